This design comes from an exercise in tuning for small area, a short achievable clock period and few clock cycles per item on the open sky130 flow, not from production work. Function was checked by simulation only, so behaviour that the tests miss may differ from the original. Order is by start time. A run may have started before the one above it ended, and the first run may already hold edits. The series may have gaps, and a smaller design here may also do less where the tests do not look.

<file path="flow/design.v">
module mon_thresh (
    input  wire [1:0]         state,
    input  wire [7:0]         cnt_above,
    input  wire [7:0]         cnt_below,
    input  wire               en,        
    input  wire               init,      
    input  wire               uns,       
    input  wire signed [31:0] eng,
    input  wire signed [31:0] level,
    input  wire [15:0]        hyst,
    input  wire [7:0]         dwell,
    input  wire               falling,
    output reg  [1:0]         nstate,
    output reg  [7:0]         nabove,
    output reg  [7:0]         nbelow,
    output wire               event_o
);
    localparam [1:0] ST_INIT = 2'd0, ST_CLEAR = 2'd1, ST_SET = 2'd2;
    wire [1:0] s0 = init ? ST_INIT : state;
    wire [7:0] a0 = init ? 8'd0 : cnt_above;
    wire [7:0] b0 = init ? 8'd0 : cnt_below;
    wire [7:0] dw = (dwell == 8'd0) ? 8'd1 : dwell;
    wire signed [33:0] e  = eng;
    wire signed [33:0] lv = level;
    wire signed [33:0] hy = {18'd0, hyst};
    wire is_above = falling ? (e <= lv) : (e >= lv);
    wire is_below = falling ? (e >= lv + hy) : (e <= lv - hy);
    wire [7:0] a_inc = (a0 == 8'hff) ? a0 : a0 + 8'd1;
    wire [7:0] b_inc = (b0 == 8'hff) ? b0 : b0 + 8'd1;
    always @* begin
        nstate = s0;
        nabove = a0;
        nbelow = b0;
        if (!en) begin
            nstate = ST_INIT;
            nabove = 8'd0;
            nbelow = 8'd0;
        end else if (!uns) begin
            if (is_above) begin
                nabove = a_inc;
                nbelow = 8'd0;
                if (s0 != ST_SET && a_inc >= dw) nstate = ST_SET;
            end else if (is_below) begin
                nabove = 8'd0;
                nbelow = b_inc;
                if (s0 != ST_CLEAR && b_inc >= dw) nstate = ST_CLEAR;
            end else begin
                nabove = 8'd0;
                nbelow = 8'd0;
            end
        end
    end
    assign event_o = en && ((nstate == ST_SET && s0 != ST_SET) ||
                            (s0 == ST_SET && nstate == ST_CLEAR));
endmodule
module mon_post (
    input  wire               clk,
    input  wire               rst,
    input  wire               in_valid,
    output wire               in_ready,
    input  wire [4:0]         in_ch,
    input  wire signed [27:0] in_x,
    input  wire               in_ovf,
    input  wire               in_clip,
    input  wire               in_settle,
    input  wire               in_sharp,
    input  wire               in_clear,
    input  wire               in_enable,
    input  wire [2:0]         cfg_sh2,
    input  wire               cfg_dcb_en,
    input  wire               cfg_dcb_freeze,
    input  wire [4:0]         cfg_dcb_k,
    input  wire signed [31:0] cfg_gain,
    input  wire signed [31:0] cfg_offset,
    input  wire               cfg_tha_en,
    input  wire               cfg_tha_dir,
    input  wire [7:0]         cfg_tha_dwell,
    input  wire [15:0]        cfg_tha_hyst,
    input  wire signed [31:0] cfg_tha_level,
    input  wire               cfg_thb_en,
    input  wire               cfg_thb_dir,
    input  wire [7:0]         cfg_thb_dwell,
    input  wire [15:0]        cfg_thb_hyst,
    input  wire signed [31:0] cfg_thb_level,
    input  wire [15:0]        therm_warn,
    input  wire [15:0]        therm_alarm,
    input  wire [15:0]        therm_shut,
    input  wire [7:0]         therm_hyst,
    input  wire [7:0]         therm_dwell,
    output reg                out_valid,
    output reg  [4:0]         out_ch,
    output reg  [31:0]        out_eng,
    output reg  [23:0]        out_y,
    output reg  [5:0]         out_flags,
    output reg                out_evt_a,
    output reg                out_evt_b,
    output reg  [1:0]         out_tha_state,
    output reg  [1:0]         out_thb_state,
    output reg  [5:0]         out_uns_left,
    output reg  [2:0]         out_therm_set,
    output reg  [1:0]         out_therm_level
);
    localparam NCH = 24;
    localparam [1:0] ST_SET = 2'd2;
    assign in_ready = 1'b1;
    reg               s1_valid;
    reg [4:0]         s1_ch;
    reg signed [27:0] s1_x;
    reg               s1_ovf, s1_clip, s1_settle, s1_sharp, s1_clear, s1_enable;
    reg [2:0]         s1_sh2;
    reg               s1_dcb_en, s1_dcb_freeze;
    reg [4:0]         s1_dcb_k;
    reg signed [31:0] s1_gain, s1_offset;
    reg               s1_tha_en, s1_tha_dir, s1_thb_en, s1_thb_dir;
    reg [7:0]         s1_tha_dwell, s1_thb_dwell;
    reg [15:0]        s1_tha_hyst, s1_thb_hyst;
    reg signed [31:0] s1_tha_level, s1_thb_level;
    reg [15:0]        s1_warn, s1_alarm, s1_shut;
    reg [7:0]         s1_thyst, s1_tdwell;
    always @(posedge clk) begin
        if (rst) begin
            s1_valid <= 1'b0;
        end else begin
            s1_valid <= in_valid;
        end
        if (in_valid) begin
            s1_ch         <= in_ch;
            s1_x          <= in_x;
            s1_ovf        <= in_ovf;
            s1_clip       <= in_clip;
            s1_settle     <= in_settle;
            s1_sharp      <= in_sharp;
            s1_clear      <= in_clear;
            s1_enable     <= in_enable;
            s1_sh2        <= cfg_sh2;
            s1_dcb_en     <= cfg_dcb_en;
            s1_dcb_freeze <= cfg_dcb_freeze;
            s1_dcb_k      <= cfg_dcb_k;
            s1_gain       <= cfg_gain;
            s1_offset     <= cfg_offset;
            s1_tha_en     <= cfg_tha_en;
            s1_tha_dir    <= cfg_tha_dir;
            s1_tha_dwell  <= cfg_tha_dwell;
            s1_tha_hyst   <= cfg_tha_hyst;
            s1_tha_level  <= cfg_tha_level;
            s1_thb_en     <= cfg_thb_en;
            s1_thb_dir    <= cfg_thb_dir;
            s1_thb_dwell  <= cfg_thb_dwell;
            s1_thb_hyst   <= cfg_thb_hyst;
            s1_thb_level  <= cfg_thb_level;
            s1_warn       <= therm_warn;
            s1_alarm      <= therm_alarm;
            s1_shut       <= therm_shut;
            s1_thyst      <= therm_hyst;
            s1_tdwell     <= therm_dwell;
        end
    end
    reg signed [23:0] dcb_m    [0:NCH-1];    
    reg [5:0]         uns_rem  [0:NCH-1];    
    reg [1:0]         tha_st   [0:NCH-1];
    reg [7:0]         tha_ab   [0:NCH-1];
    reg [7:0]         tha_bl   [0:NCH-1];
    reg [1:0]         thb_st   [0:NCH-1];
    reg [7:0]         thb_ab   [0:NCH-1];
    reg [7:0]         thb_bl   [0:NCH-1];
    reg [1:0]         tm_st    [0:23];
    reg [7:0]         tm_ab    [0:23];
    reg [7:0]         tm_bl    [0:23];
    wire is_sensor = (s1_ch < 5'd8);
    wire has_dcb   = (s1_ch >= 5'd12);
    wire [2:0] sidx = s1_ch[2:0];
    wire [4:0] tm_base = sidx * 5'd3;
    wire signed [27:0] x_sh   = s1_x >>> s1_sh2;
    wire               ovf2   = (x_sh > 28'sd8388607) || (x_sh < -28'sd8388608);
    wire signed [23:0] y      = (x_sh > 28'sd8388607)  ? 24'sh7fffff :
                                (x_sh < -28'sd8388608) ? 24'sh800000 : x_sh[23:0];
    wire               dcb_on  = has_dcb && s1_dcb_en;
    wire signed [23:0] m_cur   = (s1_clear || s1_enable || !dcb_on) ? 24'sd0 : dcb_m[s1_ch];
    wire [4:0]         dk      = (s1_dcb_k < 5'd4) ? 5'd4 : (s1_dcb_k > 5'd16) ? 5'd16 : s1_dcb_k;
    wire signed [24:0] d       = {y[23], y} - {m_cur[23], m_cur};
    wire signed [24:0] d_sh    = d >>> dk;
    wire signed [24:0] m_sum   = {m_cur[23], m_cur} + d_sh;
    wire signed [23:0] m_next  = (dcb_on && !s1_dcb_freeze) ? m_sum[23:0] : m_cur;
    wire signed [24:0] yp      = dcb_on ? d : {y[23], y};
    wire               frozen  = dcb_on && s1_dcb_freeze;
    wire signed [56:0] prod    = yp * s1_gain;
    wire signed [37:0] eng_w   = (prod >>> 20) + s1_offset;
    wire signed [31:0] eng     = (eng_w > 38'sd2147483647)  ? 32'sh7fffffff :
                                 (eng_w < -38'sd2147483648) ? 32'sh80000000 : eng_w[31:0];
    wire [5:0] rem_cur  = s1_settle ? (s1_sharp ? 6'd34 : 6'd17) : uns_rem[s1_ch];
    wire       uns      = (rem_cur != 6'd0);
    wire [5:0] rem_next = uns ? rem_cur - 6'd1 : 6'd0;
    wire feed_ch = (s1_ch == 5'd8) || (s1_ch == 5'd10);
    wire tha_en  = s1_tha_en  || feed_ch;
    wire tha_dir = s1_tha_dir || feed_ch;
    wire [1:0] tha_ns, thb_ns;
    wire [7:0] tha_na, tha_nb, thb_na, thb_nb;
    wire       evt_a, evt_b;
    mon_thresh u_tha (
        .state(tha_st[s1_ch]), .cnt_above(tha_ab[s1_ch]), .cnt_below(tha_bl[s1_ch]),
        .en(tha_en), .init(s1_enable), .uns(uns), .eng(eng),
        .level(s1_tha_level), .hyst(s1_tha_hyst), .dwell(s1_tha_dwell), .falling(tha_dir),
        .nstate(tha_ns), .nabove(tha_na), .nbelow(tha_nb), .event_o(evt_a)
    );
    mon_thresh u_thb (
        .state(thb_st[s1_ch]), .cnt_above(thb_ab[s1_ch]), .cnt_below(thb_bl[s1_ch]),
        .en(s1_thb_en), .init(s1_enable), .uns(uns), .eng(eng),
        .level(s1_thb_level), .hyst(s1_thb_hyst), .dwell(s1_thb_dwell), .falling(s1_thb_dir),
        .nstate(thb_ns), .nabove(thb_na), .nbelow(thb_nb), .event_o(evt_b)
    );
    wire [15:0] tlev [0:2];
    assign tlev[0] = s1_warn;
    assign tlev[1] = s1_alarm;
    assign tlev[2] = s1_shut;
    wire [1:0] tm_ns [0:2];
    wire [7:0] tm_na [0:2];
    wire [7:0] tm_nb [0:2];
    genvar k;
    generate
        for (k = 0; k < 3; k = k + 1) begin : g_therm
            wire unused_evt;
            mon_thresh u_tm (
                .state(tm_st[tm_base + k]), .cnt_above(tm_ab[tm_base + k]), .cnt_below(tm_bl[tm_base + k]),
                .en(1'b1), .init(s1_enable), .uns(uns), .eng(eng),
                .level({{16{tlev[k][15]}}, tlev[k]}), .hyst({8'd0, s1_thyst}),
                .dwell(s1_tdwell), .falling(1'b0),
                .nstate(tm_ns[k]), .nabove(tm_na[k]), .nbelow(tm_nb[k]), .event_o(unused_evt)
            );
        end
    endgenerate
    reg [2:0] lvl_any;
    integer s, j;
    always @* begin
        for (j = 0; j < 3; j = j + 1) begin
            lvl_any[j] = 1'b0;
            for (s = 0; s < 8; s = s + 1) begin
                if (is_sensor && sidx == s[2:0])
                    lvl_any[j] = lvl_any[j] | (tm_ns[j] == ST_SET);
                else
                    lvl_any[j] = lvl_any[j] | (tm_st[3 * s + j] == ST_SET);
            end
        end
    end
    wire [1:0] level_now = lvl_any[2] ? 2'd3 : lvl_any[1] ? 2'd2 : lvl_any[0] ? 2'd1 : 2'd0;
    integer c, t;
    always @(posedge clk) begin
        if (rst) begin
            for (c = 0; c < NCH; c = c + 1) begin
                dcb_m[c]   <= 24'sd0;
                uns_rem[c] <= 6'd0;
                tha_st[c]  <= 2'd0;
                tha_ab[c]  <= 8'd0;
                tha_bl[c]  <= 8'd0;
                thb_st[c]  <= 2'd0;
                thb_ab[c]  <= 8'd0;
                thb_bl[c]  <= 8'd0;
            end
            for (c = 0; c < 24; c = c + 1) begin
                tm_st[c] <= 2'd0;
                tm_ab[c] <= 8'd0;
                tm_bl[c] <= 8'd0;
            end
        end else if (s1_valid) begin
            dcb_m[s1_ch]   <= m_next;
            uns_rem[s1_ch] <= rem_next;
            tha_st[s1_ch]  <= tha_ns;
            tha_ab[s1_ch]  <= tha_na;
            tha_bl[s1_ch]  <= tha_nb;
            thb_st[s1_ch]  <= thb_ns;
            thb_ab[s1_ch]  <= thb_na;
            thb_bl[s1_ch]  <= thb_nb;
            if (is_sensor) begin
                for (t = 0; t < 3; t = t + 1) begin
                    tm_st[tm_base + t] <= tm_ns[t];
                    tm_ab[tm_base + t] <= tm_na[t];
                    tm_bl[tm_base + t] <= tm_nb[t];
                end
            end
        end
    end
    always @(posedge clk) begin
        if (rst) begin
            out_valid <= 1'b0;
        end else begin
            out_valid <= s1_valid;
        end
        if (s1_valid) begin
            out_ch          <= s1_ch;
            out_eng         <= eng;
            out_y           <= yp[23:0];
            out_flags       <= {thb_ns == ST_SET, tha_ns == ST_SET, frozen, s1_clip,
                                s1_ovf | ovf2, uns};
            out_evt_a       <= evt_a;
            out_evt_b       <= evt_b;
            out_tha_state   <= tha_ns;
            out_thb_state   <= thb_ns;
            out_uns_left    <= rem_next;
            out_therm_set   <= is_sensor ? {tm_ns[2] == ST_SET, tm_ns[1] == ST_SET,
                                            tm_ns[0] == ST_SET} : 3'd0;
            out_therm_level <= level_now;
        end
    end
endmodule
</file>
<file path="flow/run.sh">
#!/bin/bash
# synth_recipe.tcl (not shown) runs the flow's synth.tcl, then flattens the netlist and writes it again
# the make line also repeats each setting of config.mk as NAME=value (left out here)
make -C /OpenROAD-flow-scripts/flow DESIGN_CONFIG=/design/flow/config.mk WORK_HOME=/design/flow/orfs CLKGATE_MAP_FILE= SYNTH_SCRIPT=/design/flow/synth_recipe.tcl finish
</file>
<file path="flow/config.mk">
export PLATFORM = sky130hd
export DESIGN_NAME = mon_post
export DESIGN_NICKNAME = mon_post
export VERILOG_FILES = /design/flow/design.v
export SDC_FILE = /design/flow/constraint.sdc
export NUM_CORES = 4
export LEC_CHECK = 0
export CAP_MARGIN = 20
export CORE_MARGIN = 2
export CORE_UTILIZATION = 25
export PLACE_DENSITY = 0.35
export SLEW_MARGIN = 20
</file>
<file path="flow/constraint.sdc">
create_clock -name core_clock -period 24.0 [get_ports {clk}]
set_input_delay 4.8000 -clock core_clock [delete_from_list [all_inputs] [get_ports {clk}]]
set_output_delay 4.8000 -clock core_clock [all_outputs]
set_load 0.01 [all_outputs]
</file>
==> flow_metrics.tcl, run 1 <==
set metrics [dict create \
    status "no timing/DRC/antenna violations" \
    worst_skew_pair.late_latency_ns 1.09 \
    post_drt_wl_per_cell_um 33.5 \
    hold_violations 0 \
    routabilityCongestion 0.922 \
    synth_ff_type "edfxtp_1" \
    critPathSlowestCell "dfxtp_4" \
    hp-start "s1_clip$_DFFE_PP_" \
    synthArstFlopShare 0 \
    dpl.hpwl_um 620000 \
    root_buffer "clkbuf_16" \
    rows 324 \
    finalClockSkew_ns 0.117 \
    first_pass_iters 7 \
    io_pins 382 \
    portBuffers 380 \
    h-tree-depth 5 \
    r2r-end "tm_bl[13][3]$_DFFE_PP_" \
    finalCritPeriodShare 0.944 \
    grt_max_degree 103 \
    drt_iter0_markers 14583 \
    worstSetupPathType "reg -> reg" \
    crit_path_max_incr_delay_ns 0.68 \
    core_um2 778000 \
    grt_overflow 0 \
    cp-start-kind "register" \
    crit_path_frequent_cell "buf_4" \
    nFillCells 79179 \
    vias_per_cell 5.16 \
    cts_buffer_depth 4 \
    synth_top_area_cell "edfxtp_1" \
    syn_area_per_cell_um2 12.2 \
    synth_edf_count 3065 \
    whs_path_depth 0 \
    synthTopCellsByCount "edfxtp_1, nor2_1, nand2_1, inv_1, mux4_2" \
    worstPathMaxFanout 23 \
    yosys_warnings 2 \
    max_freq_ghz 0.0442 \
    die-area_um2 786000 \
    r2r_slack_ns 1.35 \
    tns_ns 0 \
    ys_ff_latch 3072 \
    r2r_cells 74 \
    cap_violations 0 \
    vias 140479 \
    die_w_um 887 \
    start_util 0.251 \
    cts.clk_slew.worst_paths_ns 0.06 \
    min_to "out_flags[2]$_DFFE_PP_" \
    cts_tree "done" \
    routed_wl_um 913000 \
    drive_gt1_frac 0.163 \
    synth_top_area_share 0.472 \
    slew_headroom 0.0901 \
    area_growth_pct 16.9 \
    seq_area_frac_synth 0.473 \
    chipHeight_um 887 \
    grt_pass1_wl_um 1240000 \
    min_path_type "reg -> reg" \
    multi_input_area_um2 96500 \
    worst_slack_ns 1.35 \
    yosysMostFrequentCell "edfxtp_1" \
    drc 0 \
    antenna_left 0 \
    nets 18536 \
    cts_hold_buf 0 \
    cts_made_buffers 387 \
    place_ws_ns 0.650 \
    crit_path_end_kind "register" \
    fin_crit_ns 22.65 \
    grt_pass1_vias 142009 \
    ys_types 103 \
    ff_latch_area_um2 92200 \
    worstPathRequired_ns 24.72 \
    tightest_slew_ns 1.36 \
    crit_arrival_ns 23.37 \
    utilization 0.293 \
    maxSlewViolCount 0 \
    grt_usage 0.226 \
    antenna_found_initial 86 \
    synthTopCellsByArea "edfxtp_1, mux4_2, fa_1" \
    rsz0062_at_grt "false" \
    netlist_instances 16020 \
    finalSetupViolations 0 \
    syn-cell-area_um2 195000 \
    cts_sinks 3072 \
]
==> worst max-delay path by stage <==
| stage | startpoint | end | cells after the start |
|---|---|---|---|
| final | register | tm_bl[13][3]$_DFFE_PP_ | 74 |
| after global routing | register | tm_bl[9][2]$_DFFE_PP_ | 79 |
| after CTS | s1_sh2[1]$_DFFE_PP_ | thb_bl[27][1]$_DFFE_PP_ | 74 |
| after detailed placement | s1_sh2[1]$_DFFE_PP_ | thb_bl[24][1]$_DFFE_PP_ | 74 |
| after global placement | s1_sh2[1]$_DFFE_PP_ | thb_bl[25][1]$_DFFE_PP_ | 74 |
| after floorplan | register | tm_ab[31][7]$_DFFE_PP_ | 93 |
==> critical path: cells and delay by family, from the launching register on <==
family	cells	cell delay (ns)
XOR/XNOR	1	0.52
adder cells (fa/ha/maj)	11	4.64
flip-flops	1	0.68
multiplexers	3	1.56
AO/OA/AOI/OAI	26	7.18
buffers and inverters	12	2.44
AND/OR/NAND/NOR	21	5.14
==> metrics by stage <==
step | std cells | hold WS, ns | area, um2
2_1_floorplan | 16307 | 0.400 | 196000
3_3_place_gp | 26462 | 0.411 | 215000
3_5_place_dp | 26470 | 0.422 | 215000
4_1_cts | 27178 | 0.422 | 227000
5_1_grt | 27228 | 0.429 | 228000
6_report | 27249 | 0.419 | 228000
==> layout make-up <==
class / count / area share
timing repair buffer: 1068 / 0.0412
tap: 10269 / 0.0564
multi-input combinational: 10914 / 0.424
antenna: 51 / 0.000560
clock inverter: 247 / 0.0102
sequential: 3072 / 0.405
inverter: 1167 / 0.0193
clock buffer: 461 / 0.0440
==> timing repair <==
action	4_1_cts	5_1_grt
setup endpoints to repair	0	982
resized for setup	0	10
setup buffers	0	17
==> cells in the final DEF (no fill, tap or decap), drive strengths merged, types with 72 or more instances in the layout <==
master,n
a211oi,132
a21o,172
a21oi,790
a221oi,72
a31oi,84
and2,314
buf,690
clkbuf,461
clkdlybuf4s50,378
clkinv,189
conb,289
edfxtp,3065
fa,829
ha,801
inv,1183
mux2i,290
mux4,1069
nand2,1400
nand2b,139
nand3,206
nand4,118
nor2,2009
nor2b,121
nor3,145
o211ai,94
o21ai,623
o22ai,205
xnor2,288
==> per-layer routing <==
metal / track usage / wire length, um
met1: 0.309 / 396000
met2: 0.365 / 422000
met3: 0.0347 / 57000
met4: 0.0786 / 38100
met5: 0 / 58
==> state kept, by name (all words and copies together), names as in the netlist, 16 cells and up, named ones only <==
register,count
tm_st,64
tha_st,64
s1_gain,32
s1_alarm,16
out_eng,32
s1_shut,16
tha_ab,256
s1_x,28
s1_tha_level,32
tm_ab,256
thb_st,64
tm_bl,256
s1_thb_level,32
s1_thb_hyst,16
s1_warn,16
s1_tha_hyst,16
out_y,24
dcb_m,768
uns_rem,192
thb_ab,256
tha_bl,256
thb_bl,256
s1_offset,32
==> cells by family (layout without fill, tap and decap cells) <==
group / Yosys count / count (layout) / share of synthesized area
compound gates: 2532 / 2533 / 0.0803
xor+xnor: 342 / 342 / 0.0154
fa+ha+maj: 1630 / 1630 / 0.137
buf+inv: 2322 / 2943 / 0.0465
flops: 3072 / 3072 / 0.473
mux: 1420 / 1420 / 0.142
other cells: 2 / 340 / 0.0000385
simple gates: 4700 / 4700 / 0.106
Testbench counts, summed over its fixed seeds: cycles 32,016, items 32,000.
Power of run 1 is not shown: default switching activity piles up to over one toggle a cycle in this logic, so the estimate is an artifact.
==> inputs of run 2 (changes only) <==
==> flow/design.v (replaced) <==
module mon_thresh (
    input  wire [1:0] st,
    input  wire [7:0] cnt,
    input  wire       en,        
    input  wire       init,      
    input  wire       uns,       
    input  wire       above,
    input  wire       below,
    input  wire [7:0] dwell,
    output reg  [1:0] nst,
    output reg  [7:0] ncnt,
    output wire [1:0] state_o,   
    output wire       event_o
);
    wire [1:0] s = init ? 2'b00 : st;
    wire [7:0] c = init ? 8'd0 : cnt;
    wire       is_set   = s[1] & s[0];
    wire       is_clear = s[1] & ~s[0];
    wire [7:0] a   = s[0] ? 8'd0 : c;
    wire [7:0] b   = s[0] ? c : 8'd0;
    wire [7:0] cs  = above ? a : b;
    wire [7:0] inc = (cs == 8'hff) ? cs : cs + 8'd1;
    wire       reach = (inc >= dwell);    
    always @* begin
        nst  = s;
        ncnt = c;
        if (!en) begin
            nst  = 2'b00;
            ncnt = 8'd0;
        end else if (!uns) begin
            if (above) begin
                if (is_set || reach) begin
                    nst  = 2'b11;
                    ncnt = 8'd0;
                end else begin
                    nst  = {s[1], 1'b0};
                    ncnt = inc;
                end
            end else if (below) begin
                if (is_clear || reach) begin
                    nst  = 2'b10;
                    ncnt = 8'd0;
                end else begin
                    nst  = {s[1], 1'b1};
                    ncnt = inc;
                end
            end else begin
                ncnt = 8'd0;
            end
        end
    end
    wire n_set = nst[1] & nst[0];
    assign state_o = {n_set, nst[1] & ~nst[0]};
    assign event_o = (n_set & ~is_set) | (is_set & nst[1] & ~nst[0]);
endmodule
module mon_post (
    input  wire               clk,
    input  wire               rst,
    input  wire               in_valid,
    output wire               in_ready,
    input  wire [4:0]         in_ch,
    input  wire signed [27:0] in_x,
    input  wire               in_ovf,
    input  wire               in_clip,
    input  wire               in_settle,
    input  wire               in_sharp,
    input  wire               in_clear,
    input  wire               in_enable,
    input  wire [2:0]         cfg_sh2,
    input  wire               cfg_dcb_en,
    input  wire               cfg_dcb_freeze,
    input  wire [4:0]         cfg_dcb_k,
    input  wire signed [31:0] cfg_gain,
    input  wire signed [31:0] cfg_offset,
    input  wire               cfg_tha_en,
    input  wire               cfg_tha_dir,
    input  wire [7:0]         cfg_tha_dwell,
    input  wire [15:0]        cfg_tha_hyst,
    input  wire signed [31:0] cfg_tha_level,
    input  wire               cfg_thb_en,
    input  wire               cfg_thb_dir,
    input  wire [7:0]         cfg_thb_dwell,
    input  wire [15:0]        cfg_thb_hyst,
    input  wire signed [31:0] cfg_thb_level,
    input  wire [15:0]        therm_warn,
    input  wire [15:0]        therm_alarm,
    input  wire [15:0]        therm_shut,
    input  wire [7:0]         therm_hyst,
    input  wire [7:0]         therm_dwell,
    output reg                out_valid,
    output reg  [4:0]         out_ch,
    output reg  [31:0]        out_eng,
    output reg  [23:0]        out_y,
    output reg  [5:0]         out_flags,
    output reg                out_evt_a,
    output reg                out_evt_b,
    output reg  [1:0]         out_tha_state,
    output reg  [1:0]         out_thb_state,
    output reg  [5:0]         out_uns_left,
    output reg  [2:0]         out_therm_set,
    output reg  [1:0]         out_therm_level
);
    assign in_ready = 1'b1;
    reg               s0_valid;
    reg [4:0]         s0_ch;
    reg signed [27:0] s0_x;
    reg               s0_ovf, s0_clip, s0_settle, s0_sharp, s0_clear, s0_enable;
    reg [2:0]         s0_sh2;
    reg               s0_dcb_en, s0_dcb_freeze;
    reg [4:0]         s0_dcb_k;
    reg signed [31:0] s0_gain, s0_offset;
    reg               s0_tha_en, s0_tha_dir, s0_thb_en, s0_thb_dir;
    reg [7:0]         s0_tha_dwell, s0_thb_dwell;
    reg [15:0]        s0_tha_hyst, s0_thb_hyst;
    reg signed [31:0] s0_tha_level, s0_thb_level;
    reg [15:0]        s0_warn, s0_alarm, s0_shut;
    reg [7:0]         s0_thyst, s0_tdwell;
    always @(posedge clk) begin
        if (rst) s0_valid <= 1'b0;
        else     s0_valid <= in_valid;
        s0_ch         <= in_ch;
        s0_x          <= in_x;
        s0_ovf        <= in_ovf;
        s0_clip       <= in_clip;
        s0_settle     <= in_settle;
        s0_sharp      <= in_sharp;
        s0_clear      <= in_clear;
        s0_enable     <= in_enable;
        s0_sh2        <= cfg_sh2;
        s0_dcb_en     <= cfg_dcb_en;
        s0_dcb_freeze <= cfg_dcb_freeze;
        s0_dcb_k      <= cfg_dcb_k;
        s0_gain       <= cfg_gain;
        s0_offset     <= cfg_offset;
        s0_tha_en     <= cfg_tha_en;
        s0_tha_dir    <= cfg_tha_dir;
        s0_tha_dwell  <= cfg_tha_dwell;
        s0_tha_hyst   <= cfg_tha_hyst;
        s0_tha_level  <= cfg_tha_level;
        s0_thb_en     <= cfg_thb_en;
        s0_thb_dir    <= cfg_thb_dir;
        s0_thb_dwell  <= cfg_thb_dwell;
        s0_thb_hyst   <= cfg_thb_hyst;
        s0_thb_level  <= cfg_thb_level;
        s0_warn       <= therm_warn;
        s0_alarm      <= therm_alarm;
        s0_shut       <= therm_shut;
        s0_thyst      <= therm_hyst;
        s0_tdwell     <= therm_dwell;
    end
    wire signed [27:0] x_sh = s0_x >>> s0_sh2;
    wire               ovf2 = (x_sh[27:23] != {5{x_sh[27]}});
    wire signed [23:0] y    = ovf2 ? {x_sh[27], {23{~x_sh[27]}}} : x_sh[23:0];
    reg  [24*12-1:0] dcb_m;
    wire       has_dcb = s0_ch[4] | (s0_ch[3] & s0_ch[2]);
    wire [3:0] didx    = s0_ch[4] ? {1'b0, s0_ch[2:0]} : {2'b10, s0_ch[1:0]};
    wire signed [23:0] m_rd = dcb_m[didx * 24 +: 24];
    wire               dcb_on = has_dcb & s0_dcb_en;
    wire signed [23:0] m_cur  = (s0_clear | s0_enable | ~dcb_on) ? 24'sd0 : m_rd;
    wire [4:0]         dk     = (s0_dcb_k < 5'd4) ? 5'd4 : (s0_dcb_k > 5'd16) ? 5'd16 : s0_dcb_k;
    wire signed [24:0] d      = {y[23], y} - {m_cur[23], m_cur};
    wire signed [24:0] d_sh   = d >>> dk;
    wire signed [23:0] m_sum  = m_cur + d_sh[23:0];
    wire signed [23:0] m_next = (dcb_on & ~s0_dcb_freeze) ? m_sum : m_cur;    
    wire               frozen = dcb_on & s0_dcb_freeze;
    reg  [6*24-1:0] uns_rem;
    wire [5:0] rem_rd   = uns_rem[s0_ch * 6 +: 6];
    wire [5:0] rem_cur  = s0_settle ? (s0_sharp ? 6'd34 : 6'd17) : rem_rd;
    wire       uns      = (rem_cur != 6'd0);
    wire [5:0] rem_next = uns ? rem_cur - 6'd1 : 6'd0;
    wire [23:0] m_wr   = rst ? 24'd0 : m_next;
    wire [5:0]  rem_wr = rst ? 6'd0 : rem_next;
    genvar g;
    generate
        for (g = 0; g < 12; g = g + 1) begin : g_dcb
            wire sel = s0_valid & (s0_ch == (g < 8 ? g + 16 : g + 4));
            always @(posedge clk)
                if (rst | sel) dcb_m[g * 24 +: 24] <= m_wr;
        end
        for (g = 0; g < 24; g = g + 1) begin : g_uns
            wire sel = s0_valid & (s0_ch == g);
            always @(posedge clk)
                if (rst | sel) uns_rem[g * 6 +: 6] <= rem_wr;
        end
    endgenerate
    reg               s1_valid;
    reg [4:0]         s1_ch;
    reg signed [24:0] s1_yp;
    reg               s1_ovf, s1_clip, s1_frozen, s1_uns, s1_init;
    reg [5:0]         s1_rem;
    reg signed [31:0] s1_gain, s1_offset;
    reg               s1_tha_en, s1_tha_dir, s1_thb_en, s1_thb_dir;
    reg [7:0]         s1_tha_dwell, s1_thb_dwell;
    reg [15:0]        s1_tha_hyst, s1_thb_hyst;
    reg signed [31:0] s1_tha_level, s1_thb_level;
    reg [15:0]        s1_warn, s1_alarm, s1_shut;
    reg [7:0]         s1_thyst, s1_tdwell;
    wire feed_ch = (s0_ch == 5'd8) || (s0_ch == 5'd10);
    always @(posedge clk) begin
        if (rst) s1_valid <= 1'b0;
        else     s1_valid <= s0_valid;
        s1_ch        <= s0_ch;
        s1_yp        <= d;
        s1_ovf       <= s0_ovf | ovf2;
        s1_clip      <= s0_clip;
        s1_frozen    <= frozen;
        s1_uns       <= uns;
        s1_init      <= s0_enable;
        s1_rem       <= rem_next;
        s1_gain      <= s0_gain;
        s1_offset    <= s0_offset;
        s1_tha_en    <= s0_tha_en | feed_ch;
        s1_tha_dir   <= s0_tha_dir | feed_ch;
        s1_tha_dwell <= s0_tha_dwell;
        s1_tha_hyst  <= s0_tha_hyst;
        s1_tha_level <= s0_tha_level;
        s1_thb_en    <= s0_thb_en;
        s1_thb_dir   <= s0_thb_dir;
        s1_thb_dwell <= s0_thb_dwell;
        s1_thb_hyst  <= s0_thb_hyst;
        s1_thb_level <= s0_thb_level;
        s1_warn      <= s0_warn;
        s1_alarm     <= s0_alarm;
        s1_shut      <= s0_shut;
        s1_thyst     <= s0_thyst;
        s1_tdwell    <= s0_tdwell;
    end
    reg [57:0] pp_row [0:13];
    reg [57:0] negs, cst;
    reg [2:0]  bd;
    reg        b_one, b_two, b_neg;
    reg [32:0] b_mag, b_pp;
    wire [25:0] ypx = {s1_yp[24], s1_yp};
    integer bi;
    always @* begin
        negs = 58'd0;
        cst  = 58'd0;
        for (bi = 0; bi < 13; bi = bi + 1) begin
            bd    = {ypx[2 * bi + 1], ypx[2 * bi], (bi == 0) ? 1'b0 : ypx[2 * bi - 1]};
            b_one = bd[1] ^ bd[0];
            b_two = (bd == 3'b100) || (bd == 3'b011);
            b_neg = bd[2];
            b_mag = b_one ? {s1_gain[31], s1_gain} : b_two ? {s1_gain, 1'b0} : 33'd0;
            b_pp  = b_mag ^ {33{b_neg}};
            pp_row[bi] = {25'd0, ~b_pp[32], b_pp[31:0]} << (2 * bi);
            negs[2 * bi] = b_neg;
            cst = cst - (58'd1 << (2 * bi + 32));
        end
        pp_row[13] = {6'd0, ~s1_offset[31], s1_offset[30:0], 20'd0};
        cst = cst - (58'd1 << 51);
    end
    wire [57:0] acc = pp_row[0] + pp_row[1] + pp_row[2] + pp_row[3] + pp_row[4] + pp_row[5]
                    + pp_row[6] + pp_row[7] + pp_row[8] + pp_row[9] + pp_row[10] + pp_row[11]
                    + pp_row[12] + pp_row[13] + negs + cst;
    wire               eng_ovf = (acc[57:51] != {7{acc[57]}});
    wire signed [31:0] eng = eng_ovf ? {acc[57], {31{~acc[57]}}} : acc[51:20];
    reg               s2_valid;
    reg [4:0]         s2_ch;
    reg signed [31:0] s2_eng;
    reg [23:0]        s2_y;
    reg               s2_ovf, s2_clip, s2_frozen, s2_uns, s2_init;
    reg [5:0]         s2_rem;
    reg               s2_tha_en, s2_tha_dir, s2_thb_en, s2_thb_dir;
    reg [7:0]         s2_tha_dwell, s2_thb_dwell;
    reg [15:0]        s2_tha_hyst, s2_thb_hyst;
    reg signed [31:0] s2_tha_level, s2_thb_level;
    reg [15:0]        s2_warn, s2_alarm, s2_shut;
    reg [7:0]         s2_thyst, s2_tdwell;
    always @(posedge clk) begin
        if (rst) s2_valid <= 1'b0;
        else     s2_valid <= s1_valid;
        s2_ch        <= s1_ch;
        s2_eng       <= eng;
        s2_y         <= s1_yp[23:0];
        s2_ovf       <= s1_ovf;
        s2_clip      <= s1_clip;
        s2_frozen    <= s1_frozen;
        s2_uns       <= s1_uns;
        s2_init      <= s1_init;
        s2_rem       <= s1_rem;
        s2_tha_en    <= s1_tha_en;
        s2_tha_dir   <= s1_tha_dir;
        s2_tha_dwell <= s1_tha_dwell;
        s2_tha_hyst  <= s1_tha_hyst;
        s2_tha_level <= s1_tha_level;
        s2_thb_en    <= s1_thb_en;
        s2_thb_dir   <= s1_thb_dir;
        s2_thb_dwell <= s1_thb_dwell;
        s2_thb_hyst  <= s1_thb_hyst;
        s2_thb_level <= s1_thb_level;
        s2_warn      <= s1_warn;
        s2_alarm     <= s1_alarm;
        s2_shut      <= s1_shut;
        s2_thyst     <= s1_thyst;
        s2_tdwell    <= s1_tdwell;
    end
    wire signed [31:0] e = s2_eng;
    wire signed [16:0] hya = {1'b0, s2_tha_hyst};
    wire signed [16:0] hyb = {1'b0, s2_thb_hyst};
    wire signed [8:0]  hyt = {1'b0, s2_thyst};
    wire signed [33:0] eha = s2_tha_dir ? (e - hya) : (e + hya);
    wire signed [33:0] ehb = s2_thb_dir ? (e - hyb) : (e + hyb);
    wire ab_a = s2_tha_dir ? (e <= s2_tha_level) : (e >= s2_tha_level);
    wire bl_a = s2_tha_dir ? (eha >= s2_tha_level) : (eha <= s2_tha_level);
    wire ab_b = s2_thb_dir ? (e <= s2_thb_level) : (e >= s2_thb_level);
    wire bl_b = s2_thb_dir ? (ehb >= s2_thb_level) : (ehb <= s2_thb_level);
    wire signed [32:0] eht  = e + hyt;
    wire signed [15:0] e16  = e[15:0];
    wire signed [15:0] eh16 = eht[15:0];
    wire e_fit  = (e[31:15] == {17{e[15]}});
    wire eh_fit = (eht[32:15] == {18{eht[15]}});
    wire signed [15:0] tlev [0:2];
    assign tlev[0] = s2_warn;
    assign tlev[1] = s2_alarm;
    assign tlev[2] = s2_shut;
    reg  [10*24-1:0] tha_q, thb_q;
    reg  [30*8-1:0]  tm_q;       
    wire [9:0]  tha_rd = tha_q[s2_ch * 10 +: 10];
    wire [9:0]  thb_rd = thb_q[s2_ch * 10 +: 10];
    wire [29:0] tm_rd  = tm_q[s2_ch[2:0] * 30 +: 30];
    wire        is_sensor = ~s2_ch[4] & ~s2_ch[3];
    wire [1:0] tha_nst, thb_nst, tha_so, thb_so;
    wire [7:0] tha_ncnt, thb_ncnt;
    wire       evt_a, evt_b;
    mon_thresh u_tha (
        .st(tha_rd[9:8]), .cnt(tha_rd[7:0]), .en(s2_tha_en), .init(s2_init), .uns(s2_uns),
        .above(ab_a), .below(bl_a), .dwell(s2_tha_dwell),
        .nst(tha_nst), .ncnt(tha_ncnt), .state_o(tha_so), .event_o(evt_a)
    );
    mon_thresh u_thb (
        .st(thb_rd[9:8]), .cnt(thb_rd[7:0]), .en(s2_thb_en), .init(s2_init), .uns(s2_uns),
        .above(ab_b), .below(bl_b), .dwell(s2_thb_dwell),
        .nst(thb_nst), .ncnt(thb_ncnt), .state_o(thb_so), .event_o(evt_b)
    );
    wire [29:0] tm_nq;
    wire [2:0]  tm_set;
    genvar k;
    generate
        for (k = 0; k < 3; k = k + 1) begin : g_therm
            wire ab = e_fit  ? (e16 >= tlev[k]) : ~e[31];
            wire bl = eh_fit ? (eh16 <= tlev[k]) : eht[32];
            wire [1:0] so;
            wire       unused_evt;
            mon_thresh u_tm (
                .st(tm_rd[10 * k + 8 +: 2]), .cnt(tm_rd[10 * k +: 8]), .en(1'b1), .init(s2_init),
                .uns(s2_uns), .above(ab), .below(bl), .dwell(s2_tdwell),
                .nst(tm_nq[10 * k + 8 +: 2]), .ncnt(tm_nq[10 * k +: 8]), .state_o(so),
                .event_o(unused_evt)
            );
            assign tm_set[k] = so[1];
        end
    endgenerate
    reg [2:0] lvl_any;
    integer s, j;
    always @* begin
        for (j = 0; j < 3; j = j + 1) begin
            lvl_any[j] = 1'b0;
            for (s = 0; s < 8; s = s + 1) begin
                if (is_sensor && s2_ch[2:0] == s)
                    lvl_any[j] = lvl_any[j] | tm_set[j];
                else
                    lvl_any[j] = lvl_any[j] | (tm_q[30 * s + 10 * j + 9] & tm_q[30 * s + 10 * j + 8]);
            end
        end
    end
    wire [1:0] level_now = lvl_any[2] ? 2'd3 : lvl_any[1] ? 2'd2 : lvl_any[0] ? 2'd1 : 2'd0;
    wire [9:0]  tha_wr = rst ? 10'd0 : {tha_nst, tha_ncnt};
    wire [9:0]  thb_wr = rst ? 10'd0 : {thb_nst, thb_ncnt};
    wire [29:0] tm_wr  = rst ? 30'd0 : tm_nq;
    generate
        for (g = 0; g < 24; g = g + 1) begin : g_th
            wire sel = s2_valid & (s2_ch == g);
            always @(posedge clk)
                if (rst | sel) begin
                    tha_q[g * 10 +: 10] <= tha_wr;
                    thb_q[g * 10 +: 10] <= thb_wr;
                end
        end
        for (g = 0; g < 8; g = g + 1) begin : g_tm
            wire sel = s2_valid & (s2_ch == g);
            always @(posedge clk)
                if (rst | sel) tm_q[g * 30 +: 30] <= tm_wr;
        end
    endgenerate
    always @(posedge clk) begin
        if (rst) out_valid <= 1'b0;
        else     out_valid <= s2_valid;
        out_ch          <= s2_ch;
        out_eng         <= s2_eng;
        out_y           <= s2_y;
        out_flags       <= {thb_so[1], tha_so[1], s2_frozen, s2_clip, s2_ovf, s2_uns};
        out_evt_a       <= evt_a;
        out_evt_b       <= evt_b;
        out_tha_state   <= tha_so;
        out_thb_state   <= thb_so;
        out_uns_left    <= s2_rem;
        out_therm_set   <= is_sensor ? tm_set : 3'd0;
        out_therm_level <= level_now;
    end
endmodule
--- a/flow/config.mk
+++ b/flow/config.mk
@@ -7,6 +7,6 @@
 export LEC_CHECK = 0
 export CAP_MARGIN = 20
 export CORE_MARGIN = 2
-export CORE_UTILIZATION = 25
-export PLACE_DENSITY = 0.35
+export CORE_UTILIZATION = 45
+export PLACE_DENSITY = 0.55
 export SLEW_MARGIN = 20
==> run 2 against run 1 <==
  * Global-route usage up 2.1 points
  * Via count down 54%
  * Die area down 71%
  * Hold slack worse by 0.16 ns
  * Clock skew down 0.040 ns
  * Synthesized area down 47%
  * Cell area down 49%
  * Sequential share of layout area up 4.8 points
  * Utilization up 22 points
  * Non-clock buffer count down 492
  * Wire length down 68%
  * Worst setup slack better by 12 ns
  * Critical path type unchanged
  * Critical endpoint is now s2_eng[14]$_DFF_P_
==> flow_metrics.tcl, run 2 <==
set metrics [dict create \
    status "no timing/DRC/antenna violations" \
    rows 175 \
    grt_usage 0.247 \
    seq_area_frac_synth 0.517 \
    synth_top_area_share 0.338 \
    tightest_slew_ns 1.22 \
    syn-cell-area_um2 102000 \
    cts_buffer_depth 3 \
    post_drt_wl_per_cell_um 25.1 \
    ys_types 97 \
    cts_sinks 2068 \
    max_freq_ghz 0.0942 \
    rsz0062_at_grt "false" \
    synth_edf_count 1152 \
    finalCritPeriodShare 0.442 \
    crit_path_frequent_cell "fa_1" \
    postCtsSetupBuffers 0 \
    synthTopCellsByArea "edfxtp_1, dfxtp_1, ha_1" \
    routed_wl_um 288000 \
    grt_pass1_wl_um 428000 \
    synthArstFlopShare 0 \
    vias_per_cell 5.66 \
    netlist_instances 7938 \
    tns_ns 0 \
    crit_path_max_incr_delay_ns 0.67 \
    top_register "dcb_m" \
    worstPathMaxFanout 35 \
    routabilityCongestion 0.921 \
    start_util 0.452 \
    area_growth_pct 14.2 \
    synth_ff_type "edfxtp_1" \
    grt_overflow 0 \
    first_pass_iters 6 \
    root_buffer "clkbuf_16" \
    drc 0 \
    min_path_type "reg -> reg" \
    r2r_slack_ns 13.38 \
    h-tree-depth 4 \
    cp-start-kind "register" \
    layout_commonest_cell "edfxtp_1" \
    worst-path-buf-inv 6 \
    drt_iter0_markers 5111 \
    cts.clk_slew.worst_paths_ns 0.07 \
    highest_layer "met4" \
    hold_violations 0 \
    worstPathRequired_ns 24.66 \
    antenna_left 0 \
    die-area_um2 231000 \
    crit_arrival_ns 11.28 \
    wl_met1_um 124000 \
    dpl.hpwl_um 196000 \
    yosysMostFrequentCell "edfxtp_1" \
    chipHeight_um 481 \
    fin_crit_ns 10.62 \
    grt_max_degree 85 \
    ys_ff_latch 2068 \
    synth_top_area_cell "edfxtp_1" \
    layout_common_cells "edfxtp_1, dfxtp_1, inv_1, ha_1, xnor2_1" \
    wl_met2_um 138000 \
    worstSetupPathType "reg -> reg" \
    grt_pass1_vias 66673 \
    synthTopCellsByCount "edfxtp_1, dfxtp_1, inv_1, ha_1, xnor2_1" \
    portBuffers 380 \
    cts_hold_buf 0 \
    crit_path_end_kind "register" \
    wl_met3_um 15700 \
    core_um2 227000 \
    largest_register_ffs 288 \
    worst_skew_pair.late_latency_ns 0.86 \
    nets 9551 \
    critPathSlowestCell "nand2_1" \
    vias 64989 \
    slew_headroom 0.181 \
    cts_tree "done" \
    syn_area_per_cell_um2 12.9 \
    antenna_found_initial 11 \
    finalSetupViolations 0 \
    drive_gt1_frac 0.122 \
    maxSlewViolCount 0 \
    cap_violations 0 \
    finalClockSkew_ns 0.0770 \
    cts_resized 0 \
    io_pins 382 \
    cts_made_buffers 205 \
    yosys_warnings 3 \
    crit_family "adder cells" \
    die_w_um 481 \
]
## run 2: cell type report
class                      instances  area (um2)
clock buffer                     267        5600
tap                             3009        3760
sequential                      2068       53000
inverter                         638        2390
antenna                            4        10.0
fill                           19541      110000
multi-input combinational       4792       45600
clock inverter                   120        1390
timing repair buffer             576        5290
## run 2: cells by family (layout without fill, tap and decap cells)
family | Yosys count | after routing | share of synthesized area
flip-flops | 2068 | 2068 | 0.517
buffers and inverters | 1078 | 1601 | 0.0403
AND/OR/NAND/NOR | 1252 | 1252 | 0.0597
other | 1 | 5 | 0.0000366
multiplexers | 535 | 535 | 0.0913
adder cells (fa/ha/maj) | 974 | 974 | 0.146
AO/OA/AOI/OAI | 1477 | 1477 | 0.0985
XOR/XNOR | 553 | 553 | 0.0475
## run 2: per-layer routing
metal  vias up  track usage
met5         -            0
met4         0       0.0820
met3       460       0.0341
met2      2020        0.407
met1     32954        0.337
li1      29555            -
## run 2: through the flow
stage                     instance area, um2  setup slack [ns]  hold slack (ns)   util  cells
after floorplan                       102000             14.96            0.310      -   7938
after global placement                110000             13.72            0.310  0.485  11083
after detailed placement              110000             13.48            0.312  0.485  11083
after CTS                             117000             13.41            0.267  0.516  11470
after global routing                  117000             12.58            0.266  0.516  11472
final                                 117000             13.38            0.260  0.516  11474
## run 2: final timing paths
| kind | from | endpoint | cells past startpoint |
|---|---|---|---|
| max | s1_yp[17]$_DFF_P_ | s2_eng[14]$_DFF_P_ | 29 |
| min reg2reg | s0_gain[4]$_DFF_P_ | s1_gain[4]$_DFF_P_ | 0 |
| min | s0_gain[4]$_DFF_P_ | s1_gain[4]$_DFF_P_ | 0 |
| max reg2reg | s1_yp[17]$_DFF_P_ | s2_eng[14]$_DFF_P_ | 29 |
Testbench counts for the RTL of run 2, summed over its fixed seeds: cycles 32,032, items 32,000.
Power of run 2 is left out for the same reason.
==> inputs of run 3 (changes only) <==
==> flow/flow/run.sh (new file) <==
#!/bin/bash
cp standard.sh standard.sh.txt
export SETUP_SLACK_MARGIN=17
bash standard.sh > standard.log 2>&1
==> flow/standard.sh (new file) <==
#!/bin/bash
# synth_recipe.tcl (not shown) runs the flow's synth.tcl, then flattens the netlist and writes it again
# the make line also repeats each setting of config.mk as NAME=value (left out here)
make -C /OpenROAD-flow-scripts/flow DESIGN_CONFIG=/design/flow/config.mk WORK_HOME=/design/flow/orfs CLKGATE_MAP_FILE= SYNTH_SCRIPT=/design/flow/synth_recipe.tcl "${@:-finish}"
removed: flow/run.sh
==> run 3 against run 2 <==
  * First-iteration DRC count up 14%
  * Non-clock buffer count up 455
  * Count of clock-buffer cells in the layout up 19
  * Flip-flop and latch count unchanged
  * Final cell count up 4.4%
  * Die area unchanged
  * Synthesized cell count unchanged
  * Clock skew down 0.0095 ns
  * Utilization up 4.6 points
==> flow_metrics.tcl, run 3 <==
set metrics [dict create \
    syn_area_per_cell_um2 12.9 \
    cap_violations 0 \
    tns_ns 0 \
    synth_fa_ha_area_frac 0.146 \
    die_w_um 481 \
    cts_made_buffers 210 \
    ys_ff_latch 2068 \
    hold-worst-slack_ns 0.284 \
    r2r_cells 29 \
    ys_types 97 \
    post_dp_cell_area_um2 111000 \
    root_buffer "clkbuf_16" \
    r2r_slack_ns 15.98 \
    status "no timing/DRC/antenna violations" \
    cts_sinks 2068 \
    start_util 0.452 \
    grt_max_degree 72 \
    cts.clk_slew.worst_paths_ns 0.08 \
    r2r_start "s1_yp[1]$_DFF_P_" \
    routed_wl_um 310000 \
    synth_xor_area_frac 0.0475 \
    worstPathMaxFanout 7 \
    cts_hold_buf 0 \
    syn-cell-area_um2 102000 \
    cts_buffer_depth 3 \
    min_path_type "reg -> reg" \
    grt_pass1_wl_um 453000 \
    chipHeight_um 481 \
    top_register "dcb_m" \
    synth_comb_area_leader "adder cells" \
    max_freq_ghz 0.125 \
    grt_pass1_vias 69679 \
    synth_ff_type "edfxtp_1" \
    utilization 0.562 \
    tightest_slew_ns 1.10 \
    hp-start "s0_offset[9]$_DFF_P_" \
    fin_area_um2 128000 \
    portBuffers 380 \
    synth_mux_area_frac 0.0913 \
    crit_path_max_incr_delay_ns 0.63 \
    drive_gt1_frac 0.234 \
    r2r-end "s2_eng[4]$_DFF_P_" \
    synthTopCellsByArea "edfxtp_1, dfxtp_1, ha_1" \
    nFillCells 18592 \
    synthArstFlopShare 0 \
    rows 175 \
    die-area_um2 231000 \
    worstSetupPathType "reg -> reg" \
    whs_path_depth 0 \
    finalCritPeriodShare 0.334 \
    yosysMostFrequentCell "edfxtp_1" \
    seq_area_frac_synth 0.517 \
    antenna_found_initial 9 \
    hold_violations 0 \
    core_um2 227000 \
    slew_headroom 0.245 \
    synth_top_area_share 0.338 \
    cp-start-kind "register" \
    yosys.area_share.simple 0.0597 \
    dpl.hpwl_um 193000 \
    rsz0062_at_grt "true" \
    io_pins 382 \
    layout_commonest_cell "edfxtp_1" \
    synth_compound_area_frac 0.0985 \
    grt_overflow 0 \
    routabilityCongestion 0.904 \
    grt_usage 0.263 \
    first_pass_iters 6 \
    finalClockSkew_ns 0.0676 \
    netlist_instances 7938 \
    finalSetupViolations 0 \
    critPathSlowestCell "fa_2" \
    synthTopCellsByCount "edfxtp_1, dfxtp_1, inv_1, ha_1, xnor2_1" \
    fin_crit_ns 8.02 \
    drt_iter0_markers 5801 \
    crit_arrival_ns 8.71 \
    crit_path_frequent_cell "fa_1" \
    antenna_left 0 \
    vias 68681 \
    nets 10052 \
    vias_per_cell 5.74 \
    synth_top_area_cell "edfxtp_1" \
    yosys_warnings 3 \
    post_drt_wl_per_cell_um 25.9 \
    h-tree-depth 4 \
    maxSlewViolCount 0 \
    synth_edf_count 1152 \
    crit_path_end_kind "register" \
    drc 0 \
    min_to "s1_offset[9]$_DFF_P_" \
    area_growth_pct 24.5 \
    layout_common_cells "edfxtp_1, dfxtp_1, inv_1, ha_1, xnor2_1" \
    worstPathRequired_ns 24.69 \
    cts_tree "done" \
    largest_register_ffs 288 \
    worst_skew_pair.late_latency_ns 0.87 \
]
==> run 3: per-stage QoR <==
| stage | setup slack, ns | instances |
|---|---|---|
| finish | 15.98 | 11975 |
| floorplan | 16.72 | 7938 |
| detailed placement | 13.98 | 11052 |
| global route | 15.74 | 11970 |
| CTS | 15.96 | 11812 |
| global placement | 14.09 | 11052 |
==> run 3: worst max path at each step <==
| stage | from | end |
|---|---|---|
| after floorplan | s1_yp[17]$_DFF_P_ | s2_eng[10]$_DFF_P_ |
| after global placement | s1_yp[3]$_DFF_P_ | s2_eng[4]$_DFF_P_ |
| after detailed placement | s1_yp[3]$_DFF_P_ | s2_eng[28]$_DFF_P_ |
| after CTS | s1_yp[1]$_DFF_P_ | s2_eng[4]$_DFF_P_ |
| after global routing | s1_yp[1]$_DFF_P_ | s2_eng[4]$_DFF_P_ |
| final | s1_yp[1]$_DFF_P_ | s2_eng[4]$_DFF_P_ |
==> run 3: kinds of logic after synthesis <==
family,after synthesis
adders and majority gates,974
DFF,2068
muxes,535
AOI/OAI and AO/OA,1477
and+or+nand+nor,1252
xor gates and xnor gates,553
buffers and inverters,1078
other,1
==> run 3: layout make-up <==
cell class                 instances  area [um2]  share of cell area
sequential                      2068       53000               0.416
multi-input combinational       4831       50000               0.392
timing repair buffer            1031       11200              0.0877
clock buffer                     286        5840              0.0458
tap                             3009        3760              0.0295
inverter                         638        2540              0.0199
clock inverter                   103        1130             0.00887
timing repair inverter             2        17.5            0.000137
antenna                            7        17.5            0.000137
==> run 3: layer usage <==
metal	track usage	routed length [um]	vias to the layer above	share of wire
li1	-	-	30693	-
met1	0.364	134000	35027	0.43
met2	0.423	146000	2430	0.47
met3	0.0391	19100	527	0.062
met4	0.0896	11500	4	0.037
met5	0	26	-	0.000084
==> run 3: timing repair <==
| item | CTS | global route |
|---|---|---|
| gates resized for setup | 642 | 311 |
| endpoints found under the setup margin | 1103 | 993 |
| cloned | 72 | 11 |
| setup buffers | 299 | 145 |
| pin swaps | 252 | 220 |
==> run 3: worst max-delay path: cells and delay by family (launching register included) <==
kind / cells / cell delay, ns
compound gates: 9 / 1.95
flops: 1 / 0.36
xor+xnor: 1 / 0.16
mux: 1 / 0.18
simple gates: 5 / 1.15
fa+ha+maj: 8 / 3.33
buf+inv: 5 / 0.68
Power of run 3 is left out for the same reason.
==> inputs of run 4 (changes only) <==
==> flow/design.v (replaced) <==
module mon_thresh (
    input  wire [1:0] st,
    input  wire [7:0] cnt,
    input  wire       en,        
    input  wire       init,      
    input  wire       uns,       
    input  wire       above,
    input  wire       below,
    input  wire [7:0] dwell,
    output reg  [1:0] nst,
    output reg  [7:0] ncnt,
    output wire [1:0] state_o,   
    output wire       event_o
);
    wire [1:0] s = init ? 2'b00 : st;
    wire [7:0] c = init ? 8'd0 : cnt;
    wire       is_set   = s[1] & s[0];
    wire       is_clear = s[1] & ~s[0];
    wire [7:0] a   = s[0] ? 8'd0 : c;
    wire [7:0] b   = s[0] ? c : 8'd0;
    wire [7:0] cs  = above ? a : b;
    wire [7:0] inc = (cs == 8'hff) ? cs : cs + 8'd1;
    wire       reach = (inc >= dwell);    
    always @* begin
        nst  = s;
        ncnt = c;
        if (!en) begin
            nst  = 2'b00;
            ncnt = 8'd0;
        end else if (!uns) begin
            if (above) begin
                if (is_set || reach) begin
                    nst  = 2'b11;
                    ncnt = 8'd0;
                end else begin
                    nst  = {s[1], 1'b0};
                    ncnt = inc;
                end
            end else if (below) begin
                if (is_clear || reach) begin
                    nst  = 2'b10;
                    ncnt = 8'd0;
                end else begin
                    nst  = {s[1], 1'b1};
                    ncnt = inc;
                end
            end else begin
                ncnt = 8'd0;
            end
        end
    end
    wire n_set = nst[1] & nst[0];
    assign state_o = {n_set, nst[1] & ~nst[0]};
    assign event_o = (n_set & ~is_set) | (is_set & nst[1] & ~nst[0]);
endmodule
module mon_post (
    input  wire               clk,
    input  wire               rst,
    input  wire               in_valid,
    output wire               in_ready,
    input  wire [4:0]         in_ch,
    input  wire signed [27:0] in_x,
    input  wire               in_ovf,
    input  wire               in_clip,
    input  wire               in_settle,
    input  wire               in_sharp,
    input  wire               in_clear,
    input  wire               in_enable,
    input  wire [2:0]         cfg_sh2,
    input  wire               cfg_dcb_en,
    input  wire               cfg_dcb_freeze,
    input  wire [4:0]         cfg_dcb_k,
    input  wire signed [31:0] cfg_gain,
    input  wire signed [31:0] cfg_offset,
    input  wire               cfg_tha_en,
    input  wire               cfg_tha_dir,
    input  wire [7:0]         cfg_tha_dwell,
    input  wire [15:0]        cfg_tha_hyst,
    input  wire signed [31:0] cfg_tha_level,
    input  wire               cfg_thb_en,
    input  wire               cfg_thb_dir,
    input  wire [7:0]         cfg_thb_dwell,
    input  wire [15:0]        cfg_thb_hyst,
    input  wire signed [31:0] cfg_thb_level,
    input  wire [15:0]        therm_warn,
    input  wire [15:0]        therm_alarm,
    input  wire [15:0]        therm_shut,
    input  wire [7:0]         therm_hyst,
    input  wire [7:0]         therm_dwell,
    output reg                out_valid,
    output reg  [4:0]         out_ch,
    output reg  [31:0]        out_eng,
    output reg  [23:0]        out_y,
    output reg  [5:0]         out_flags,
    output reg                out_evt_a,
    output reg                out_evt_b,
    output reg  [1:0]         out_tha_state,
    output reg  [1:0]         out_thb_state,
    output reg  [5:0]         out_uns_left,
    output reg  [2:0]         out_therm_set,
    output reg  [1:0]         out_therm_level
);
    assign in_ready = 1'b1;
    reg rst_q;
    always @(posedge clk) rst_q <= rst;
    wire signed [27:0] x_sh = in_x >>> cfg_sh2;
    wire               ovf2 = (x_sh[27:23] != {5{x_sh[27]}});
    wire signed [23:0] y_in = ovf2 ? {x_sh[27], {23{~x_sh[27]}}} : x_sh[23:0];
    wire in_has_dcb = in_ch[4] | (in_ch[3] & in_ch[2]);
    wire in_dcb_on  = in_has_dcb & cfg_dcb_en;
    wire in_feed    = (in_ch == 5'd8) || (in_ch == 5'd10);
    wire [23:0] in_oh = 24'd1 << in_ch;
    reg               s0_valid;
    reg [4:0]         s0_ch;
    reg [23:0]        s0_oh;
    reg signed [23:0] s0_y;
    reg               s0_ovf, s0_clip, s0_settle, s0_sharp, s0_enable;
    reg               s0_use_m, s0_upd, s0_frozen;
    reg [4:0]         s0_dcb_k;
    reg signed [31:0] s0_gain, s0_offset;
    reg               s0_tha_en, s0_tha_dir, s0_thb_en, s0_thb_dir;
    reg [7:0]         s0_tha_dwell, s0_thb_dwell;
    reg [15:0]        s0_tha_hyst, s0_thb_hyst;
    reg signed [31:0] s0_tha_level, s0_thb_level;
    reg [15:0]        s0_warn, s0_alarm, s0_shut;
    reg [7:0]         s0_thyst, s0_tdwell;
    always @(posedge clk) begin
        if (rst) s0_valid <= 1'b0;
        else     s0_valid <= in_valid;
        s0_ch         <= in_ch;
        s0_oh         <= in_oh;
        s0_y          <= y_in;
        s0_ovf        <= in_ovf | ovf2;
        s0_clip       <= in_clip;
        s0_settle     <= in_settle;
        s0_sharp      <= in_sharp;
        s0_enable     <= in_enable;
        s0_use_m      <= in_dcb_on & ~in_clear & ~in_enable;
        s0_upd        <= in_dcb_on & ~cfg_dcb_freeze;
        s0_frozen     <= in_dcb_on & cfg_dcb_freeze;
        s0_dcb_k      <= (cfg_dcb_k < 5'd4) ? 5'd4 : (cfg_dcb_k > 5'd16) ? 5'd16 : cfg_dcb_k;
        s0_gain       <= cfg_gain;
        s0_offset     <= cfg_offset;
        s0_tha_en     <= cfg_tha_en | in_feed;
        s0_tha_dir    <= cfg_tha_dir | in_feed;
        s0_tha_dwell  <= cfg_tha_dwell;
        s0_tha_hyst   <= cfg_tha_hyst;
        s0_tha_level  <= cfg_tha_level;
        s0_thb_en     <= cfg_thb_en;
        s0_thb_dir    <= cfg_thb_dir;
        s0_thb_dwell  <= cfg_thb_dwell;
        s0_thb_hyst   <= cfg_thb_hyst;
        s0_thb_level  <= cfg_thb_level;
        s0_warn       <= therm_warn;
        s0_alarm      <= therm_alarm;
        s0_shut       <= therm_shut;
        s0_thyst      <= therm_hyst;
        s0_tdwell     <= therm_dwell;
    end
    reg  [24*12-1:0] dcb_m;
    reg  [6*24-1:0]  uns_rem;
    reg  [5:0]       rem_rd;
    integer c;
    always @* begin
        rem_rd = 6'd0;
        for (c = 0; c < 24; c = c + 1)
            rem_rd = rem_rd | (uns_rem[c * 6 +: 6] & {6{s0_oh[c]}});
    end
    wire signed [24:0] d;
    wire signed [23:0] m_next;
    mon_dcb u_dcb (
        .mq(dcb_m), .sel(s0_oh[23:12]), .y(s0_y), .use_m(s0_use_m), .upd(s0_upd),
        .k(s0_dcb_k), .d(d), .m_next(m_next)
    );
    wire [5:0] rem_cur  = s0_settle ? (s0_sharp ? 6'd34 : 6'd17) : rem_rd;
    wire       uns      = (rem_cur != 6'd0);
    wire [5:0] rem_next = uns ? rem_cur - 6'd1 : 6'd0;
    wire [23:0] m_wr   = rst_q ? 24'd0 : m_next;
    wire [5:0]  rem_wr = rst_q ? 6'd0 : rem_next;
    genvar g;
    generate
        for (g = 0; g < 12; g = g + 1) begin : g_dcb
            wire sel = s0_valid & s0_oh[g + 12];
            always @(posedge clk)
                if (rst_q | sel) dcb_m[g * 24 +: 24] <= m_wr;
        end
        for (g = 0; g < 24; g = g + 1) begin : g_uns
            wire sel = s0_valid & s0_oh[g];
            always @(posedge clk)
                if (rst_q | sel) uns_rem[g * 6 +: 6] <= rem_wr;
        end
    endgenerate
    reg               s1_valid;
    reg [4:0]         s1_ch;
    reg signed [24:0] s1_yp;
    reg               s1_ovf, s1_clip, s1_frozen, s1_uns, s1_init;
    reg [5:0]         s1_rem;
    reg signed [31:0] s1_gain, s1_offset;
    reg               s1_tha_en, s1_tha_dir, s1_thb_en, s1_thb_dir;
    reg [7:0]         s1_tha_dwell, s1_thb_dwell;
    reg [15:0]        s1_tha_hyst, s1_thb_hyst;
    reg signed [31:0] s1_tha_level, s1_thb_level;
    reg [15:0]        s1_warn, s1_alarm, s1_shut;
    reg [7:0]         s1_thyst, s1_tdwell;
    always @(posedge clk) begin
        if (rst) s1_valid <= 1'b0;
        else     s1_valid <= s0_valid;
        s1_ch        <= s0_ch;
        s1_yp        <= d;
        s1_ovf       <= s0_ovf;
        s1_clip      <= s0_clip;
        s1_frozen    <= s0_frozen;
        s1_uns       <= uns;
        s1_init      <= s0_enable;
        s1_rem       <= rem_next;
        s1_gain      <= s0_gain;
        s1_offset    <= s0_offset;
        s1_tha_en    <= s0_tha_en;
        s1_tha_dir   <= s0_tha_dir;
        s1_tha_dwell <= s0_tha_dwell;
        s1_tha_hyst  <= s0_tha_hyst;
        s1_tha_level <= s0_tha_level;
        s1_thb_en    <= s0_thb_en;
        s1_thb_dir   <= s0_thb_dir;
        s1_thb_dwell <= s0_thb_dwell;
        s1_thb_hyst  <= s0_thb_hyst;
        s1_thb_level <= s0_thb_level;
        s1_warn      <= s0_warn;
        s1_alarm     <= s0_alarm;
        s1_shut      <= s0_shut;
        s1_thyst     <= s0_thyst;
        s1_tdwell    <= s0_tdwell;
    end
    wire [57:0] ps, pc;
    mon_mul u_mul (.yp(s1_yp), .gain(s1_gain), .offset(s1_offset), .ps(ps), .pc(pc));
    wire signed [33:0] tha_lb, thb_lb;
    wire [50:0]        tm_lb;
    mon_bounds u_bnd (
        .a_dir(s1_tha_dir), .a_hyst(s1_tha_hyst), .a_level(s1_tha_level),
        .b_dir(s1_thb_dir), .b_hyst(s1_thb_hyst), .b_level(s1_thb_level),
        .warn(s1_warn), .alarm(s1_alarm), .shut(s1_shut), .thyst(s1_thyst),
        .a_lb(tha_lb), .b_lb(thb_lb), .t_lb(tm_lb)
    );
    reg               s2_valid;
    reg [4:0]         s2_ch;
    reg [57:0]        s2_ps, s2_pc;
    reg [23:0]        s2_y;
    reg               s2_ovf, s2_clip, s2_frozen, s2_uns, s2_init;
    reg [5:0]         s2_rem;
    reg               s2_tha_en, s2_tha_dir, s2_thb_en, s2_thb_dir;
    reg [7:0]         s2_tha_dwell, s2_thb_dwell;
    reg signed [33:0] s2_tha_lb, s2_thb_lb;
    reg signed [31:0] s2_tha_level, s2_thb_level;
    reg [15:0]        s2_warn, s2_alarm, s2_shut;
    reg [50:0]        s2_tlb;
    reg [7:0]         s2_tdwell;
    always @(posedge clk) begin
        if (rst) s2_valid <= 1'b0;
        else     s2_valid <= s1_valid;
        s2_ch        <= s1_ch;
        s2_ps        <= ps;
        s2_pc        <= pc;
        s2_y         <= s1_yp[23:0];
        s2_ovf       <= s1_ovf;
        s2_clip      <= s1_clip;
        s2_frozen    <= s1_frozen;
        s2_uns       <= s1_uns;
        s2_init      <= s1_init;
        s2_rem       <= s1_rem;
        s2_tha_en    <= s1_tha_en;
        s2_tha_dir   <= s1_tha_dir;
        s2_tha_dwell <= s1_tha_dwell;
        s2_tha_lb    <= tha_lb;
        s2_tha_level <= s1_tha_level;
        s2_thb_en    <= s1_thb_en;
        s2_thb_dir   <= s1_thb_dir;
        s2_thb_dwell <= s1_thb_dwell;
        s2_thb_lb    <= thb_lb;
        s2_thb_level <= s1_thb_level;
        s2_warn      <= s1_warn;
        s2_alarm     <= s1_alarm;
        s2_shut      <= s1_shut;
        s2_tlb       <= tm_lb;
        s2_tdwell    <= s1_tdwell;
    end
    wire signed [31:0] e;
    wire ab_a, bl_a, ab_b, bl_b;
    wire [2:0] ab_t, bl_t;
    mon_eng u_eng (
        .ps(s2_ps), .pc(s2_pc),
        .a_dir(s2_tha_dir), .a_lb(s2_tha_lb), .a_level(s2_tha_level),
        .b_dir(s2_thb_dir), .b_lb(s2_thb_lb), .b_level(s2_thb_level),
        .warn(s2_warn), .alarm(s2_alarm), .shut(s2_shut), .t_lb(s2_tlb),
        .e(e), .ab_a(ab_a), .bl_a(bl_a), .ab_b(ab_b), .bl_b(bl_b), .ab_t(ab_t), .bl_t(bl_t)
    );
    reg               s3_valid;
    reg [4:0]         s3_ch;
    reg [23:0]        s3_oh;
    reg [31:0]        s3_eng;
    reg [23:0]        s3_y;
    reg               s3_ovf, s3_clip, s3_frozen, s3_uns, s3_init;
    reg [5:0]         s3_rem;
    reg               s3_tha_en, s3_thb_en;
    reg               s3_ab_a, s3_bl_a, s3_ab_b, s3_bl_b;
    reg [2:0]         s3_ab_t, s3_bl_t;
    reg [7:0]         s3_tha_dwell, s3_thb_dwell, s3_tdwell;
    always @(posedge clk) begin
        if (rst) s3_valid <= 1'b0;
        else     s3_valid <= s2_valid;
        s3_ch        <= s2_ch;
        s3_oh        <= 24'd1 << s2_ch;
        s3_eng       <= e;
        s3_y         <= s2_y;
        s3_ovf       <= s2_ovf;
        s3_clip      <= s2_clip;
        s3_frozen    <= s2_frozen;
        s3_uns       <= s2_uns;
        s3_init      <= s2_init;
        s3_rem       <= s2_rem;
        s3_tha_en    <= s2_tha_en;
        s3_thb_en    <= s2_thb_en;
        s3_ab_a      <= ab_a;
        s3_bl_a      <= bl_a;
        s3_ab_b      <= ab_b;
        s3_bl_b      <= bl_b;
        s3_ab_t      <= ab_t;
        s3_bl_t      <= bl_t;
        s3_tha_dwell <= s2_tha_dwell;
        s3_thb_dwell <= s2_thb_dwell;
        s3_tdwell    <= s2_tdwell;
    end
    reg  [10*24-1:0] tha_q, thb_q;
    reg  [30*8-1:0]  tm_q;       
    reg  [9:0]  tha_rd, thb_rd;
    reg  [29:0] tm_rd;
    always @* begin
        tha_rd = 10'd0;
        thb_rd = 10'd0;
        tm_rd  = 30'd0;
        for (c = 0; c < 24; c = c + 1) begin
            tha_rd = tha_rd | (tha_q[c * 10 +: 10] & {10{s3_oh[c]}});
            thb_rd = thb_rd | (thb_q[c * 10 +: 10] & {10{s3_oh[c]}});
        end
        for (c = 0; c < 8; c = c + 1)
            tm_rd = tm_rd | (tm_q[c * 30 +: 30] & {30{s3_oh[c]}});
    end
    wire        is_sensor = ~s3_ch[4] & ~s3_ch[3];
    wire [1:0] tha_nst, thb_nst, tha_so, thb_so;
    wire [7:0] tha_ncnt, thb_ncnt;
    wire       evt_a, evt_b;
    mon_thresh u_tha (
        .st(tha_rd[9:8]), .cnt(tha_rd[7:0]), .en(s3_tha_en), .init(s3_init), .uns(s3_uns),
        .above(s3_ab_a), .below(s3_bl_a), .dwell(s3_tha_dwell),
        .nst(tha_nst), .ncnt(tha_ncnt), .state_o(tha_so), .event_o(evt_a)
    );
    mon_thresh u_thb (
        .st(thb_rd[9:8]), .cnt(thb_rd[7:0]), .en(s3_thb_en), .init(s3_init), .uns(s3_uns),
        .above(s3_ab_b), .below(s3_bl_b), .dwell(s3_thb_dwell),
        .nst(thb_nst), .ncnt(thb_ncnt), .state_o(thb_so), .event_o(evt_b)
    );
    genvar k;
    wire [29:0] tm_nq;
    wire [2:0]  tm_set;
    generate
        for (k = 0; k < 3; k = k + 1) begin : g_therm
            wire [1:0] so;
            wire       unused_evt;
            mon_thresh u_tm (
                .st(tm_rd[10 * k + 8 +: 2]), .cnt(tm_rd[10 * k +: 8]), .en(1'b1), .init(s3_init),
                .uns(s3_uns), .above(s3_ab_t[k]), .below(s3_bl_t[k]), .dwell(s3_tdwell),
                .nst(tm_nq[10 * k + 8 +: 2]), .ncnt(tm_nq[10 * k +: 8]), .state_o(so),
                .event_o(unused_evt)
            );
            assign tm_set[k] = so[1];
        end
    endgenerate
    reg [2:0] lvl_any;
    integer s, j;
    always @* begin
        for (j = 0; j < 3; j = j + 1) begin
            lvl_any[j] = 1'b0;
            for (s = 0; s < 8; s = s + 1) begin
                if (s3_oh[s])
                    lvl_any[j] = lvl_any[j] | tm_set[j];
                else
                    lvl_any[j] = lvl_any[j] | (tm_q[30 * s + 10 * j + 9] & tm_q[30 * s + 10 * j + 8]);
            end
        end
    end
    wire [1:0] level_now = lvl_any[2] ? 2'd3 : lvl_any[1] ? 2'd2 : lvl_any[0] ? 2'd1 : 2'd0;
    wire [9:0]  tha_wr = rst_q ? 10'd0 : {tha_nst, tha_ncnt};
    wire [9:0]  thb_wr = rst_q ? 10'd0 : {thb_nst, thb_ncnt};
    wire [29:0] tm_wr  = rst_q ? 30'd0 : tm_nq;
    generate
        for (g = 0; g < 24; g = g + 1) begin : g_th
            wire sel = s3_valid & s3_oh[g];
            always @(posedge clk)
                if (rst_q | sel) begin
                    tha_q[g * 10 +: 10] <= tha_wr;
                    thb_q[g * 10 +: 10] <= thb_wr;
                end
        end
        for (g = 0; g < 8; g = g + 1) begin : g_tm
            wire sel = s3_valid & s3_oh[g];
            always @(posedge clk)
                if (rst_q | sel) tm_q[g * 30 +: 30] <= tm_wr;
        end
    endgenerate
    always @(posedge clk) begin
        if (rst) out_valid <= 1'b0;
        else     out_valid <= s3_valid;
        out_ch          <= s3_ch;
        out_eng         <= s3_eng;
        out_y           <= s3_y;
        out_flags       <= {thb_so[1], tha_so[1], s3_frozen, s3_clip, s3_ovf, s3_uns};
        out_evt_a       <= evt_a;
        out_evt_b       <= evt_b;
        out_tha_state   <= tha_so;
        out_thb_state   <= thb_so;
        out_uns_left    <= s3_rem;
        out_therm_set   <= is_sensor ? tm_set : 3'd0;
        out_therm_level <= level_now;
    end
endmodule
module mon_dcb (
    input  wire [24*12-1:0]   mq,       
    input  wire [11:0]        sel,      
    input  wire signed [23:0] y,
    input  wire               use_m,    
    input  wire               upd,      
    input  wire [4:0]         k,        
    output wire signed [24:0] d,
    output wire signed [23:0] m_next
);
    reg signed [23:0] m_rd;
    integer c;
    always @* begin
        m_rd = 24'd0;
        for (c = 0; c < 12; c = c + 1)
            m_rd = m_rd | (mq[c * 24 +: 24] & {24{sel[c]}});
    end
    wire signed [23:0] m_cur = use_m ? m_rd : 24'sd0;
    assign d = {y[23], y} - {m_cur[23], m_cur};
    wire signed [23:0] mh    = m_cur >>> k;
    wire signed [23:0] yh    = y >>> k;
    wire [15:0]        lmask = ~(16'hffff << k);
    wire               b     = (y[15:0] & lmask) < (m_cur[15:0] & lmask);
    wire [23:0]        m_sum = m_cur + ~mh + yh + {23'd0, ~b};
    assign m_next = upd ? m_sum : m_cur;    
endmodule
module mon_mul (
    input  wire signed [24:0] yp,
    input  wire signed [31:0] gain,
    input  wire signed [31:0] offset,
    output wire [57:0]        ps,
    output wire [57:0]        pc
);
    function [115:0] csa;    
        input [57:0] a, b, c;
        begin
            csa[57:0]   = a ^ b ^ c;
            csa[115:58] = {(a[56:0] & b[56:0]) | (a[56:0] & c[56:0]) | (b[56:0] & c[56:0]), 1'b0};
        end
    endfunction
    reg [57:0] r [0:14];
    reg [2:0]  bd;
    reg        b_one, b_two;
    reg [12:0] b_neg;
    reg [32:0] b_mag, b_pp;
    reg [57:0] cst;
    wire [25:0] ypx = {yp[24], yp};
    integer bi;
    always @* begin
        cst = 58'd0;
        for (bi = 0; bi < 13; bi = bi + 1) begin
            bd        = {ypx[2 * bi + 1], ypx[2 * bi], (bi == 0) ? 1'b0 : ypx[2 * bi - 1]};
            b_one     = bd[1] ^ bd[0];
            b_two     = (bd == 3'b100) || (bd == 3'b011);
            b_neg[bi] = bd[2];
            b_mag     = b_one ? {gain[31], gain} : b_two ? {gain, 1'b0} : 33'd0;
            b_pp      = b_mag ^ {33{bd[2]}};
            r[bi]     = {25'd0, ~b_pp[32], b_pp[31:0]} << (2 * bi);
            if (bi > 0) r[bi][2 * bi - 2] = b_neg[bi - 1];
            cst = cst - (58'd1 << (2 * bi + 32));
        end
        cst = cst - (58'd1 << 51);
        r[13] = {6'd0, ~offset[31], offset[30:0], 20'd0};
        r[14] = cst | {33'd0, b_neg[12], 24'd0};
    end
    wire [115:0] l1a = csa(r[0], r[1], r[2]);
    wire [115:0] l1b = csa(r[3], r[4], r[5]);
    wire [115:0] l1c = csa(r[6], r[7], r[8]);
    wire [115:0] l1d = csa(r[9], r[10], r[11]);
    wire [115:0] l1e = csa(r[12], r[13], r[14]);
    wire [115:0] l2a = csa(l1a[57:0], l1a[115:58], l1b[57:0]);
    wire [115:0] l2b = csa(l1b[115:58], l1c[57:0], l1c[115:58]);
    wire [115:0] l2c = csa(l1d[57:0], l1d[115:58], l1e[57:0]);
    wire [115:0] l3a = csa(l2a[57:0], l2a[115:58], l2b[57:0]);
    wire [115:0] l3b = csa(l2b[115:58], l2c[57:0], l2c[115:58]);
    wire [115:0] l4a = csa(l3a[57:0], l3a[115:58], l3b[57:0]);
    wire [115:0] l5a = csa(l4a[57:0], l4a[115:58], l3b[115:58]);
    wire [115:0] l6a = csa(l5a[57:0], l5a[115:58], l1e[115:58]);
    assign ps = l6a[57:0];
    assign pc = l6a[115:58];
endmodule
module mon_eng (
    input  wire [57:0]        ps,
    input  wire [57:0]        pc,
    input  wire               a_dir,
    input  wire signed [33:0] a_lb,
    input  wire signed [31:0] a_level,
    input  wire               b_dir,
    input  wire signed [33:0] b_lb,
    input  wire signed [31:0] b_level,
    input  wire [15:0]        warn,
    input  wire [15:0]        alarm,
    input  wire [15:0]        shut,
    input  wire [50:0]        t_lb,
    output wire signed [31:0] e,
    output wire               ab_a,
    output wire               bl_a,
    output wire               ab_b,
    output wire               bl_b,
    output wire [2:0]         ab_t,
    output wire [2:0]         bl_t
);
    wire [57:0]        acc     = ps + pc;
    wire               eng_ovf = (acc[57:51] != {7{acc[57]}});
    assign e = eng_ovf ? {acc[57], {31{~acc[57]}}} : acc[51:20];
    assign ab_a = a_dir ? (e <= a_level) : (e >= a_level);
    assign bl_a = a_dir ? (e >= a_lb) : (e <= a_lb);
    assign ab_b = b_dir ? (e <= b_level) : (e >= b_level);
    assign bl_b = b_dir ? (e >= b_lb) : (e <= b_lb);
    wire signed [16:0] e17   = e[16:0];
    wire               e_fit = (e[31:16] == {16{e[16]}});
    wire signed [16:0] tlev [0:2];
    wire signed [16:0] tlb  [0:2];
    assign tlev[0] = {warn[15], warn};
    assign tlev[1] = {alarm[15], alarm};
    assign tlev[2] = {shut[15], shut};
    genvar k;
    generate
        for (k = 0; k < 3; k = k + 1) begin : g_tcmp
            assign tlb[k]  = t_lb[17 * k +: 17];
            assign ab_t[k] = e_fit ? (e17 >= tlev[k]) : ~e[31];
            assign bl_t[k] = e_fit ? (e17 <= tlb[k])  : e[31];
        end
    endgenerate
endmodule
module mon_bounds (
    input  wire               a_dir,
    input  wire [15:0]        a_hyst,
    input  wire signed [31:0] a_level,
    input  wire               b_dir,
    input  wire [15:0]        b_hyst,
    input  wire signed [31:0] b_level,
    input  wire signed [15:0] warn,
    input  wire signed [15:0] alarm,
    input  wire signed [15:0] shut,
    input  wire [7:0]         thyst,
    output wire signed [33:0] a_lb,
    output wire signed [33:0] b_lb,
    output wire [50:0]        t_lb
);
    wire signed [16:0] hya = {1'b0, a_hyst};
    wire signed [16:0] hyb = {1'b0, b_hyst};
    wire signed [8:0]  hyt = {1'b0, thyst};
    assign a_lb = a_dir ? (a_level + hya) : (a_level - hya);
    assign b_lb = b_dir ? (b_level + hyb) : (b_level - hyb);
    wire signed [16:0] lw = warn - hyt;
    wire signed [16:0] la = alarm - hyt;
    wire signed [16:0] ls = shut - hyt;
    assign t_lb = {ls, la, lw};
endmodule
==> flow/run.sh (new file) <==
#!/bin/bash
# synth_recipe.tcl (not shown) runs the flow's synth.tcl, then flattens the netlist and writes it again
# the make line also repeats each setting of config.mk as NAME=value (left out here)
make -C /OpenROAD-flow-scripts/flow DESIGN_CONFIG=/design/flow/config.mk WORK_HOME=/design/flow/orfs CLKGATE_MAP_FILE= SYNTH_SCRIPT=/design/flow/synth_recipe.tcl finish
--- a/flow/config.mk
+++ b/flow/config.mk
@@ -7,6 +7,7 @@
 export LEC_CHECK = 0
 export CAP_MARGIN = 20
 export CORE_MARGIN = 2
-export CORE_UTILIZATION = 45
-export PLACE_DENSITY = 0.55
+export CORE_UTILIZATION = 50
+export PLACE_DENSITY = 0.6
 export SLEW_MARGIN = 20
+export SYNTH_HIERARCHICAL = 1
removed: flow/flow/run.sh
removed: flow/standard.sh
==> run 4 against run 3 <==
  * Wire length grew 11%
  * Synthesized cell count is 21% higher
  * Non-clock buffer count decreased by 437
  * Still clean
  * Fmax is 7.7% higher
  * Die area fell by 0.70%
  * Final cell count increased by 10%
  * Via count is 13% higher
  * Sequential share of layout area grew 4.5 points
==> flow_metrics.tcl, run 4 <==
set metrics [dict create \
    grt_overflow 0 \
    portBuffers 380 \
    antenna_found_initial 20 \
    layout_commonest_cell "dfxtp_1" \
    die-area_um2 230000 \
    start_util 0.503 \
    r2r_cells 29 \
    routabilityCongestion 0.949 \
    hold_violations 0 \
    worstSetupPathDepth 29 \
    hp-start "s0_offset[6]$_DFF_P_" \
    maxSlewViolCount 0 \
    largest_register_ffs 288 \
    min_to "s1_offset[6]$_DFF_P_" \
    vias_per_cell 5.91 \
    critPathSlowestCell "dfxtp_1" \
    status "no timing/DRC/antenna violations" \
    crit_arrival_ns 8.09 \
    worstPathMaxFanout 25 \
    chipHeight_um 479 \
    cap_violations 0 \
    worst_skew_pair.late_latency_ns 0.93 \
    cts_buffer_depth 3 \
    dpl.hpwl_um 231000 \
    yosys_warnings 12 \
    h-tree-depth 4 \
    vias 77883 \
    cts_made_buffers 235 \
    cts_resized 0 \
    max_freq_ghz 0.134 \
    core_um2 225000 \
    worstPathRequired_ns 24.64 \
    cts_sinks 2382 \
    netlist_instances 9628 \
    syn_area_per_cell_um2 11.7 \
    first_pass_iters 6 \
    antenna_left 0 \
    postCtsSetupBuffers 0 \
    tns_ns 0 \
    crit_path_max_incr_delay_ns 0.60 \
    rows 174 \
    cts.clk_slew.worst_paths_ns 0.06 \
    finalClockSkew_ns 0.0973 \
    worstSetupPathType "reg -> reg" \
    crit_path_end_kind "register" \
    area_growth_pct 13.7 \
    root_buffer "clkbuf_16" \
    routed_wl_um 344000 \
    die_w_um 479 \
    crit_path_frequent_cell "nor2b_1" \
    grt_pass1_vias 78798 \
    cts_hold_buf 0 \
    layout_common_cells "dfxtp_1, edfxtp_1, inv_1, a22oi_1, ha_1" \
    drive_gt1_frac 0.0865 \
    crit_family "compound AO/OA/AOI/OAI gates" \
    io_pins 382 \
    nets 11293 \
    grt_max_degree 66 \
    min_path_type "reg -> reg" \
    r2r_slack_ns 16.55 \
    slew_headroom 0.205 \
    fin_crit_ns 7.45 \
    finalCritPeriodShare 0.310 \
    grt_pass1_wl_um 506000 \
    tightest_slew_ns 1.19 \
    top_register "dcb_m" \
    cp-start-kind "register" \
    r2r-end "dcb_m[214]$_DFFE_PP_" \
    post_drt_wl_per_cell_um 26.1 \
    r2r_start "s0_oh[12]$_SDFF_PP0_" \
    finalSetupViolations 0 \
    utilization 0.572 \
    cts_tree "done" \
    rsz0062_at_grt "false" \
    syn-cell-area_um2 113000 \
    grt_usage 0.294 \
    drc 0 \
    whs_path_depth 0 \
    startpoint "s0_oh[12]$_SDFF_PP0_" \
    drt_iter0_markers 7433 \
    worst-path-buf-inv 2 \
]
==> run 4: worst max path at each step <==
stage | endpoint | slack (ns)
after floorplan | s0_y[8]$_DFF_P_ | 17.45
after global placement | s0_y[5]$_DFF_P_ | 16.53
after detailed placement | s0_y[12]$_DFF_P_ | 16.47
after CTS | dcb_m[214]$_DFFE_PP_ | 16.59
after global routing | s3_bl_b$_DFF_P_ | 16.05
final | dcb_m[214]$_DFFE_PP_ | 16.55
==> run 4: worst register-to-register path: cells and delay by family (launching register included) <==
kind	cells	cell delay, ns
AO/OA/AOI/OAI	14	2.73
adder cells (fa/ha/maj)	4	1.49
AND/OR/NAND/NOR	7	1.41
flip-flops	1	0.60
buffers and inverters	2	0.56
multiplexers	1	0.23
XOR/XNOR	1	0.17
==> run 4: routing by layer <==
layer / track usage / vias to the layer above / wire (um)
li1: - / 35014 / -
met1: 0.378 / 38663 / 138000
met2: 0.489 / 3426 / 164000
met3: 0.0469 / 778 / 25700
met4: 0.132 / 2 / 16800
met5: 0 / - / 12
==> run 4: area by class of cell <==
| cell class | count | area (um2) |
|---|---|---|
| Fill cell | 18785 | 96200 |
| Sequential cell | 2382 | 59300 |
| Multi-Input combinational cell | 5849 | 48300 |
| Clock buffer | 315 | 6740 |
| Timing Repair Buffer | 594 | 5410 |
| Tap cell | 2992 | 3740 |
| Inverter | 892 | 3350 |
| Clock inverter | 135 | 1620 |
| Antenna cell | 17 | 42.5 |
==> run 4: through the flow <==
stage | hold slack [ns] | std cells | setup slack [ns] | instance area, um2
4_1_cts | 0.277 | 13158 | 16.59 | 128000
3_5_place_dp | 0.312 | 12708 | 16.47 | 120000
5_1_grt | 0.301 | 13172 | 16.05 | 128000
6_report | 0.281 | 13176 | 16.55 | 128000
2_1_floorplan | 0.310 | 9652 | 17.45 | 113000
3_3_place_gp | 0.311 | 12708 | 16.53 | 120000
Testbench counts for the RTL of run 4, summed over its fixed seeds: cycles 32,040, items 32,000.
Power of run 4 is left out for the same reason.
==> inputs of run 5 (changes only) <==
--- a/flow/design.v
+++ b/flow/design.v
@@ -231,19 +231,25 @@
         s1_thyst     <= s0_thyst;
         s1_tdwell    <= s0_tdwell;
     end
-    wire [57:0] ps, pc;
-    mon_mul u_mul (.yp(s1_yp), .gain(s1_gain), .offset(s1_offset), .ps(ps), .pc(pc));
-    wire signed [33:0] tha_lb, thb_lb;
-    wire [50:0]        tm_lb;
-    mon_bounds u_bnd (
-        .a_dir(s1_tha_dir), .a_hyst(s1_tha_hyst), .a_level(s1_tha_level),
-        .b_dir(s1_thb_dir), .b_hyst(s1_thb_hyst), .b_level(s1_thb_level),
-        .warn(s1_warn), .alarm(s1_alarm), .shut(s1_shut), .thyst(s1_thyst),
-        .a_lb(tha_lb), .b_lb(thb_lb), .t_lb(tm_lb)
-    );
+    wire [37:0] ps, pc;
+    wire        pcy;
+    mon_mul u_mul (.yp(s1_yp), .gain(s1_gain), .offset(s1_offset), .ps(ps), .pc(pc), .cy(pcy));
+    wire signed [33:0] hxa = s1_tha_dir ? {18'd0, s1_tha_hyst} : ~{18'd0, s1_tha_hyst};
+    wire signed [33:0] hxb = s1_thb_dir ? {18'd0, s1_thb_hyst} : ~{18'd0, s1_thb_hyst};
+    wire signed [1:0]  cia = {1'b0, ~s1_tha_dir};
+    wire signed [1:0]  cib = {1'b0, ~s1_thb_dir};
+    wire signed [33:0] tha_lb = s1_tha_level + hxa + cia;
+    wire signed [33:0] thb_lb = s1_thb_level + hxb + cib;
+    wire signed [8:0]  hyt = {1'b0, s1_thyst};
+    wire signed [15:0] lw = s1_warn, la = s1_alarm, ls = s1_shut;
+    wire signed [16:0] tlw = lw - hyt;
+    wire signed [16:0] tla = la - hyt;
+    wire signed [16:0] tls = ls - hyt;
+    wire [50:0]        tm_lb = {tls, tla, tlw};
     reg               s2_valid;
     reg [4:0]         s2_ch;
-    reg [57:0]        s2_ps, s2_pc;
+    reg [37:0]        s2_ps, s2_pc;
+    reg               s2_cy;
     reg [23:0]        s2_y;
     reg               s2_ovf, s2_clip, s2_frozen, s2_uns, s2_init;
     reg [5:0]         s2_rem;
@@ -260,6 +266,7 @@
         s2_ch        <= s1_ch;
         s2_ps        <= ps;
         s2_pc        <= pc;
+        s2_cy        <= pcy;
         s2_y         <= s1_yp[23:0];
         s2_ovf       <= s1_ovf;
         s2_clip      <= s1_clip;
@@ -287,7 +294,7 @@
     wire ab_a, bl_a, ab_b, bl_b;
     wire [2:0] ab_t, bl_t;
     mon_eng u_eng (
-        .ps(s2_ps), .pc(s2_pc),
+        .ps(s2_ps), .pc(s2_pc), .cy(s2_cy),
         .a_dir(s2_tha_dir), .a_lb(s2_tha_lb), .a_level(s2_tha_level),
         .b_dir(s2_thb_dir), .b_lb(s2_thb_lb), .b_level(s2_thb_level),
         .warn(s2_warn), .alarm(s2_alarm), .shut(s2_shut), .t_lb(s2_tlb),
@@ -452,60 +459,914 @@
     input  wire signed [24:0] yp,
     input  wire signed [31:0] gain,
     input  wire signed [31:0] offset,
-    output wire [57:0]        ps,
-    output wire [57:0]        pc
+    output wire [37:0]        ps,
+    output wire [37:0]        pc,
+    output wire               cy
 );
-    function [115:0] csa;    
-        input [57:0] a, b, c;
-        begin
-            csa[57:0]   = a ^ b ^ c;
-            csa[115:58] = {(a[56:0] & b[56:0]) | (a[56:0] & c[56:0]) | (b[56:0] & c[56:0]), 1'b0};
-        end
-    endfunction
-    reg [57:0] r [0:14];
-    reg [2:0]  bd;
-    reg        b_one, b_two;
-    reg [12:0] b_neg;
-    reg [32:0] b_mag, b_pp;
-    reg [57:0] cst;
     wire [25:0] ypx = {yp[24], yp};
-    integer bi;
-    always @* begin
-        cst = 58'd0;
-        for (bi = 0; bi < 13; bi = bi + 1) begin
-            bd        = {ypx[2 * bi + 1], ypx[2 * bi], (bi == 0) ? 1'b0 : ypx[2 * bi - 1]};
-            b_one     = bd[1] ^ bd[0];
-            b_two     = (bd == 3'b100) || (bd == 3'b011);
-            b_neg[bi] = bd[2];
-            b_mag     = b_one ? {gain[31], gain} : b_two ? {gain, 1'b0} : 33'd0;
-            b_pp      = b_mag ^ {33{bd[2]}};
-            r[bi]     = {25'd0, ~b_pp[32], b_pp[31:0]} << (2 * bi);
-            if (bi > 0) r[bi][2 * bi - 2] = b_neg[bi - 1];
-            cst = cst - (58'd1 << (2 * bi + 32));
-        end
-        cst = cst - (58'd1 << 51);
-        r[13] = {6'd0, ~offset[31], offset[30:0], 20'd0};
-        r[14] = cst | {33'd0, b_neg[12], 24'd0};
-    end
-    wire [115:0] l1a = csa(r[0], r[1], r[2]);
-    wire [115:0] l1b = csa(r[3], r[4], r[5]);
-    wire [115:0] l1c = csa(r[6], r[7], r[8]);
-    wire [115:0] l1d = csa(r[9], r[10], r[11]);
-    wire [115:0] l1e = csa(r[12], r[13], r[14]);
-    wire [115:0] l2a = csa(l1a[57:0], l1a[115:58], l1b[57:0]);
-    wire [115:0] l2b = csa(l1b[115:58], l1c[57:0], l1c[115:58]);
-    wire [115:0] l2c = csa(l1d[57:0], l1d[115:58], l1e[57:0]);
-    wire [115:0] l3a = csa(l2a[57:0], l2a[115:58], l2b[57:0]);
-    wire [115:0] l3b = csa(l2b[115:58], l2c[57:0], l2c[115:58]);
-    wire [115:0] l4a = csa(l3a[57:0], l3a[115:58], l3b[57:0]);
-    wire [115:0] l5a = csa(l4a[57:0], l4a[115:58], l3b[115:58]);
-    wire [115:0] l6a = csa(l5a[57:0], l5a[115:58], l1e[115:58]);
-    assign ps = l6a[57:0];
-    assign pc = l6a[115:58];
+    wire [32:0] gx  = {gain[31], gain};
+    wire [2:0] bd0 = {ypx[1], ypx[0], 1'b0};
+    wire one0 = bd0[1] ^ bd0[0];
+    wire two0 = (bd0 == 3'b100) | (bd0 == 3'b011);
+    wire neg0 = bd0[2];
+    wire [32:0] pp0 = ((one0 ? gx : 33'd0) | (two0 ? {gx[31:0], 1'b0} : 33'd0)) ^ {33{neg0}};
+    wire [2:0] bd1 = {ypx[3], ypx[2], ypx[1]};
+    wire one1 = bd1[1] ^ bd1[0];
+    wire two1 = (bd1 == 3'b100) | (bd1 == 3'b011);
+    wire neg1 = bd1[2];
+    wire [32:0] pp1 = ((one1 ? gx : 33'd0) | (two1 ? {gx[31:0], 1'b0} : 33'd0)) ^ {33{neg1}};
+    wire [2:0] bd2 = {ypx[5], ypx[4], ypx[3]};
+    wire one2 = bd2[1] ^ bd2[0];
+    wire two2 = (bd2 == 3'b100) | (bd2 == 3'b011);
+    wire neg2 = bd2[2];
+    wire [32:0] pp2 = ((one2 ? gx : 33'd0) | (two2 ? {gx[31:0], 1'b0} : 33'd0)) ^ {33{neg2}};
+    wire [2:0] bd3 = {ypx[7], ypx[6], ypx[5]};
+    wire one3 = bd3[1] ^ bd3[0];
+    wire two3 = (bd3 == 3'b100) | (bd3 == 3'b011);
+    wire neg3 = bd3[2];
+    wire [32:0] pp3 = ((one3 ? gx : 33'd0) | (two3 ? {gx[31:0], 1'b0} : 33'd0)) ^ {33{neg3}};
+    wire [2:0] bd4 = {ypx[9], ypx[8], ypx[7]};
+    wire one4 = bd4[1] ^ bd4[0];
+    wire two4 = (bd4 == 3'b100) | (bd4 == 3'b011);
+    wire neg4 = bd4[2];
+    wire [32:0] pp4 = ((one4 ? gx : 33'd0) | (two4 ? {gx[31:0], 1'b0} : 33'd0)) ^ {33{neg4}};
+    wire [2:0] bd5 = {ypx[11], ypx[10], ypx[9]};
+    wire one5 = bd5[1] ^ bd5[0];
+    wire two5 = (bd5 == 3'b100) | (bd5 == 3'b011);
+    wire neg5 = bd5[2];
+    wire [32:0] pp5 = ((one5 ? gx : 33'd0) | (two5 ? {gx[31:0], 1'b0} : 33'd0)) ^ {33{neg5}};
+    wire [2:0] bd6 = {ypx[13], ypx[12], ypx[11]};
+    wire one6 = bd6[1] ^ bd6[0];
+    wire two6 = (bd6 == 3'b100) | (bd6 == 3'b011);
+    wire neg6 = bd6[2];
+    wire [32:0] pp6 = ((one6 ? gx : 33'd0) | (two6 ? {gx[31:0], 1'b0} : 33'd0)) ^ {33{neg6}};
+    wire [2:0] bd7 = {ypx[15], ypx[14], ypx[13]};
+    wire one7 = bd7[1] ^ bd7[0];
+    wire two7 = (bd7 == 3'b100) | (bd7 == 3'b011);
+    wire neg7 = bd7[2];
+    wire [32:0] pp7 = ((one7 ? gx : 33'd0) | (two7 ? {gx[31:0], 1'b0} : 33'd0)) ^ {33{neg7}};
+    wire [2:0] bd8 = {ypx[17], ypx[16], ypx[15]};
+    wire one8 = bd8[1] ^ bd8[0];
+    wire two8 = (bd8 == 3'b100) | (bd8 == 3'b011);
+    wire neg8 = bd8[2];
+    wire [32:0] pp8 = ((one8 ? gx : 33'd0) | (two8 ? {gx[31:0], 1'b0} : 33'd0)) ^ {33{neg8}};
+    wire [2:0] bd9 = {ypx[19], ypx[18], ypx[17]};
+    wire one9 = bd9[1] ^ bd9[0];
+    wire two9 = (bd9 == 3'b100) | (bd9 == 3'b011);
+    wire neg9 = bd9[2];
+    wire [32:0] pp9 = ((one9 ? gx : 33'd0) | (two9 ? {gx[31:0], 1'b0} : 33'd0)) ^ {33{neg9}};
+    wire [2:0] bd10 = {ypx[21], ypx[20], ypx[19]};
+    wire one10 = bd10[1] ^ bd10[0];
+    wire two10 = (bd10 == 3'b100) | (bd10 == 3'b011);
+    wire neg10 = bd10[2];
+    wire [32:0] pp10 = ((one10 ? gx : 33'd0) | (two10 ? {gx[31:0], 1'b0} : 33'd0)) ^ {33{neg10}};
+    wire [2:0] bd11 = {ypx[23], ypx[22], ypx[21]};
+    wire one11 = bd11[1] ^ bd11[0];
+    wire two11 = (bd11 == 3'b100) | (bd11 == 3'b011);
+    wire neg11 = bd11[2];
+    wire [32:0] pp11 = ((one11 ? gx : 33'd0) | (two11 ? {gx[31:0], 1'b0} : 33'd0)) ^ {33{neg11}};
+    wire [2:0] bd12 = {ypx[25], ypx[24], ypx[23]};
+    wire one12 = bd12[1] ^ bd12[0];
+    wire two12 = (bd12 == 3'b100) | (bd12 == 3'b011);
+    wire neg12 = bd12[2];
+    wire [32:0] pp12 = ((one12 ? gx : 33'd0) | (two12 ? {gx[31:0], 1'b0} : 33'd0)) ^ {33{neg12}};
+    wire s1 = pp0[22] ^ pp1[20];
+    wire c2 = pp0[22] & pp1[20];
+    wire s3 = pp0[23] ^ pp1[21];
+    wire c4 = pp0[23] & pp1[21];
+    wire s5 = pp0[24] ^ pp1[22] ^ pp2[20];
+    wire c6 = (pp0[24] & pp1[22]) | (pp0[24] & pp2[20]) | (pp1[22] & pp2[20]);
+    wire s7 = pp3[18] ^ pp4[16];
+    wire c8 = pp3[18] & pp4[16];
+    wire s9 = pp0[25] ^ pp1[23] ^ pp2[21];
+    wire c10 = (pp0[25] & pp1[23]) | (pp0[25] & pp2[21]) | (pp1[23] & pp2[21]);
+    wire s11 = pp3[19] ^ pp4[17];
+    wire c12 = pp3[19] & pp4[17];
+    wire s13 = pp0[26] ^ pp1[24] ^ pp2[22];
+    wire c14 = (pp0[26] & pp1[24]) | (pp0[26] & pp2[22]) | (pp1[24] & pp2[22]);
+    wire s15 = pp3[20] ^ pp4[18];
+    wire c16 = pp3[20] & pp4[18];
+    wire s17 = pp0[27] ^ pp1[25] ^ pp2[23];
+    wire c18 = (pp0[27] & pp1[25]) | (pp0[27] & pp2[23]) | (pp1[25] & pp2[23]);
+    wire s19 = pp3[21] ^ pp4[19];
+    wire c20 = pp3[21] & pp4[19];
+    wire s21 = pp0[28] ^ pp1[26] ^ pp2[24];
+    wire c22 = (pp0[28] & pp1[26]) | (pp0[28] & pp2[24]) | (pp1[26] & pp2[24]);
+    wire s23 = pp3[22] ^ pp4[20];
+    wire c24 = pp3[22] & pp4[20];
+    wire s25 = pp0[29] ^ pp1[27] ^ pp2[25];
+    wire c26 = (pp0[29] & pp1[27]) | (pp0[29] & pp2[25]) | (pp1[27] & pp2[25]);
+    wire s27 = pp3[23] ^ pp4[21];
+    wire c28 = pp3[23] & pp4[21];
+    wire s29 = pp0[30] ^ pp1[28] ^ pp2[26];
+    wire c30 = (pp0[30] & pp1[28]) | (pp0[30] & pp2[26]) | (pp1[28] & pp2[26]);
+    wire s31 = pp3[24] ^ pp4[22];
+    wire c32 = pp3[24] & pp4[22];
+    wire s33 = pp0[31] ^ pp1[29] ^ pp2[27];
+    wire c34 = (pp0[31] & pp1[29]) | (pp0[31] & pp2[27]) | (pp1[29] & pp2[27]);
+    wire s35 = pp3[25] ^ pp4[23];
+    wire c36 = pp3[25] & pp4[23];
+    wire s37 = ~pp0[32] ^ pp1[30] ^ pp2[28];
+    wire c38 = (~pp0[32] & pp1[30]) | (~pp0[32] & pp2[28]) | (pp1[30] & pp2[28]);
+    wire s39 = pp3[26] ^ pp4[24] ^ pp5[22];
+    wire c40 = (pp3[26] & pp4[24]) | (pp3[26] & pp5[22]) | (pp4[24] & pp5[22]);
+    wire s41 = pp1[31] ^ pp2[29] ^ pp3[27];
+    wire c42 = (pp1[31] & pp2[29]) | (pp1[31] & pp3[27]) | (pp2[29] & pp3[27]);
+    wire s43 = pp4[25] ^ pp5[23];
+    wire c44 = pp4[25] & pp5[23];
+    wire s45 = ~pp1[32] ^ pp2[30] ^ pp3[28];
+    wire c46 = (~pp1[32] & pp2[30]) | (~pp1[32] & pp3[28]) | (pp2[30] & pp3[28]);
+    wire s47 = pp2[31] ^ pp3[29];
+    wire c48 = pp2[31] & pp3[29];
+    wire s49 = pp0[16] ^ pp1[14];
+    wire c50 = pp0[16] & pp1[14];
+    wire s51 = pp0[17] ^ pp1[15];
+    wire c52 = pp0[17] & pp1[15];
+    wire s53 = pp0[18] ^ pp1[16] ^ pp2[14];
+    wire c54 = (pp0[18] & pp1[16]) | (pp0[18] & pp2[14]) | (pp1[16] & pp2[14]);
+    wire s55 = pp3[12] ^ pp4[10];
+    wire c56 = pp3[12] & pp4[10];
+    wire s57 = pp0[19] ^ pp1[17] ^ pp2[15];
+    wire c58 = (pp0[19] & pp1[17]) | (pp0[19] & pp2[15]) | (pp1[17] & pp2[15]);
+    wire s59 = pp3[13] ^ pp4[11];
+    wire c60 = pp3[13] & pp4[11];
+    wire s61 = pp0[20] ^ pp1[18] ^ pp2[16];
+    wire c62 = (pp0[20] & pp1[18]) | (pp0[20] & pp2[16]) | (pp1[18] & pp2[16]);
+    wire s63 = pp3[14] ^ pp4[12] ^ pp5[10];
+    wire c64 = (pp3[14] & pp4[12]) | (pp3[14] & pp5[10]) | (pp4[12] & pp5[10]);
+    wire s65 = pp6[8] ^ pp7[6] ^ pp8[4];
+    wire c66 = (pp6[8] & pp7[6]) | (pp6[8] & pp8[4]) | (pp7[6] & pp8[4]);
+    wire s67 = pp0[21] ^ pp1[19] ^ pp2[17];
+    wire c68 = (pp0[21] & pp1[19]) | (pp0[21] & pp2[17]) | (pp1[19] & pp2[17]);
+    wire s69 = pp3[15] ^ pp4[13] ^ pp5[11];
+    wire c70 = (pp3[15] & pp4[13]) | (pp3[15] & pp5[11]) | (pp4[13] & pp5[11]);
+    wire s71 = pp6[9] ^ pp7[7] ^ pp8[5];
+    wire c72 = (pp6[9] & pp7[7]) | (pp6[9] & pp8[5]) | (pp7[7] & pp8[5]);
+    wire s73 = pp2[18] ^ pp3[16] ^ pp4[14];
+    wire c74 = (pp2[18] & pp3[16]) | (pp2[18] & pp4[14]) | (pp3[16] & pp4[14]);
+    wire s75 = pp5[12] ^ pp6[10] ^ pp7[8];
+    wire c76 = (pp5[12] & pp6[10]) | (pp5[12] & pp7[8]) | (pp6[10] & pp7[8]);
+    wire s77 = pp8[6] ^ pp9[4] ^ pp10[2];
+    wire c78 = (pp8[6] & pp9[4]) | (pp8[6] & pp10[2]) | (pp9[4] & pp10[2]);
+    wire s79 = pp11[0] ^ neg11;
+    wire c80 = pp11[0] & neg11;
+    wire s81 = pp2[19] ^ pp3[17] ^ pp4[15];
+    wire c82 = (pp2[19] & pp3[17]) | (pp2[19] & pp4[15]) | (pp3[17] & pp4[15]);
+    wire s83 = pp5[13] ^ pp6[11] ^ pp7[9];
+    wire c84 = (pp5[13] & pp6[11]) | (pp5[13] & pp7[9]) | (pp6[11] & pp7[9]);
+    wire s85 = pp8[7] ^ pp9[5] ^ pp10[3];
+    wire c86 = (pp8[7] & pp9[5]) | (pp8[7] & pp10[3]) | (pp9[5] & pp10[3]);
+    wire s87 = pp11[1] ^ offset[3] ^ s3;
+    wire c88 = (pp11[1] & offset[3]) | (pp11[1] & s3) | (offset[3] & s3);
+    wire s89 = pp5[14] ^ pp6[12] ^ pp7[10];
+    wire c90 = (pp5[14] & pp6[12]) | (pp5[14] & pp7[10]) | (pp6[12] & pp7[10]);
+    wire s91 = pp8[8] ^ pp9[6] ^ pp10[4];
+    wire c92 = (pp8[8] & pp9[6]) | (pp8[8] & pp10[4]) | (pp9[6] & pp10[4]);
+    wire s93 = pp11[2] ^ pp12[0] ^ neg12;
+    wire c94 = (pp11[2] & pp12[0]) | (pp11[2] & neg12) | (pp12[0] & neg12);
+    wire s95 = offset[4] ^ s5 ^ s7;
+    wire c96 = (offset[4] & s5) | (offset[4] & s7) | (s5 & s7);
+    wire s97 = pp5[15] ^ pp6[13] ^ pp7[11];
+    wire c98 = (pp5[15] & pp6[13]) | (pp5[15] & pp7[11]) | (pp6[13] & pp7[11]);
+    wire s99 = pp8[9] ^ pp9[7] ^ pp10[5];
+    wire c100 = (pp8[9] & pp9[7]) | (pp8[9] & pp10[5]) | (pp9[7] & pp10[5]);
+    wire s101 = pp11[3] ^ pp12[1] ^ offset[5];
+    wire c102 = (pp11[3] & pp12[1]) | (pp11[3] & offset[5]) | (pp12[1] & offset[5]);
+    wire s103 = s9 ^ s11 ^ c6;
+    wire c104 = (s9 & s11) | (s9 & c6) | (s11 & c6);
+    wire s105 = pp5[16] ^ pp6[14] ^ pp7[12];
+    wire c106 = (pp5[16] & pp6[14]) | (pp5[16] & pp7[12]) | (pp6[14] & pp7[12]);
+    wire s107 = pp8[10] ^ pp9[8] ^ pp10[6];
+    wire c108 = (pp8[10] & pp9[8]) | (pp8[10] & pp10[6]) | (pp9[8] & pp10[6]);
+    wire s109 = pp11[4] ^ pp12[2] ^ offset[6];
+    wire c110 = (pp11[4] & pp12[2]) | (pp11[4] & offset[6]) | (pp12[2] & offset[6]);
+    wire s111 = s13 ^ s15 ^ c10;
+    wire c112 = (s13 & s15) | (s13 & c10) | (s15 & c10);
+    wire s113 = pp5[17] ^ pp6[15] ^ pp7[13];
+    wire c114 = (pp5[17] & pp6[15]) | (pp5[17] & pp7[13]) | (pp6[15] & pp7[13]);
+    wire s115 = pp8[11] ^ pp9[9] ^ pp10[7];
+    wire c116 = (pp8[11] & pp9[9]) | (pp8[11] & pp10[7]) | (pp9[9] & pp10[7]);
+    wire s117 = pp11[5] ^ pp12[3] ^ offset[7];
+    wire c118 = (pp11[5] & pp12[3]) | (pp11[5] & offset[7]) | (pp12[3] & offset[7]);
+    wire s119 = s17 ^ s19 ^ c14;
+    wire c120 = (s17 & s19) | (s17 & c14) | (s19 & c14);
+    wire s121 = pp5[18] ^ pp6[16] ^ pp7[14];
+    wire c122 = (pp5[18] & pp6[16]) | (pp5[18] & pp7[14]) | (pp6[16] & pp7[14]);
+    wire s123 = pp8[12] ^ pp9[10] ^ pp10[8];
+    wire c124 = (pp8[12] & pp9[10]) | (pp8[12] & pp10[8]) | (pp9[10] & pp10[8]);
+    wire s125 = pp11[6] ^ pp12[4] ^ offset[8];
+    wire c126 = (pp11[6] & pp12[4]) | (pp11[6] & offset[8]) | (pp12[4] & offset[8]);
+    wire s127 = s21 ^ s23 ^ c18;
+    wire c128 = (s21 & s23) | (s21 & c18) | (s23 & c18);
+    wire s129 = pp5[19] ^ pp6[17] ^ pp7[15];
+    wire c130 = (pp5[19] & pp6[17]) | (pp5[19] & pp7[15]) | (pp6[17] & pp7[15]);
+    wire s131 = pp8[13] ^ pp9[11] ^ pp10[9];
+    wire c132 = (pp8[13] & pp9[11]) | (pp8[13] & pp10[9]) | (pp9[11] & pp10[9]);
+    wire s133 = pp11[7] ^ pp12[5] ^ offset[9];
+    wire c134 = (pp11[7] & pp12[5]) | (pp11[7] & offset[9]) | (pp12[5] & offset[9]);
+    wire s135 = s25 ^ s27 ^ c22;
+    wire c136 = (s25 & s27) | (s25 & c22) | (s27 & c22);
+    wire s137 = pp5[20] ^ pp6[18] ^ pp7[16];
+    wire c138 = (pp5[20] & pp6[18]) | (pp5[20] & pp7[16]) | (pp6[18] & pp7[16]);
+    wire s139 = pp8[14] ^ pp9[12] ^ pp10[10];
+    wire c140 = (pp8[14] & pp9[12]) | (pp8[14] & pp10[10]) | (pp9[12] & pp10[10]);
+    wire s141 = pp11[8] ^ pp12[6] ^ offset[10];
+    wire c142 = (pp11[8] & pp12[6]) | (pp11[8] & offset[10]) | (pp12[6] & offset[10]);
+    wire s143 = s29 ^ s31 ^ c26;
+    wire c144 = (s29 & s31) | (s29 & c26) | (s31 & c26);
+    wire s145 = pp5[21] ^ pp6[19] ^ pp7[17];
+    wire c146 = (pp5[21] & pp6[19]) | (pp5[21] & pp7[17]) | (pp6[19] & pp7[17]);
+    wire s147 = pp8[15] ^ pp9[13] ^ pp10[11];
+    wire c148 = (pp8[15] & pp9[13]) | (pp8[15] & pp10[11]) | (pp9[13] & pp10[11]);
+    wire s149 = pp11[9] ^ pp12[7] ^ offset[11];
+    wire c150 = (pp11[9] & pp12[7]) | (pp11[9] & offset[11]) | (pp12[7] & offset[11]);
+    wire s151 = s33 ^ s35 ^ c30;
+    wire c152 = (s33 & s35) | (s33 & c30) | (s35 & c30);
+    wire s153 = pp6[20] ^ pp7[18] ^ pp8[16];
+    wire c154 = (pp6[20] & pp7[18]) | (pp6[20] & pp8[16]) | (pp7[18] & pp8[16]);
+    wire s155 = pp9[14] ^ pp10[12] ^ pp11[10];
+    wire c156 = (pp9[14] & pp10[12]) | (pp9[14] & pp11[10]) | (pp10[12] & pp11[10]);
+    wire s157 = pp12[8] ^ offset[12] ^ 1'b1;
+    wire c158 = (pp12[8] & offset[12]) | (pp12[8] & 1'b1) | (offset[12] & 1'b1);
+    wire s159 = s37 ^ s39 ^ c34;
+    wire c160 = (s37 & s39) | (s37 & c34) | (s39 & c34);
+    wire s161 = pp6[21] ^ pp7[19] ^ pp8[17];
+    wire c162 = (pp6[21] & pp7[19]) | (pp6[21] & pp8[17]) | (pp7[19] & pp8[17]);
+    wire s163 = pp9[15] ^ pp10[13] ^ pp11[11];
+    wire c164 = (pp9[15] & pp10[13]) | (pp9[15] & pp11[11]) | (pp10[13] & pp11[11]);
+    wire s165 = pp12[9] ^ offset[13] ^ 1'b1;
+    wire c166 = (pp12[9] & offset[13]) | (pp12[9] & 1'b1) | (offset[13] & 1'b1);
+    wire s167 = s41 ^ s43 ^ c38;
+    wire c168 = (s41 & s43) | (s41 & c38) | (s43 & c38);
+    wire s169 = pp4[26] ^ pp5[24] ^ pp6[22];
+    wire c170 = (pp4[26] & pp5[24]) | (pp4[26] & pp6[22]) | (pp5[24] & pp6[22]);
+    wire s171 = pp7[20] ^ pp8[18] ^ pp9[16];
+    wire c172 = (pp7[20] & pp8[18]) | (pp7[20] & pp9[16]) | (pp8[18] & pp9[16]);
+    wire s173 = pp10[14] ^ pp11[12] ^ pp12[10];
+    wire c174 = (pp10[14] & pp11[12]) | (pp10[14] & pp12[10]) | (pp11[12] & pp12[10]);
+    wire s175 = offset[14] ^ s45 ^ c42;
+    wire c176 = (offset[14] & s45) | (offset[14] & c42) | (s45 & c42);
+    wire s177 = pp4[27] ^ pp5[25] ^ pp6[23];
+    wire c178 = (pp4[27] & pp5[25]) | (pp4[27] & pp6[23]) | (pp5[25] & pp6[23]);
+    wire s179 = pp7[21] ^ pp8[19] ^ pp9[17];
+    wire c180 = (pp7[21] & pp8[19]) | (pp7[21] & pp9[17]) | (pp8[19] & pp9[17]);
+    wire s181 = pp10[15] ^ pp11[13] ^ pp12[11];
+    wire c182 = (pp10[15] & pp11[13]) | (pp10[15] & pp12[11]) | (pp11[13] & pp12[11]);
+    wire s183 = offset[15] ^ 1'b1 ^ s47;
+    wire c184 = (offset[15] & 1'b1) | (offset[15] & s47) | (1'b1 & s47);
+    wire s185 = ~pp2[32] ^ pp3[30] ^ pp4[28];
+    wire c186 = (~pp2[32] & pp3[30]) | (~pp2[32] & pp4[28]) | (pp3[30] & pp4[28]);
+    wire s187 = pp5[26] ^ pp6[24] ^ pp7[22];
+    wire c188 = (pp5[26] & pp6[24]) | (pp5[26] & pp7[22]) | (pp6[24] & pp7[22]);
+    wire s189 = pp8[20] ^ pp9[18] ^ pp10[16];
+    wire c190 = (pp8[20] & pp9[18]) | (pp8[20] & pp10[16]) | (pp9[18] & pp10[16]);
+    wire s191 = pp11[14] ^ pp12[12] ^ offset[16];
+    wire c192 = (pp11[14] & pp12[12]) | (pp11[14] & offset[16]) | (pp12[12] & offset[16]);
+    wire s193 = pp3[31] ^ pp4[29] ^ pp5[27];
+    wire c194 = (pp3[31] & pp4[29]) | (pp3[31] & pp5[27]) | (pp4[29] & pp5[27]);
+    wire s195 = pp6[25] ^ pp7[23] ^ pp8[21];
+    wire c196 = (pp6[25] & pp7[23]) | (pp6[25] & pp8[21]) | (pp7[23] & pp8[21]);
+    wire s197 = pp9[19] ^ pp10[17] ^ pp11[15];
+    wire c198 = (pp9[19] & pp10[17]) | (pp9[19] & pp11[15]) | (pp10[17] & pp11[15]);
+    wire s199 = pp12[13] ^ offset[17];
+    wire c200 = pp12[13] & offset[17];
+    wire s201 = ~pp3[32] ^ pp4[30] ^ pp5[28];
+    wire c202 = (~pp3[32] & pp4[30]) | (~pp3[32] & pp5[28]) | (pp4[30] & pp5[28]);
+    wire s203 = pp6[26] ^ pp7[24] ^ pp8[22];
+    wire c204 = (pp6[26] & pp7[24]) | (pp6[26] & pp8[22]) | (pp7[24] & pp8[22]);
+    wire s205 = pp9[20] ^ pp10[18] ^ pp11[16];
+    wire c206 = (pp9[20] & pp10[18]) | (pp9[20] & pp11[16]) | (pp10[18] & pp11[16]);
+    wire s207 = pp4[31] ^ pp5[29] ^ pp6[27];
+    wire c208 = (pp4[31] & pp5[29]) | (pp4[31] & pp6[27]) | (pp5[29] & pp6[27]);
+    wire s209 = pp7[25] ^ pp8[23] ^ pp9[21];
+    wire c210 = (pp7[25] & pp8[23]) | (pp7[25] & pp9[21]) | (pp8[23] & pp9[21]);
+    wire s211 = pp10[19] ^ pp11[17];
+    wire c212 = pp10[19] & pp11[17];
+    wire s213 = ~pp4[32] ^ pp5[30] ^ pp6[28];
+    wire c214 = (~pp4[32] & pp5[30]) | (~pp4[32] & pp6[28]) | (pp5[30] & pp6[28]);
+    wire s215 = pp7[26] ^ pp8[24] ^ pp9[22];
+    wire c216 = (pp7[26] & pp8[24]) | (pp7[26] & pp9[22]) | (pp8[24] & pp9[22]);
+    wire s217 = pp5[31] ^ pp6[29] ^ pp7[27];
+    wire c218 = (pp5[31] & pp6[29]) | (pp5[31] & pp7[27]) | (pp6[29] & pp7[27]);
+    wire s219 = pp8[25] ^ pp9[23];
+    wire c220 = pp8[25] & pp9[23];
+    wire s221 = ~pp5[32] ^ pp6[30] ^ pp7[28];
+    wire c222 = (~pp5[32] & pp6[30]) | (~pp5[32] & pp7[28]) | (pp6[30] & pp7[28]);
+    wire s223 = pp6[31] ^ pp7[29];
+    wire c224 = pp6[31] & pp7[29];
+    wire s225 = pp0[10] ^ pp1[8];
+    wire c226 = pp0[10] & pp1[8];
+    wire s227 = pp0[11] ^ pp1[9];
+    wire c228 = pp0[11] & pp1[9];
+    wire s229 = pp0[12] ^ pp1[10] ^ pp2[8];
+    wire c230 = (pp0[12] & pp1[10]) | (pp0[12] & pp2[8]) | (pp1[10] & pp2[8]);
+    wire s231 = pp3[6] ^ pp4[4];
+    wire c232 = pp3[6] & pp4[4];
+    wire s233 = pp0[13] ^ pp1[11] ^ pp2[9];
+    wire c234 = (pp0[13] & pp1[11]) | (pp0[13] & pp2[9]) | (pp1[11] & pp2[9]);
+    wire s235 = pp3[7] ^ pp4[5];
+    wire c236 = pp3[7] & pp4[5];
+    wire s237 = pp0[14] ^ pp1[12] ^ pp2[10];
+    wire c238 = (pp0[14] & pp1[12]) | (pp0[14] & pp2[10]) | (pp1[12] & pp2[10]);
+    wire s239 = pp3[8] ^ pp4[6] ^ pp5[4];
+    wire c240 = (pp3[8] & pp4[6]) | (pp3[8] & pp5[4]) | (pp4[6] & pp5[4]);
+    wire s241 = pp6[2] ^ pp7[0];
+    wire c242 = pp6[2] & pp7[0];
+    wire s243 = pp0[15] ^ pp1[13] ^ pp2[11];
+    wire c244 = (pp0[15] & pp1[13]) | (pp0[15] & pp2[11]) | (pp1[13] & pp2[11]);
+    wire s245 = pp3[9] ^ pp4[7] ^ pp5[5];
+    wire c246 = (pp3[9] & pp4[7]) | (pp3[9] & pp5[5]) | (pp4[7] & pp5[5]);
+    wire s247 = pp6[3] ^ pp7[1];
+    wire c248 = pp6[3] & pp7[1];
+    wire s249 = pp2[12] ^ pp3[10] ^ pp4[8];
+    wire c250 = (pp2[12] & pp3[10]) | (pp2[12] & pp4[8]) | (pp3[10] & pp4[8]);
+    wire s251 = pp5[6] ^ pp6[4] ^ pp7[2];
+    wire c252 = (pp5[6] & pp6[4]) | (pp5[6] & pp7[2]) | (pp6[4] & pp7[2]);
+    wire s253 = pp8[0] ^ neg8 ^ s49;
+    wire c254 = (pp8[0] & neg8) | (pp8[0] & s49) | (neg8 & s49);
+    wire s255 = pp2[13] ^ pp3[11] ^ pp4[9];
+    wire c256 = (pp2[13] & pp3[11]) | (pp2[13] & pp4[9]) | (pp3[11] & pp4[9]);
+    wire s257 = pp5[7] ^ pp6[5] ^ pp7[3];
+    wire c258 = (pp5[7] & pp6[5]) | (pp5[7] & pp7[3]) | (pp6[5] & pp7[3]);
+    wire s259 = pp8[1] ^ s51 ^ c50;
+    wire c260 = (pp8[1] & s51) | (pp8[1] & c50) | (s51 & c50);
+    wire s261 = pp5[8] ^ pp6[6] ^ pp7[4];
+    wire c262 = (pp5[8] & pp6[6]) | (pp5[8] & pp7[4]) | (pp6[6] & pp7[4]);
+    wire s263 = pp8[2] ^ pp9[0] ^ neg9;
+    wire c264 = (pp8[2] & pp9[0]) | (pp8[2] & neg9) | (pp9[0] & neg9);
+    wire s265 = s53 ^ s55 ^ c52;
+    wire c266 = (s53 & s55) | (s53 & c52) | (s55 & c52);
+    wire s267 = pp5[9] ^ pp6[7] ^ pp7[5];
+    wire c268 = (pp5[9] & pp6[7]) | (pp5[9] & pp7[5]) | (pp6[7] & pp7[5]);
+    wire s269 = pp8[3] ^ pp9[1] ^ s57;
+    wire c270 = (pp8[3] & pp9[1]) | (pp8[3] & s57) | (pp9[1] & s57);
+    wire s271 = s59 ^ c54 ^ c56;
+    wire c272 = (s59 & c54) | (s59 & c56) | (c54 & c56);
+    wire s273 = pp9[2] ^ pp10[0] ^ neg10;
+    wire c274 = (pp9[2] & pp10[0]) | (pp9[2] & neg10) | (pp10[0] & neg10);
+    wire s275 = offset[0] ^ s61 ^ s63;
+    wire c276 = (offset[0] & s61) | (offset[0] & s63) | (s61 & s63);
+    wire s277 = s65 ^ c58 ^ c60;
+    wire c278 = (s65 & c58) | (s65 & c60) | (c58 & c60);
+    wire s279 = pp9[3] ^ pp10[1] ^ offset[1];
+    wire c280 = (pp9[3] & pp10[1]) | (pp9[3] & offset[1]) | (pp10[1] & offset[1]);
+    wire s281 = s67 ^ s69 ^ s71;
+    wire c282 = (s67 & s69) | (s67 & s71) | (s69 & s71);
+    wire s283 = c62 ^ c64 ^ c66;
+    wire c284 = (c62 & c64) | (c62 & c66) | (c64 & c66);
+    wire s285 = offset[2] ^ s1 ^ s73;
+    wire c286 = (offset[2] & s1) | (offset[2] & s73) | (s1 & s73);
+    wire s287 = s75 ^ s77 ^ s79;
+    wire c288 = (s75 & s77) | (s75 & s79) | (s77 & s79);
+    wire s289 = c68 ^ c70 ^ c72;
+    wire c290 = (c68 & c70) | (c68 & c72) | (c70 & c72);
+    wire s291 = c2 ^ s81 ^ s83;
+    wire c292 = (c2 & s81) | (c2 & s83) | (s81 & s83);
+    wire s293 = s85 ^ s87 ^ c74;
+    wire c294 = (s85 & s87) | (s85 & c74) | (s87 & c74);
+    wire s295 = c76 ^ c78 ^ c80;
+    wire c296 = (c76 & c78) | (c76 & c80) | (c78 & c80);
+    wire s297 = c4 ^ s89 ^ s91;
+    wire c298 = (c4 & s89) | (c4 & s91) | (s89 & s91);
+    wire s299 = s93 ^ s95 ^ c82;
+    wire c300 = (s93 & s95) | (s93 & c82) | (s95 & c82);
+    wire s301 = c84 ^ c86 ^ c88;
+    wire c302 = (c84 & c86) | (c84 & c88) | (c86 & c88);
+    wire s303 = c8 ^ s97 ^ s99;
+    wire c304 = (c8 & s97) | (c8 & s99) | (s97 & s99);
+    wire s305 = s101 ^ s103 ^ c90;
+    wire c306 = (s101 & s103) | (s101 & c90) | (s103 & c90);
+    wire s307 = c92 ^ c94 ^ c96;
+    wire c308 = (c92 & c94) | (c92 & c96) | (c94 & c96);
+    wire s309 = c12 ^ s105 ^ s107;
+    wire c310 = (c12 & s105) | (c12 & s107) | (s105 & s107);
+    wire s311 = s109 ^ s111 ^ c98;
+    wire c312 = (s109 & s111) | (s109 & c98) | (s111 & c98);
+    wire s313 = c100 ^ c102 ^ c104;
+    wire c314 = (c100 & c102) | (c100 & c104) | (c102 & c104);
+    wire s315 = c16 ^ s113 ^ s115;
+    wire c316 = (c16 & s113) | (c16 & s115) | (s113 & s115);
+    wire s317 = s117 ^ s119 ^ c106;
+    wire c318 = (s117 & s119) | (s117 & c106) | (s119 & c106);
+    wire s319 = c108 ^ c110 ^ c112;
+    wire c320 = (c108 & c110) | (c108 & c112) | (c110 & c112);
+    wire s321 = c20 ^ s121 ^ s123;
+    wire c322 = (c20 & s121) | (c20 & s123) | (s121 & s123);
+    wire s323 = s125 ^ s127 ^ c114;
+    wire c324 = (s125 & s127) | (s125 & c114) | (s127 & c114);
+    wire s325 = c116 ^ c118 ^ c120;
+    wire c326 = (c116 & c118) | (c116 & c120) | (c118 & c120);
+    wire s327 = c24 ^ s129 ^ s131;
+    wire c328 = (c24 & s129) | (c24 & s131) | (s129 & s131);
+    wire s329 = s133 ^ s135 ^ c122;
+    wire c330 = (s133 & s135) | (s133 & c122) | (s135 & c122);
+    wire s331 = c124 ^ c126 ^ c128;
+    wire c332 = (c124 & c126) | (c124 & c128) | (c126 & c128);
+    wire s333 = c28 ^ s137 ^ s139;
+    wire c334 = (c28 & s137) | (c28 & s139) | (s137 & s139);
+    wire s335 = s141 ^ s143 ^ c130;
+    wire c336 = (s141 & s143) | (s141 & c130) | (s143 & c130);
+    wire s337 = c132 ^ c134 ^ c136;
+    wire c338 = (c132 & c134) | (c132 & c136) | (c134 & c136);
+    wire s339 = c32 ^ s145 ^ s147;
+    wire c340 = (c32 & s145) | (c32 & s147) | (s145 & s147);
+    wire s341 = s149 ^ s151 ^ c138;
+    wire c342 = (s149 & s151) | (s149 & c138) | (s151 & c138);
+    wire s343 = c140 ^ c142 ^ c144;
+    wire c344 = (c140 & c142) | (c140 & c144) | (c142 & c144);
+    wire s345 = c36 ^ s153 ^ s155;
+    wire c346 = (c36 & s153) | (c36 & s155) | (s153 & s155);
+    wire s347 = s157 ^ s159 ^ c146;
+    wire c348 = (s157 & s159) | (s157 & c146) | (s159 & c146);
+    wire s349 = c148 ^ c150 ^ c152;
+    wire c350 = (c148 & c150) | (c148 & c152) | (c150 & c152);
+    wire s351 = c40 ^ s161 ^ s163;
+    wire c352 = (c40 & s161) | (c40 & s163) | (s161 & s163);
+    wire s353 = s165 ^ s167 ^ c154;
+    wire c354 = (s165 & s167) | (s165 & c154) | (s167 & c154);
+    wire s355 = c156 ^ c158 ^ c160;
+    wire c356 = (c156 & c158) | (c156 & c160) | (c158 & c160);
+    wire s357 = c44 ^ s169 ^ s171;
+    wire c358 = (c44 & s169) | (c44 & s171) | (s169 & s171);
+    wire s359 = s173 ^ s175 ^ c162;
+    wire c360 = (s173 & s175) | (s173 & c162) | (s175 & c162);
+    wire s361 = c164 ^ c166 ^ c168;
+    wire c362 = (c164 & c166) | (c164 & c168) | (c166 & c168);
+    wire s363 = c46 ^ s177 ^ s179;
+    wire c364 = (c46 & s177) | (c46 & s179) | (s177 & s179);
+    wire s365 = s181 ^ s183 ^ c170;
+    wire c366 = (s181 & s183) | (s181 & c170) | (s183 & c170);
+    wire s367 = c172 ^ c174 ^ c176;
+    wire c368 = (c172 & c174) | (c172 & c176) | (c174 & c176);
+    wire s369 = c48 ^ s185 ^ s187;
+    wire c370 = (c48 & s185) | (c48 & s187) | (s185 & s187);
+    wire s371 = s189 ^ s191 ^ c178;
+    wire c372 = (s189 & s191) | (s189 & c178) | (s191 & c178);
+    wire s373 = c180 ^ c182 ^ c184;
+    wire c374 = (c180 & c182) | (c180 & c184) | (c182 & c184);
+    wire s375 = 1'b1 ^ s193 ^ s195;
+    wire c376 = (1'b1 & s193) | (1'b1 & s195) | (s193 & s195);
+    wire s377 = s197 ^ s199 ^ c186;
+    wire c378 = (s197 & s199) | (s197 & c186) | (s199 & c186);
+    wire s379 = c188 ^ c190 ^ c192;
+    wire c380 = (c188 & c190) | (c188 & c192) | (c190 & c192);
+    wire s381 = pp12[14] ^ offset[18] ^ s201;
+    wire c382 = (pp12[14] & offset[18]) | (pp12[14] & s201) | (offset[18] & s201);
+    wire s383 = s203 ^ s205 ^ c194;
+    wire c384 = (s203 & s205) | (s203 & c194) | (s205 & c194);
+    wire s385 = c196 ^ c198 ^ c200;
+    wire c386 = (c196 & c198) | (c196 & c200) | (c198 & c200);
+    wire s387 = pp12[15] ^ offset[19] ^ 1'b1;
+    wire c388 = (pp12[15] & offset[19]) | (pp12[15] & 1'b1) | (offset[19] & 1'b1);
+    wire s389 = s207 ^ s209 ^ s211;
+    wire c390 = (s207 & s209) | (s207 & s211) | (s209 & s211);
+    wire s391 = c202 ^ c204 ^ c206;
+    wire c392 = (c202 & c204) | (c202 & c206) | (c204 & c206);
+    wire s393 = pp10[20] ^ pp11[18] ^ pp12[16];
+    wire c394 = (pp10[20] & pp11[18]) | (pp10[20] & pp12[16]) | (pp11[18] & pp12[16]);
+    wire s395 = offset[20] ^ s213 ^ s215;
+    wire c396 = (offset[20] & s213) | (offset[20] & s215) | (s213 & s215);
+    wire s397 = c208 ^ c210 ^ c212;
+    wire c398 = (c208 & c210) | (c208 & c212) | (c210 & c212);
+    wire s399 = pp10[21] ^ pp11[19] ^ pp12[17];
+    wire c400 = (pp10[21] & pp11[19]) | (pp10[21] & pp12[17]) | (pp11[19] & pp12[17]);
+    wire s401 = offset[21] ^ 1'b1 ^ s217;
+    wire c402 = (offset[21] & 1'b1) | (offset[21] & s217) | (1'b1 & s217);
+    wire s403 = s219 ^ c214 ^ c216;
+    wire c404 = (s219 & c214) | (s219 & c216) | (c214 & c216);
+    wire s405 = pp8[26] ^ pp9[24] ^ pp10[22];
+    wire c406 = (pp8[26] & pp9[24]) | (pp8[26] & pp10[22]) | (pp9[24] & pp10[22]);
+    wire s407 = pp11[20] ^ pp12[18] ^ offset[22];
+    wire c408 = (pp11[20] & pp12[18]) | (pp11[20] & offset[22]) | (pp12[18] & offset[22]);
+    wire s409 = s221 ^ c218 ^ c220;
+    wire c410 = (s221 & c218) | (s221 & c220) | (c218 & c220);
+    wire s411 = pp8[27] ^ pp9[25] ^ pp10[23];
+    wire c412 = (pp8[27] & pp9[25]) | (pp8[27] & pp10[23]) | (pp9[25] & pp10[23]);
+    wire s413 = pp11[21] ^ pp12[19] ^ offset[23];
+    wire c414 = (pp11[21] & pp12[19]) | (pp11[21] & offset[23]) | (pp12[19] & offset[23]);
+    wire s415 = 1'b1 ^ s223 ^ c222;
+    wire c416 = (1'b1 & s223) | (1'b1 & c222) | (s223 & c222);
+    wire s417 = ~pp6[32] ^ pp7[30] ^ pp8[28];
+    wire c418 = (~pp6[32] & pp7[30]) | (~pp6[32] & pp8[28]) | (pp7[30] & pp8[28]);
+    wire s419 = pp9[26] ^ pp10[24] ^ pp11[22];
+    wire c420 = (pp9[26] & pp10[24]) | (pp9[26] & pp11[22]) | (pp10[24] & pp11[22]);
+    wire s421 = pp12[20] ^ offset[24] ^ c224;
+    wire c422 = (pp12[20] & offset[24]) | (pp12[20] & c224) | (offset[24] & c224);
+    wire s423 = pp7[31] ^ pp8[29] ^ pp9[27];
+    wire c424 = (pp7[31] & pp8[29]) | (pp7[31] & pp9[27]) | (pp8[29] & pp9[27]);
+    wire s425 = pp10[25] ^ pp11[23] ^ pp12[21];
+    wire c426 = (pp10[25] & pp11[23]) | (pp10[25] & pp12[21]) | (pp11[23] & pp12[21]);
+    wire s427 = offset[25] ^ 1'b1;
+    wire c428 = offset[25] & 1'b1;
+    wire s429 = ~pp7[32] ^ pp8[30] ^ pp9[28];
+    wire c430 = (~pp7[32] & pp8[30]) | (~pp7[32] & pp9[28]) | (pp8[30] & pp9[28]);
+    wire s431 = pp10[26] ^ pp11[24] ^ pp12[22];
+    wire c432 = (pp10[26] & pp11[24]) | (pp10[26] & pp12[22]) | (pp11[24] & pp12[22]);
+    wire s433 = pp8[31] ^ pp9[29] ^ pp10[27];
+    wire c434 = (pp8[31] & pp9[29]) | (pp8[31] & pp10[27]) | (pp9[29] & pp10[27]);
+    wire s435 = pp11[25] ^ pp12[23];
+    wire c436 = pp11[25] & pp12[23];
+    wire s437 = ~pp8[32] ^ pp9[30] ^ pp10[28];
+    wire c438 = (~pp8[32] & pp9[30]) | (~pp8[32] & pp10[28]) | (pp9[30] & pp10[28]);
+    wire s439 = pp9[31] ^ pp10[29];
+    wire c440 = pp9[31] & pp10[29];
+    wire s441 = pp0[6] ^ pp1[4];
+    wire c442 = pp0[6] & pp1[4];
+    wire s443 = pp0[7] ^ pp1[5];
+    wire c444 = pp0[7] & pp1[5];
+    wire s445 = pp0[8] ^ pp1[6] ^ pp2[4];
+    wire c446 = (pp0[8] & pp1[6]) | (pp0[8] & pp2[4]) | (pp1[6] & pp2[4]);
+    wire s447 = pp3[2] ^ pp4[0];
+    wire c448 = pp3[2] & pp4[0];
+    wire s449 = pp0[9] ^ pp1[7] ^ pp2[5];
+    wire c450 = (pp0[9] & pp1[7]) | (pp0[9] & pp2[5]) | (pp1[7] & pp2[5]);
+    wire s451 = pp3[3] ^ pp4[1];
+    wire c452 = pp3[3] & pp4[1];
+    wire s453 = pp2[6] ^ pp3[4] ^ pp4[2];
+    wire c454 = (pp2[6] & pp3[4]) | (pp2[6] & pp4[2]) | (pp3[4] & pp4[2]);
+    wire s455 = pp5[0] ^ neg5 ^ s225;
+    wire c456 = (pp5[0] & neg5) | (pp5[0] & s225) | (neg5 & s225);
+    wire s457 = pp2[7] ^ pp3[5] ^ pp4[3];
+    wire c458 = (pp2[7] & pp3[5]) | (pp2[7] & pp4[3]) | (pp3[5] & pp4[3]);
+    wire s459 = pp5[1] ^ s227 ^ c226;
+    wire c460 = (pp5[1] & s227) | (pp5[1] & c226) | (s227 & c226);
+    wire s461 = pp5[2] ^ pp6[0] ^ neg6;
+    wire c462 = (pp5[2] & pp6[0]) | (pp5[2] & neg6) | (pp6[0] & neg6);
+    wire s463 = s229 ^ s231 ^ c228;
+    wire c464 = (s229 & s231) | (s229 & c228) | (s231 & c228);
+    wire s465 = pp5[3] ^ pp6[1] ^ s233;
+    wire c466 = (pp5[3] & pp6[1]) | (pp5[3] & s233) | (pp6[1] & s233);
+    wire s467 = s235 ^ c230 ^ c232;
+    wire c468 = (s235 & c230) | (s235 & c232) | (c230 & c232);
+    wire s469 = neg7 ^ s237 ^ s239;
+    wire c470 = (neg7 & s237) | (neg7 & s239) | (s237 & s239);
+    wire s471 = s241 ^ c234 ^ c236;
+    wire c472 = (s241 & c234) | (s241 & c236) | (c234 & c236);
+    wire s473 = s243 ^ s245 ^ s247;
+    wire c474 = (s243 & s245) | (s243 & s247) | (s245 & s247);
+    wire s475 = c238 ^ c240 ^ c242;
+    wire c476 = (c238 & c240) | (c238 & c242) | (c240 & c242);
+    wire s477 = s249 ^ s251 ^ s253;
+    wire c478 = (s249 & s251) | (s249 & s253) | (s251 & s253);
+    wire s479 = c244 ^ c246 ^ c248;
+    wire c480 = (c244 & c246) | (c244 & c248) | (c246 & c248);
+    wire s481 = s255 ^ s257 ^ s259;
+    wire c482 = (s255 & s257) | (s255 & s259) | (s257 & s259);
+    wire s483 = c250 ^ c252 ^ c254;
+    wire c484 = (c250 & c252) | (c250 & c254) | (c252 & c254);
+    wire s485 = s261 ^ s263 ^ s265;
+    wire c486 = (s261 & s263) | (s261 & s265) | (s263 & s265);
+    wire s487 = c256 ^ c258 ^ c260;
+    wire c488 = (c256 & c258) | (c256 & c260) | (c258 & c260);
+    wire s489 = s267 ^ s269 ^ s271;
+    wire c490 = (s267 & s269) | (s267 & s271) | (s269 & s271);
+    wire s491 = c262 ^ c264 ^ c266;
+    wire c492 = (c262 & c264) | (c262 & c266) | (c264 & c266);
+    wire s493 = s273 ^ s275 ^ s277;
+    wire c494 = (s273 & s275) | (s273 & s277) | (s275 & s277);
+    wire s495 = c268 ^ c270 ^ c272;
+    wire c496 = (c268 & c270) | (c268 & c272) | (c270 & c272);
+    wire s497 = s279 ^ s281 ^ s283;
+    wire c498 = (s279 & s281) | (s279 & s283) | (s281 & s283);
+    wire s499 = c274 ^ c276 ^ c278;
+    wire c500 = (c274 & c276) | (c274 & c278) | (c276 & c278);
+    wire s501 = s285 ^ s287 ^ s289;
+    wire c502 = (s285 & s287) | (s285 & s289) | (s287 & s289);
+    wire s503 = c280 ^ c282 ^ c284;
+    wire c504 = (c280 & c282) | (c280 & c284) | (c282 & c284);
+    wire s505 = s291 ^ s293 ^ s295;
+    wire c506 = (s291 & s293) | (s291 & s295) | (s293 & s295);
+    wire s507 = c286 ^ c288 ^ c290;
+    wire c508 = (c286 & c288) | (c286 & c290) | (c288 & c290);
+    wire s509 = s297 ^ s299 ^ s301;
+    wire c510 = (s297 & s299) | (s297 & s301) | (s299 & s301);
+    wire s511 = c292 ^ c294 ^ c296;
+    wire c512 = (c292 & c294) | (c292 & c296) | (c294 & c296);
+    wire s513 = s303 ^ s305 ^ s307;
+    wire c514 = (s303 & s305) | (s303 & s307) | (s305 & s307);
+    wire s515 = c298 ^ c300 ^ c302;
+    wire c516 = (c298 & c300) | (c298 & c302) | (c300 & c302);
+    wire s517 = s309 ^ s311 ^ s313;
+    wire c518 = (s309 & s311) | (s309 & s313) | (s311 & s313);
+    wire s519 = c304 ^ c306 ^ c308;
+    wire c520 = (c304 & c306) | (c304 & c308) | (c306 & c308);
+    wire s521 = s315 ^ s317 ^ s319;
+    wire c522 = (s315 & s317) | (s315 & s319) | (s317 & s319);
+    wire s523 = c310 ^ c312 ^ c314;
+    wire c524 = (c310 & c312) | (c310 & c314) | (c312 & c314);
+    wire s525 = s321 ^ s323 ^ s325;
+    wire c526 = (s321 & s323) | (s321 & s325) | (s323 & s325);
+    wire s527 = c316 ^ c318 ^ c320;
+    wire c528 = (c316 & c318) | (c316 & c320) | (c318 & c320);
+    wire s529 = s327 ^ s329 ^ s331;
+    wire c530 = (s327 & s329) | (s327 & s331) | (s329 & s331);
+    wire s531 = c322 ^ c324 ^ c326;
+    wire c532 = (c322 & c324) | (c322 & c326) | (c324 & c326);
+    wire s533 = s333 ^ s335 ^ s337;
+    wire c534 = (s333 & s335) | (s333 & s337) | (s335 & s337);
+    wire s535 = c328 ^ c330 ^ c332;
+    wire c536 = (c328 & c330) | (c328 & c332) | (c330 & c332);
+    wire s537 = s339 ^ s341 ^ s343;
+    wire c538 = (s339 & s341) | (s339 & s343) | (s341 & s343);
+    wire s539 = c334 ^ c336 ^ c338;
+    wire c540 = (c334 & c336) | (c334 & c338) | (c336 & c338);
+    wire s541 = s345 ^ s347 ^ s349;
+    wire c542 = (s345 & s347) | (s345 & s349) | (s347 & s349);
+    wire s543 = c340 ^ c342 ^ c344;
+    wire c544 = (c340 & c342) | (c340 & c344) | (c342 & c344);
+    wire s545 = s351 ^ s353 ^ s355;
+    wire c546 = (s351 & s353) | (s351 & s355) | (s353 & s355);
+    wire s547 = c346 ^ c348 ^ c350;
+    wire c548 = (c346 & c348) | (c346 & c350) | (c348 & c350);
+    wire s549 = s357 ^ s359 ^ s361;
+    wire c550 = (s357 & s359) | (s357 & s361) | (s359 & s361);
+    wire s551 = c352 ^ c354 ^ c356;
+    wire c552 = (c352 & c354) | (c352 & c356) | (c354 & c356);
+    wire s553 = s363 ^ s365 ^ s367;
+    wire c554 = (s363 & s365) | (s363 & s367) | (s365 & s367);
+    wire s555 = c358 ^ c360 ^ c362;
+    wire c556 = (c358 & c360) | (c358 & c362) | (c360 & c362);
+    wire s557 = s369 ^ s371 ^ s373;
+    wire c558 = (s369 & s371) | (s369 & s373) | (s371 & s373);
+    wire s559 = c364 ^ c366 ^ c368;
+    wire c560 = (c364 & c366) | (c364 & c368) | (c366 & c368);
+    wire s561 = s375 ^ s377 ^ s379;
+    wire c562 = (s375 & s377) | (s375 & s379) | (s377 & s379);
+    wire s563 = c370 ^ c372 ^ c374;
+    wire c564 = (c370 & c372) | (c370 & c374) | (c372 & c374);
+    wire s565 = s381 ^ s383 ^ s385;
+    wire c566 = (s381 & s383) | (s381 & s385) | (s383 & s385);
+    wire s567 = c376 ^ c378 ^ c380;
+    wire c568 = (c376 & c378) | (c376 & c380) | (c378 & c380);
+    wire s569 = s387 ^ s389 ^ s391;
+    wire c570 = (s387 & s389) | (s387 & s391) | (s389 & s391);
+    wire s571 = c382 ^ c384 ^ c386;
+    wire c572 = (c382 & c384) | (c382 & c386) | (c384 & c386);
+    wire s573 = s393 ^ s395 ^ s397;
+    wire c574 = (s393 & s395) | (s393 & s397) | (s395 & s397);
+    wire s575 = c388 ^ c390 ^ c392;
+    wire c576 = (c388 & c390) | (c388 & c392) | (c390 & c392);
+    wire s577 = s399 ^ s401 ^ s403;
+    wire c578 = (s399 & s401) | (s399 & s403) | (s401 & s403);
+    wire s579 = c394 ^ c396 ^ c398;
+    wire c580 = (c394 & c396) | (c394 & c398) | (c396 & c398);
+    wire s581 = s405 ^ s407 ^ s409;
+    wire c582 = (s405 & s407) | (s405 & s409) | (s407 & s409);
+    wire s583 = c400 ^ c402 ^ c404;
+    wire c584 = (c400 & c402) | (c400 & c404) | (c402 & c404);
+    wire s585 = s411 ^ s413 ^ s415;
+    wire c586 = (s411 & s413) | (s411 & s415) | (s413 & s415);
+    wire s587 = c406 ^ c408 ^ c410;
+    wire c588 = (c406 & c408) | (c406 & c410) | (c408 & c410);
+    wire s589 = s417 ^ s419 ^ s421;
+    wire c590 = (s417 & s419) | (s417 & s421) | (s419 & s421);
+    wire s591 = c412 ^ c414 ^ c416;
+    wire c592 = (c412 & c414) | (c412 & c416) | (c414 & c416);
+    wire s593 = s423 ^ s425 ^ s427;
+    wire c594 = (s423 & s425) | (s423 & s427) | (s425 & s427);
+    wire s595 = c418 ^ c420 ^ c422;
+    wire c596 = (c418 & c420) | (c418 & c422) | (c420 & c422);
+    wire s597 = offset[26] ^ s429 ^ s431;
+    wire c598 = (offset[26] & s429) | (offset[26] & s431) | (s429 & s431);
+    wire s599 = c424 ^ c426 ^ c428;
+    wire c600 = (c424 & c426) | (c424 & c428) | (c426 & c428);
+    wire s601 = offset[27] ^ 1'b1 ^ s433;
+    wire c602 = (offset[27] & 1'b1) | (offset[27] & s433) | (1'b1 & s433);
+    wire s603 = s435 ^ c430 ^ c432;
+    wire c604 = (s435 & c430) | (s435 & c432) | (c430 & c432);
+    wire s605 = pp11[26] ^ pp12[24] ^ offset[28];
+    wire c606 = (pp11[26] & pp12[24]) | (pp11[26] & offset[28]) | (pp12[24] & offset[28]);
+    wire s607 = s437 ^ c434 ^ c436;
+    wire c608 = (s437 & c434) | (s437 & c436) | (c434 & c436);
+    wire s609 = pp11[27] ^ pp12[25] ^ offset[29];
+    wire c610 = (pp11[27] & pp12[25]) | (pp11[27] & offset[29]) | (pp12[25] & offset[29]);
+    wire s611 = 1'b1 ^ s439 ^ c438;
+    wire c612 = (1'b1 & s439) | (1'b1 & c438) | (s439 & c438);
+    wire s613 = ~pp9[32] ^ pp10[30] ^ pp11[28];
+    wire c614 = (~pp9[32] & pp10[30]) | (~pp9[32] & pp11[28]) | (pp10[30] & pp11[28]);
+    wire s615 = pp12[26] ^ offset[30] ^ c440;
+    wire c616 = (pp12[26] & offset[30]) | (pp12[26] & c440) | (offset[30] & c440);
+    wire s617 = pp10[31] ^ pp11[29] ^ pp12[27];
+    wire c618 = (pp10[31] & pp11[29]) | (pp10[31] & pp12[27]) | (pp11[29] & pp12[27]);
+    wire s619 = pp0[4] ^ pp1[2];
+    wire c620 = pp0[4] & pp1[2];
+    wire s621 = pp0[5] ^ pp1[3];
+    wire c622 = pp0[5] & pp1[3];
+    wire s623 = pp2[2] ^ pp3[0] ^ neg3;
+    wire c624 = (pp2[2] & pp3[0]) | (pp2[2] & neg3) | (pp3[0] & neg3);
+    wire s625 = pp2[3] ^ pp3[1] ^ s443;
+    wire c626 = (pp2[3] & pp3[1]) | (pp2[3] & s443) | (pp3[1] & s443);
+    wire s627 = neg4 ^ s445 ^ s447;
+    wire c628 = (neg4 & s445) | (neg4 & s447) | (s445 & s447);
+    wire s629 = s449 ^ s451 ^ c446;
+    wire c630 = (s449 & s451) | (s449 & c446) | (s451 & c446);
+    wire s631 = s453 ^ s455 ^ c450;
+    wire c632 = (s453 & s455) | (s453 & c450) | (s455 & c450);
+    wire s633 = s457 ^ s459 ^ c454;
+    wire c634 = (s457 & s459) | (s457 & c454) | (s459 & c454);
+    wire s635 = s461 ^ s463 ^ c458;
+    wire c636 = (s461 & s463) | (s461 & c458) | (s463 & c458);
+    wire s637 = s465 ^ s467 ^ c462;
+    wire c638 = (s465 & s467) | (s465 & c462) | (s467 & c462);
+    wire s639 = s469 ^ s471 ^ c466;
+    wire c640 = (s469 & s471) | (s469 & c466) | (s471 & c466);
+    wire s641 = s473 ^ s475 ^ c470;
+    wire c642 = (s473 & s475) | (s473 & c470) | (s475 & c470);
+    wire s643 = s477 ^ s479 ^ c474;
+    wire c644 = (s477 & s479) | (s477 & c474) | (s479 & c474);
+    wire s645 = s481 ^ s483 ^ c478;
+    wire c646 = (s481 & s483) | (s481 & c478) | (s483 & c478);
+    wire s647 = s485 ^ s487 ^ c482;
+    wire c648 = (s485 & s487) | (s485 & c482) | (s487 & c482);
+    wire s649 = s489 ^ s491 ^ c486;
+    wire c650 = (s489 & s491) | (s489 & c486) | (s491 & c486);
+    wire s651 = s493 ^ s495 ^ c490;
+    wire c652 = (s493 & s495) | (s493 & c490) | (s495 & c490);
+    wire s653 = s497 ^ s499 ^ c494;
+    wire c654 = (s497 & s499) | (s497 & c494) | (s499 & c494);
+    wire s655 = s501 ^ s503 ^ c498;
+    wire c656 = (s501 & s503) | (s501 & c498) | (s503 & c498);
+    wire s657 = s505 ^ s507 ^ c502;
+    wire c658 = (s505 & s507) | (s505 & c502) | (s507 & c502);
+    wire s659 = s509 ^ s511 ^ c506;
+    wire c660 = (s509 & s511) | (s509 & c506) | (s511 & c506);
+    wire s661 = s513 ^ s515 ^ c510;
+    wire c662 = (s513 & s515) | (s513 & c510) | (s515 & c510);
+    wire s663 = s517 ^ s519 ^ c514;
+    wire c664 = (s517 & s519) | (s517 & c514) | (s519 & c514);
+    wire s665 = s521 ^ s523 ^ c518;
+    wire c666 = (s521 & s523) | (s521 & c518) | (s523 & c518);
+    wire s667 = s525 ^ s527 ^ c522;
+    wire c668 = (s525 & s527) | (s525 & c522) | (s527 & c522);
+    wire s669 = s529 ^ s531 ^ c526;
+    wire c670 = (s529 & s531) | (s529 & c526) | (s531 & c526);
+    wire s671 = s533 ^ s535 ^ c530;
+    wire c672 = (s533 & s535) | (s533 & c530) | (s535 & c530);
+    wire s673 = s537 ^ s539 ^ c534;
+    wire c674 = (s537 & s539) | (s537 & c534) | (s539 & c534);
+    wire s675 = s541 ^ s543 ^ c538;
+    wire c676 = (s541 & s543) | (s541 & c538) | (s543 & c538);
+    wire s677 = s545 ^ s547 ^ c542;
+    wire c678 = (s545 & s547) | (s545 & c542) | (s547 & c542);
+    wire s679 = s549 ^ s551 ^ c546;
+    wire c680 = (s549 & s551) | (s549 & c546) | (s551 & c546);
+    wire s681 = s553 ^ s555 ^ c550;
+    wire c682 = (s553 & s555) | (s553 & c550) | (s555 & c550);
+    wire s683 = s557 ^ s559 ^ c554;
+    wire c684 = (s557 & s559) | (s557 & c554) | (s559 & c554);
+    wire s685 = s561 ^ s563 ^ c558;
+    wire c686 = (s561 & s563) | (s561 & c558) | (s563 & c558);
+    wire s687 = s565 ^ s567 ^ c562;
+    wire c688 = (s565 & s567) | (s565 & c562) | (s567 & c562);
+    wire s689 = s569 ^ s571 ^ c566;
+    wire c690 = (s569 & s571) | (s569 & c566) | (s571 & c566);
+    wire s691 = s573 ^ s575 ^ c570;
+    wire c692 = (s573 & s575) | (s573 & c570) | (s575 & c570);
+    wire s693 = s577 ^ s579 ^ c574;
+    wire c694 = (s577 & s579) | (s577 & c574) | (s579 & c574);
+    wire s695 = s581 ^ s583 ^ c578;
+    wire c696 = (s581 & s583) | (s581 & c578) | (s583 & c578);
+    wire s697 = s585 ^ s587 ^ c582;
+    wire c698 = (s585 & s587) | (s585 & c582) | (s587 & c582);
+    wire s699 = s589 ^ s591 ^ c586;
+    wire c700 = (s589 & s591) | (s589 & c586) | (s591 & c586);
+    wire s701 = s593 ^ s595 ^ c590;
+    wire c702 = (s593 & s595) | (s593 & c590) | (s595 & c590);
+    wire s703 = s597 ^ s599 ^ c594;
+    wire c704 = (s597 & s599) | (s597 & c594) | (s599 & c594);
+    wire s705 = s601 ^ s603 ^ c598;
+    wire c706 = (s601 & s603) | (s601 & c598) | (s603 & c598);
+    wire s707 = s605 ^ s607 ^ c602;
+    wire c708 = (s605 & s607) | (s605 & c602) | (s607 & c602);
+    wire s709 = s609 ^ s611 ^ c606;
+    wire c710 = (s609 & s611) | (s609 & c606) | (s611 & c606);
+    wire s711 = s613 ^ s615 ^ c610;
+    wire c712 = (s613 & s615) | (s613 & c610) | (s615 & c610);
+    wire s713 = ~offset[31] ^ s617 ^ c614;
+    wire c714 = (~offset[31] & s617) | (~offset[31] & c614) | (s617 & c614);
+    wire s715 = ~pp10[32] ^ pp11[30] ^ pp12[28];
+    wire c716 = (~pp10[32] & pp11[30]) | (~pp10[32] & pp12[28]) | (pp11[30] & pp12[28]);
+    wire s717 = pp11[31] ^ pp12[29];
+    wire c718 = pp11[31] & pp12[29];
+    wire s719 = pp0[2] ^ pp1[0];
+    wire c720 = pp0[2] & pp1[0];
+    wire s721 = pp0[3] ^ pp1[1];
+    wire c722 = pp0[3] & pp1[1];
+    wire s723 = pp2[0] ^ neg2 ^ s619;
+    wire c724 = (pp2[0] & neg2) | (pp2[0] & s619) | (neg2 & s619);
+    wire s725 = pp2[1] ^ s621 ^ c620;
+    wire c726 = (pp2[1] & s621) | (pp2[1] & c620) | (s621 & c620);
+    wire s727 = s441 ^ s623 ^ c622;
+    wire c728 = (s441 & s623) | (s441 & c622) | (s623 & c622);
+    wire s729 = c442 ^ s625 ^ c624;
+    wire c730 = (c442 & s625) | (c442 & c624) | (s625 & c624);
+    wire s731 = c444 ^ s627 ^ c626;
+    wire c732 = (c444 & s627) | (c444 & c626) | (s627 & c626);
+    wire s733 = c448 ^ s629 ^ c628;
+    wire c734 = (c448 & s629) | (c448 & c628) | (s629 & c628);
+    wire s735 = c452 ^ s631 ^ c630;
+    wire c736 = (c452 & s631) | (c452 & c630) | (s631 & c630);
+    wire s737 = c456 ^ s633 ^ c632;
+    wire c738 = (c456 & s633) | (c456 & c632) | (s633 & c632);
+    wire s739 = c460 ^ s635 ^ c634;
+    wire c740 = (c460 & s635) | (c460 & c634) | (s635 & c634);
+    wire s741 = c464 ^ s637 ^ c636;
+    wire c742 = (c464 & s637) | (c464 & c636) | (s637 & c636);
+    wire s743 = c468 ^ s639 ^ c638;
+    wire c744 = (c468 & s639) | (c468 & c638) | (s639 & c638);
+    wire s745 = c472 ^ s641 ^ c640;
+    wire c746 = (c472 & s641) | (c472 & c640) | (s641 & c640);
+    wire s747 = c476 ^ s643 ^ c642;
+    wire c748 = (c476 & s643) | (c476 & c642) | (s643 & c642);
+    wire s749 = c480 ^ s645 ^ c644;
+    wire c750 = (c480 & s645) | (c480 & c644) | (s645 & c644);
+    wire s751 = c484 ^ s647 ^ c646;
+    wire c752 = (c484 & s647) | (c484 & c646) | (s647 & c646);
+    wire s753 = c488 ^ s649 ^ c648;
+    wire c754 = (c488 & s649) | (c488 & c648) | (s649 & c648);
+    wire s755 = c492 ^ s651 ^ c650;
+    wire c756 = (c492 & s651) | (c492 & c650) | (s651 & c650);
+    wire s757 = c496 ^ s653 ^ c652;
+    wire c758 = (c496 & s653) | (c496 & c652) | (s653 & c652);
+    wire s759 = c500 ^ s655 ^ c654;
+    wire c760 = (c500 & s655) | (c500 & c654) | (s655 & c654);
+    wire s761 = c504 ^ s657 ^ c656;
+    wire c762 = (c504 & s657) | (c504 & c656) | (s657 & c656);
+    wire s763 = c508 ^ s659 ^ c658;
+    wire c764 = (c508 & s659) | (c508 & c658) | (s659 & c658);
+    wire s765 = c512 ^ s661 ^ c660;
+    wire c766 = (c512 & s661) | (c512 & c660) | (s661 & c660);
+    wire s767 = c516 ^ s663 ^ c662;
+    wire c768 = (c516 & s663) | (c516 & c662) | (s663 & c662);
+    wire s769 = c520 ^ s665 ^ c664;
+    wire c770 = (c520 & s665) | (c520 & c664) | (s665 & c664);
+    wire s771 = c524 ^ s667 ^ c666;
+    wire c772 = (c524 & s667) | (c524 & c666) | (s667 & c666);
+    wire s773 = c528 ^ s669 ^ c668;
+    wire c774 = (c528 & s669) | (c528 & c668) | (s669 & c668);
+    wire s775 = c532 ^ s671 ^ c670;
+    wire c776 = (c532 & s671) | (c532 & c670) | (s671 & c670);
+    wire s777 = c536 ^ s673 ^ c672;
+    wire c778 = (c536 & s673) | (c536 & c672) | (s673 & c672);
+    wire s779 = c540 ^ s675 ^ c674;
+    wire c780 = (c540 & s675) | (c540 & c674) | (s675 & c674);
+    wire s781 = c544 ^ s677 ^ c676;
+    wire c782 = (c544 & s677) | (c544 & c676) | (s677 & c676);
+    wire s783 = c548 ^ s679 ^ c678;
+    wire c784 = (c548 & s679) | (c548 & c678) | (s679 & c678);
+    wire s785 = c552 ^ s681 ^ c680;
+    wire c786 = (c552 & s681) | (c552 & c680) | (s681 & c680);
+    wire s787 = c556 ^ s683 ^ c682;
+    wire c788 = (c556 & s683) | (c556 & c682) | (s683 & c682);
+    wire s789 = c560 ^ s685 ^ c684;
+    wire c790 = (c560 & s685) | (c560 & c684) | (s685 & c684);
+    wire s791 = c564 ^ s687 ^ c686;
+    wire c792 = (c564 & s687) | (c564 & c686) | (s687 & c686);
+    wire s793 = c568 ^ s689 ^ c688;
+    wire c794 = (c568 & s689) | (c568 & c688) | (s689 & c688);
+    wire s795 = c572 ^ s691 ^ c690;
+    wire c796 = (c572 & s691) | (c572 & c690) | (s691 & c690);
+    wire s797 = c576 ^ s693 ^ c692;
+    wire c798 = (c576 & s693) | (c576 & c692) | (s693 & c692);
+    wire s799 = c580 ^ s695 ^ c694;
+    wire c800 = (c580 & s695) | (c580 & c694) | (s695 & c694);
+    wire s801 = c584 ^ s697 ^ c696;
+    wire c802 = (c584 & s697) | (c584 & c696) | (s697 & c696);
+    wire s803 = c588 ^ s699 ^ c698;
+    wire c804 = (c588 & s699) | (c588 & c698) | (s699 & c698);
+    wire s805 = c592 ^ s701 ^ c700;
+    wire c806 = (c592 & s701) | (c592 & c700) | (s701 & c700);
+    wire s807 = c596 ^ s703 ^ c702;
+    wire c808 = (c596 & s703) | (c596 & c702) | (s703 & c702);
+    wire s809 = c600 ^ s705 ^ c704;
+    wire c810 = (c600 & s705) | (c600 & c704) | (s705 & c704);
+    wire s811 = c604 ^ s707 ^ c706;
+    wire c812 = (c604 & s707) | (c604 & c706) | (s707 & c706);
+    wire s813 = c608 ^ s709 ^ c708;
+    wire c814 = (c608 & s709) | (c608 & c708) | (s709 & c708);
+    wire s815 = c612 ^ s711 ^ c710;
+    wire c816 = (c612 & s711) | (c612 & c710) | (s711 & c710);
+    wire s817 = c616 ^ s713 ^ c712;
+    wire c818 = (c616 & s713) | (c616 & c712) | (s713 & c712);
+    wire s819 = c618 ^ s715 ^ c714;
+    wire c820 = (c618 & s715) | (c618 & c714) | (s715 & c714);
+    wire s821 = 1'b1 ^ s717 ^ c716;
+    wire c822 = (1'b1 & s717) | (1'b1 & c716) | (s717 & c716);
+    wire s823 = ~pp11[32] ^ pp12[30] ^ c718;
+    wire c824 = (~pp11[32] & pp12[30]) | (~pp11[32] & c718) | (pp12[30] & c718);
+    wire s825 = pp12[31] ^ 1'b1;
+    wire c826 = pp12[31] & 1'b1;
+    wire [57:0] ra = {1'b1, ~pp12[32], s825, s823, s821, s819, s817, s815, s813, s811, s809, s807, s805, s803, s801, s799, s797, s795, s793, s791, s789, s787, s785, s783, s781, s779, s777, s775, s773, s771, s769, s767, s765, s763, s761, s759, s757, s755, s753, s751, s749, s747, s745, s743, s741, s739, s737, s735, s733, s731, s729, s727, s725, s723, s721, neg1, pp0[1], pp0[0]};
+    wire [57:0] rb = {1'b0, c826, c824, c822, c820, c818, c816, c814, c812, c810, c808, c806, c804, c802, c800, c798, c796, c794, c792, c790, c788, c786, c784, c782, c780, c778, c776, c774, c772, c770, c768, c766, c764, c762, c760, c758, c756, c754, c752, c750, c748, c746, c744, c742, c740, c738, c736, c734, c732, c730, c728, c726, c724, c722, c720, s719, 1'b0, neg0};
+    wire [20:0] lo = {1'b0, ra[19:0]} + {1'b0, rb[19:0]};
+    assign ps = ra[57:20];
+    assign pc = rb[57:20];
+    assign cy = lo[20];
 endmodule
 module mon_eng (
-    input  wire [57:0]        ps,
-    input  wire [57:0]        pc,
+    input  wire [37:0]        ps,
+    input  wire [37:0]        pc,
+    input  wire               cy,
     input  wire               a_dir,
     input  wire signed [33:0] a_lb,
     input  wire signed [31:0] a_level,
@@ -524,13 +1385,21 @@
     output wire [2:0]         ab_t,
     output wire [2:0]         bl_t
 );
-    wire [57:0]        acc     = ps + pc;
-    wire               eng_ovf = (acc[57:51] != {7{acc[57]}});
-    assign e = eng_ovf ? {acc[57], {31{~acc[57]}}} : acc[51:20];
-    assign ab_a = a_dir ? (e <= a_level) : (e >= a_level);
-    assign bl_a = a_dir ? (e >= a_lb) : (e <= a_lb);
-    assign ab_b = b_dir ? (e <= b_level) : (e >= b_level);
-    assign bl_b = b_dir ? (e >= b_lb) : (e <= b_lb);
+    wire [37:0]        acc     = ps + pc + {37'd0, cy};    
+    wire               eng_ovf = (acc[37:31] != {7{acc[37]}});
+    assign e = eng_ovf ? {acc[37], {31{~acc[37]}}} : acc[31:0];
+    wire signed [1:0]  ca  = {1'b0, ~a_dir};
+    wire signed [1:0]  cb  = {1'b0, ~b_dir};
+    wire signed [1:0]  cla = {1'b0, a_dir};
+    wire signed [1:0]  clb = {1'b0, b_dir};
+    wire signed [32:0] ta  = e + ~a_level + ca;
+    wire signed [34:0] ua  = e + ~a_lb + cla;
+    wire signed [32:0] tb  = e + ~b_level + cb;
+    wire signed [34:0] ub  = e + ~b_lb + clb;
+    assign ab_a = ~(ta[32] ^ a_dir);
+    assign bl_a = ua[34] ^ a_dir;
+    assign ab_b = ~(tb[32] ^ b_dir);
+    assign bl_b = ub[34] ^ b_dir;
     wire signed [16:0] e17   = e[16:0];
     wire               e_fit = (e[31:16] == {16{e[16]}});
     wire signed [16:0] tlev [0:2];
@@ -547,28 +1416,3 @@
         end
     endgenerate
 endmodule
-module mon_bounds (
-    input  wire               a_dir,
-    input  wire [15:0]        a_hyst,
-    input  wire signed [31:0] a_level,
-    input  wire               b_dir,
-    input  wire [15:0]        b_hyst,
-    input  wire signed [31:0] b_level,
-    input  wire signed [15:0] warn,
-    input  wire signed [15:0] alarm,
-    input  wire signed [15:0] shut,
-    input  wire [7:0]         thyst,
-    output wire signed [33:0] a_lb,
-    output wire signed [33:0] b_lb,
-    output wire [50:0]        t_lb
-);
-    wire signed [16:0] hya = {1'b0, a_hyst};
-    wire signed [16:0] hyb = {1'b0, b_hyst};
-    wire signed [8:0]  hyt = {1'b0, thyst};
-    assign a_lb = a_dir ? (a_level + hya) : (a_level - hya);
-    assign b_lb = b_dir ? (b_level + hyb) : (b_level - hyb);
-    wire signed [16:0] lw = warn - hyt;
-    wire signed [16:0] la = alarm - hyt;
-    wire signed [16:0] ls = shut - hyt;
-    assign t_lb = {ls, la, lw};
-endmodule
==> flow/flow/run.sh (new file) <==
#!/bin/bash
# The standard layout (standard.sh, unchanged), with timing repair
# asked to leave this much setup slack on every path, so that it works on the
# paths that set the period this design reaches. The clock and constraints
# are the design's. ORFS writes each tool's log under orfs/logs/.
export SETUP_SLACK_MARGIN=17.8
bash standard.sh > standard.log 2>&1
==> flow/standard.sh (new file) <==
#!/bin/bash
# synth_recipe.tcl (not shown) runs the flow's synth.tcl, then flattens the netlist and writes it again
# the make line also repeats each setting of config.mk as NAME=value (left out here)
make -C /OpenROAD-flow-scripts/flow DESIGN_CONFIG=/design/flow/config.mk WORK_HOME=/design/flow/orfs CLKGATE_MAP_FILE= SYNTH_SCRIPT=/design/flow/synth_recipe.tcl "${@:-finish}"
--- a/flow/config.mk
+++ b/flow/config.mk
@@ -7,7 +7,9 @@
 export LEC_CHECK = 0
 export CAP_MARGIN = 20
 export CORE_MARGIN = 2
-export CORE_UTILIZATION = 50
-export PLACE_DENSITY = 0.6
+export CORE_UTILIZATION = 40
+export CTS_CLUSTER_DIAMETER = 60
+export CTS_CLUSTER_SIZE = 22
+export PLACE_DENSITY = 0.5
 export SLEW_MARGIN = 20
 export SYNTH_HIERARCHICAL = 1
removed: flow/run.sh
==> run 5 against run 4 <==
  * Critical path depth grew 1
  * Synthesized cell count is 5.6% lower
  * Non-clock buffer count rose by 73
  * Clock skew down 0.045 ns
  * Wire length up 2.3%
  * Flip-flop and latch count fell by 39
  * Fmax is 20% higher
  * Critical path type unchanged
  * Largest cell class unchanged
==> flow_metrics.tcl, run 5 <==
set metrics [dict create \
    post_drt_wl_per_cell_um 26.8 \
    top_register "dcb_m" \
    routed_wl_um 352000 \
    hold_violations 0 \
    cts_buffer_depth 4 \
    rsz0062_at_grt "true" \
    netlist_instances 9091 \
    drt_iter0_markers 6477 \
    worstPathMaxFanout 6 \
    die_w_um 528 \
    grt_pass1_vias 74968 \
    root_buffer "clkbuf_16" \
    worst_skew_pair.late_latency_ns 0.90 \
    hp-start "s0_offset[11]$_DFF_P_" \
    yosys_warnings 10 \
    tightest_slew_ns 1.36 \
    max_freq_ghz 0.160 \
    grt_pass1_wl_um 508000 \
    cp-start-kind "register" \
    maxSlewViolCount 0 \
    nets 10646 \
    r2r-end "dcb_m[46]$_DFFE_PP_" \
    min_path_type "reg -> reg" \
    crit_path_max_incr_delay_ns 0.51 \
    largest_register_ffs 288 \
    post_dp_cell_area_um2 117000 \
    status "no timing/DRC/antenna violations" \
    crit_path_frequent_cell "a21o_1" \
    cts_tree "done" \
    layout_common_cells "edfxtp_1, dfxtp_1, a22oi_1, inv_1, ha_1" \
    drive_gt1_frac 0.120 \
    die-area_um2 278000 \
    cts_sinks 2343 \
    cts.clk_slew.worst_paths_ns 0.09 \
    finalClockSkew_ns 0.0528 \
    vias_per_cell 5.65 \
    r2r_cells 30 \
    cap_violations 0 \
    grt_max_degree 67 \
    worstSetupPathType "reg -> reg" \
    r2r_slack_ns 17.77 \
    crit_arrival_ns 6.92 \
    chipHeight_um 528 \
    fin_crit_ns 6.23 \
    area_growth_pct 14.7 \
    start_util 0.402 \
    core_um2 273000 \
    rows 192 \
    portBuffers 380 \
    worstPathRequired_ns 24.68 \
    dpl.hpwl_um 225000 \
    finalCritPeriodShare 0.260 \
    slew_headroom 0.0902 \
    antenna_found_initial 18 \
    crit_path_end_kind "register" \
    syn-cell-area_um2 110000 \
    first_pass_iters 6 \
    grt_usage 0.246 \
    grt_overflow 0 \
    io_pins 382 \
    layout_commonest_cell "edfxtp_1" \
    tns_ns 0 \
    r2r_start "s0_oh[13]$_SDFF_PP0_" \
    cts_hold_buf 0 \
    h-tree-depth 4 \
    routabilityCongestion 0.876 \
    min_to "s1_offset[11]$_DFF_P_" \
    utilization 0.461 \
    critPathSlowestCell "fa_1" \
    syn_area_per_cell_um2 12.1 \
    vias 74401 \
    antenna_left 0 \
    finalSetupViolations 0 \
    drc 0 \
    cts_made_buffers 184 \
    whs_path_depth 0 \
    fin_area_um2 126000 \
]
-- run 5: cell types whose count changed in the layout (fill, tap and decap cells not counted), sizes merged, moves of 89 or more --
cell,delta
clkbuf,-105
ha,-98
nor2,-120
inv,-100
a21oi,-89
buf,+147
-- run 5: how the worst max path moves through the flow --
stage                          from                  end  slack, ns  cells after the start
2_1_floorplan            cfg_sh2[0]     s0_y[10]$_DFF_P_      17.82                      6
5_1_grt           s2_pc[15]$_DFF_P_   s3_bl_t[2]$_DFF_P_      17.58                     24
3_5_place_dp             cfg_sh2[0]     s0_y[19]$_DFF_P_      16.36                      7
4_1_cts        out_flags[5]$_DFF_P_         out_flags[5]      17.66                      1
3_3_place_gp             cfg_sh2[0]      s0_y[0]$_DFF_P_      16.48                      7
6_report       s0_oh[13]$_SDFF_PP0_  dcb_m[46]$_DFFE_PP_      17.77                     30
-- run 5: metal layers --
metal	GRT usage	vias to the layer above	part of all wire
met4	0.0745	2	0.033
met3	0.0310	561	0.060
li1	-	33360	-
met5	0	-	0.000034
met2	0.422	2619	0.49
met1	0.324	37859	0.42
-- run 5: repair_timing --
action,CTS,global route
endpoints found under the setup margin,826,774
resized for setup,552,138
setup buffers,55,25
cloned,13,11
pin swaps,17,20
-- run 5: worst max-delay path, delay by kind of cell, from the launching register on --
| family | cells | cell delay, ns |
|---|---|---|
| compound gates | 14 | 2.58 |
| fa+ha+maj | 4 | 1.29 |
| buf+inv | 5 | 0.64 |
| flops | 1 | 0.34 |
| simple gates | 7 | 1.14 |
-- run 5: layout make-up --
cell class                 count  area [um2]
multi-input combinational   5457       46800
timing repair inverter         2        10.0
clock inverter               127        1720
timing repair buffer         667        6490
sequential                  2343       58600
tap                         3589        4490
antenna                       10        25.0
fill                       24812      147000
clock buffer                 207        4870
inverter                     755        2850
-- run 5: through the flow --
step           worst slack [ns]  instances  hold WS [ns]
5_1_grt                   17.58      13150         0.304
6_report                  17.77      13157         0.298
3_3_place_gp              16.48      12709         0.312
3_5_place_dp              16.36      12709         0.312
2_1_floorplan             17.82       9109         0.310
4_1_cts                   17.66      13111         0.299
Testbench counts for the RTL of run 5, summed over its fixed seeds: cycles 32,040, items 32,000.
Power of run 5 is left out for the same reason.
==> inputs of run 6 (changes only) <==
==> flow/flow/run.sh (replaced) <==
#!/bin/bash
# The standard layout (standard.sh, unchanged) with two settings:
# - timing repair is asked to leave this much setup slack on every path, so
#   that it works on the paths that set the period this design reaches (the
#   clock and constraints stay the design's);
# - every input and output port still gets its own buffer, but a plain
#   buf_2 rather than the default delay buffer.
# ORFS writes each tool's log under orfs/logs/.
export SETUP_SLACK_MARGIN=17.8
export BUFFER_PORTS_ARGS="-buffer_cell sky130_fd_sc_hd__buf_2"
bash standard.sh > standard.log 2>&1
==> run 6 against run 5 <==
  * Cell area shrank 1.2%
  * Synthesized area is the same
  * Critical endpoint is now out_eng[29]
  * Largest cell class unchanged
  * Final cell count is essentially flat
  * Count of clock-buffer cells in the layout is the same
  * Non-clock buffer count grew 15
  * Still clean
  * Via count shrank 0.29%
  * Sequential share of layout area grew 0.60 points
==> flow_metrics.tcl, run 6 <==
set metrics [dict create \
    status "no timing/DRC/antenna violations" \
    post_drt_wl_per_cell_um 26.8 \
    die-area_um2 278000 \
    drc 0 \
    top_register "dcb_m" \
    cp-start-kind "register" \
    nFillCells 24995 \
    cts_buffer_depth 4 \
    grt_max_degree 99 \
    worstPathRequired_ns 19.20 \
    crit_path_end_kind "output pin" \
    antenna_found_initial 19 \
    start_util 0.402 \
    maxSlewViolCount 0 \
    syn_area_per_cell_um2 12.1 \
    worst_skew_pair.late_latency_ns 0.92 \
    layout_common_cells "edfxtp_1, dfxtp_1, a22oi_1, inv_1, ha_1" \
    layout_commonest_cell "edfxtp_1" \
    vias 74184 \
    finalClockSkew_ns 0.0980 \
    netlist_instances 9091 \
    h-tree-depth 4 \
    dpl.hpwl_um 225000 \
    routed_wl_um 353000 \
    min_path_type "reg -> reg" \
    grt_pass1_vias 75396 \
    portBuffers 380 \
    root_buffer "clkbuf_16" \
    startpoint "out_eng[29]$_DFF_P_" \
    io_pins 382 \
    max_freq_ghz 0.160 \
    cap_violations 0 \
    rsz0062_at_grt "true" \
    rows 192 \
    endpoint "out_eng[29]" \
    drive_gt1_frac 0.153 \
    crit_chain "buf_6" \
    worst-path-buf-inv 1 \
    fin_crit_ns 6.24 \
    worstSetupPathDepth 1 \
    crit_path_max_incr_delay_ns 0.40 \
    r2r_slack_ns 17.98 \
    cts_tree "done" \
    cts.clk_slew.worst_paths_ns 0.08 \
    tightest_slew_ns 1.10 \
    largest_register_ffs 288 \
    r2r_start "s0_dcb_k[2]$_SDFF_PP1_" \
    area_growth_pct 13.3 \
    crit_family "flip-flops" \
    antenna_left 0 \
    hold_violations 0 \
    first_pass_iters 7 \
    grt_pass1_wl_um 512000 \
    crit_arrival_ns 1.44 \
    worstSetupPathType "reg -> out" \
    syn-cell-area_um2 110000 \
    die_w_um 528 \
    grt_overflow 0 \
    cts_sinks 2343 \
    drt_iter0_markers 6317 \
    r2r_cells 25 \
    grt_usage 0.248 \
    routabilityCongestion 0.878 \
    nets 10654 \
    cts_made_buffers 185 \
    critPathSlowestCell "dfxtp_4" \
    slew_headroom 0.263 \
    ff_latch_area_um2 58600 \
    worstPathMaxFanout 1 \
    core_um2 273000 \
    multi_input_area_um2 46600 \
    vias_per_cell 5.64 \
    finalSetupViolations 0 \
    finalCritPeriodShare 0.260 \
    chipHeight_um 528 \
    r2r-end "dcb_m[286]$_DFFE_PP_" \
    yosys_warnings 10 \
    tns_ns 0 \
]
## run 6: worst min path at each step
| stage | slack [ns] | from | cells past startpoint | end |
|---|---|---|---|---|
| 2_1_floorplan | 0.31 | s3_ch[0]$_DFF_P_ | 0 | out_ch[0]$_DFF_P_ |
| 3_3_place_gp | 0.31 | s3_eng[29]$_DFF_P_ | 0 | out_eng[29]$_DFF_P_ |
| 3_5_place_dp | 0.31 | s0_gain[21]$_DFF_P_ | 0 | s1_gain[21]$_DFF_P_ |
| 4_1_cts | 0.30 | s3_eng[19]$_DFF_P_ | 0 | out_eng[19]$_DFF_P_ |
| 5_1_grt | 0.31 | s2_tdwell[5]$_DFF_P_ | 0 | s3_tdwell[5]$_DFF_P_ |
| 6_report | 0.30 | s2_tdwell[5]$_DFF_P_ | 0 | s3_tdwell[5]$_DFF_P_ |
## run 6: area by class of cell
type | count | area share
Sequential cell | 2343 | 0.472
Multi-Input combinational cell | 5450 | 0.375
Timing Repair Buffer | 682 | 0.0415
Clock buffer | 207 | 0.0393
Tap cell | 3589 | 0.0361
Inverter | 755 | 0.0229
Clock inverter | 129 | 0.0130
Antenna cell | 6 | 0.000121
Timing Repair inverter | 1 | 0.0000403
## run 6: per-stage QoR
stage,hold slack [ns],cells,setup slack (ns),util,instance area (um2)
floorplan,0.310,9109,17.82,-,110000
global placement,0.311,12707,16.31,0.422,115000
detailed placement,0.312,12707,16.22,0.422,115000
CTS,0.301,13105,17.65,0.451,123000
global route,0.309,13157,17.66,0.455,124000
finish,0.295,13162,17.76,0.455,124000
## run 6: metal layers
layer  wire length [um]  GRT usage
met5                 33          0
met3              22200     0.0316
met4              11800     0.0778
met1             147000      0.324
met2             172000      0.425
## run 6: repair_timing
action                     CTS  global route
gates resized for setup    218           154
hold buffers                 0             0
setup endpoints to repair  572           734
cloned                      12             5
setup buffers               50            46
pin swaps                   15            34
Power of run 6 is left out for the same reason.
==> inputs of run 7 (changes only) <==
--- a/flow/flow/run.sh
+++ b/flow/flow/run.sh
@@ -6,6 +6,6 @@
 # - every input and output port still gets its own buffer, but a plain
 #   buf_2 rather than the default delay buffer.
 # ORFS writes each tool's log under orfs/logs/.
-export SETUP_SLACK_MARGIN=17.8
+export SETUP_SLACK_MARGIN=17.9
 export BUFFER_PORTS_ARGS="-buffer_cell sky130_fd_sc_hd__buf_2"
 bash standard.sh > standard.log 2>&1
--- a/flow/config.mk
+++ b/flow/config.mk
@@ -7,9 +7,7 @@
 export LEC_CHECK = 0
 export CAP_MARGIN = 20
 export CORE_MARGIN = 2
-export CORE_UTILIZATION = 40
-export CTS_CLUSTER_DIAMETER = 60
-export CTS_CLUSTER_SIZE = 22
-export PLACE_DENSITY = 0.5
+export CORE_UTILIZATION = 45
+export PLACE_DENSITY = 0.55
 export SLEW_MARGIN = 20
 export SYNTH_HIERARCHICAL = 1
==> run 7 against run 6 <==
  * Non-clock buffer count grew 28
  * Via count increased by 1.5%
  * Synthesized area unchanged
  * First-iteration DRC count is 7.2% higher
  * Synthesized cell count unchanged
  * Die area shrank 11%
  * Critical path depth stayed put
  * Global-route usage up 2.2 points
  * Register-to-register slack is essentially flat
  * Hold slack got worse by 0.011 ns
  * Critical endpoint unchanged
  * Highest routed layer unchanged
==> flow_metrics.tcl, run 7 <==
set metrics [dict create \
    cts_tree "done" \
    cts_made_buffers 238 \
    antenna_found_initial 28 \
    worstPathRequired_ns 19.20 \
    final_cells 12924 \
    crit_chain "buf_6" \
    grt_usage 0.270 \
    finalCritPeriodShare 0.258 \
    grt_pass1_vias 75243 \
    yosys_warnings 10 \
    status "no timing/DRC/antenna violations" \
    die-area_um2 248000 \
    drive_gt1_frac 0.160 \
    worstSetupPathType "reg -> out" \
    drc 0 \
    critPathSlowestCell "dfxtp_4" \
    nets 10738 \
    layout_commonest_cell "edfxtp_1" \
    worstPathMaxFanout 1 \
    utilization 0.519 \
    cts_buffer_depth 3 \
    grt_max_degree 100 \
    top_usage_layer "met2" \
    min_path_type "reg -> reg" \
    core_um2 243000 \
    crit_path_end_kind "output pin" \
    grt_use_met1 0.350 \
    start_util 0.452 \
    gr-usage-met3 0.0454 \
    fin_crit_ns 6.18 \
    cts_hold_buf 0 \
    cts_sinks 2343 \
    nFillCells 21045 \
    rsz0062_at_grt "true" \
    crit_family "flip-flops" \
    finalSetupViolations 0 \
    cp-start-kind "register" \
    syn_area_per_cell_um2 12.1 \
    routed_wl_um 344000 \
    crit_arrival_ns 1.38 \
    cap_violations 0 \
    h-tree-depth 4 \
    rows 181 \
    syn-cell-area_um2 110000 \
    drt_iter0_markers 6773 \
    first_pass_iters 5 \
    vias_per_cell 5.83 \
    portBuffers 380 \
    post_drt_wl_per_cell_um 26.6 \
    grt_overflow 0 \
    vias 75300 \
    area_growth_pct 14.8 \
    dp.cells 12333 \
    antenna_left 0 \
    finalClockSkew_ns 0.0603 \
    worst-path-buf-inv 1 \
    top_register "dcb_m" \
    die_w_um 498 \
    layout_common_cells "edfxtp_1, dfxtp_1, a22oi_1, inv_1, ha_1" \
    routabilityCongestion 0.902 \
    chipHeight_um 498 \
    slew_headroom 0.217 \
    cts.clk_slew.worst_paths_ns 0.06 \
    place_ws_ns 16.66 \
    tns_ns 0 \
    tightest_slew_ns 1.17 \
    maxSlewViolCount 0 \
    dpl.hpwl_um 218000 \
    worst_skew_pair.late_latency_ns 0.90 \
    crit_path_max_incr_delay_ns 0.36 \
    netlist_instances 9091 \
    largest_register_ffs 288 \
    grt_pass1_wl_um 498000 \
    hold_violations 0 \
    max_freq_ghz 0.162 \
    root_buffer "clkbuf_16" \
    met2_usage 0.448 \
    worst_slack_ns 17.82 \
    io_pins 382 \
]
## run 7: per-layer routing
metal | wire length [um] | vias up
met5 | 35 | -
met4 | 15100 | 6
met3 | 26400 | 721
met2 | 164000 | 3149
met1 | 138000 | 37850
li1 | - | 33574
## run 7: final cells by class
class | count | area, um2 | area share
inverter | 755 | 2850 | 0.0226
clock buffer | 334 | 6890 | 0.0547
tap | 3202 | 4010 | 0.0318
clock inverter | 118 | 1380 | 0.0110
timing repair buffer | 710 | 5450 | 0.0432
timing repair inverter | 2 | 10.0 | 0.0000795
sequential | 2343 | 58600 | 0.465
multi-input combinational | 5452 | 46700 | 0.371
antenna | 8 | 20.0 | 0.000159
## run 7: timing repair
action | CTS | global route
setup endpoints to repair | 629 | 978
gates resized for setup | 231 | 165
setup buffers | 66 | 45
pin swaps | 11 | 33
gates cloned | 14 | 6
## run 7: worst paths after layout
check | start | depth (start not counted) | slack, ns | to
max | out_eng[29]$_DFF_P_ | 1 | 17.82 | out_eng[29]
min | s0_tdwell[1]$_DFF_P_ | 0 | 0.28 | s1_tdwell[1]$_DFF_P_
max reg2reg | s0_oh[13]$_SDFF_PP0_ | 28 | 17.97 | dcb_m[214]$_DFFE_PP_
min reg2reg | s0_tdwell[1]$_DFF_P_ | 0 | 0.28 | s1_tdwell[1]$_DFF_P_
## run 7: stage by stage
step / hold slack [ns] / area (um2)
after floorplan: 0.310 / 110000
after global placement: 0.310 / 115000
after detailed placement: 0.312 / 115000
after CTS: 0.288 / 125000
after global routing: 0.300 / 126000
final: 0.285 / 126000
Power of run 7 is left out for the same reason.
==> inputs of run 8 (changes only) <==
--- a/flow/flow/run.sh
+++ b/flow/flow/run.sh
@@ -6,6 +6,6 @@
 # - every input and output port still gets its own buffer, but a plain
 #   buf_2 rather than the default delay buffer.
 # ORFS writes each tool's log under orfs/logs/.
-export SETUP_SLACK_MARGIN=17.9
+export SETUP_SLACK_MARGIN=17.75
 export BUFFER_PORTS_ARGS="-buffer_cell sky130_fd_sc_hd__buf_2"
 bash standard.sh > standard.log 2>&1
--- a/flow/config.mk
+++ b/flow/config.mk
@@ -7,7 +7,7 @@
 export LEC_CHECK = 0
 export CAP_MARGIN = 20
 export CORE_MARGIN = 2
-export CORE_UTILIZATION = 45
-export PLACE_DENSITY = 0.55
+export CORE_UTILIZATION = 52
+export PLACE_DENSITY = 0.62
 export SLEW_MARGIN = 20
 export SYNTH_HIERARCHICAL = 1
==> run 8 against run 7 <==
  * Wire length down 4.5%
  * Worst setup slack worse by 0.030 ns
  * Register-to-register slack worse by 0.12 ns
  * Largest cell class unchanged
  * Synthesized cell count is the same
  * Highest routed layer unchanged
  * First-iteration DRC count rose by 17%
==> flow_metrics.tcl, run 8 <==
set metrics [dict create \
    fin_crit_ns 6.21 \
    crit_chain "buf_2" \
    rows 168 \
    nFillCells 16924 \
    syn-cell-area_um2 110000 \
    grt_max_degree 69 \
    nets 10701 \
    cts_hold_buf 0 \
    maxSlewViolCount 0 \
    cts_sinks 2343 \
    tns_ns 0 \
    root_buffer "clkbuf_16" \
    slew_headroom 0.242 \
    finalSetupViolations 0 \
    yosys_warnings 10 \
    fin_area_um2 124000 \
    h-tree-depth 4 \
    startpoint "out_eng[16]$_DFF_P_" \
    max_freq_ghz 0.161 \
    grt_pass1_wl_um 481000 \
    start_util 0.523 \
    worstPathMaxFanout 1 \
    post_dp_cell_area_um2 114000 \
    drive_gt1_frac 0.153 \
    cts.clk_slew.worst_paths_ns 0.06 \
    dpl.hpwl_um 210000 \
    die_w_um 463 \
    routabilityCongestion 0.912 \
    finalCritPeriodShare 0.259 \
    post_drt_wl_per_cell_um 26.3 \
    antenna_left 0 \
    io_pins 382 \
    area_growth_pct 13.3 \
    wl_met2_um 157000 \
    r2r-end "s3_bl_a$_DFF_P_" \
    antenna_found_initial 18 \
    worst_skew_pair.late_latency_ns 0.91 \
    drt_iter0_markers 7930 \
    netlist_instances 9091 \
    vias_per_cell 6.05 \
    worstPathRequired_ns 19.20 \
    hold_violations 0 \
    critPathSlowestCell "dfxtp_2" \
    top_register "dcb_m" \
    portBuffers 380 \
    grt_usage 0.298 \
    tightest_slew_ns 1.14 \
    highest_layer "met5" \
    wl_met1_um 130000 \
    die-area_um2 215000 \
    largest_register_ffs 288 \
    crit_arrival_ns 1.41 \
    crit_path_end_kind "output pin" \
    layout_commonest_cell "edfxtp_1" \
    vias 75510 \
    hold-worst-slack_ns 0.284 \
    grt_overflow 0 \
    routed_wl_um 328000 \
    drc 0 \
    min_to "s3_tdwell[4]$_DFF_P_" \
    wl_met3_um 27500 \
    cts_made_buffers 225 \
    crit_family "flip-flops" \
    status "no timing/DRC/antenna violations" \
    cp-start-kind "register" \
    rsz0062_at_grt "true" \
    worstSetupPathType "reg -> out" \
    cts_buffer_depth 3 \
    grt_pass1_vias 75881 \
    syn_area_per_cell_um2 12.1 \
    chipHeight_um 463 \
    first_pass_iters 6 \
    r2r_slack_ns 17.85 \
    whs_path_depth 0 \
    cap_violations 0 \
    hp-start "s2_tdwell[4]$_DFF_P_" \
    layout_common_cells "edfxtp_1, dfxtp_1, a22oi_1, inv_1, ha_1" \
    core_um2 210000 \
    crit_path_max_incr_delay_ns 0.39 \
    worst-path-buf-inv 1 \
    cts_tree "done" \
    min_path_type "reg -> reg" \
    r2r_cells 22 \
    r2r_start "s2_cy$_DFF_P_" \
    finalClockSkew_ns 0.0810 \
]
[run 8: worst max-delay path by stage]
stage	to	depth (start not counted)
final	out_eng[16]	1
after global routing	s3_bl_a$_DFF_P_	24
after floorplan	s0_y[10]$_DFF_P_	7
after detailed placement	s3_bl_a$_DFF_P_	20
after global placement	s3_bl_a$_DFF_P_	20
after CTS	s3_bl_a$_DFF_P_	25
[run 8: final cells by class]
| cell class | instances | area [um2] | share of cell area |
|---|---|---|---|
| Sequential cell | 2343 | 58600 | 0.471 |
| Multi-Input combinational cell | 5448 | 46700 | 0.376 |
| Timing Repair inverter | 2 | 10.0 | 0.0000805 |
| Clock buffer | 289 | 6200 | 0.0499 |
| Timing Repair Buffer | 690 | 4830 | 0.0389 |
| Inverter | 755 | 2860 | 0.0230 |
| Clock inverter | 136 | 1620 | 0.0130 |
| Tap cell | 2805 | 3510 | 0.0282 |
| Antenna cell | 8 | 20.0 | 0.000161 |
[run 8: layer usage]
| metal | up-vias | track usage |
|---|---|---|
| met3 | 769 | 0.0513 |
| met4 | 6 | 0.116 |
| met5 | - | 0 |
| met2 | 3663 | 0.497 |
| met1 | 37610 | 0.389 |
| li1 | 33462 | - |
[run 8: through the flow]
stage / worst slack [ns] / util / std cells
2_1_floorplan: 17.71 / - / 9109
3_3_place_gp: 16.40 / 0.545 / 11927
3_5_place_dp: 16.40 / 0.545 / 11927
4_1_cts: 17.64 / 0.588 / 12410
5_1_grt: 17.65 / 0.593 / 12471
6_report: 17.79 / 0.593 / 12476
[run 8: what timing repair did]
item                                    CTS  global route
pin swaps                                 6            39
resized for setup                       167           141
cloned                                   10             4
setup buffers                            48            54
endpoints found under the setup margin  629           762
Power of run 8 is left out for the same reason.
==> inputs of run 9 (changes only) <==
--- a/flow/flow/run.sh
+++ b/flow/flow/run.sh
@@ -6,6 +6,6 @@
 # - every input and output port still gets its own buffer, but a plain
 #   buf_2 rather than the default delay buffer.
 # ORFS writes each tool's log under orfs/logs/.
-export SETUP_SLACK_MARGIN=17.75
+export SETUP_SLACK_MARGIN=17.8
 export BUFFER_PORTS_ARGS="-buffer_cell sky130_fd_sc_hd__buf_2"
 bash standard.sh > standard.log 2>&1
--- a/flow/config.mk
+++ b/flow/config.mk
@@ -7,7 +7,10 @@
 export LEC_CHECK = 0
 export CAP_MARGIN = 20
 export CORE_MARGIN = 2
-export CORE_UTILIZATION = 52
-export PLACE_DENSITY = 0.62
+export CORE_UTILIZATION = 40
+export CTS_CLUSTER_DIAMETER = 60
+export CTS_CLUSTER_SIZE = 22
+export PLACE_DENSITY = 0.5
 export SLEW_MARGIN = 20
 export SYNTH_HIERARCHICAL = 1
+export TNS_END_PERCENT = 0
==> run 9 against run 8 <==
  * Non-clock buffer count shrank 56
  * Largest cell class unchanged
  * Critical endpoint is now out_eng[27]
  * Via count decreased by 2.3%
  * Register-to-register slack worse by 0.02 ns
  * Sequential share of layout area increased by 0.32 points
==> flow_metrics.tcl, run 9 <==
set metrics [dict create \
    nFillCells 24758 \
    start_util 0.402 \
    vias_per_cell 5.62 \
    hold_violations 0 \
    routed_wl_um 350000 \
    tns_ns 0 \
    largest_register_ffs 288 \
    layout_commonest_cell "edfxtp_1" \
    slew_headroom 0.241 \
    cts_made_buffers 194 \
    layout_common_cells "edfxtp_1, dfxtp_1, a22oi_1, inv_1, ha_1" \
    crit_family "flip-flops" \
    post_drt_wl_per_cell_um 26.6 \
    cts_tree "done" \
    whs_path_depth 0 \
    max_freq_ghz 0.159 \
    rows 192 \
    cts_sinks 2343 \
    grt_max_degree 64 \
    portBuffers 380 \
    finalClockSkew_ns 0.109 \
    h-tree-depth 4 \
    tightest_slew_ns 1.14 \
    wl_met3_um 21200 \
    die_w_um 528 \
    rsz0062_at_grt "true" \
    cp-start-kind "register" \
    syn-cell-area_um2 110000 \
    vias 73785 \
    dpl.hpwl_um 225000 \
    finalCritPeriodShare 0.261 \
    core_um2 273000 \
    worstPathMaxFanout 1 \
    worstSetupPathType "reg -> out" \
    highest_layer "met5" \
    grt_pass1_vias 75309 \
    grt_pass1_wl_um 509000 \
    drive_gt1_frac 0.141 \
    io_pins 382 \
    antenna_left 0 \
    cts_buffer_depth 4 \
    area_growth_pct 12.5 \
    crit_path_end_kind "output pin" \
    crit_path_max_incr_delay_ns 0.41 \
    finalSetupViolations 0 \
    antenna_found_initial 16 \
    crit_chain "buf_2" \
    cap_violations 0 \
    wl_met1_um 148000 \
    status "no timing/DRC/antenna violations" \
    nets 10613 \
    netlist_instances 9091 \
    worst_skew_pair.late_latency_ns 0.93 \
    wl_met2_um 170000 \
    top_register "dcb_m" \
    root_buffer "clkbuf_16" \
    chipHeight_um 528 \
    drc 0 \
    grt_overflow 0 \
    crit_arrival_ns 1.47 \
    worst-path-buf-inv 1 \
    r2r_cells 28 \
    routabilityCongestion 0.886 \
    min_path_type "reg -> reg" \
    worstSetupPathDepth 1 \
    drt_iter0_markers 6396 \
    worstPathRequired_ns 19.20 \
    critPathSlowestCell "dfxtp_2" \
    first_pass_iters 6 \
    cts.clk_slew.worst_paths_ns 0.07 \
    maxSlewViolCount 0 \
    grt_usage 0.246 \
    die-area_um2 278000 \
    fin_crit_ns 6.27 \
    syn_area_per_cell_um2 12.1 \
    yosys_warnings 10 \
]
==> run 9: worst paths after layout <==
path / from / to / slack [ns]
max: out_eng[27]$_DFF_P_ / out_eng[27] / 17.73
min: s2_thb_en$_DFF_P_ / s3_thb_en$_DFF_P_ / 0.30
max reg2reg: s0_oh[12]$_SDFF_PP0_ / dcb_m[166]$_DFFE_PP_ / 17.83
min reg2reg: s2_thb_en$_DFF_P_ / s3_thb_en$_DFF_P_ / 0.30
==> run 9: layout make-up <==
cell class	instances	area (um2)	share of cell area
well taps	3589	4490	0.0364
repair buffers	634	4380	0.0355
flip-flops and latches	2343	58500	0.474
multi-input cells	5448	46300	0.375
diodes	8	20.0	0.000162
clock inverters	137	1760	0.0143
inverters	755	2850	0.0231
repair inverters	1	5.00	0.0000406
clock buffers	218	5090	0.0412
==> run 9: through the flow <==
| stage | worst slack (ns) | util | instance area (um2) | hold WS [ns] | std cells |
|---|---|---|---|---|---|
| 5_1_grt | 17.54 | 0.452 | 123000 | 0.308 | 13129 |
| 4_1_cts | 17.65 | 0.450 | 123000 | 0.306 | 13109 |
| 2_1_floorplan | 17.71 | - | 110000 | 0.310 | 9109 |
| 3_5_place_dp | 16.33 | 0.422 | 115000 | 0.312 | 12711 |
| 6_report | 17.73 | 0.452 | 123000 | 0.295 | 13133 |
| 3_3_place_gp | 16.38 | 0.422 | 115000 | 0.310 | 12711 |
==> run 9: timing repair <==
item | CTS | global route
gates cloned | 12 | 3
resized for setup | 108 | 67
hold buffers | 0 | 0
pin swaps | 3 | 14
setup endpoints to repair | 505 | 784
setup buffers | 31 | 13
==> run 9: per-layer routing <==
metal / vias to the layer above / GRT usage
met5: - / 0
met4: 4 / 0.0739
met3: 571 / 0.0359
met2: 2497 / 0.418
met1: 37409 / 0.323
li1: 33304 / -
Power of run 9 is left out for the same reason.
==> inputs of run 10 (changes only) <==
--- a/flow/config.mk
+++ b/flow/config.mk
@@ -8,8 +8,8 @@
 export CAP_MARGIN = 20
 export CORE_MARGIN = 2
 export CORE_UTILIZATION = 40
-export CTS_CLUSTER_DIAMETER = 60
-export CTS_CLUSTER_SIZE = 22
+export CTS_CLUSTER_DIAMETER = 65
+export CTS_CLUSTER_SIZE = 25
 export PLACE_DENSITY = 0.5
 export SLEW_MARGIN = 20
 export SYNTH_HIERARCHICAL = 1
==> run 10 against run 9 <==
  * Count of clock-buffer cells in the layout shrank 44
  * Critical path depth is the same
  * Non-clock buffer count up 10
  * Sequential share of layout area is 0.40 points higher
  * Flip-flop and latch count stayed put
  * Via count shrank 0.12%
  * Die area is the same
  * Worst setup slack worse by 0.020 ns
  * Final cell count down 0.46%
==> flow_metrics.tcl, run 10 <==
set metrics [dict create \
    r2r-end "dcb_m[238]$_DFFE_PP_" \
    cts_buffer_depth 4 \
    r2r_start "s0_oh[19]$_SDFF_PN0_" \
    status "no timing/DRC/antenna violations" \
    place_ws_ns 16.33 \
    drt_iter0_markers 6610 \
    min_path_type "reg -> reg" \
    h-tree-depth 4 \
    rsz0062_at_grt "true" \
    cp-start-kind "register" \
    portBuffers 380 \
    maxSlewViolCount 0 \
    grt_overflow 0 \
    hold_violations 0 \
    die-area_um2 278000 \
    utilization 0.448 \
    grt_max_degree 64 \
    grt_pass1_vias 74922 \
    worstPathRequired_ns 19.20 \
    rows 192 \
    endpoint "out_eng[19]" \
    cap_violations 0 \
    crit_chain "buf_2" \
    critPathSlowestCell "dfxtp_1" \
    layout_commonest_cell "edfxtp_1" \
    routed_wl_um 349000 \
    cts.clk_slew.worst_paths_ns 0.09 \
    chipHeight_um 528 \
    nFillCells 24811 \
    first_pass_iters 6 \
    tns_ns 0 \
    fin_area_um2 122000 \
    r2r_slack_ns 17.86 \
    routabilityCongestion 0.886 \
    grt_pass1_wl_um 507000 \
    largest_register_ffs 288 \
    worst-path-buf-inv 1 \
    syn_area_per_cell_um2 12.1 \
    crit_arrival_ns 1.49 \
    core_um2 273000 \
    top_register "dcb_m" \
    finalSetupViolations 0 \
    grt_usage 0.245 \
    crit_family "flip-flops" \
    cts_made_buffers 160 \
    syn-cell-area_um2 110000 \
    vias_per_cell 5.64 \
    worst_skew_pair.late_latency_ns 0.92 \
    tightest_slew_ns 1.13 \
    crit_path_max_incr_delay_ns 0.41 \
    vias 73700 \
    io_pins 382 \
    antenna_left 0 \
    finalClockSkew_ns 0.101 \
    crit_path_end_kind "output pin" \
    slew_headroom 0.249 \
    root_buffer "clkbuf_16" \
    dpl.hpwl_um 225000 \
    worstSetupPathDepth 1 \
    netlist_instances 9091 \
    drc 0 \
    drive_gt1_frac 0.136 \
    ff_latch_area_um2 58500 \
    layout_common_cells "edfxtp_1, dfxtp_1, a22oi_1, inv_1, ha_1" \
    die_w_um 528 \
    startpoint "out_eng[19]$_DFF_P_" \
    cts_sinks 2343 \
    post_dp_cell_area_um2 115000 \
    nets 10589 \
    start_util 0.402 \
    worstPathMaxFanout 1 \
    cts_tree "done" \
    yosys_warnings 10 \
    area_growth_pct 11.6 \
    finalCritPeriodShare 0.262 \
    fin_crit_ns 6.29 \
    multi_input_area_um2 46300 \
    worstSetupPathType "reg -> out" \
    antenna_found_initial 15 \
    post_drt_wl_per_cell_um 26.7 \
    max_freq_ghz 0.159 \
    worst_slack_ns 17.71 \
    r2r_cells 29 \
]
==> run 10: through the flow <==
step                      hold WS [ns]  cells
after floorplan                  0.310   9109
after global placement           0.310  12711
after detailed placement         0.312  12711
after CTS                        0.295  13031
after global routing             0.312  13070
final                            0.293  13072
==> run 10: routing by layer <==
layer	vias to the layer above	global-route usage	wire length, um
li1	33205	-	-
met1	37379	0.323	147000
met2	2564	0.416	169000
met3	548	0.0350	22600
met4	4	0.0714	11200
met5	-	0	26
==> run 10: layout make-up <==
class                   count  share of cell area
flip-flops and latches   2343               0.478
multi-input cells        5448               0.379
well taps                3589              0.0367
repair buffers            644              0.0365
clock buffers             174              0.0338
inverters                 755              0.0233
clock inverters           112              0.0127
diodes                      6            0.000123
repair inverters            1           0.0000409
==> run 10: repair_timing <==
action / CTS / global route
endpoints found under the hold margin: 0 / 0
hold buffers: 0 / 0
gates resized for setup: 102 / 83
pin swaps: 3 / 18
endpoints found under the setup margin: 501 / 786
gates cloned: 12 / 3
setup buffers: 22 / 32
==> run 10: how the worst min path moves through the flow <==
| stage | start | to | slack, ns | cells past startpoint |
|---|---|---|---|---|
| after floorplan | s3_ch[0]$_DFF_P_ | out_ch[0]$_DFF_P_ | 0.31 | 0 |
| after global placement | s0_shut[15]$_DFF_P_ | s1_shut[15]$_DFF_P_ | 0.31 | 0 |
| after detailed placement | s2_init$_DFF_P_ | s3_init$_DFF_P_ | 0.31 | 0 |
| after CTS | s2_uns$_DFF_P_ | s3_uns$_DFF_P_ | 0.30 | 0 |
| after global routing | s2_uns$_DFF_P_ | s3_uns$_DFF_P_ | 0.31 | 0 |
| final | s2_uns$_DFF_P_ | s3_uns$_DFF_P_ | 0.29 | 0 |
Power of run 10 is left out for the same reason.
==> inputs of run 11 (changes only) <==
--- a/flow/flow/run.sh
+++ b/flow/flow/run.sh
@@ -6,6 +6,6 @@
 # - every input and output port still gets its own buffer, but a plain
 #   buf_2 rather than the default delay buffer.
 # ORFS writes each tool's log under orfs/logs/.
-export SETUP_SLACK_MARGIN=17.8
+export SETUP_SLACK_MARGIN=17.9
 export BUFFER_PORTS_ARGS="-buffer_cell sky130_fd_sc_hd__buf_2"
 bash standard.sh > standard.log 2>&1
--- a/flow/config.mk
+++ b/flow/config.mk
@@ -8,8 +8,8 @@
 export CAP_MARGIN = 20
 export CORE_MARGIN = 2
 export CORE_UTILIZATION = 40
-export CTS_CLUSTER_DIAMETER = 65
-export CTS_CLUSTER_SIZE = 25
+export CTS_CLUSTER_DIAMETER = 60
+export CTS_CLUSTER_SIZE = 22
 export PLACE_DENSITY = 0.5
 export SLEW_MARGIN = 20
 export SYNTH_HIERARCHICAL = 1
==> run 11 against run 10 <==
  * First-iteration DRC count fell by 6.4%
  * Hold slack improved by 0.0096 ns
  * Die area unchanged
  * Global-route usage about the same
  * Wire length grew 0.33%
  * Synthesized area unchanged
  * Critical endpoint is now out_eng[26]
==> flow_metrics.tcl, run 11 <==
set metrics [dict create \
    status "no timing/DRC/antenna violations" \
    worst_skew_pair.late_latency_ns 0.90 \
    grt_pass1_wl_um 507000 \
    die_w_um 528 \
    dpl.hpwl_um 226000 \
    grt_pass1_vias 75317 \
    antenna_found_initial 22 \
    core_um2 273000 \
    cts_buffer_depth 4 \
    portBuffers 380 \
    tightest_slew_ns 1.17 \
    drive_gt1_frac 0.143 \
    max_freq_ghz 0.160 \
    rsz0062_at_grt "true" \
    h-tree-depth 4 \
    finalSetupViolations 0 \
    grt_usage 0.245 \
    crit_path_max_incr_delay_ns 0.42 \
    min_path_type "reg -> reg" \
    critPathSlowestCell "dfxtp_2" \
    top_register "dcb_m" \
    post_drt_wl_per_cell_um 26.7 \
    worstPathRequired_ns 19.20 \
    syn-cell-area_um2 110000 \
    rows 192 \
    drt_iter0_markers 6190 \
    cap_violations 0 \
    hp-start "s0_tha_hyst[6]$_DFF_P_" \
    first_pass_iters 6 \
    r2r_start "s1_yp[9]$_DFF_P_" \
    cts.clk_slew.worst_paths_ns 0.08 \
    crit_family "flip-flops" \
    maxSlewViolCount 0 \
    finalCritPeriodShare 0.260 \
    yosys_warnings 10 \
    cts_tree "done" \
    nets 10630 \
    die-area_um2 278000 \
    fin_crit_ns 6.24 \
    grt_max_degree 67 \
    chipHeight_um 528 \
    vias_per_cell 5.62 \
    layout_commonest_cell "edfxtp_1" \
    layout_common_cells "edfxtp_1, dfxtp_1, a22oi_1, inv_1, ha_1" \
    startpoint "out_eng[26]$_DFF_P_" \
    cts_made_buffers 187 \
    tns_ns 0 \
    cp-start-kind "register" \
    routed_wl_um 351000 \
    crit_path_end_kind "output pin" \
    cts_sinks 2343 \
    crit_arrival_ns 1.44 \
    io_pins 382 \
    finalClockSkew_ns 0.0477 \
    grt_overflow 0 \
    start_util 0.402 \
    worstPathMaxFanout 1 \
    vias 73797 \
    worst-path-buf-inv 1 \
    hold_violations 0 \
    antenna_left 0 \
    area_growth_pct 12.6 \
    routabilityCongestion 0.885 \
    worstSetupPathType "reg -> out" \
    netlist_instances 9091 \
    drc 0 \
    cts_hold_buf 0 \
    crit_chain "buf_2" \
    root_buffer "clkbuf_16" \
    largest_register_ffs 288 \
    syn_area_per_cell_um2 12.1 \
    slew_headroom 0.218 \
]
## run 11: repair_timing
item	in CTS	in global routing
setup buffers	30	39
pin swaps	5	19
resized for setup	98	112
setup endpoints to repair	630	994
cloned	10	4
## run 11: path summary, 6_finish.rpt
path / endpoint / slack [ns] / cells past startpoint
worst max-delay path: out_eng[26] / 17.76 / 1
worst min-delay path: s1_tha_hyst[6]$_DFF_P_ / 0.30 / 0
worst max register to register: s2_cy$_DFF_P_ / 17.88 / 17
worst min register to register: s1_tha_hyst[6]$_DFF_P_ / 0.30 / 0
## run 11: layer usage
layer,vias up,global-route usage,part of all wire
li1,33292,-,-
met1,37365,0.320,0.42
met2,2570,0.418,0.49
met3,566,0.0341,0.061
met4,4,0.0777,0.035
met5,-,0,0.000057
## run 11: layout make-up
class | instances | area (um2)
repair buffers | 658 | 4600
multi-input cells | 5447 | 46400
repair inverters | 2 | 10.0
clock buffers | 211 | 5030
fillers | 24975 | 150000
flip-flops and latches | 2343 | 58500
inverters | 755 | 2850
diodes | 8 | 20.0
well taps | 3589 | 4490
clock inverters | 123 | 1550
## run 11: through the flow
step                       util  hold slack, ns  setup WS (ns)  area, um2  instances
after floorplan               -           0.310          17.87     110000       9109
after global placement    0.422           0.311          16.66     115000      12711
after detailed placement  0.422           0.312          16.54     115000      12711
after CTS                 0.449           0.309          17.63     123000      13085
after global routing      0.452           0.315          17.66     123000      13129
final                     0.452           0.303          17.76     123000      13136
Power of run 11 is left out for the same reason.
==> inputs of run 12 (changes only) <==
--- a/flow/config.mk
+++ b/flow/config.mk
@@ -8,8 +8,8 @@
 export CAP_MARGIN = 20
 export CORE_MARGIN = 2
 export CORE_UTILIZATION = 40
-export CTS_CLUSTER_DIAMETER = 60
-export CTS_CLUSTER_SIZE = 22
+export CTS_CLUSTER_DIAMETER = 65
+export CTS_CLUSTER_SIZE = 25
 export PLACE_DENSITY = 0.5
 export SLEW_MARGIN = 20
 export SYNTH_HIERARCHICAL = 1
==> run 12 against run 11 <==
  * Hold slack worse by 0.025 ns
  * Highest routed layer unchanged
  * Critical endpoint is now out_eng[29]
  * Die area stayed put
  * First-iteration DRC count is 1.2% higher
  * Global-route usage hardly changed
  * Still clean
  * Via count is 0.20% lower
==> flow_metrics.tcl, run 12 <==
set metrics [dict create \
    status "no timing/DRC/antenna violations" \
    core_um2 273000 \
    grt_max_degree 67 \
    layout_common_cells "edfxtp_1, dfxtp_1, a22oi_1, inv_1, ha_1" \
    worstPathMaxFanout 1 \
    area_growth_pct 11.8 \
    die-area_um2 278000 \
    die_w_um 528 \
    r2r-end "s2_cy$_DFF_P_" \
    cts_buffer_depth 4 \
    grt_overflow 0 \
    fin_area_um2 123000 \
    portBuffers 380 \
    routabilityCongestion 0.885 \
    netlist_instances 9091 \
    dp.cells 12711 \
    start_util 0.402 \
    worst_skew_pair.late_latency_ns 0.92 \
    cts.clk_slew.worst_paths_ns 0.09 \
    finalClockSkew_ns 0.0743 \
    post_drt_wl_per_cell_um 26.7 \
    cp-start-kind "register" \
    critPathSlowestCell "dfxtp_2" \
    first_pass_iters 5 \
    cts_made_buffers 163 \
    top_register "dcb_m" \
    largest_register_ffs 288 \
    min_to "out_eng[19]$_DFF_P_" \
    vias 73649 \
    antenna_found_initial 22 \
    rsz0062_at_grt "true" \
    crit_path_max_incr_delay_ns 0.39 \
    vias_per_cell 5.63 \
    syn-cell-area_um2 110000 \
    crit_arrival_ns 1.44 \
    finalSetupViolations 0 \
    slew_headroom 0.219 \
    finalCritPeriodShare 0.260 \
    hold-worst-slack_ns 0.278 \
    grt_pass1_vias 75050 \
    maxSlewViolCount 0 \
    final_cells 13089 \
    tightest_slew_ns 1.17 \
    r2r_start "s1_yp[9]$_DFF_P_" \
    tns_ns 0 \
    cts_tree "done" \
    crit_family "flip-flops" \
    io_pins 382 \
    yosys_warnings 10 \
    crit_chain "buf_2" \
    startpoint "out_eng[29]$_DFF_P_" \
    grt_usage 0.245 \
    cap_violations 0 \
    whs_path_depth 0 \
    drt_iter0_markers 6266 \
    nets 10597 \
    worstSetupPathType "reg -> out" \
    routed_wl_um 350000 \
    crit_path_end_kind "output pin" \
    hold_violations 0 \
    min_path_type "reg -> reg" \
    hp-start "s3_eng[19]$_DFF_P_" \
    post_dp_cell_area_um2 115000 \
    syn_area_per_cell_um2 12.1 \
    dpl.hpwl_um 226000 \
    r2r_slack_ns 17.90 \
    antenna_left 0 \
    h-tree-depth 4 \
    r2r_cells 16 \
    worstPathRequired_ns 19.20 \
    max_freq_ghz 0.160 \
    cts_sinks 2343 \
    drc 0 \
    root_buffer "clkbuf_16" \
    rows 192 \
    fin_crit_ns 6.24 \
    drive_gt1_frac 0.137 \
    grt_pass1_wl_um 506000 \
    worst-path-buf-inv 1 \
    chipHeight_um 528 \
    layout_commonest_cell "edfxtp_1" \
]
[run 12: metrics by stage]
step / utilization / setup WS, ns
floorplan: - / 17.87
global placement: 0.422 / 16.66
detailed placement: 0.422 / 16.54
CTS: 0.446 / 17.61
global route: 0.449 / 17.68
finish: 0.449 / 17.76
[run 12: routing by layer]
layer	global-route usage	wire, um
met1	0.321	147000
met2	0.418	170000
met3	0.0326	20900
met4	0.0785	12300
met5	0	20
[run 12: worst reg2reg max path, delay by kind of cell, from the launching register on]
kind | cells | cell delay (ns)
AOI/OAI and AO/OA | 5 | 1.06
adders and majority gates | 6 | 3.19
xor gates and xnor gates | 1 | 0.21
DFF | 1 | 0.32
buffers and inverters | 4 | 1.15
[run 12: worst max-delay path by stage]
stage / end / depth (start not counted)
6_report: out_eng[29] / 1
3_3_place_gp: s3_bl_b$_DFF_P_ / 21
2_1_floorplan: s0_y[10]$_DFF_P_ / 6
5_1_grt: dcb_m[238]$_DFFE_PP_ / 28
4_1_cts: tm_q[35]$_DFFE_PP_ / 20
3_5_place_dp: s3_ab_t[1]$_DFF_P_ / 22
[run 12: final cells by class]
class	count	area, um2
antenna	9	22.5
clock buffer	192	4380
clock inverter	103	1470
fill	25057	151000
inverter	755	2850
multi-input combinational	5447	46400
sequential	2343	58500
tap	3589	4490
timing repair buffer	649	4500
timing repair inverter	2	10.0
[run 12: what timing repair did]
action,CTS,global route
setup buffers,33,27
gates resized for setup,92,106
setup endpoints to repair,620,977
cloned,10,4
hold buffers,0,0
pin swaps,4,15
Power of run 12 is left out for the same reason.

==> separate check: timing with driven ports <==
In the flow no input, the clock included, has a driving cell. The finished layouts below were timed again as built, in two steps. Step 1, drivers: a clkbuf_16 drives clk and a buf_2 each remaining input, both assumed. Step 2, shift: input delay + t, output delay - t, t = (earliest + latest rising clock arrival at the registers) / 2. This alone moves slack from input paths to output paths. a / b / c = no drivers / after step 1 / after step 2; a / b = the first two.
| run | shift t [ns] | slack for setup (ns) | worst hold slack (ns) | worst setup path at the end |
|---|---|---|---|---|
| run 1 | 1.173 | 1.354 / 1.354 / 1.354 | 0.419 / 0.419 / 0.419 | register to register |
| run 2 | 0.922 | 13.384 / 13.384 / 13.384 | 0.260 / 0.260 / 0.260 | register to register |
| run 3 | 0.924 | 15.976 / 15.976 / 15.976 | 0.284 / 0.284 / 0.284 | register to register |
| run 4 | 0.973 | 16.550 / 16.550 / 16.396 | 0.281 / 0.281 / 0.281 | input to register |
| run 5 | 0.971 | 17.768 / 17.707 / 16.976 | 0.298 / 0.298 / 0.298 | input to register |
| run 6 | 0.972 | 17.757 / 17.661 / 17.113 | 0.295 / 0.295 / 0.295 | input to register |
| run 7 | 0.969 | 17.817 / 17.724 / 17.144 | 0.285 / 0.285 / 0.285 | input to register |
| run 8 | 0.974 | 17.787 / 17.683 / 16.963 | 0.284 / 0.284 / 0.284 | input to register |
| run 9 | 0.985 | 17.727 / 17.629 / 16.877 | 0.295 / 0.295 / 0.295 | input to register |
| run 10 | 0.969 | 17.707 / 17.609 / 16.881 | 0.293 / 0.293 / 0.293 | input to register |
| run 11 | 0.959 | 17.764 / 17.672 / 17.088 | 0.303 / 0.303 / 0.303 | input to register |
| run 12 | 0.966 | 17.765 / 17.672 / 17.080 | 0.278 / 0.278 / 0.278 | input to register |
After both steps every run listed still meets setup and hold. The setup slack of run 9, which loses most, moves by -0.098 ns with the drivers and by -0.850 ns with both steps.
